This is an optimization exercise on Yosys and OpenROAD, whose aim is small area and few clock cycles per item, not a production implementation.
Where RTL was checked, it was by simulation tests only, not by an equivalence proof against the original.
The runs stand in the order in which they began. Some may have run side by side, so a run need not build on the results above it, and the first need not be the original design.
Some runs may be left out. An edit can pass the tests and still lose a function that they never use.
The RTL of run 1 was laid out without a check of its function.
Power is estimated from default activity; no workload was simulated.

==> flow/design.v <==
module je_core (
    input  wire        clk,
    input  wire        rst,         
    input  wire        in_valid,
    output wire        in_ready,
    input  wire [39:0] in_instr,    
    input  wire [9:0]  in_smp,      
    output reg         res_valid,
    output reg  [29:0] res_val,
    output reg  [4:0]  res_flags    
);
    localparam OP_NOP  = 6'h00, OP_END  = 6'h01, OP_LDW  = 6'h02, OP_STW  = 6'h03,
               OP_LDI  = 6'h04, OP_MOV  = 6'h05, OP_ADD  = 6'h06, OP_SUB  = 6'h07,
               OP_ADDS = 6'h08, OP_SUBS = 6'h09, OP_AND  = 6'h0A, OP_OR   = 6'h0B,
               OP_XOR  = 6'h0C, OP_SHL  = 6'h0D, OP_SHR  = 6'h0E, OP_ASR  = 6'h0F,
               OP_CMP  = 6'h10, OP_MIN  = 6'h11, OP_MAX  = 6'h12, OP_SEL  = 6'h13,
               OP_MUL  = 6'h14, OP_MAC  = 6'h15, OP_ACLR = 6'h16, OP_ASHR = 6'h17,
               OP_AST  = 6'h18;
    localparam K_V = 4'h0, K_W = 4'h1, K_A = 4'h2, K_SMP = 4'h3;
    reg [159:0] v_q;      
    reg [119:0] a_q;      
    reg [639:0] w_q;      
    reg         fz_q, fn_q, fc_q, fv_q, fsat_q;
    reg         ph_q;     
    reg  [9:0]  wt_q;     
    wire [9:0] s0 = in_instr[9:0];
    wire [9:0] s1 = in_instr[19:10];
    wire [9:0] s2 = in_instr[29:20];
    wire [9:0] s3 = in_instr[39:30];
    wire [5:0] op = s0[9:4];
    wire       imm = s0[3];
    wire [2:0] m = s0[2:0];
    wire is_ldw  = (op == OP_LDW);
    wire is_stw  = (op == OP_STW);
    wire is_mac  = (op == OP_MAC);
    wire binop   = (op >= OP_ADD) && (op <= OP_MAC);    
    wire [9:0] qs  = is_stw ? s1 : s3;
    wire [3:0] k2  = s2[9:6];
    wire [3:0] kq  = qs[9:6];
    wire need2 = binop && !imm && (k2 == K_W) && (s3[9:6] == K_W);
    assign in_ready = !(need2 && !ph_q);
    wire go = in_valid && in_ready;
    wire [9:0]  v_p  = v_q[s2[3:0]*10 +: 10];
    wire [9:0]  v_qq = v_q[qs[3:0]*10 +: 10];
    wire [29:0] a_p  = a_q[s2[3:2]*30 +: 30];
    wire [29:0] a_qq = a_q[qs[3:2]*30 +: 30];
    wire [29:0] acc_d = a_q[s1[3:2]*30 +: 30];
    wire [29:0] acc_s = a_p;
    function [9:0] lane;
        input [29:0] a;
        input [1:0]  l;
        lane = (l == 2'd0) ? a[9:0] : (l == 2'd1) ? a[19:10] : a[29:20];
    endfunction
    function [12:0] radd12;           
        input [11:0] u, v;
        input        ci;
        reg c; integer k;
        begin
            c = ci;
            for (k = 0; k < 12; k = k + 1) begin
                radd12[k] = u[k] ^ v[k] ^ c;
                c = (u[k] & v[k]) | (c & (u[k] ^ v[k]));
            end
            radd12[12] = c;
        end
    endfunction
    function [30:0] radd30;           
        input [29:0] u, v;
        input        ci;
        reg c; integer k;
        begin
            c = ci;
            for (k = 0; k < 30; k = k + 1) begin
                radd30[k] = u[k] ^ v[k] ^ c;
                c = (u[k] & v[k]) | (c & (u[k] ^ v[k]));
            end
            radd30[30] = c;
        end
    endfunction
    function [29:0] rinc30;           
        input [29:0] u;
        input        ci;
        reg c; integer k;
        begin
            c = ci;
            for (k = 0; k < 30; k = k + 1) begin
                rinc30[k] = u[k] ^ c;
                c = u[k] & c;
            end
        end
    endfunction
    wire [5:0] idx   = (k2 == K_V) ? v_p[5:0] : 6'd0;
    wire [12:0] waddr_t = radd12({6'd0, idx}, {6'd0, s3[5:0]}, 1'b0);
    wire [5:0]  waddr   = waddr_t[5:0];
    wire       q_w   = (kq == K_W) && !imm;
    wire [5:0] wra   = is_ldw ? waddr :
                       (q_w && !(need2 && !ph_q)) ? qs[5:0] : s2[5:0];
    wire [9:0] w_rd  = w_q[wra*10 +: 10];
    reg [9:0] opa, qv;
    always @(*) begin
        case (k2)
            K_V:     opa = v_p;
            K_W:     opa = ph_q ? wt_q : w_rd;
            K_A:     opa = lane(a_p, s2[1:0]);
            K_SMP:   opa = in_smp;
            default: opa = 10'd0;
        endcase
        case (kq)
            K_V:     qv = v_qq;
            K_W:     qv = w_rd;
            K_A:     qv = lane(a_qq, qs[1:0]);
            K_SMP:   qv = in_smp;
            default: qv = 10'd0;
        endcase
    end
    wire [9:0] opb  = imm ? s3 : qv;
    wire [9:0] src1 = qv;
    reg cond_true;
    always @(*) begin
        case (s1[9:6])
            4'h0: cond_true = 1'b1;
            4'h1: cond_true = fz_q;
            4'h2: cond_true = !fz_q;
            4'h3: cond_true = fc_q;
            4'h4: cond_true = !fc_q;
            4'h5: cond_true = fn_q;
            4'h6: cond_true = !fn_q;
            4'h7: cond_true = fv_q;
            4'h8: cond_true = !fv_q;
            4'h9: cond_true = fc_q && !fz_q;
            4'hA: cond_true = !fc_q || fz_q;
            4'hB: cond_true = (fn_q == fv_q);
            4'hC: cond_true = (fn_q != fv_q);
            4'hD: cond_true = !fz_q && (fn_q == fv_q);
            4'hE: cond_true = fz_q || (fn_q != fv_q);
            default: cond_true = fsat_q;
        endcase
    end
    wire        u_mod = m[0];
    wire        satop = (op == OP_ADDS) || (op == OP_SUBS);
    wire        mmop  = (op == OP_MIN) || (op == OP_MAX);
    wire        sx    = (satop || mmop) && !u_mod;           
    wire        sub   = (op == OP_SUB) || (op == OP_CMP) || (op == OP_SUBS) || mmop;
    wire [11:0] ea    = {{2{sx & opa[9]}}, opa};
    wire [11:0] eb    = {{2{sx & opb[9]}}, opb} ^ {12{sub}};
    wire [12:0] t_c   = radd12(ea, eb, sub);
    wire [11:0] t     = t_c[11:0];
    wire [9:0]  r10   = t[9:0];
    wire        lt    = t[11];                                
    reg  [9:0]  sat_r;
    reg         sat_v;
    always @(*) begin
        if (u_mod) begin
            if (t[11])          begin sat_r = 10'd0;    sat_v = 1'b1; end
            else if (t[10])     begin sat_r = 10'h3FF;  sat_v = 1'b1; end
            else                begin sat_r = r10;      sat_v = 1'b0; end
        end else begin
            if (t[11] && !(t[10] && t[9]))      begin sat_r = 10'h200; sat_v = 1'b1; end
            else if (!t[11] && (t[10] || t[9])) begin sat_r = 10'h1FF; sat_v = 1'b1; end
            else                                begin sat_r = r10;     sat_v = 1'b0; end
        end
    end
    wire        is_shl = (op == OP_SHL);
    wire        is_asr = (op == OP_ASR);
    wire [9:0]  a_rev  = {opa[0], opa[1], opa[2], opa[3], opa[4], opa[5], opa[6], opa[7], opa[8], opa[9]};
    wire [9:0]  sh_in  = is_shl ? a_rev : opa;
    wire        sh_fill = is_asr & opa[9];
    wire [3:0]  sh_n   = (|opb[9:4]) ? 4'd15 : opb[3:0];
    wire [25:0] sh_ext = {{15{sh_fill}}, sh_in, 1'b0};
    wire [10:0] sh_y   = sh_ext[sh_n +: 11];
    wire [9:0]  sh_yr  = sh_y[10:1];
    wire [9:0]  sh_r   = is_shl ? {sh_yr[0], sh_yr[1], sh_yr[2], sh_yr[3], sh_yr[4], sh_yr[5], sh_yr[6], sh_yr[7], sh_yr[8], sh_yr[9]} : sh_yr;
    wire        sh_c   = sh_y[0];
    wire [1:0]  mode = m[1:0];
    wire        msa  = (mode != 2'b01) & opa[9];
    wire        msb  = (mode == 2'b00) & opb[9];
    wire [10:0] mx = {msa, opa};
    wire [10:0] my = {msb, opb};
    reg  [21:0] prod;
    reg  [10:0] pp_row;
    reg  [12:0] pp_sum;
    integer pi, pj;
    always @(*) begin
        for (pj = 0; pj < 11; pj = pj + 1) pp_row[pj] = mx[0] & my[pj];
        pp_row[10] = ~pp_row[10];
        prod = {10'd0, 1'b1, pp_row};
        for (pi = 1; pi < 11; pi = pi + 1) begin
            for (pj = 0; pj < 11; pj = pj + 1) pp_row[pj] = mx[pi] & my[pj];
            if (pi == 10) pp_row[9:0] = ~pp_row[9:0];
            else          pp_row[10]  = ~pp_row[10];
            pp_sum = radd12({1'b0, prod[pi +: 11]}, {1'b0, pp_row}, 1'b0);
            prod[pi +: 12] = pp_sum[11:0];
        end
        prod[21] = ~prod[21];
    end
    wire [29:0] prod30 = {{8{prod[21]}}, prod};
    wire [30:0] mac_c  = radd30(acc_d, prod30, 1'b0);
    wire        mac_ov = (acc_d[29] == prod[21]) && (mac_c[29] != acc_d[29]);
    wire        mac_hi = mac_ov && !acc_d[29];
    wire        mac_lo = mac_ov && acc_d[29];
    wire [29:0] mac_t  = mac_c[29:0];
    wire [29:0] mac_r  = mac_hi ? 30'h1FFFFFFF : mac_lo ? 30'h20000000 : mac_t[29:0];
    wire [4:0]  ashr_k = ((|opb[9:5]) || (opb[4:0] > 5'd28)) ? 5'd29 : opb[4:0];
    wire [60:0] ashr_e = {{30{acc_d[29]}}, acc_d, 1'b0};
    wire [30:0] ashr_s = ashr_e[ashr_k +: 31];
    wire [29:0] ashr_r = rinc30(ashr_s[30:1], m[0] & ashr_s[0]);
    reg  [9:0]  ast_r;
    reg         ast_v;
    always @(*) begin
        if (u_mod) begin
            if (acc_s[29])                         begin ast_r = 10'd0;      ast_v = 1'b1; end
            else if (acc_s[28:10] != 19'd0)        begin ast_r = 10'd1023;   ast_v = 1'b1; end
            else                                   begin ast_r = acc_s[9:0]; ast_v = 1'b0; end
        end else begin
            if (acc_s[29] && !(&acc_s[28:9]))      begin ast_r = 10'h200;    ast_v = 1'b1; end
            else if (!acc_s[29] && (|acc_s[28:9])) begin ast_r = 10'h1FF;    ast_v = 1'b1; end
            else                                   begin ast_r = acc_s[9:0]; ast_v = 1'b0; end
        end
    end
    wire [29:0] ldi_r = u_mod ? {10'd0, s2, s3} : {{10{s2[9]}}, s2, s3};
    reg        wr_v, wr_a, wr_w, end_visit;
    reg [9:0]  word_r;
    reg [29:0] acc_r;
    reg        nz_w, nz_a;
    reg        c_wr, v_wr;
    reg        c_new, v_new;
    reg        sat_or;
    always @(*) begin
        wr_v = 1'b0; wr_a = 1'b0; wr_w = 1'b0; end_visit = 1'b0;
        word_r = 10'd0; acc_r = 30'd0;
        nz_w = 1'b0; nz_a = 1'b0;
        c_wr = 1'b0; v_wr = 1'b0; c_new = 1'b0; v_new = 1'b0;
        sat_or = 1'b0;
        case (op)
            OP_END:  end_visit = 1'b1;
            OP_LDW:  begin wr_v = 1'b1; word_r = w_rd; nz_w = 1'b1; end
            OP_STW:  begin wr_w = 1'b1; word_r = src1; end
            OP_LDI:  begin wr_a = 1'b1; acc_r = ldi_r; end
            OP_MOV:  begin wr_v = 1'b1; word_r = opb; nz_w = 1'b1; end
            OP_ADD:  begin
                wr_v = 1'b1; word_r = r10; nz_w = 1'b1;
                c_wr = 1'b1; c_new = t[10];
                v_wr = 1'b1; v_new = (opa[9] == opb[9]) && (r10[9] != opa[9]);
            end
            OP_SUB, OP_CMP: begin
                wr_v = (op == OP_SUB); word_r = r10; nz_w = 1'b1;
                c_wr = 1'b1; c_new = !lt;
                v_wr = 1'b1; v_new = (opa[9] != opb[9]) && (r10[9] != opa[9]);
            end
            OP_ADDS, OP_SUBS: begin
                wr_v = 1'b1; word_r = sat_r; nz_w = 1'b1;
                c_wr = 1'b1; v_wr = 1'b1; v_new = sat_v; sat_or = 1'b1;
            end
            OP_AND:  begin wr_v = 1'b1; word_r = opa & opb; nz_w = 1'b1; c_wr = 1'b1; v_wr = 1'b1; end
            OP_OR:   begin wr_v = 1'b1; word_r = opa | opb; nz_w = 1'b1; c_wr = 1'b1; v_wr = 1'b1; end
            OP_XOR:  begin wr_v = 1'b1; word_r = opa ^ opb; nz_w = 1'b1; c_wr = 1'b1; v_wr = 1'b1; end
            OP_SHL, OP_SHR, OP_ASR: begin
                wr_v = 1'b1; word_r = sh_r; nz_w = 1'b1; c_wr = 1'b1; c_new = sh_c; v_wr = 1'b1;
            end
            OP_MIN:  begin wr_v = 1'b1; word_r = lt ? opa : opb; nz_w = 1'b1; c_wr = 1'b1; v_wr = 1'b1; end
            OP_MAX:  begin wr_v = 1'b1; word_r = lt ? opb : opa; nz_w = 1'b1; c_wr = 1'b1; v_wr = 1'b1; end
            OP_SEL:  begin wr_v = 1'b1; word_r = cond_true ? opa : opb; end
            OP_MUL:  begin wr_a = 1'b1; acc_r = prod30; nz_a = 1'b1; end
            OP_MAC:  begin
                wr_a = 1'b1; acc_r = mac_r; nz_a = 1'b1;
                v_wr = 1'b1; v_new = mac_hi || mac_lo; sat_or = 1'b1;
            end
            OP_ACLR: begin wr_a = 1'b1; acc_r = 30'd0; end
            OP_ASHR: begin wr_a = 1'b1; acc_r = ashr_r; nz_a = 1'b1; end
            OP_AST:  begin
                wr_v = 1'b1; word_r = ast_r; nz_w = 1'b1;
                v_wr = 1'b1; v_new = ast_v; sat_or = 1'b1;
            end
            default: ;
        endcase
    end
    wire fz_n   = end_visit ? 1'b0 : nz_w ? (word_r == 10'd0) : nz_a ? (acc_r == 30'd0) : fz_q;
    wire fn_n   = end_visit ? 1'b0 : nz_w ? word_r[9] : nz_a ? acc_r[29] : fn_q;
    wire fc_n   = end_visit ? 1'b0 : c_wr ? c_new : fc_q;
    wire fv_n   = end_visit ? 1'b0 : v_wr ? v_new : fv_q;
    wire fsat_n = end_visit ? 1'b0 : fsat_q | (sat_or & v_new);
    wire        clr_va = rst || (go && end_visit);
    wire [9:0]  vdat   = clr_va ? 10'd0 : word_r;
    wire [29:0] adat   = clr_va ? 30'd0 : acc_r;
    wire [9:0]  wdat   = rst ? 10'd0 : word_r;
    genvar gi;
    generate
        for (gi = 0; gi < 16; gi = gi + 1) begin : g_v
            always @(posedge clk)
                if (clr_va || (go && wr_v && s1[3:0] == gi))
                    v_q[gi*10 +: 10] <= vdat;
        end
        for (gi = 0; gi < 4; gi = gi + 1) begin : g_a
            always @(posedge clk)
                if (clr_va || (go && wr_a && s1[3:2] == gi))
                    a_q[gi*30 +: 30] <= adat;
        end
        for (gi = 0; gi < 64; gi = gi + 1) begin : g_w
            always @(posedge clk)
                if (rst || (go && wr_w && waddr == gi))
                    w_q[gi*10 +: 10] <= wdat;
        end
    endgenerate
    always @(posedge clk) begin
        if (rst) begin
            fz_q   <= 1'b0;
            fn_q   <= 1'b0;
            fc_q   <= 1'b0;
            fv_q   <= 1'b0;
            fsat_q <= 1'b0;
        end else if (go) begin
            fz_q   <= fz_n;
            fn_q   <= fn_n;
            fc_q   <= fc_n;
            fv_q   <= fv_n;
            fsat_q <= fsat_n;
        end
    end
    always @(posedge clk) begin
        if (rst) ph_q <= 1'b0;
        else     ph_q <= in_valid && need2 && !ph_q;
        wt_q <= w_rd;
    end
    always @(posedge clk) begin
        res_valid <= !rst && go;
        res_val   <= wr_a ? acc_r : (wr_v || wr_w) ? {20'd0, word_r} : 30'd0;
        res_flags <= {fsat_n, fv_n, fc_n, fn_n, fz_n};
    end
endmodule
==> flow/run.sh <==
#!/bin/bash
# synth_recipe.tcl (not shown) runs the flow's synth.tcl, then flattens the netlist and writes it again
# the make line also repeats each setting of config.mk as NAME=value (left out here)
make -C /OpenROAD-flow-scripts/flow DESIGN_CONFIG=/design/flow/config.mk WORK_HOME=/design/flow/orfs CLKGATE_MAP_FILE= SYNTH_SCRIPT=/design/flow/synth_recipe.tcl finish
==> flow/config.mk <==
export PLATFORM = sky130hd
export DESIGN_NAME = je_core
export DESIGN_NICKNAME = je_core
export VERILOG_FILES = /design/flow/design.v
export SDC_FILE = /design/flow/constraint.sdc
export NUM_CORES = 4
export LEC_CHECK = 0
export CAP_MARGIN = 20
export CORE_MARGIN = 2
export CORE_UTILIZATION = 40
export SLEW_MARGIN = 20
==> flow/constraint.sdc <==
create_clock -name core_clock -period 20.0 [get_ports {clk}]
set_input_delay 4.0000 -clock core_clock [delete_from_list [all_inputs] [get_ports {clk}]]
set_output_delay 4.0000 -clock core_clock [all_outputs]
set_load 0.01 [all_outputs]
==> out/qor.txt, run 1 <==
EDFF count, synth - 920
Effective utilization at floorplan - 40.2%
Final WS setup - -4.88 ns
Largest net degree at the start of global routing - 74
Clock power share - 35.9%
Internal power - 0.00394 W
Sequential Area - 28700 µm²
Fillers - 11100
Layout Check Failures - negative setup slack
Period minus WS final - 24.88 ns
Root Buffer - clkbuf_16
Max-cap violations - 0
Via count - 39900
Net Count, Synth - 4335
Unrepaired setup endpoints after global routing - yes
Top cells by area, synth - edfxtp_1 (53%), mux4_2 (10%), fa_1 (5.4%)
Footprint of the multi-input gates - 22900 µm²
Critical path's largest stage delay - 0.62 ns
Clk slew on worst S/H paths - 0.07 ns
Sequential area share after synthesis - 55.1%
Post-synth ARST share - 0%
DIE WIDTH - 364 µm
Combinational Power Share - 20.4%
GR Util All Layers - 29.3%
Hpwl dp - 144000 µm
Mean Syn Cell Area - 12.7 µm²
Core area - 129000 µm²
# nets final - 4992
Worst path arrival time - 25.55 ns
Top FF cell, synth - edfxtp_1
Grt ovf - 0
Period utilisation layout - 124%
CP max FO - 7
Chip height - 364 µm
Worst EP required - 20.67 ns
FF+latch count, synth - 972
H-tree Lvls - 3
Largest area contributor in the netlist - edfxtp_1
Cells after DPL - 6321
Pre-CTS setup slack - -6.10 ns
Max Freq - 0.0402 GHz
Sink Count - 972
Power, Total - 0.00550 W
Initial antenna violation count - 4
Post-route clock skew - 0.0650 ns
IO buf count - 88
Area delta synth->final - 24.9%
Drt total wl - 197000 µm
CTS tree - done
Cells after synthesis - 4079
Drt first-iter violations - 5795
Synth warnings - 1
WL/cell - 30.0 µm
Final setup viols - 158
Site Rows - 132
Maximum vdd ir drop - 0.0000870 V
Final Hold Viols - 0
Reg power frac - 43.7%
Skew-Pair Late Insertion Delay - 0.77 ns
Status - complete, but fails checks
First-pass DRT Iterations - 9
Deepest clock path buffer count - 3
Net load switching power - 0.00156 W
Switch share - 28.4%
Slowest-stage cell, CP - or4_4
Cell area after synthesis - 52000 µm²
Cts-stage hold buffer count - 0
CP Class - input port to flop
CP endpoint kind - flop
Final-report max-slew violation count - 0
Die area - 133000 µm²
Share of Yosys cell area claimed by the top area cell type - 53.1%
Ports - 90
RD Place Congestion - 0.989
Kind of start point of the critical path - input port
Share of cells above drive strength 1 - 32.0%
Max-slew headroom - 19.5%
HP Class - flop to flop
Slew @ Worst Pin - 1.20 ns
Vias in the first global route - 38500
CP most frequent cell - fa_2
Post-route ant nets - 0
Via density - 6.07
TritonCTS buffer count - 103
Fin cells - 6572
P per Cell Area - 84.7 nW/µm²
First-pass GRT wire length - 279000 µm
Leakage power - 24.4 nW
Synth cell types - 95
Drt drc - 0
[placed cells by master, fill, tap and decap left out, types with 21 or more instances in the layout]
| master | count |
|---|---|
| a211oi_1 | 78 |
| a21oi_1 | 105 |
| a221oi_1 | 23 |
| a222oi_1 | 21 |
| a22oi_1 | 28 |
| a311oi_1 | 46 |
| a31oi_1 | 30 |
| and3_1 | 85 |
| buf_12 | 25 |
| buf_4 | 660 |
| buf_6 | 59 |
| clkbuf_16 | 104 |
| clkdlybuf4s50_1 | 79 |
| clkinv_1 | 24 |
| clkinv_2 | 21 |
| dfxtp_1 | 52 |
| edfxtp_1 | 920 |
| fa_1 | 33 |
| fa_2 | 108 |
| ha_1 | 59 |
| inv_1 | 117 |
| inv_2 | 42 |
| mux2_2 | 25 |
| mux2i_1 | 96 |
| mux4_2 | 230 |
| nand2_1 | 660 |
| nand2_2 | 28 |
| nand3_1 | 122 |
| nand4_1 | 38 |
| nor2_1 | 199 |
| nor2_4 | 21 |
| nor3_1 | 29 |
| o211ai_1 | 28 |
| o21ai_0 | 121 |
| o21ai_1 | 23 |
[repair_timing]
item                                    in CTS  in global routing
resized for setup                          140                155
setup buffers                               15                 46
gates cloned                                 1                  1
endpoints found under the setup margin     158                158
pin swaps                                   29                 57
[Yosys cell counts, types with 8 or more instances]
| master | number |
|---|---|
| edfxtp_1 | 920 |
| nand2_1 | 701 |
| mux4_2 | 230 |
| nor2_1 | 229 |
| clkbuf_1 | 177 |
| o21ai_0 | 157 |
| inv_1 | 151 |
| fa_1 | 141 |
| a21oi_1 | 131 |
| nand3_1 | 125 |
| mux2i_1 | 97 |
| and3_1 | 87 |
| a211oi_1 | 82 |
| ha_1 | 62 |
| buf_2 | 55 |
| dfxtp_1 | 52 |
| a311oi_1 | 48 |
| nand4_1 | 38 |
| nor3_1 | 36 |
| a31oi_1 | 31 |
| a221oi_1 | 29 |
| a22oi_1 | 29 |
| o211ai_1 | 28 |
| mux2_2 | 26 |
| buf_1 | 24 |
| a222oi_1 | 21 |
| buf_4 | 20 |
| a21o_1 | 19 |
| and2_1 | 18 |
| or3_1 | 17 |
| a21boi_0 | 16 |
| a31o_2 | 15 |
| nand2b_1 | 13 |
| nor4_1 | 13 |
| o21a_1 | 13 |
| a2111oi_0 | 11 |
| o31ai_1 | 11 |
| xnor2_1 | 11 |
| o2111ai_1 | 10 |
| o21ai_1 | 10 |
| o221ai_1 | 10 |
| o22ai_1 | 10 |
| a221o_1 | 8 |
| inv_2 | 8 |
| o31a_1 | 8 |
[worst max-delay path, delay by kind of cell]
| family | cells | cell delay (ns) |
|---|---|---|
| simple gates | 12 | 2.33 |
| mux | 2 | 1.06 |
| compound gates | 7 | 1.10 |
| fa+ha+maj | 43 | 15.77 |
| buf+inv | 15 | 1.24 |
[registers in the layout, summed over array words and instances (netlist names)]
register and count:
res_valid 1, fz_q 1, v_q 160, ph_q 1
res_val 30, wt_q 10, fc_q 1, res_flags 5
a_q 120, w_q 640, fv_q 1, fn_q 1
fsat_q 1
[through the flow]
step / setup TNS, ns / instance area (µm²) / hold WS (ns) / util [%]
after global placement: -790.39 / 59900 / 0.514 / 46.4
after detailed placement: -825.53 / 60000 / 0.539 / 46.4
after global routing: -687.60 / 64900 / 0.574 / 50.2
after CTS: -598.71 / 64100 / 0.557 / 49.5
after floorplan: -653.73 / 52600 / 0.461 / -
final: -624.36 / 64900 / 0.564 / 50.2
[path summary, 6_finish.rpt]
| path | startpoint | end | depth (start not counted) | slack (ns) |
|---|---|---|---|---|
| setup reg to reg | v_q[150] | fz_q | 78 | -1.93 |
| hold reg to reg | fsat_q | fsat_q | 2 | 0.56 |
| setup / recovery | in_instr[20] | fz_q | 79 | -4.88 |
| hold / removal | fsat_q | fsat_q | 2 | 0.56 |
[cells by family (layout without fill, tap and decap cells)]
group                    after synthesis  in the layout  synth area share (%)
AO/OA/AOI/OAI                        770            770                  10.4
XOR/XNOR                              17             17                 0.301
adder cells (fa/ha/maj)              203            203                  6.92
buffers and inverters                443           1188                  3.55
flip-flops                           972            972                  55.1
multiplexers                         353            353                  12.4
other                                  0              6                     0
AND/OR/NAND/NOR                     1321           1321                  11.3
[layer usage]
layer / GRT usage [%] / part of all wire, % / vias up
met5: 0 / 0.021 / -
met4: 13.2 / 5.0 / 6
met3: 6.11 / 9.8 / 430
met2: 44.9 / 45 / 2287
met1: 40.4 / 40 / 20300
li1: - / - / 16900
[final cells by class]
class                           instances  share of cell area, %
Timing Repair Buffer                  833                   10.8
Clock inverter                         69                   1.24
Multi-Input combinational cell       2664                   35.3
Clock buffer                          124                   4.14
Antenna cell                            6                 0.0231
Sequential cell                       972                   44.2
Inverter                              162                  0.939
Tap cell                             1742                   3.36
[power groups by stage]
| stage | combinational, W | clock [W] | sequential [W] |
|---|---|---|---|
| 2_1_floorplan | 0.000546 | 0 | 0.00243 |
| 5_1_grt | 0.00118 | 0.00207 | 0.00241 |
| 6_report | 0.00112 | 0.00197 | 0.00240 |
| 4_1_cts | 0.00106 | 0.00199 | 0.00240 |
| 3_3_place_gp | 0.00103 | 0 | 0.00244 |
| 3_5_place_dp | 0.00102 | 0 | 0.00244 |
==> run 2: changes to the inputs <==
--- a/flow/design.v
+++ b/flow/design.v
@@ -7,7 +7,7 @@
     input  wire [9:0]  in_smp,      
     output reg         res_valid,
     output reg  [29:0] res_val,
-    output reg  [4:0]  res_flags    
+    output wire [4:0]  res_flags    
 );
     localparam OP_NOP  = 6'h00, OP_END  = 6'h01, OP_LDW  = 6'h02, OP_STW  = 6'h03,
                OP_LDI  = 6'h04, OP_MOV  = 6'h05, OP_ADD  = 6'h06, OP_SUB  = 6'h07,
@@ -166,8 +166,7 @@
     wire [9:0]  sh_in  = is_shl ? a_rev : opa;
     wire        sh_fill = is_asr & opa[9];
     wire [3:0]  sh_n   = (|opb[9:4]) ? 4'd15 : opb[3:0];
-    wire [25:0] sh_ext = {{15{sh_fill}}, sh_in, 1'b0};
-    wire [10:0] sh_y   = sh_ext[sh_n +: 11];
+    wire [10:0] sh_y;                  
     wire [9:0]  sh_yr  = sh_y[10:1];
     wire [9:0]  sh_r   = is_shl ? {sh_yr[0], sh_yr[1], sh_yr[2], sh_yr[3], sh_yr[4], sh_yr[5], sh_yr[6], sh_yr[7], sh_yr[8], sh_yr[9]} : sh_yr;
     wire        sh_c   = sh_y[0];
@@ -176,33 +175,420 @@
     wire        msb  = (mode == 2'b00) & opb[9];
     wire [10:0] mx = {msa, opa};
     wire [10:0] my = {msb, opb};
-    reg  [21:0] prod;
-    reg  [10:0] pp_row;
-    reg  [12:0] pp_sum;
-    integer pi, pj;
-    always @(*) begin
-        for (pj = 0; pj < 11; pj = pj + 1) pp_row[pj] = mx[0] & my[pj];
-        pp_row[10] = ~pp_row[10];
-        prod = {10'd0, 1'b1, pp_row};
-        for (pi = 1; pi < 11; pi = pi + 1) begin
-            for (pj = 0; pj < 11; pj = pj + 1) pp_row[pj] = mx[pi] & my[pj];
-            if (pi == 10) pp_row[9:0] = ~pp_row[9:0];
-            else          pp_row[10]  = ~pp_row[10];
-            pp_sum = radd12({1'b0, prod[pi +: 11]}, {1'b0, pp_row}, 1'b0);
-            prod[pi +: 12] = pp_sum[11:0];
+    wire [30:0] mt_acc = is_mac ? {acc_d[29], acc_d} : 31'd0;
+    wire [30:0] mt_ra, mt_rb;
+    wire mt_pp0_0 = mx[0] & my[0];
+    wire mt_pp0_1 = mx[0] & my[1];
+    wire mt_pp0_2 = mx[0] & my[2];
+    wire mt_pp0_3 = mx[0] & my[3];
+    wire mt_pp0_4 = mx[0] & my[4];
+    wire mt_pp0_5 = mx[0] & my[5];
+    wire mt_pp0_6 = mx[0] & my[6];
+    wire mt_pp0_7 = mx[0] & my[7];
+    wire mt_pp0_8 = mx[0] & my[8];
+    wire mt_pp0_9 = mx[0] & my[9];
+    wire mt_pp0_10 = ~(mx[0] & my[10]);
+    wire mt_pp1_0 = mx[1] & my[0];
+    wire mt_pp1_1 = mx[1] & my[1];
+    wire mt_pp1_2 = mx[1] & my[2];
+    wire mt_pp1_3 = mx[1] & my[3];
+    wire mt_pp1_4 = mx[1] & my[4];
+    wire mt_pp1_5 = mx[1] & my[5];
+    wire mt_pp1_6 = mx[1] & my[6];
+    wire mt_pp1_7 = mx[1] & my[7];
+    wire mt_pp1_8 = mx[1] & my[8];
+    wire mt_pp1_9 = mx[1] & my[9];
+    wire mt_pp1_10 = ~(mx[1] & my[10]);
+    wire mt_pp2_0 = mx[2] & my[0];
+    wire mt_pp2_1 = mx[2] & my[1];
+    wire mt_pp2_2 = mx[2] & my[2];
+    wire mt_pp2_3 = mx[2] & my[3];
+    wire mt_pp2_4 = mx[2] & my[4];
+    wire mt_pp2_5 = mx[2] & my[5];
+    wire mt_pp2_6 = mx[2] & my[6];
+    wire mt_pp2_7 = mx[2] & my[7];
+    wire mt_pp2_8 = mx[2] & my[8];
+    wire mt_pp2_9 = mx[2] & my[9];
+    wire mt_pp2_10 = ~(mx[2] & my[10]);
+    wire mt_pp3_0 = mx[3] & my[0];
+    wire mt_pp3_1 = mx[3] & my[1];
+    wire mt_pp3_2 = mx[3] & my[2];
+    wire mt_pp3_3 = mx[3] & my[3];
+    wire mt_pp3_4 = mx[3] & my[4];
+    wire mt_pp3_5 = mx[3] & my[5];
+    wire mt_pp3_6 = mx[3] & my[6];
+    wire mt_pp3_7 = mx[3] & my[7];
+    wire mt_pp3_8 = mx[3] & my[8];
+    wire mt_pp3_9 = mx[3] & my[9];
+    wire mt_pp3_10 = ~(mx[3] & my[10]);
+    wire mt_pp4_0 = mx[4] & my[0];
+    wire mt_pp4_1 = mx[4] & my[1];
+    wire mt_pp4_2 = mx[4] & my[2];
+    wire mt_pp4_3 = mx[4] & my[3];
+    wire mt_pp4_4 = mx[4] & my[4];
+    wire mt_pp4_5 = mx[4] & my[5];
+    wire mt_pp4_6 = mx[4] & my[6];
+    wire mt_pp4_7 = mx[4] & my[7];
+    wire mt_pp4_8 = mx[4] & my[8];
+    wire mt_pp4_9 = mx[4] & my[9];
+    wire mt_pp4_10 = ~(mx[4] & my[10]);
+    wire mt_pp5_0 = mx[5] & my[0];
+    wire mt_pp5_1 = mx[5] & my[1];
+    wire mt_pp5_2 = mx[5] & my[2];
+    wire mt_pp5_3 = mx[5] & my[3];
+    wire mt_pp5_4 = mx[5] & my[4];
+    wire mt_pp5_5 = mx[5] & my[5];
+    wire mt_pp5_6 = mx[5] & my[6];
+    wire mt_pp5_7 = mx[5] & my[7];
+    wire mt_pp5_8 = mx[5] & my[8];
+    wire mt_pp5_9 = mx[5] & my[9];
+    wire mt_pp5_10 = ~(mx[5] & my[10]);
+    wire mt_pp6_0 = mx[6] & my[0];
+    wire mt_pp6_1 = mx[6] & my[1];
+    wire mt_pp6_2 = mx[6] & my[2];
+    wire mt_pp6_3 = mx[6] & my[3];
+    wire mt_pp6_4 = mx[6] & my[4];
+    wire mt_pp6_5 = mx[6] & my[5];
+    wire mt_pp6_6 = mx[6] & my[6];
+    wire mt_pp6_7 = mx[6] & my[7];
+    wire mt_pp6_8 = mx[6] & my[8];
+    wire mt_pp6_9 = mx[6] & my[9];
+    wire mt_pp6_10 = ~(mx[6] & my[10]);
+    wire mt_pp7_0 = mx[7] & my[0];
+    wire mt_pp7_1 = mx[7] & my[1];
+    wire mt_pp7_2 = mx[7] & my[2];
+    wire mt_pp7_3 = mx[7] & my[3];
+    wire mt_pp7_4 = mx[7] & my[4];
+    wire mt_pp7_5 = mx[7] & my[5];
+    wire mt_pp7_6 = mx[7] & my[6];
+    wire mt_pp7_7 = mx[7] & my[7];
+    wire mt_pp7_8 = mx[7] & my[8];
+    wire mt_pp7_9 = mx[7] & my[9];
+    wire mt_pp7_10 = ~(mx[7] & my[10]);
+    wire mt_pp8_0 = mx[8] & my[0];
+    wire mt_pp8_1 = mx[8] & my[1];
+    wire mt_pp8_2 = mx[8] & my[2];
+    wire mt_pp8_3 = mx[8] & my[3];
+    wire mt_pp8_4 = mx[8] & my[4];
+    wire mt_pp8_5 = mx[8] & my[5];
+    wire mt_pp8_6 = mx[8] & my[6];
+    wire mt_pp8_7 = mx[8] & my[7];
+    wire mt_pp8_8 = mx[8] & my[8];
+    wire mt_pp8_9 = mx[8] & my[9];
+    wire mt_pp8_10 = ~(mx[8] & my[10]);
+    wire mt_pp9_0 = mx[9] & my[0];
+    wire mt_pp9_1 = mx[9] & my[1];
+    wire mt_pp9_2 = mx[9] & my[2];
+    wire mt_pp9_3 = mx[9] & my[3];
+    wire mt_pp9_4 = mx[9] & my[4];
+    wire mt_pp9_5 = mx[9] & my[5];
+    wire mt_pp9_6 = mx[9] & my[6];
+    wire mt_pp9_7 = mx[9] & my[7];
+    wire mt_pp9_8 = mx[9] & my[8];
+    wire mt_pp9_9 = mx[9] & my[9];
+    wire mt_pp9_10 = ~(mx[9] & my[10]);
+    wire mt_pp10_0 = ~(mx[10] & my[0]);
+    wire mt_pp10_1 = ~(mx[10] & my[1]);
+    wire mt_pp10_2 = ~(mx[10] & my[2]);
+    wire mt_pp10_3 = ~(mx[10] & my[3]);
+    wire mt_pp10_4 = ~(mx[10] & my[4]);
+    wire mt_pp10_5 = ~(mx[10] & my[5]);
+    wire mt_pp10_6 = ~(mx[10] & my[6]);
+    wire mt_pp10_7 = ~(mx[10] & my[7]);
+    wire mt_pp10_8 = ~(mx[10] & my[8]);
+    wire mt_pp10_9 = ~(mx[10] & my[9]);
+    wire mt_pp10_10 = mx[10] & my[10];
+    wire mt_s0 = mt_acc[8] ^ mt_pp8_0;
+    wire mt_c0 = mt_acc[8] & mt_pp8_0;
+    wire mt_s1 = mt_acc[9] ^ mt_pp9_0 ^ mt_pp8_1;
+    wire mt_c1 = (mt_acc[9] & mt_pp9_0) | (mt_acc[9] & mt_pp8_1) | (mt_pp9_0 & mt_pp8_1);
+    wire mt_s2 = mt_pp7_2 ^ mt_pp6_3;
+    wire mt_c2 = mt_pp7_2 & mt_pp6_3;
+    wire mt_s3 = mt_acc[10] ^ mt_pp10_0 ^ mt_pp9_1;
+    wire mt_c3 = (mt_acc[10] & mt_pp10_0) | (mt_acc[10] & mt_pp9_1) | (mt_pp10_0 & mt_pp9_1);
+    wire mt_s4 = mt_pp8_2 ^ mt_pp7_3 ^ mt_pp6_4;
+    wire mt_c4 = (mt_pp8_2 & mt_pp7_3) | (mt_pp8_2 & mt_pp6_4) | (mt_pp7_3 & mt_pp6_4);
+    wire mt_s5 = mt_pp5_5 ^ mt_pp4_6;
+    wire mt_c5 = mt_pp5_5 & mt_pp4_6;
+    wire mt_s6 = 1'b1 ^ mt_acc[11] ^ mt_pp10_1;
+    wire mt_c6 = (1'b1 & mt_acc[11]) | (1'b1 & mt_pp10_1) | (mt_acc[11] & mt_pp10_1);
+    wire mt_s7 = mt_pp9_2 ^ mt_pp8_3 ^ mt_pp7_4;
+    wire mt_c7 = (mt_pp9_2 & mt_pp8_3) | (mt_pp9_2 & mt_pp7_4) | (mt_pp8_3 & mt_pp7_4);
+    wire mt_s8 = mt_pp6_5 ^ mt_pp5_6 ^ mt_pp4_7;
+    wire mt_c8 = (mt_pp6_5 & mt_pp5_6) | (mt_pp6_5 & mt_pp4_7) | (mt_pp5_6 & mt_pp4_7);
+    wire mt_s9 = mt_acc[12] ^ mt_pp10_2 ^ mt_pp9_3;
+    wire mt_c9 = (mt_acc[12] & mt_pp10_2) | (mt_acc[12] & mt_pp9_3) | (mt_pp10_2 & mt_pp9_3);
+    wire mt_s10 = mt_pp8_4 ^ mt_pp7_5 ^ mt_pp6_6;
+    wire mt_c10 = (mt_pp8_4 & mt_pp7_5) | (mt_pp8_4 & mt_pp6_6) | (mt_pp7_5 & mt_pp6_6);
+    wire mt_s11 = mt_acc[13] ^ mt_pp10_3 ^ mt_pp9_4;
+    wire mt_c11 = (mt_acc[13] & mt_pp10_3) | (mt_acc[13] & mt_pp9_4) | (mt_pp10_3 & mt_pp9_4);
+    wire mt_s12 = mt_acc[5] ^ mt_pp5_0;
+    wire mt_c12 = mt_acc[5] & mt_pp5_0;
+    wire mt_s13 = mt_acc[6] ^ mt_pp6_0 ^ mt_pp5_1;
+    wire mt_c13 = (mt_acc[6] & mt_pp6_0) | (mt_acc[6] & mt_pp5_1) | (mt_pp6_0 & mt_pp5_1);
+    wire mt_s14 = mt_pp4_2 ^ mt_pp3_3;
+    wire mt_c14 = mt_pp4_2 & mt_pp3_3;
+    wire mt_s15 = mt_acc[7] ^ mt_pp7_0 ^ mt_pp6_1;
+    wire mt_c15 = (mt_acc[7] & mt_pp7_0) | (mt_acc[7] & mt_pp6_1) | (mt_pp7_0 & mt_pp6_1);
+    wire mt_s16 = mt_pp5_2 ^ mt_pp4_3 ^ mt_pp3_4;
+    wire mt_c16 = (mt_pp5_2 & mt_pp4_3) | (mt_pp5_2 & mt_pp3_4) | (mt_pp4_3 & mt_pp3_4);
+    wire mt_s17 = mt_pp2_5 ^ mt_pp1_6;
+    wire mt_c17 = mt_pp2_5 & mt_pp1_6;
+    wire mt_s18 = mt_pp7_1 ^ mt_pp6_2 ^ mt_pp5_3;
+    wire mt_c18 = (mt_pp7_1 & mt_pp6_2) | (mt_pp7_1 & mt_pp5_3) | (mt_pp6_2 & mt_pp5_3);
+    wire mt_s19 = mt_pp4_4 ^ mt_pp3_5 ^ mt_pp2_6;
+    wire mt_c19 = (mt_pp4_4 & mt_pp3_5) | (mt_pp4_4 & mt_pp2_6) | (mt_pp3_5 & mt_pp2_6);
+    wire mt_s20 = mt_pp1_7 ^ mt_pp0_8 ^ mt_s0;
+    wire mt_c20 = (mt_pp1_7 & mt_pp0_8) | (mt_pp1_7 & mt_s0) | (mt_pp0_8 & mt_s0);
+    wire mt_s21 = mt_pp5_4 ^ mt_pp4_5 ^ mt_pp3_6;
+    wire mt_c21 = (mt_pp5_4 & mt_pp4_5) | (mt_pp5_4 & mt_pp3_6) | (mt_pp4_5 & mt_pp3_6);
+    wire mt_s22 = mt_pp2_7 ^ mt_pp1_8 ^ mt_pp0_9;
+    wire mt_c22 = (mt_pp2_7 & mt_pp1_8) | (mt_pp2_7 & mt_pp0_9) | (mt_pp1_8 & mt_pp0_9);
+    wire mt_s23 = mt_s2 ^ mt_s1 ^ mt_c0;
+    wire mt_c23 = (mt_s2 & mt_s1) | (mt_s2 & mt_c0) | (mt_s1 & mt_c0);
+    wire mt_s24 = mt_pp3_7 ^ mt_pp2_8 ^ mt_pp1_9;
+    wire mt_c24 = (mt_pp3_7 & mt_pp2_8) | (mt_pp3_7 & mt_pp1_9) | (mt_pp2_8 & mt_pp1_9);
+    wire mt_s25 = mt_pp0_10 ^ mt_s5 ^ mt_s4;
+    wire mt_c25 = (mt_pp0_10 & mt_s5) | (mt_pp0_10 & mt_s4) | (mt_s5 & mt_s4);
+    wire mt_s26 = mt_s3 ^ mt_c2 ^ mt_c1;
+    wire mt_c26 = (mt_s3 & mt_c2) | (mt_s3 & mt_c1) | (mt_c2 & mt_c1);
+    wire mt_s27 = mt_pp3_8 ^ mt_pp2_9 ^ mt_pp1_10;
+    wire mt_c27 = (mt_pp3_8 & mt_pp2_9) | (mt_pp3_8 & mt_pp1_10) | (mt_pp2_9 & mt_pp1_10);
+    wire mt_s28 = mt_s8 ^ mt_s7 ^ mt_s6;
+    wire mt_c28 = (mt_s8 & mt_s7) | (mt_s8 & mt_s6) | (mt_s7 & mt_s6);
+    wire mt_s29 = mt_c5 ^ mt_c4 ^ mt_c3;
+    wire mt_c29 = (mt_c5 & mt_c4) | (mt_c5 & mt_c3) | (mt_c4 & mt_c3);
+    wire mt_s30 = mt_pp5_7 ^ mt_pp4_8 ^ mt_pp3_9;
+    wire mt_c30 = (mt_pp5_7 & mt_pp4_8) | (mt_pp5_7 & mt_pp3_9) | (mt_pp4_8 & mt_pp3_9);
+    wire mt_s31 = mt_pp2_10 ^ mt_s10 ^ mt_s9;
+    wire mt_c31 = (mt_pp2_10 & mt_s10) | (mt_pp2_10 & mt_s9) | (mt_s10 & mt_s9);
+    wire mt_s32 = mt_c8 ^ mt_c7 ^ mt_c6;
+    wire mt_c32 = (mt_c8 & mt_c7) | (mt_c8 & mt_c6) | (mt_c7 & mt_c6);
+    wire mt_s33 = mt_pp8_5 ^ mt_pp7_6 ^ mt_pp6_7;
+    wire mt_c33 = (mt_pp8_5 & mt_pp7_6) | (mt_pp8_5 & mt_pp6_7) | (mt_pp7_6 & mt_pp6_7);
+    wire mt_s34 = mt_pp5_8 ^ mt_pp4_9 ^ mt_pp3_10;
+    wire mt_c34 = (mt_pp5_8 & mt_pp4_9) | (mt_pp5_8 & mt_pp3_10) | (mt_pp4_9 & mt_pp3_10);
+    wire mt_s35 = mt_s11 ^ mt_c10 ^ mt_c9;
+    wire mt_c35 = (mt_s11 & mt_c10) | (mt_s11 & mt_c9) | (mt_c10 & mt_c9);
+    wire mt_s36 = mt_acc[14] ^ mt_pp10_4 ^ mt_pp9_5;
+    wire mt_c36 = (mt_acc[14] & mt_pp10_4) | (mt_acc[14] & mt_pp9_5) | (mt_pp10_4 & mt_pp9_5);
+    wire mt_s37 = mt_pp8_6 ^ mt_pp7_7 ^ mt_pp6_8;
+    wire mt_c37 = (mt_pp8_6 & mt_pp7_7) | (mt_pp8_6 & mt_pp6_8) | (mt_pp7_7 & mt_pp6_8);
+    wire mt_s38 = mt_pp5_9 ^ mt_pp4_10 ^ mt_c11;
+    wire mt_c38 = (mt_pp5_9 & mt_pp4_10) | (mt_pp5_9 & mt_c11) | (mt_pp4_10 & mt_c11);
+    wire mt_s39 = mt_acc[15] ^ mt_pp10_5 ^ mt_pp9_6;
+    wire mt_c39 = (mt_acc[15] & mt_pp10_5) | (mt_acc[15] & mt_pp9_6) | (mt_pp10_5 & mt_pp9_6);
+    wire mt_s40 = mt_pp8_7 ^ mt_pp7_8 ^ mt_pp6_9;
+    wire mt_c40 = (mt_pp8_7 & mt_pp7_8) | (mt_pp8_7 & mt_pp6_9) | (mt_pp7_8 & mt_pp6_9);
+    wire mt_s41 = mt_acc[16] ^ mt_pp10_6 ^ mt_pp9_7;
+    wire mt_c41 = (mt_acc[16] & mt_pp10_6) | (mt_acc[16] & mt_pp9_7) | (mt_pp10_6 & mt_pp9_7);
+    wire mt_s42 = mt_acc[3] ^ mt_pp3_0;
+    wire mt_c42 = mt_acc[3] & mt_pp3_0;
+    wire mt_s43 = mt_acc[4] ^ mt_pp4_0 ^ mt_pp3_1;
+    wire mt_c43 = (mt_acc[4] & mt_pp4_0) | (mt_acc[4] & mt_pp3_1) | (mt_pp4_0 & mt_pp3_1);
+    wire mt_s44 = mt_pp2_2 ^ mt_pp1_3;
+    wire mt_c44 = mt_pp2_2 & mt_pp1_3;
+    wire mt_s45 = mt_pp4_1 ^ mt_pp3_2 ^ mt_pp2_3;
+    wire mt_c45 = (mt_pp4_1 & mt_pp3_2) | (mt_pp4_1 & mt_pp2_3) | (mt_pp3_2 & mt_pp2_3);
+    wire mt_s46 = mt_pp1_4 ^ mt_pp0_5 ^ mt_s12;
+    wire mt_c46 = (mt_pp1_4 & mt_pp0_5) | (mt_pp1_4 & mt_s12) | (mt_pp0_5 & mt_s12);
+    wire mt_s47 = mt_pp2_4 ^ mt_pp1_5 ^ mt_pp0_6;
+    wire mt_c47 = (mt_pp2_4 & mt_pp1_5) | (mt_pp2_4 & mt_pp0_6) | (mt_pp1_5 & mt_pp0_6);
+    wire mt_s48 = mt_s14 ^ mt_s13 ^ mt_c12;
+    wire mt_c48 = (mt_s14 & mt_s13) | (mt_s14 & mt_c12) | (mt_s13 & mt_c12);
+    wire mt_s49 = mt_pp0_7 ^ mt_s17 ^ mt_s16;
+    wire mt_c49 = (mt_pp0_7 & mt_s17) | (mt_pp0_7 & mt_s16) | (mt_s17 & mt_s16);
+    wire mt_s50 = mt_s15 ^ mt_c14 ^ mt_c13;
+    wire mt_c50 = (mt_s15 & mt_c14) | (mt_s15 & mt_c13) | (mt_c14 & mt_c13);
+    wire mt_s51 = mt_s20 ^ mt_s19 ^ mt_s18;
+    wire mt_c51 = (mt_s20 & mt_s19) | (mt_s20 & mt_s18) | (mt_s19 & mt_s18);
+    wire mt_s52 = mt_c17 ^ mt_c16 ^ mt_c15;
+    wire mt_c52 = (mt_c17 & mt_c16) | (mt_c17 & mt_c15) | (mt_c16 & mt_c15);
+    wire mt_s53 = mt_s23 ^ mt_s22 ^ mt_s21;
+    wire mt_c53 = (mt_s23 & mt_s22) | (mt_s23 & mt_s21) | (mt_s22 & mt_s21);
+    wire mt_s54 = mt_c20 ^ mt_c19 ^ mt_c18;
+    wire mt_c54 = (mt_c20 & mt_c19) | (mt_c20 & mt_c18) | (mt_c19 & mt_c18);
+    wire mt_s55 = mt_s26 ^ mt_s25 ^ mt_s24;
+    wire mt_c55 = (mt_s26 & mt_s25) | (mt_s26 & mt_s24) | (mt_s25 & mt_s24);
+    wire mt_s56 = mt_c23 ^ mt_c22 ^ mt_c21;
+    wire mt_c56 = (mt_c23 & mt_c22) | (mt_c23 & mt_c21) | (mt_c22 & mt_c21);
+    wire mt_s57 = mt_s29 ^ mt_s28 ^ mt_s27;
+    wire mt_c57 = (mt_s29 & mt_s28) | (mt_s29 & mt_s27) | (mt_s28 & mt_s27);
+    wire mt_s58 = mt_c26 ^ mt_c25 ^ mt_c24;
+    wire mt_c58 = (mt_c26 & mt_c25) | (mt_c26 & mt_c24) | (mt_c25 & mt_c24);
+    wire mt_s59 = mt_s32 ^ mt_s31 ^ mt_s30;
+    wire mt_c59 = (mt_s32 & mt_s31) | (mt_s32 & mt_s30) | (mt_s31 & mt_s30);
+    wire mt_s60 = mt_c29 ^ mt_c28 ^ mt_c27;
+    wire mt_c60 = (mt_c29 & mt_c28) | (mt_c29 & mt_c27) | (mt_c28 & mt_c27);
+    wire mt_s61 = mt_s35 ^ mt_s34 ^ mt_s33;
+    wire mt_c61 = (mt_s35 & mt_s34) | (mt_s35 & mt_s33) | (mt_s34 & mt_s33);
+    wire mt_s62 = mt_c32 ^ mt_c31 ^ mt_c30;
+    wire mt_c62 = (mt_c32 & mt_c31) | (mt_c32 & mt_c30) | (mt_c31 & mt_c30);
+    wire mt_s63 = mt_s38 ^ mt_s37 ^ mt_s36;
+    wire mt_c63 = (mt_s38 & mt_s37) | (mt_s38 & mt_s36) | (mt_s37 & mt_s36);
+    wire mt_s64 = mt_c35 ^ mt_c34 ^ mt_c33;
+    wire mt_c64 = (mt_c35 & mt_c34) | (mt_c35 & mt_c33) | (mt_c34 & mt_c33);
+    wire mt_s65 = mt_pp5_10 ^ mt_s40 ^ mt_s39;
+    wire mt_c65 = (mt_pp5_10 & mt_s40) | (mt_pp5_10 & mt_s39) | (mt_s40 & mt_s39);
+    wire mt_s66 = mt_c38 ^ mt_c37 ^ mt_c36;
+    wire mt_c66 = (mt_c38 & mt_c37) | (mt_c38 & mt_c36) | (mt_c37 & mt_c36);
+    wire mt_s67 = mt_pp8_8 ^ mt_pp7_9 ^ mt_pp6_10;
+    wire mt_c67 = (mt_pp8_8 & mt_pp7_9) | (mt_pp8_8 & mt_pp6_10) | (mt_pp7_9 & mt_pp6_10);
+    wire mt_s68 = mt_s41 ^ mt_c40 ^ mt_c39;
+    wire mt_c68 = (mt_s41 & mt_c40) | (mt_s41 & mt_c39) | (mt_c40 & mt_c39);
+    wire mt_s69 = mt_acc[17] ^ mt_pp10_7 ^ mt_pp9_8;
+    wire mt_c69 = (mt_acc[17] & mt_pp10_7) | (mt_acc[17] & mt_pp9_8) | (mt_pp10_7 & mt_pp9_8);
+    wire mt_s70 = mt_pp8_9 ^ mt_pp7_10 ^ mt_c41;
+    wire mt_c70 = (mt_pp8_9 & mt_pp7_10) | (mt_pp8_9 & mt_c41) | (mt_pp7_10 & mt_c41);
+    wire mt_s71 = mt_acc[18] ^ mt_pp10_8 ^ mt_pp9_9;
+    wire mt_c71 = (mt_acc[18] & mt_pp10_8) | (mt_acc[18] & mt_pp9_9) | (mt_pp10_8 & mt_pp9_9);
+    wire mt_s72 = mt_acc[2] ^ mt_pp2_0;
+    wire mt_c72 = mt_acc[2] & mt_pp2_0;
+    wire mt_s73 = mt_pp2_1 ^ mt_pp1_2 ^ mt_pp0_3;
+    wire mt_c73 = (mt_pp2_1 & mt_pp1_2) | (mt_pp2_1 & mt_pp0_3) | (mt_pp1_2 & mt_pp0_3);
+    wire mt_s74 = mt_pp0_4 ^ mt_s44 ^ mt_s43;
+    wire mt_c74 = (mt_pp0_4 & mt_s44) | (mt_pp0_4 & mt_s43) | (mt_s44 & mt_s43);
+    wire mt_s75 = mt_s46 ^ mt_s45 ^ mt_c44;
+    wire mt_c75 = (mt_s46 & mt_s45) | (mt_s46 & mt_c44) | (mt_s45 & mt_c44);
+    wire mt_s76 = mt_s48 ^ mt_s47 ^ mt_c46;
+    wire mt_c76 = (mt_s48 & mt_s47) | (mt_s48 & mt_c46) | (mt_s47 & mt_c46);
+    wire mt_s77 = mt_s50 ^ mt_s49 ^ mt_c48;
+    wire mt_c77 = (mt_s50 & mt_s49) | (mt_s50 & mt_c48) | (mt_s49 & mt_c48);
+    wire mt_s78 = mt_s52 ^ mt_s51 ^ mt_c50;
+    wire mt_c78 = (mt_s52 & mt_s51) | (mt_s52 & mt_c50) | (mt_s51 & mt_c50);
+    wire mt_s79 = mt_s54 ^ mt_s53 ^ mt_c52;
+    wire mt_c79 = (mt_s54 & mt_s53) | (mt_s54 & mt_c52) | (mt_s53 & mt_c52);
+    wire mt_s80 = mt_s56 ^ mt_s55 ^ mt_c54;
+    wire mt_c80 = (mt_s56 & mt_s55) | (mt_s56 & mt_c54) | (mt_s55 & mt_c54);
+    wire mt_s81 = mt_s58 ^ mt_s57 ^ mt_c56;
+    wire mt_c81 = (mt_s58 & mt_s57) | (mt_s58 & mt_c56) | (mt_s57 & mt_c56);
+    wire mt_s82 = mt_s60 ^ mt_s59 ^ mt_c58;
+    wire mt_c82 = (mt_s60 & mt_s59) | (mt_s60 & mt_c58) | (mt_s59 & mt_c58);
+    wire mt_s83 = mt_s62 ^ mt_s61 ^ mt_c60;
+    wire mt_c83 = (mt_s62 & mt_s61) | (mt_s62 & mt_c60) | (mt_s61 & mt_c60);
+    wire mt_s84 = mt_s64 ^ mt_s63 ^ mt_c62;
+    wire mt_c84 = (mt_s64 & mt_s63) | (mt_s64 & mt_c62) | (mt_s63 & mt_c62);
+    wire mt_s85 = mt_s66 ^ mt_s65 ^ mt_c64;
+    wire mt_c85 = (mt_s66 & mt_s65) | (mt_s66 & mt_c64) | (mt_s65 & mt_c64);
+    wire mt_s86 = mt_s68 ^ mt_s67 ^ mt_c66;
+    wire mt_c86 = (mt_s68 & mt_s67) | (mt_s68 & mt_c66) | (mt_s67 & mt_c66);
+    wire mt_s87 = mt_s70 ^ mt_s69 ^ mt_c68;
+    wire mt_c87 = (mt_s70 & mt_s69) | (mt_s70 & mt_c68) | (mt_s69 & mt_c68);
+    wire mt_s88 = mt_pp8_10 ^ mt_s71 ^ mt_c70;
+    wire mt_c88 = (mt_pp8_10 & mt_s71) | (mt_pp8_10 & mt_c70) | (mt_s71 & mt_c70);
+    wire mt_s89 = mt_acc[19] ^ mt_pp10_9 ^ mt_pp9_10;
+    wire mt_c89 = (mt_acc[19] & mt_pp10_9) | (mt_acc[19] & mt_pp9_10) | (mt_pp10_9 & mt_pp9_10);
+    wire mt_s90 = mt_acc[1] ^ mt_pp1_0;
+    wire mt_c90 = mt_acc[1] & mt_pp1_0;
+    wire mt_s91 = mt_pp1_1 ^ mt_pp0_2 ^ mt_s72;
+    wire mt_c91 = (mt_pp1_1 & mt_pp0_2) | (mt_pp1_1 & mt_s72) | (mt_pp0_2 & mt_s72);
+    wire mt_s92 = mt_s42 ^ mt_s73 ^ mt_c72;
+    wire mt_c92 = (mt_s42 & mt_s73) | (mt_s42 & mt_c72) | (mt_s73 & mt_c72);
+    wire mt_s93 = mt_c42 ^ mt_s74 ^ mt_c73;
+    wire mt_c93 = (mt_c42 & mt_s74) | (mt_c42 & mt_c73) | (mt_s74 & mt_c73);
+    wire mt_s94 = mt_c43 ^ mt_s75 ^ mt_c74;
+    wire mt_c94 = (mt_c43 & mt_s75) | (mt_c43 & mt_c74) | (mt_s75 & mt_c74);
+    wire mt_s95 = mt_c45 ^ mt_s76 ^ mt_c75;
+    wire mt_c95 = (mt_c45 & mt_s76) | (mt_c45 & mt_c75) | (mt_s76 & mt_c75);
+    wire mt_s96 = mt_c47 ^ mt_s77 ^ mt_c76;
+    wire mt_c96 = (mt_c47 & mt_s77) | (mt_c47 & mt_c76) | (mt_s77 & mt_c76);
+    wire mt_s97 = mt_c49 ^ mt_s78 ^ mt_c77;
+    wire mt_c97 = (mt_c49 & mt_s78) | (mt_c49 & mt_c77) | (mt_s78 & mt_c77);
+    wire mt_s98 = mt_c51 ^ mt_s79 ^ mt_c78;
+    wire mt_c98 = (mt_c51 & mt_s79) | (mt_c51 & mt_c78) | (mt_s79 & mt_c78);
+    wire mt_s99 = mt_c53 ^ mt_s80 ^ mt_c79;
+    wire mt_c99 = (mt_c53 & mt_s80) | (mt_c53 & mt_c79) | (mt_s80 & mt_c79);
+    wire mt_s100 = mt_c55 ^ mt_s81 ^ mt_c80;
+    wire mt_c100 = (mt_c55 & mt_s81) | (mt_c55 & mt_c80) | (mt_s81 & mt_c80);
+    wire mt_s101 = mt_c57 ^ mt_s82 ^ mt_c81;
+    wire mt_c101 = (mt_c57 & mt_s82) | (mt_c57 & mt_c81) | (mt_s82 & mt_c81);
+    wire mt_s102 = mt_c59 ^ mt_s83 ^ mt_c82;
+    wire mt_c102 = (mt_c59 & mt_s83) | (mt_c59 & mt_c82) | (mt_s83 & mt_c82);
+    wire mt_s103 = mt_c61 ^ mt_s84 ^ mt_c83;
+    wire mt_c103 = (mt_c61 & mt_s84) | (mt_c61 & mt_c83) | (mt_s84 & mt_c83);
+    wire mt_s104 = mt_c63 ^ mt_s85 ^ mt_c84;
+    wire mt_c104 = (mt_c63 & mt_s85) | (mt_c63 & mt_c84) | (mt_s85 & mt_c84);
+    wire mt_s105 = mt_c65 ^ mt_s86 ^ mt_c85;
+    wire mt_c105 = (mt_c65 & mt_s86) | (mt_c65 & mt_c85) | (mt_s86 & mt_c85);
+    wire mt_s106 = mt_c67 ^ mt_s87 ^ mt_c86;
+    wire mt_c106 = (mt_c67 & mt_s87) | (mt_c67 & mt_c86) | (mt_s87 & mt_c86);
+    wire mt_s107 = mt_c69 ^ mt_s88 ^ mt_c87;
+    wire mt_c107 = (mt_c69 & mt_s88) | (mt_c69 & mt_c87) | (mt_s88 & mt_c87);
+    wire mt_s108 = mt_c71 ^ mt_s89 ^ mt_c88;
+    wire mt_c108 = (mt_c71 & mt_s89) | (mt_c71 & mt_c88) | (mt_s89 & mt_c88);
+    wire mt_s109 = mt_acc[20] ^ mt_pp10_10 ^ mt_c89;
+    wire mt_c109 = (mt_acc[20] & mt_pp10_10) | (mt_acc[20] & mt_c89) | (mt_pp10_10 & mt_c89);
+    wire mt_s110 = 1'b1 ^ mt_acc[21];
+    wire mt_c110 = 1'b1 & mt_acc[21];
+    wire mt_s111 = 1'b1 ^ mt_acc[22];
+    wire mt_c111 = 1'b1 & mt_acc[22];
+    wire mt_s112 = 1'b1 ^ mt_acc[23];
+    wire mt_c112 = 1'b1 & mt_acc[23];
+    wire mt_s113 = 1'b1 ^ mt_acc[24];
+    wire mt_c113 = 1'b1 & mt_acc[24];
+    wire mt_s114 = 1'b1 ^ mt_acc[25];
+    wire mt_c114 = 1'b1 & mt_acc[25];
+    wire mt_s115 = 1'b1 ^ mt_acc[26];
+    wire mt_c115 = 1'b1 & mt_acc[26];
+    wire mt_s116 = 1'b1 ^ mt_acc[27];
+    wire mt_c116 = 1'b1 & mt_acc[27];
+    wire mt_s117 = 1'b1 ^ mt_acc[28];
+    wire mt_c117 = 1'b1 & mt_acc[28];
+    wire mt_s118 = 1'b1 ^ mt_acc[29];
+    wire mt_c118 = 1'b1 & mt_acc[29];
+    wire mt_s119 = 1'b1 ^ mt_acc[30];
+    wire mt_c119 = 1'b1 & mt_acc[30];
+    assign mt_ra = {mt_c118, mt_c117, mt_c116, mt_c115, mt_c114, mt_c113, mt_c112, mt_c111, mt_c110, mt_c109, mt_c108, mt_c107, mt_c106, mt_c105, mt_c104, mt_c103, mt_c102, mt_c101, mt_c100, mt_c99, mt_c98, mt_c97, mt_c96, mt_c95, mt_c94, mt_c93, mt_c92, mt_c91, mt_c90, mt_s90, mt_pp0_0};
+    assign mt_rb = {mt_s119, mt_s118, mt_s117, mt_s116, mt_s115, mt_s114, mt_s113, mt_s112, mt_s111, mt_s110, mt_s109, mt_s108, mt_s107, mt_s106, mt_s105, mt_s104, mt_s103, mt_s102, mt_s101, mt_s100, mt_s99, mt_s98, mt_s97, mt_s96, mt_s95, mt_s94, mt_s93, mt_s92, mt_s91, mt_pp0_1, mt_acc[0]};
+    function [31:0] rblk;             
+        input [30:0] u, v;
+        input integer lo, hi;
+        reg c; integer k;
+        begin
+            rblk = 32'd0; c = 1'b0;
+            for (k = lo; k <= hi; k = k + 1) begin
+                rblk[k] = u[k] ^ v[k] ^ c;
+                c = (u[k] & v[k]) | (c & (u[k] ^ v[k]));
+            end
+            rblk[31] = c;
         end
-        prod[21] = ~prod[21];
-    end
-    wire [29:0] prod30 = {{8{prod[21]}}, prod};
-    wire [30:0] mac_c  = radd30(acc_d, prod30, 1'b0);
-    wire        mac_ov = (acc_d[29] == prod[21]) && (mac_c[29] != acc_d[29]);
-    wire        mac_hi = mac_ov && !acc_d[29];
-    wire        mac_lo = mac_ov && acc_d[29];
+    endfunction
+    function [31:0] iblk;             
+        input [31:0] x;
+        input integer lo, hi;
+        reg c; integer k;
+        begin
+            iblk = x; c = 1'b1;
+            for (k = lo; k <= hi; k = k + 1) begin
+                iblk[k] = x[k] ^ c;
+                c = x[k] & c;
+            end
+            iblk[31] = x[31] | c;
+        end
+    endfunction
+    wire [31:0] cs_b0  = rblk(mt_ra, mt_rb, 0, 9);
+    wire [31:0] cs_b1  = rblk(mt_ra, mt_rb, 10, 19);
+    wire [31:0] cs_b1i = iblk(cs_b1, 10, 19);
+    wire [31:0] cs_b2  = rblk(mt_ra, mt_rb, 20, 30);
+    wire [31:0] cs_b2i = iblk(cs_b2, 20, 30);
+    wire        cs_c10 = cs_b0[31];
+    wire        cs_c20 = cs_c10 ? cs_b1i[31] : cs_b1[31];
+    wire [30:0] mac_c  = {cs_c20 ? cs_b2i[30:20] : cs_b2[30:20],
+                          cs_c10 ? cs_b1i[19:10] : cs_b1[19:10],
+                          cs_b0[9:0]};
+    wire [29:0] prod30 = mac_c[29:0];           
+    wire        mac_hi = !mac_c[30] && mac_c[29];
+    wire        mac_lo = mac_c[30] && !mac_c[29];
     wire [29:0] mac_t  = mac_c[29:0];
     wire [29:0] mac_r  = mac_hi ? 30'h1FFFFFFF : mac_lo ? 30'h20000000 : mac_t[29:0];
     wire [4:0]  ashr_k = ((|opb[9:5]) || (opb[4:0] > 5'd28)) ? 5'd29 : opb[4:0];
-    wire [60:0] ashr_e = {{30{acc_d[29]}}, acc_d, 1'b0};
-    wire [30:0] ashr_s = ashr_e[ashr_k +: 31];
+    wire        is_ashr = (op == OP_ASHR);
+    wire [4:0]  sh_amt = is_ashr ? ashr_k : {1'b0, sh_n};
+    wire [30:0] sh_src = is_ashr ? {acc_d, 1'b0} : {sh_in, 21'd0};
+    wire        sh_f   = is_ashr ? acc_d[29] : sh_fill;
+    wire [61:0] sh_e   = {{31{sh_f}}, sh_src};
+    wire [30:0] ashr_s = sh_e[sh_amt +: 31];
+    assign      sh_y   = ashr_s[30:20];
     wire [29:0] ashr_r = rinc30(ashr_s[30:1], m[0] & ashr_s[0]);
     reg  [9:0]  ast_r;
     reg         ast_v;
@@ -316,6 +702,7 @@
             fsat_q <= fsat_n;
         end
     end
+    assign res_flags = {fsat_q, fv_q, fc_q, fn_q, fz_q};
     always @(posedge clk) begin
         if (rst) ph_q <= 1'b0;
         else     ph_q <= in_valid && need2 && !ph_q;
@@ -324,6 +711,5 @@
     always @(posedge clk) begin
         res_valid <= !rst && go;
         res_val   <= wr_a ? acc_r : (wr_v || wr_w) ? {20'd0, word_r} : 30'd0;
-        res_flags <= {fsat_n, fv_n, fc_n, fn_n, fz_n};
     end
 endmodule
==> run 2 against run 1 <==
Compared with the run above: the run now finishes clean; cell area down 4.1%; final cell count is 0.50% lower; sequential power is essentially flat; critical endpoint unchanged; largest cell class unchanged.
==> out/qor.txt, run 2 <==
Max-slew headroom - 20.2%
Synth cell types - 126
Fillers - 11800
Net load switching power - 0.00151 W
Vias in the first global route - 38600
Internal power - 0.00379 W
Initial antenna violation count - 3
H-tree Lvls - 3
CP endpoint kind - flop
Kind of start point of the critical path - input port
Critical path's largest stage delay - 0.57 ns
Combinational Power Share - 19.1%
Post-route ant nets - 0
Cells after synthesis - 4360
TritonCTS buffer count - 103
Net Count, Synth - 4637
Slowest-stage cell, CP - fa_1
Fin cells - 6539
Root Buffer - clkbuf_16
HP Class - flop to flop
RD Place Congestion - 1.03
First-pass DRT Iterations - 6
Period utilisation layout - 96.7%
Period minus WS final - 19.35 ns
Max Freq - 0.0517 GHz
Reg2Reg Depth - 55
IO buf count - 88
Effective utilization at floorplan - 40.4%
Share of Yosys cell area claimed by the top area cell type - 52.0%
Final setup viols - 0
Site Rows - 133
Power, Total - 0.00530 W
Slew @ Worst Pin - 1.19 ns
Share of cells above drive strength 1 - 19.4%
Drt first-iter violations - 5213
# nets final - 4975
Mean Syn Cell Area - 12.2 µm²
Post-route clock skew - 0.0427 ns
Switch share - 28.5%
Max-cap violations - 0
P per Cell Area - 85.2 nW/µm²
Unrepaired setup endpoints after global routing - no
Worst path arrival time - 20.02 ns
Cts-stage hold buffer count - 0
Most frequent cell after synthesis - edfxtp_1
Top cells by area, synth - edfxtp_1 (52%), mux4_2 (6.3%), fa_1 (5.3%)
CTS tree - done
Largest regs - w_q (640), v_q (160), a_q (120)
FF+latch count, synth - 967
Chip height - 368 µm
Leakage power - 23.6 nW
CP most frequent cell - fa_1
Core area - 132000 µm²
Drt total wl - 198000 µm
Sequential area share after synthesis - 53.8%
Worst EP required - 20.67 ns
Max reg flops - 640
DIE WIDTH - 368 µm
Footprint of the multi-input gates - 22600 µm²
Status - no timing/DRC/antenna violations
Clock power share - 35.9%
Setup_tns - 0 ns
EDFF count, synth - 920
Drt drc - 0
Via count - 40400
Post-synth top cells - edfxtp_1 (920), nand2_1 (631), a21oi_1 (214)
Deepest clock path buffer count - 3
Final Hold Viols - 0
Largest net degree at the start of global routing - 77
Via density - 6.17
Highest-count cells in the layout ignoring fill and taps - edfxtp_1 (920), nand2_1 (629), buf_4 (426), a21oi_1 (211), nor2_1 (206)
CP max FO - 11
Ports - 90
Biggest register - w_q
Reg power frac - 45.0%
Clk slew on worst S/H paths - 0.07 ns
Sequential Area - 28600 µm²
Min-Delay Path Depth - 1
Largest area contributor in the netlist - edfxtp_1
Most common cell after layout, fill and taps aside - edfxtp_1
Die area - 136000 µm²
Top FF cell, synth - edfxtp_1
Cells after DPL - 6346
Grt ovf - 0
Area delta synth->final - 17.2%
GR Util All Layers - 28.7%
Maximum vdd ir drop - 0.0000789 V
Cell area after synthesis - 53100 µm²
Post-synth ARST share - 0%
First-pass GRT wire length - 282000 µm
Hpwl dp - 143000 µm
Sink Count - 967
Synth warnings - 1
Final-report max-slew violation count - 0
Skew-Pair Late Insertion Delay - 0.72 ns
CP Class - input port to flop
WL/cell - 30.2 µm
[run 2: cell types whose count changed in the layout (fill, tap and decap cells not counted), sizes merged, moves of 66 or more]
cell	previous run	this run
a211oi	84	158
buf	751	466
and3	87	153
nand2	702	636
mux4	230	149
a21oi	134	216
[run 2: final timing paths]
check | from | end | slack [ns]
worst min-delay path | fsat_q | fsat_q | 0.62
worst max register to register | v_q[110] | fz_q | 3.78
worst min register to register | fsat_q | fsat_q | 0.62
worst max-delay path | in_instr[20] | fz_q | 0.65
[run 2: kinds of logic (layout without fill, tap and decap cells)]
kind of cell,Yosys count,count (layout),synth area share (%)
other cells,0,2,0
flops,967,967,53.8
xor+xnor,20,20,0.330
simple gates,1372,1372,12.2
mux,291,291,9.12
fa+ha+maj,224,224,7.26
buf+inv,504,926,4.36
compound gates,982,982,13.0
[run 2: layout make-up]
class                   count  share of cell area, %
multi-input cells        2889                   36.4
flip-flops and latches    967                   45.9
repair buffers            547                   7.67
well taps                1755                   3.53
inverters                 190                   1.15
clock buffers             130                   4.54
diodes                      2                0.00804
clock inverters            59                  0.846
[run 2: layer usage]
layer  vias to the layer above  global-route usage, %  part of all wire, %
li1                      17300                      -                    -
met1                     20400                   37.8                   39
met2                      2259                   45.4                   46
met3                       437                   5.40                  9.2
met4                         4                   14.9                  6.2
met5                         -                      0                0.015
[run 2: power groups by stage]
stage / logic [W] / clock network [W] / registers, W
global route: 0.00107 / 0.00200 / 0.00240
global placement: 0.000987 / 0 / 0.00242
CTS: 0.000999 / 0.00192 / 0.00238
detailed placement: 0.000996 / 0 / 0.00243
floorplan: 0.000543 / 0 / 0.00242
finish: 0.00101 / 0.00190 / 0.00239
[run 2: timing repair]
action | 4_1_cts | 5_1_grt
setup buffers | 0 | 1
gates resized for setup | 0 | 4
endpoints found under the setup margin | 0 | 1
[run 2: stage by stage]
| stage | instance area, µm² | hold slack [ns] | util, % | worst slack (ns) |
|---|---|---|---|---|
| 6_report | 62300 | 0.620 | 47.3 | 0.650 |
| 3_5_place_dp | 58800 | 0.615 | 44.7 | -0.352 |
| 4_1_cts | 62200 | 0.625 | 47.2 | 0.433 |
| 3_3_place_gp | 58700 | 0.608 | 44.6 | -0.190 |
| 2_1_floorplan | 53100 | 0.457 | - | 0.147 |
| 5_1_grt | 62200 | 0.630 | 47.3 | 0.0669 |
[run 2: critical path, delay by kind of cell]
family | cells | cell delay [ns]
fa+ha+maj | 21 | 8.70
compound gates | 6 | 1.48
mux | 3 | 1.42
buf+inv | 11 | 1.16
simple gates | 15 | 3.21
Testbench counts for the RTL of run 2, summed over its fixed seeds: cycles 24,284, items 24,000.
==> run 3: changes to the inputs <==
--- a/flow/config.mk
+++ b/flow/config.mk
@@ -7,5 +7,6 @@
 export LEC_CHECK = 0
 export CAP_MARGIN = 20
 export CORE_MARGIN = 2
-export CORE_UTILIZATION = 40
+export CORE_UTILIZATION = 60
+export CTS_CLUSTER_SIZE = 30
 export SLEW_MARGIN = 20
==> run 3 against run 2 <==
Compared with the run above: still clean; combinational power about the same; via count up 1.0%; final cell count down 9.7%; sequential share of layout area up 1.0 points; synthesized area unchanged; routed wire length down 4.0%; clock power down 4%; total power down 2.0%; global-route usage up 13 points; critical path type unchanged; critical endpoint unchanged.
==> out/qor.txt, run 3 <==
Final-report max-slew violation count - 0
IO buf count - 88
Deepest clock path buffer count - 3
Skew-Pair Late Insertion Delay - 0.72 ns
Most common cell after layout, fill and taps aside - edfxtp_1
Mean Syn Cell Area - 12.2 µm²
Max Freq - 0.0513 GHz
Post-synthesis simple-gate area fraction - 12.2%
Root Buffer - clkbuf_16
DIE WIDTH - 302 µm
Highest-count cells in the layout ignoring fill and taps - edfxtp_1 (920), nand2_1 (629), buf_4 (402), a21oi_1 (213), nor2_1 (206)
HP Class - flop to flop
Setup_tns - 0 ns
Slew @ Worst Pin - 1.18 ns
Synth cell types - 126
Slowest-stage cell, CP - mux4_2
Fin cells - 5904
Period minus WS final - 19.51 ns
Via density - 6.90
EDFF count, synth - 920
Most frequent cell after synthesis - edfxtp_1
P per Cell Area - 85.3 nW/µm²
Antenna diode count - 0
Core area - 88100 µm²
Critical path startpoint - in_instr[20]
Cell area after layout - 60900 µm²
XOR/XNOR share of the synthesized area - 0.330%
FF+latch count, synth - 967
CTS tree - done
Cell area after synthesis - 53100 µm²
Largest regs - w_q (640), v_q (160), a_q (120)
Grt ovf - 0
Max-slew headroom - 19.4%
Synth warnings - 1
Mux cell area share after synthesis - 9.12%
Site Rows - 109
Hpwl dp - 136000 µm
Max-cap violations - 0
Post-synthesis adder-cell area fraction - 7.26%
Pre-CTS setup slack - -0.0361 ns
Share of cells above drive strength 1 - 18.6%
Max reg flops - 640
Initial antenna violation count - 0
Share of Yosys cell area claimed by the top area cell type - 52.0%
Cells after synthesis - 4360
Largest net degree at the start of global routing - 86
Flop2flop setup slack - 3.61 ns
Worst path arrival time - 20.17 ns
Biggest register - w_q
Final WS setup - 0.494 ns
Worst EP required - 20.66 ns
Drt total wl - 190000 µm
Effective utilization at floorplan - 60.3%
CP max FO - 9
CP endpoint kind - flop
Sequential area share after synthesis - 53.8%
Hold Slack - 0.636 ns
H-tree Lvls - 3
Die area - 90900 µm²
Cells after DPL - 5723
Chip height - 302 µm
Final Hold Viols - 0
RD Place Congestion - 1.03
Post-route clock skew - 0.0523 ns
Critical path's largest stage delay - 0.57 ns
Post-synth ARST share - 0%
Largest area contributor in the netlist - edfxtp_1
Kind of start point of the critical path - input port
Top cells by area, synth - edfxtp_1 (52%), mux4_2 (6.3%), fa_1 (5.3%)
CP Class - input port to flop
Post-synthesis compound-gate area fraction - 13.0%
Drt first-iter violations - 5668
FF-to-FF Start - v_q[120]
Post-synth top cells - edfxtp_1 (920), nand2_1 (631), a21oi_1 (214)
Final setup viols - 0
Vias in the first global route - 38500
# nets final - 4937
Area delta synth->final - 14.6%
First-pass GRT wire length - 270000 µm
Drt drc - 0
Period utilisation layout - 97.5%
Sink Count - 967
TritonCTS buffer count - 99
Area after DPL - 57700 µm²
Reg-to-Reg End - fz_q
Post-route ant nets - 0
Reg2Reg Depth - 56
Largest family of logic cells by synthesized area - compound AO/OA/AOI/OAI gates
Via count - 40800
Unrepaired setup endpoints after global routing - no
Ports - 90
Fillers - 6457
First-pass DRT Iterations - 8
Crit path capture - fz_q
Leakage power - 23.3 nW
Status - no timing/DRC/antenna violations
Net Count, Synth - 4637
Clk slew on worst S/H paths - 0.07 ns
GR Util All Layers - 41.7%
Maximum vdd ir drop - 0.0000929 V
Top FF cell, synth - edfxtp_1
CP most frequent cell - fa_1
WL/cell - 32.1 µm
run 3: cell count changes in the layout (fill, tap and decap cells not counted), moves of 6 or more:
cell	previous run	this run
clkbuf_16	107	100
clkinv_1	30	24
buf_12	33	25
buf_4	426	402
clkbuf_1	17	26
clkbuf_8	6	0
run 3: kinds of logic after synthesis:
logic type | Yosys count
buf+inv | 504
compound gates | 982
mux | 291
flops | 967
simple gates | 1372
xor+xnor | 20
fa+ha+maj | 224
run 3: layout make-up:
cell class,count,area [µm²],area share (%)
Inverter,190,714,1.17
Clock buffer,126,2600,4.27
Sequential cell,967,28600,46.9
Multi-Input combinational cell,2889,22600,37.2
Clock inverter,54,552,0.906
Timing Repair Buffer,513,4360,7.16
Tap cell,1165,1460,2.39
run 3: report_power, final:
part | internal [W] | switching (W) | total [W]
combinational | 0.000359 | 0.000632 | 0.000991
clock | 0.00103 | 0.000789 | 0.00182
sequential | 0.00235 | 0.0000418 | 0.00239
run 3: worst max-delay path: cells and delay by family:
kind,cells,cell delay [ns]
buffers and inverters,13,1.57
AOI/OAI and AO/OA,6,1.57
muxes,3,1.33
adders and majority gates,20,8.48
and+or+nand+nor,15,3.16
run 3: how the worst min path moves through the flow:
stage	from	to	slack (ns)	cells past startpoint
detailed placement	fsat_q	fsat_q	0.62	1
global route	fsat_q	fsat_q	0.64	1
CTS	fsat_q	fsat_q	0.63	1
global placement	fsat_q	fsat_q	0.62	1
finish	fsat_q	fsat_q	0.64	1
floorplan	fsat_q	fsat_q	0.46	1
run 3: what timing repair did:
action                     CTS  global route
gates resized for setup      0             3
setup endpoints to repair    0             1
setup buffers                0             0
hold buffers                 0             0
run 3: through the flow:
| stage | power, W | utilization (%) |
|---|---|---|
| finish | 0.00519 | 69.1 |
| global route | 0.00533 | 69.1 |
| CTS | 0.00517 | 69.0 |
| detailed placement | 0.00339 | 65.5 |
| global placement | 0.00337 | 65.4 |
| floorplan | 0.00296 | - |
run 3: metal layers:
| layer | GRT usage [%] | share of wire (%) |
|---|---|---|
| met5 | 0 | 0 |
| met4 | 28.4 | 8.4 |
| met3 | 7.27 | 10 |
| met2 | 65.4 | 46 |
| met1 | 53.5 | 35 |
==> run 4: changes to the inputs <==
--- a/flow/config.mk
+++ b/flow/config.mk
@@ -8,5 +8,5 @@
 export CAP_MARGIN = 20
 export CORE_MARGIN = 2
 export CORE_UTILIZATION = 60
-export CTS_CLUSTER_SIZE = 30
+export CTS_BUF_LIST = sky130_fd_sc_hd__clkbuf_8
 export SLEW_MARGIN = 20
==> run 4 against run 3 <==
Compared with the run above: cell area down 0.58%; setup slack improved by 0.13 ns; routed wire length hardly changed; via count is 0.26% higher; global-route usage about the same; largest power group unchanged; critical endpoint unchanged; register-to-register slack worse by 0.03 ns; synthesized cell count unchanged; clock-buffer cell count is 35 higher; final cell count increased by 1.8%; worst hold slack got worse by 0.0090 ns; critical path depth did not move.
==> out/qor.txt, run 4 <==
Status - no timing/DRC/antenna violations
Grt ovf - 0
DIE WIDTH - 302 µm
GR Util All Layers - 41.7%
CP most frequent cell - fa_1
Biggest register - w_q
Drt total wl - 190000 µm
Max Freq - 0.0516 GHz
Maximum vdd ir drop - 0.000105 V
Largest net degree at the start of global routing - 86
First-pass DRT Iterations - 6
Drt first-iter violations - 5859
Period utilisation layout - 96.9%
Hpwl dp - 136000 µm
Chip height - 302 µm
Root Buffer - clkbuf_8
Final-report max-slew violation count - 0
Worst path arrival time - 20.16 ns
Highest-count cells in the layout ignoring fill and taps - edfxtp_1 (920), nand2_1 (629), buf_4 (403), inv_1 (228), a21oi_1 (213)
Fillers - 6572
Cells after DPL - 5723
Via density - 6.80
CP max FO - 9
Ports - 90
Cts-stage hold buffer count - 0
Mean Syn Cell Area - 12.2 µm²
Most common cell after layout, fill and taps aside - edfxtp_1
Final setup viols - 0
Synth warnings - 1
Leakage power - 23.4 nW
Die area - 90900 µm²
Synth cell types - 126
Share of Yosys cell area claimed by the top area cell type - 52.0%
Post-route ant nets - 0
Top Metal Used - met5
Cells after synthesis - 4360
CP Class - input port to flop
Skew-Pair Late Insertion Delay - 0.86 ns
TritonCTS buffer count - 154
CP endpoint kind - flop
HP Class - flop to flop
Max reg flops - 640
Top FF cell, synth - edfxtp_1
# nets final - 4993
WL/cell - 31.6 µm
Fin cells - 6008
Unrepaired setup endpoints after global routing - no
Post-synth ARST share - 0%
FF+latch count, synth - 967
Post-route clock skew - 0.0542 ns
Cell area after layout - 60500 µm²
Met3 Wirelength - 20000 µm
Worst EP required - 20.79 ns
Sequential area share after synthesis - 53.8%
Initial antenna violation count - 4
Met2 wire len - 86900 µm
Vias in the first global route - 38800
Area after DPL - 57700 µm²
Largest regs - w_q (640), v_q (160), a_q (120)
Sequential Area - 28600 µm²
EDFF count, synth - 920
Effective utilization at floorplan - 60.3%
Setup Buffers After CTS - 0
Clk slew on worst S/H paths - 0.08 ns
Finished Core Util - 68.7%
IO buf count - 88
H-tree Lvls - 4
Final WS setup - 0.627 ns
Footprint of the multi-input gates - 22600 µm²
Setup_tns - 0 ns
Most frequent cell after synthesis - edfxtp_1
Kind of start point of the critical path - input port
Area delta synth->final - 14.0%
Largest area contributor in the netlist - edfxtp_1
Site Rows - 109
Cell area after synthesis - 53100 µm²
Core area - 88100 µm²
Slew @ Worst Pin - 1.22 ns
Top cells by area, synth - edfxtp_1 (52%), mux4_2 (6.3%), fa_1 (5.3%)
Pre-CTS setup slack - -0.0361 ns
Drt drc - 0
Final Hold Viols - 0
Share of cells above drive strength 1 - 19.3%
CTS tree - done
Via count - 40900
Slowest-stage cell, CP - mux4_2
Post-cts gate resize count - 0
Sink Count - 967
P per Cell Area - 81.7 nW/µm²
Post-synth top cells - edfxtp_1 (920), nand2_1 (631), a21oi_1 (214)
Net Count, Synth - 4637
Routed length on met1 - 67200 µm
Deepest clock path buffer count - 3
RD Place Congestion - 1.03
Max-slew headroom - 19.0%
First-pass GRT wire length - 270000 µm
Period minus WS final - 19.37 ns
Max-cap violations - 0
Critical path's largest stage delay - 0.57 ns
==> run 4: cell counts after synthesis <==
No cell type changed its count.
==> run 4: metal layers <==
layer | GRT usage [%] | vias to the layer above
met4 | 28.5 | 2
met1 | 52.9 | 20200
met5 | 0 | -
met3 | 8.44 | 631
met2 | 65.0 | 2786
li1 | - | 17300
==> run 4: power breakdown <==
group          leakage [nW]  internal (W)  switching (W)
clock network          1.60      0.000775       0.000792
logic                  11.9      0.000358       0.000630
registers              9.85       0.00235      0.0000412
total                  23.4       0.00348        0.00146
==> run 4: stage by stage <==
stage                     total power [W]  hold WS (ns)
after global placement            0.00337         0.616
final                             0.00494         0.627
after detailed placement          0.00339         0.618
after CTS                         0.00492         0.627
after floorplan                   0.00296         0.457
after global routing              0.00509         0.641
==> run 4: final timing paths <==
path,from,end,slack (ns),cells past startpoint
worst max-delay path,in_instr[20],fz_q,0.63,57
worst min-delay path,fsat_q,fsat_q,0.63,1
worst max register to register,v_q[120],fz_q,3.58,56
worst min register to register,fsat_q,fsat_q,0.63,1
==> run 4: logic make-up after synthesis <==
group / share of synthesized area (%)
simple gates: 12.2
buf+inv: 4.36
flops: 53.8
xor+xnor: 0.330
mux: 9.12
compound gates: 13.0
fa+ha+maj: 7.26
==> run 4: layout make-up <==
type / count / area share, %
Timing Repair Buffer: 514 / 7.21
Clock buffer: 161 / 3.66
Clock inverter: 119 / 0.959
Multi-Input combinational cell: 2889 / 37.4
Inverter: 190 / 1.18
Tap cell: 1165 / 2.41
Antenna cell: 3 / 0.0124
Sequential cell: 967 / 47.2
==> run 4: worst max-delay path: cells and delay by family <==
kind                     cells  cell delay [ns]
AO/OA/AOI/OAI                6             1.58
adder cells (fa/ha/maj)     21             8.66
buffers and inverters       12             1.37
multiplexers                 3             1.34
AND/OR/NAND/NOR             15             3.17
==> run 5: changes to the inputs <==
==> flow/config.mk (replaced) <==
export PLATFORM = sky130hd
export DESIGN_NAME = je_core
export DESIGN_NICKNAME = je_core
export VERILOG_FILES = /design/flow/design.v
export SDC_FILE = /design/flow/constraint.sdc
export NUM_CORES = 4
export LEC_CHECK = 0
export CAP_MARGIN = 5
export CORE_MARGIN = 2
export CORE_UTILIZATION = 65
export CTS_BUF_LIST = sky130_fd_sc_hd__clkbuf_4
export CTS_CLUSTER_SIZE = 12
export SLEW_MARGIN = 5
==> run 5 against run 4 <==
Compared with the run above: still clean; combinational power down 0.6%; non-clock buffer count shrank 47; final cell count fell by 0.12%; flip-flop and latch count unchanged; synthesized cell count unchanged; cell area shrank 0.81%; synthesized area did not move; routed wire length shrank 1.0%; largest cell class unchanged.
==> out/qor.txt, run 5 <==
Status - no timing/DRC/antenna violations
Setup Buffers After CTS - 0
Hold Slack - 0.627 ns
Post-route ant nets - 0
Final Hold Viols - 0
Site Rows - 104
EDFF count, synth - 920
Sink Count - 967
Post-synth ARST share - 0%
FF+latch count, synth - 967
Share of cells above drive strength 1 - 20.7%
Core area - 80700 µm²
Synth cell types - 126
First-pass GRT wire length - 269000 µm
Max-slew headroom - 12.1%
Slew @ Worst Pin - 1.32 ns
Slowest-stage cell, CP - mux4_2
Worst EP required - 21.08 ns
Setup_tns - 0 ns
Via count - 41900
CTS tree - done
IO buf count - 88
Most common cell after layout, fill and taps aside - edfxtp_1
CP endpoint kind - flop
Most frequent cell after synthesis - edfxtp_1
# nets final - 5019
Highest-count cells in the layout ignoring fill and taps - edfxtp_1 (920), nand2_1 (629), buf_4 (365), clkbuf_4 (317), a21oi_1 (213)
Top FF cell, synth - edfxtp_1
Hpwl dp - 133000 µm
Area after DPL - 57100 µm²
Ports - 90
Critical path's largest stage delay - 0.60 ns
Final-report max-slew violation count - 0
HP Class - flop to flop
Drt total wl - 188000 µm
Sequential Area - 28600 µm²
Footprint of the multi-input gates - 22500 µm²
CP Class - input port to flop
Mean Syn Cell Area - 12.2 µm²
Largest area contributor in the netlist - edfxtp_1
Drt drc - 0
Final setup viols - 0
TritonCTS buffer count - 227
Net Count, Synth - 4637
Skew-Pair Late Insertion Delay - 1.15 ns
Sequential area share after synthesis - 53.8%
Largest regs - w_q (640), v_q (160), a_q (120)
Cells after synthesis - 4360
Grt ovf - 0
CP most frequent cell - fa_1
Biggest register - w_q
Max-cap violations - 0
Deepest clock path buffer count - 3
First-pass DRT Iterations - 6
GR Util All Layers - 44.5%
DIE WIDTH - 290 µm
Max Freq - 0.0514 GHz
Top cells by area, synth - edfxtp_1 (52%), mux4_2 (6.3%), fa_1 (5.3%)
Post-cts gate resize count - 0
Maximum vdd ir drop - 0.0000796 V
RD Place Congestion - 1.07
Initial antenna violation count - 8
Kind of start point of the critical path - input port
Root Buffer - clkbuf_4
WL/cell - 31.3 µm
CP max FO - 9
H-tree Lvls - 4
Cell area after layout - 60000 µm²
Die area - 84000 µm²
Worst path arrival time - 20.53 ns
Drt first-iter violations - 6643
Chip height - 290 µm
Effective utilization at floorplan - 65.8%
Area delta synth->final - 13.1%
Fillers - 5384
Period utilisation layout - 97.2%
Cell area after synthesis - 53100 µm²
Via density - 6.98
Clk slew on worst S/H paths - 0.08 ns
P per Cell Area - 82.7 nW/µm²
Leakage power - 23.2 nW
Period minus WS final - 19.45 ns
Share of Yosys cell area claimed by the top area cell type - 52.0%
Largest net degree at the start of global routing - 68
Max reg flops - 640
Post-route clock skew - 0.0942 ns
Post-synth top cells - edfxtp_1 (920), nand2_1 (631), a21oi_1 (214)
Synth warnings - 1
Vias in the first global route - 39900
Cts-stage hold buffer count - 0
-- run 5: cell counts after synthesis --
No cell type changed its count.
-- run 5: final cells by class --
type,instances,area share [%]
sequential,967,47.6
inverter,190,1.19
clock inverter,101,0.969
multi-input combinational,2889,37.5
clock buffer,317,3.96
timing repair buffer,467,6.51
antenna,10,0.0417
tap,1060,2.21
-- run 5: cell families (layout without fill, tap and decap cells) --
kind of cell | Yosys count | after routing | share of synthesized area [%]
AO/OA/AOI/OAI | 982 | 982 | 13.0
XOR/XNOR | 20 | 20 | 0.330
buffers and inverters | 504 | 1075 | 4.36
adder cells (fa/ha/maj) | 224 | 224 | 7.26
AND/OR/NAND/NOR | 1372 | 1372 | 12.2
other | 0 | 10 | 0
flip-flops | 967 | 967 | 53.8
multiplexers | 291 | 291 | 9.12
-- run 5: per-layer routing --
layer / track usage (%) / up-vias / part of all wire, %
li1: - / 17500 / -
met1: 55.6 / 20200 / 33
met2: 67.4 / 3437 / 45
met3: 11.6 / 753 / 13
met4: 33.2 / 0 / 8.9
met5: 0 / - / 0
-- run 5: worst paths after layout --
check / from / to / slack, ns / cells past startpoint
worst max-delay path: in_instr[20] / fz_q / 0.55 / 57
worst min-delay path: fsat_q / fsat_q / 0.63 / 1
worst max register to register: v_q[0] / fz_q / 3.38 / 56
worst min register to register: fsat_q / fsat_q / 0.63 / 1
-- run 5: through the flow --
| stage | instances | utilization, % | power [W] | setup slack [ns] |
|---|---|---|---|---|
| finish | 6001 | 74.4 | 0.00497 | 0.550 |
| global route | 5995 | 74.4 | 0.00512 | -0.00182 |
| CTS | 5991 | 74.4 | 0.00494 | 0.907 |
| detailed placement | 5573 | 70.7 | 0.00338 | -0.250 |
| global placement | 5573 | 70.7 | 0.00335 | -0.0900 |
| floorplan | 4360 | - | 0.00296 | 0.147 |
-- run 5: worst max-delay path: cells and delay by family --
family	cells	cell delay [ns]
multiplexers	2	1.13
buffers and inverters	12	1.35
AO/OA/AOI/OAI	6	1.47
adder cells (fa/ha/maj)	21	8.56
AND/OR/NAND/NOR	15	3.90
XOR/XNOR	1	0.09
-- run 5: power by group --
part	switching [W]	total (W)	internal, W
clock	0.000801	0.00160	0.000795
sequential	0.0000426	0.00239	0.00235
combinational	0.000641	0.000982	0.000341
total	0.00148	0.00497	0.00348
==> run 6: changes to the inputs <==
--- a/flow/design.v
+++ b/flow/design.v
@@ -27,7 +27,7 @@
     wire [9:0] s1 = in_instr[19:10];
     wire [9:0] s2 = in_instr[29:20];
     wire [9:0] s3 = in_instr[39:30];
-    wire [5:0] op = s0[9:4];
+    wire [5:0] op = rst ? OP_NOP : s0[9:4];
     wire       imm = s0[3];
     wire [2:0] m = s0[2:0];
     wire is_ldw  = (op == OP_LDW);
@@ -566,16 +566,20 @@
             iblk[31] = x[31] | c;
         end
     endfunction
-    wire [31:0] cs_b0  = rblk(mt_ra, mt_rb, 0, 9);
-    wire [31:0] cs_b1  = rblk(mt_ra, mt_rb, 10, 19);
-    wire [31:0] cs_b1i = iblk(cs_b1, 10, 19);
-    wire [31:0] cs_b2  = rblk(mt_ra, mt_rb, 20, 30);
-    wire [31:0] cs_b2i = iblk(cs_b2, 20, 30);
-    wire        cs_c10 = cs_b0[31];
-    wire        cs_c20 = cs_c10 ? cs_b1i[31] : cs_b1[31];
-    wire [30:0] mac_c  = {cs_c20 ? cs_b2i[30:20] : cs_b2[30:20],
-                          cs_c10 ? cs_b1i[19:10] : cs_b1[19:10],
-                          cs_b0[9:0]};
+    wire [31:0] cs_b0  = rblk(mt_ra, mt_rb, 0, 7);
+    wire [31:0] cs_b1  = rblk(mt_ra, mt_rb, 8, 15);
+    wire [31:0] cs_b1i = iblk(cs_b1, 8, 15);
+    wire [31:0] cs_b2  = rblk(mt_ra, mt_rb, 16, 23);
+    wire [31:0] cs_b2i = iblk(cs_b2, 16, 23);
+    wire [31:0] cs_b3  = rblk(mt_ra, mt_rb, 24, 30);
+    wire [31:0] cs_b3i = iblk(cs_b3, 24, 30);
+    wire        cs_c8  = cs_b0[31];
+    wire        cs_c16 = cs_c8  ? cs_b1i[31] : cs_b1[31];
+    wire        cs_c24 = cs_c16 ? cs_b2i[31] : cs_b2[31];
+    wire [30:0] mac_c  = {cs_c24 ? cs_b3i[30:24] : cs_b3[30:24],
+                          cs_c16 ? cs_b2i[23:16] : cs_b2[23:16],
+                          cs_c8  ? cs_b1i[15:8]  : cs_b1[15:8],
+                          cs_b0[7:0]};
     wire [29:0] prod30 = mac_c[29:0];           
     wire        mac_hi = !mac_c[30] && mac_c[29];
     wire        mac_lo = mac_c[30] && !mac_c[29];
@@ -605,70 +609,85 @@
     end
     wire [29:0] ldi_r = u_mod ? {10'd0, s2, s3} : {{10{s2[9]}}, s2, s3};
     reg        wr_v, wr_a, wr_w, end_visit;
-    reg [9:0]  word_r;
-    reg [29:0] acc_r;
+    reg        sw_a, sw_b, sw_w, sw_add, sw_and, sw_xor, sw_sh, sw_ast;
+    reg        sa_mm, sa_ldi, sa_ashr;
     reg        nz_w, nz_a;
     reg        c_wr, v_wr;
     reg        c_new, v_new;
     reg        sat_or;
     always @(*) begin
         wr_v = 1'b0; wr_a = 1'b0; wr_w = 1'b0; end_visit = 1'b0;
-        word_r = 10'd0; acc_r = 30'd0;
+        sw_a = 1'b0; sw_b = 1'b0; sw_w = 1'b0; sw_add = 1'b0;
+        sw_and = 1'b0; sw_xor = 1'b0; sw_sh = 1'b0; sw_ast = 1'b0;
+        sa_mm = 1'b0; sa_ldi = 1'b0; sa_ashr = 1'b0;
         nz_w = 1'b0; nz_a = 1'b0;
         c_wr = 1'b0; v_wr = 1'b0; c_new = 1'b0; v_new = 1'b0;
         sat_or = 1'b0;
         case (op)
             OP_END:  end_visit = 1'b1;
-            OP_LDW:  begin wr_v = 1'b1; word_r = w_rd; nz_w = 1'b1; end
-            OP_STW:  begin wr_w = 1'b1; word_r = src1; end
-            OP_LDI:  begin wr_a = 1'b1; acc_r = ldi_r; end
-            OP_MOV:  begin wr_v = 1'b1; word_r = opb; nz_w = 1'b1; end
+            OP_LDW:  begin wr_v = 1'b1; sw_w = 1'b1; nz_w = 1'b1; end
+            OP_STW:  begin wr_w = 1'b1; sw_b = 1'b1; end         
+            OP_LDI:  begin wr_a = 1'b1; sa_ldi = 1'b1; end
+            OP_MOV:  begin wr_v = 1'b1; sw_b = 1'b1; nz_w = 1'b1; end
             OP_ADD:  begin
-                wr_v = 1'b1; word_r = r10; nz_w = 1'b1;
+                wr_v = 1'b1; sw_add = 1'b1; nz_w = 1'b1;
                 c_wr = 1'b1; c_new = t[10];
                 v_wr = 1'b1; v_new = (opa[9] == opb[9]) && (r10[9] != opa[9]);
             end
             OP_SUB, OP_CMP: begin
-                wr_v = (op == OP_SUB); word_r = r10; nz_w = 1'b1;
+                wr_v = (op == OP_SUB); sw_add = 1'b1; nz_w = 1'b1;
                 c_wr = 1'b1; c_new = !lt;
                 v_wr = 1'b1; v_new = (opa[9] != opb[9]) && (r10[9] != opa[9]);
             end
             OP_ADDS, OP_SUBS: begin
-                wr_v = 1'b1; word_r = sat_r; nz_w = 1'b1;
+                wr_v = 1'b1; sw_add = 1'b1; nz_w = 1'b1;
                 c_wr = 1'b1; v_wr = 1'b1; v_new = sat_v; sat_or = 1'b1;
             end
-            OP_AND:  begin wr_v = 1'b1; word_r = opa & opb; nz_w = 1'b1; c_wr = 1'b1; v_wr = 1'b1; end
-            OP_OR:   begin wr_v = 1'b1; word_r = opa | opb; nz_w = 1'b1; c_wr = 1'b1; v_wr = 1'b1; end
-            OP_XOR:  begin wr_v = 1'b1; word_r = opa ^ opb; nz_w = 1'b1; c_wr = 1'b1; v_wr = 1'b1; end
+            OP_AND:  begin wr_v = 1'b1; sw_and = 1'b1; nz_w = 1'b1; c_wr = 1'b1; v_wr = 1'b1; end
+            OP_OR:   begin wr_v = 1'b1; sw_and = 1'b1; sw_xor = 1'b1; nz_w = 1'b1; c_wr = 1'b1; v_wr = 1'b1; end
+            OP_XOR:  begin wr_v = 1'b1; sw_xor = 1'b1; nz_w = 1'b1; c_wr = 1'b1; v_wr = 1'b1; end
             OP_SHL, OP_SHR, OP_ASR: begin
-                wr_v = 1'b1; word_r = sh_r; nz_w = 1'b1; c_wr = 1'b1; c_new = sh_c; v_wr = 1'b1;
+                wr_v = 1'b1; sw_sh = 1'b1; nz_w = 1'b1; c_wr = 1'b1; c_new = sh_c; v_wr = 1'b1;
             end
-            OP_MIN:  begin wr_v = 1'b1; word_r = lt ? opa : opb; nz_w = 1'b1; c_wr = 1'b1; v_wr = 1'b1; end
-            OP_MAX:  begin wr_v = 1'b1; word_r = lt ? opb : opa; nz_w = 1'b1; c_wr = 1'b1; v_wr = 1'b1; end
-            OP_SEL:  begin wr_v = 1'b1; word_r = cond_true ? opa : opb; end
-            OP_MUL:  begin wr_a = 1'b1; acc_r = prod30; nz_a = 1'b1; end
+            OP_MIN:  begin wr_v = 1'b1; sw_a = lt; sw_b = !lt; nz_w = 1'b1; c_wr = 1'b1; v_wr = 1'b1; end
+            OP_MAX:  begin wr_v = 1'b1; sw_a = !lt; sw_b = lt; nz_w = 1'b1; c_wr = 1'b1; v_wr = 1'b1; end
+            OP_SEL:  begin wr_v = 1'b1; sw_a = cond_true; sw_b = !cond_true; end
+            OP_MUL:  begin wr_a = 1'b1; sa_mm = 1'b1; nz_a = 1'b1; end
             OP_MAC:  begin
-                wr_a = 1'b1; acc_r = mac_r; nz_a = 1'b1;
+                wr_a = 1'b1; sa_mm = 1'b1; nz_a = 1'b1;
                 v_wr = 1'b1; v_new = mac_hi || mac_lo; sat_or = 1'b1;
             end
-            OP_ACLR: begin wr_a = 1'b1; acc_r = 30'd0; end
-            OP_ASHR: begin wr_a = 1'b1; acc_r = ashr_r; nz_a = 1'b1; end
+            OP_ACLR: begin wr_a = 1'b1; end
+            OP_ASHR: begin wr_a = 1'b1; sa_ashr = 1'b1; nz_a = 1'b1; end
             OP_AST:  begin
-                wr_v = 1'b1; word_r = ast_r; nz_w = 1'b1;
+                wr_v = 1'b1; sw_ast = 1'b1; nz_w = 1'b1;
                 v_wr = 1'b1; v_new = ast_v; sat_or = 1'b1;
             end
             default: ;
         endcase
     end
-    wire fz_n   = end_visit ? 1'b0 : nz_w ? (word_r == 10'd0) : nz_a ? (acc_r == 30'd0) : fz_q;
+    wire [9:0]  add_w  = satop ? sat_r : r10;
+    wire [9:0]  word_r = ({10{sw_a}}   & opa) |
+                         ({10{sw_b}}   & opb) |
+                         ({10{sw_w}}   & w_rd) |
+                         ({10{sw_add}} & add_w) |
+                         ({10{sw_and}} & (opa & opb)) |
+                         ({10{sw_xor}} & (opa ^ opb)) |
+                         ({10{sw_sh}}  & sh_r) |
+                         ({10{sw_ast}} & ast_r);
+    wire [29:0] acc_r  = ({30{sa_mm}}   & mac_r) |
+                         ({30{sa_ldi}}  & ldi_r) |
+                         ({30{sa_ashr}} & ashr_r);
+    wire [29:0] any_r  = {acc_r[29:10], acc_r[9:0] | word_r};
+    wire fz_n   = end_visit ? 1'b0 : (nz_w || nz_a) ? (any_r == 30'd0) : fz_q;
     wire fn_n   = end_visit ? 1'b0 : nz_w ? word_r[9] : nz_a ? acc_r[29] : fn_q;
     wire fc_n   = end_visit ? 1'b0 : c_wr ? c_new : fc_q;
     wire fv_n   = end_visit ? 1'b0 : v_wr ? v_new : fv_q;
     wire fsat_n = end_visit ? 1'b0 : fsat_q | (sat_or & v_new);
     wire        clr_va = rst || (go && end_visit);
-    wire [9:0]  vdat   = clr_va ? 10'd0 : word_r;
-    wire [29:0] adat   = clr_va ? 30'd0 : acc_r;
-    wire [9:0]  wdat   = rst ? 10'd0 : word_r;
+    wire [9:0]  vdat   = word_r;       
+    wire [29:0] adat   = acc_r;
+    wire [9:0]  wdat   = word_r;
     genvar gi;
     generate
         for (gi = 0; gi < 16; gi = gi + 1) begin : g_v
@@ -710,6 +729,6 @@
     end
     always @(posedge clk) begin
         res_valid <= !rst && go;
-        res_val   <= wr_a ? acc_r : (wr_v || wr_w) ? {20'd0, word_r} : 30'd0;
+        res_val   <= {acc_r[29:10], acc_r[9:0] | (word_r & {10{op != OP_CMP}})};
     end
 endmodule
==> flow/config.mk (replaced) <==
export PLATFORM = sky130hd
export DESIGN_NAME = je_core
export DESIGN_NICKNAME = je_core
export VERILOG_FILES = /design/flow/design.v
export SDC_FILE = /design/flow/constraint.sdc
export NUM_CORES = 4
export LEC_CHECK = 0
export ABC_AREA = 1
export CAP_MARGIN = 20
export CORE_MARGIN = 2
export CORE_UTILIZATION = 60
export CTS_BUF_LIST = sky130_fd_sc_hd__clkbuf_8
export SLEW_MARGIN = 20
==> run 6 against run 5 <==
Compared with the run above: still clean; final cell count up 14%; sequential share of layout area up 1.7 points; clock power about the same; combinational power up 26%; clock skew down 0.031 ns; critical path depth up 6; flip-flop and latch count unchanged.
==> out/qor.txt, run 6 <==
DIE WIDTH - 300 µm
RD Place Congestion - 1.04
Drt drc - 0
P per Cell Area - 92.5 nW/µm²
Final WS setup - 0.769 ns
Reg2Reg Depth - 60
Hold Path Origin - fz_q
Cell area after synthesis - 52400 µm²
Biggest register - w_q
EDFF count, synth - 920
Kind of start point of the critical path - input port
CP max FO - 13
Final-report max-slew violation count - 0
Pre-CTS setup slack - 0.0373 ns
WP depth - 63
Post-synth ARST share - 0%
Worst Hold Path EP - fz_q
Switch share - 32.5%
Max-slew headroom - 21.3%
Synth warnings - 1
Met2 Track Usage GR - 56.8%
Deepest clock path buffer count - 3
Maximum vdd ir drop - 0.0000913 V
Drt first-iter violations - 6508
HP Class - flop to flop
Via count - 43700
CP endpoint kind - flop
Clock power share - 29.6%
FF+latch count, synth - 967
Family with the most delay on the worst path - adder cells
Sink Count - 967
Share of Yosys cell area claimed by the top area cell type - 52.7%
# nets final - 5858
Largest area contributor in the netlist - edfxtp_1
Die area - 89700 µm²
Share of cells above drive strength 1 - 9.09%
Clk slew on worst S/H paths - 0.06 ns
TritonCTS buffer count - 155
Critical path's largest stage delay - 0.56 ns
Worst path arrival time - 20.02 ns
Cells after synthesis - 5462
Post-cts gate resize count - 0
Max reg flops - 640
Ports - 90
Post-route ant nets - 0
Grt met1 use - 55.6%
FF-to-FF Start - v_q[100]
Top FF cell, synth - edfxtp_1
Footprint of the multi-input gates - 20800 µm²
Most frequent cell after synthesis - nand2_1
Net load switching power - 0.00175 W
Critical path startpoint - in_instr[29]
Unrepaired setup endpoints after global routing - no
Vias in the first global route - 40500
CP Class - input port to flop
Area delta synth->final - 10.7%
Site Rows - 108
Setup_tns - 0 ns
Internal power - 0.00362 W
Period minus WS final - 19.23 ns
Grt peak-use layer - met2
Cts-stage hold buffer count - 0
Area after DPL - 55100 µm²
IO buf count - 88
First-pass GRT wire length - 259000 µm
Most common cell after layout, fill and taps aside - nand2_1
Mean Syn Cell Area - 9.60 µm²
Reg power frac - 47.3%
Largest net degree at the start of global routing - 93
Max-cap violations - 0
Skew-Pair Late Insertion Delay - 0.88 ns
Final setup viols - 0
Effective utilization at floorplan - 60.5%
WL/cell - 26.0 µm
Worst EP required - 20.79 ns
Largest regs - w_q (640), v_q (160), a_q (120)
Drt total wl - 178000 µm
H-tree Lvls - 4
Top cells by area, synth - edfxtp_1 (53%), nand2_1 (9.8%), nand3_1 (8.0%)
Via density - 6.36
Final Hold Viols - 0
Period utilisation layout - 96.2%
Status - no timing/DRC/antenna violations
Initial antenna violation count - 5
Combinational Power Share - 23.1%
Max Freq - 0.0520 GHz
Chip height - 300 µm
Slew @ Worst Pin - 1.18 ns
Sequential Area - 28600 µm²
Net Count, Synth - 5730
Post-synth top cells - nand2_1 (1362), edfxtp_1 (920), nand3_1 (838)
Synth cell types - 63
Post-route clock skew - 0.0632 ns
Reg-to-Reg End - fz_q
Flop2flop setup slack - 4.64 ns
Setup Buffers After CTS - 0
First-pass DRT Iterations - 7
Met3 GRT Util - 13.1%
Core area - 86600 µm²
Min-Delay Path Depth - 2
Slowest-stage cell, CP - fa_1
Root Buffer - clkbuf_8
Crit path buf inv count - 15
Grt ovf - 0
Power, Total - 0.00537 W
Sequential area share after synthesis - 54.5%
CP most frequent cell - fa_1
Cell area after layout - 58000 µm²
CTS tree - done
GR Util All Layers - 39.3%
Fillers - 6833
Hpwl dp - 122000 µm
Leakage power - 23.5 nW
Highest-count cells in the layout ignoring fill and taps - nand2_1 (1361), edfxtp_1 (920), nand3_1 (836), inv_1 (454), o21ai_0 (348)
[run 6: worst max-delay path by stage]
stage	to
2_1_floorplan	fz_q
3_3_place_gp	fz_q
3_5_place_dp	fz_q
4_1_cts	fz_q
5_1_grt	fz_q
6_report	fz_q
[run 6: power groups by stage]
stage	sequential (W)	clock (W)	combinational, W
after floorplan	0.00257	0	0.000706
after CTS	0.00254	0.00160	0.00120
final	0.00254	0.00159	0.00124
after detailed placement	0.00258	0	0.00119
after global routing	0.00256	0.00169	0.00133
after global placement	0.00257	0	0.00118
[run 6: cell type report]
| class | instances | share of cell area, % |
|---|---|---|
| Antenna cell | 1 | 0.00431 |
| Multi-Input combinational cell | 3730 | 35.9 |
| Clock buffer | 158 | 3.75 |
| Clock inverter | 118 | 1.17 |
| Timing Repair Buffer | 304 | 4.63 |
| Tap cell | 1155 | 2.49 |
| Inverter | 432 | 2.81 |
| Sequential cell | 967 | 49.2 |
[run 6: metrics by stage]
step                      std cells  utilization [%]  hold WS [ns]
after floorplan                5462                -         0.461
after CTS                      6862             66.9         0.617
final                          6865             67.0         0.622
after global routing           6865             67.0         0.632
after global placement         6583             63.5         0.606
after detailed placement       6586             63.6         0.609
[run 6: cell families after synthesis]
kind of cell	share of synthesized area, %
fa+ha+maj	7.12
simple gates	21.5
buf+inv	6.41
compound gates	10.2
flops	54.5
mux	0.0764
xor+xnor	0.251
[run 6: routing by layer]
layer	vias up	wire (µm)	part of all wire (%)
met4	4	6910	3.9
li1	19400	-	-
met3	442	25900	14
met2	2911	76400	43
met5	-	23	0.013
met1	20900	69300	39
[run 6: worst reg2reg max path: cells and delay by family, from the launching register on]
| family | cells | cell delay (ns) |
|---|---|---|
| DFF | 1 | 0.37 |
| and+or+nand+nor | 20 | 3.49 |
| AOI/OAI and AO/OA | 8 | 1.51 |
| adders and majority gates | 19 | 7.92 |
| buffers and inverters | 11 | 1.48 |
| xor gates and xnor gates | 2 | 0.53 |
Testbench counts for the RTL of run 6, summed over its fixed seeds: cycles 24,284, items 24,000.
==> run 7: changes to the inputs <==
==> flow/config.mk (replaced) <==
export PLATFORM = sky130hd
export DESIGN_NAME = je_core
export DESIGN_NICKNAME = je_core
export VERILOG_FILES = /design/flow/design.v
export SDC_FILE = /design/flow/constraint.sdc
export NUM_CORES = 4
export LEC_CHECK = 0
export ABC_AREA = 1
export CAP_MARGIN = 5
export CORE_MARGIN = 2
export CORE_UTILIZATION = 70
export CTS_BUF_LIST = sky130_fd_sc_hd__clkbuf_4
export CTS_CLUSTER_SIZE = 12
export SLEW_MARGIN = 5
==> run 7 against run 6 <==
Compared with the run above: sequential power about the same; flip-flop and latch count unchanged; register-to-register slack got worse by 0.23 ns; sequential share of layout area decreased by 0.052 points; worst hold slack improved by 0.0099 ns; synthesized area unchanged; clock skew increased by 0.046 ns; core utilization increased by 11 points; synthesized cell count unchanged; cell area increased by 0.11%; still clean on timing, DRC and antenna; final cell count about the same; clock power increased by 4%; highest routed layer unchanged.
==> out/qor.txt, run 7 <==
Core area - 74300 µm²
Skew-Pair Late Insertion Delay - 1.19 ns
Reg power frac - 46.9%
Hpwl dp - 122000 µm
Maximum vdd ir drop - 0.000106 V
Vias in the first global route - 44400
Final setup viols - 0
P per Cell Area - 93.7 nW/µm²
Worst Hold Path EP - fsat_q
Status - no timing/DRC/antenna violations
Max-cap violations - 0
Post-synth top cells - nand2_1 (1362), edfxtp_1 (920), nand3_1 (838)
Post-route clock skew - 0.109 ns
Largest net degree at the start of global routing - 161
Setup_tns - 0 ns
RD Place Congestion - 1.10
Deepest clock path buffer count - 3
Most frequent cell after synthesis - nand2_1
Max Freq - 0.0517 GHz
Leakage power - 23.6 nW
Sequential Area - 28600 µm²
Chip height - 278 µm
Cts-stage hold buffer count - 0
Drt first-iter violations - 9995
FF-to-FF Start - v_q[60]
Root Buffer - clkbuf_4
IO buf count - 88
Clock power share - 30.3%
Post-cts gate resize count - 0
Sequential area share after synthesis - 54.5%
Internal power - 0.00363 W
Ports - 90
CP max FO - 14
CP endpoint kind - flop
Effective utilization at floorplan - 70.5%
# nets final - 5951
Period utilisation layout - 96.7%
EDFF count, synth - 920
Worst EP required - 21.10 ns
Flop2flop setup slack - 4.41 ns
Top FF cell, synth - edfxtp_1
Max reg flops - 640
Kind of start point of the critical path - input port
Switch share - 33.3%
Via count - 47400
Drt total wl - 188000 µm
Worst path arrival time - 20.45 ns
Setup Buffers After CTS - 0
Final Hold Viols - 0
WL/cell - 27.4 µm
Max-slew headroom - 10.9%
Net load switching power - 0.00181 W
Synth cell types - 63
CTS tree - done
Sink Count - 967
Area delta synth->final - 10.8%
Post-route ant nets - 0
Clk slew on worst S/H paths - 0.07 ns
Share of cells above drive strength 1 - 11.9%
Hold Path Origin - fsat_q
Slowest-stage cell, CP - nor4_1
Pre-CTS setup slack - 0.0721 ns
GR Util All Layers - 48.4%
Cells after synthesis - 5462
Final-report max-slew violation count - 0
CP most frequent cell - fa_1
Initial antenna violation count - 12
Final WS setup - 0.650 ns
Highest-count cells in the layout ignoring fill and taps - nand2_1 (1361), edfxtp_1 (920), nand3_1 (836), inv_1 (394), o21ai_0 (353)
Synth warnings - 1
TritonCTS buffer count - 224
Share of Yosys cell area claimed by the top area cell type - 52.7%
Mean Syn Cell Area - 9.60 µm²
Largest area contributor in the netlist - edfxtp_1
Top cells by area, synth - edfxtp_1 (53%), nand2_1 (9.8%), nand3_1 (8.0%)
HP Class - flop to flop
Reg2Reg Depth - 59
FF+latch count, synth - 967
Post-synth ARST share - 0%
CP Class - input port to flop
Site Rows - 100
Fillers - 4600
Most common cell after layout, fill and taps aside - nand2_1
Biggest register - w_q
Hold Slack - 0.632 ns
Via density - 6.91
Min-Delay Path Depth - 2
Largest regs - w_q (640), v_q (160), a_q (120)
Drt drc - 0
Die area - 77100 µm²
Footprint of the multi-input gates - 20700 µm²
Critical path's largest stage delay - 0.63 ns
Reg-to-Reg End - fz_q
DIE WIDTH - 278 µm
Period minus WS final - 19.35 ns
H-tree Lvls - 4
Grt ovf - 0
First-pass GRT wire length - 276000 µm
Unrepaired setup endpoints after global routing - no
Net Count, Synth - 5730
First-pass DRT Iterations - 13
Slew @ Worst Pin - 1.34 ns
Combinational Power Share - 22.8%
Cell area after synthesis - 52400 µm²
## run 7: cell counts after synthesis
Identical to the previous run, type by type.
## run 7: worst max-delay path by stage
stage	to	startpoint	depth (start not counted)	slack, ns
2_1_floorplan	fz_q	in_instr[23]	65	2.62
3_3_place_gp	fz_q	in_instr[21]	61	0.35
3_5_place_dp	fz_q	in_instr[21]	60	0.07
4_1_cts	fz_q	in_instr[21]	60	1.20
5_1_grt	fz_q	in_instr[21]	62	0.32
6_report	fz_q	in_instr[21]	61	0.65
## run 7: routing by layer
layer / vias up / GRT usage, % / share of wire, %
met4: 16 / 22.8 / 6.5
met1: 21800 / 63.8 / 33
met3: 1031 / 18.8 / 18
met2: 4915 / 70.9 / 42
li1: 19700 / - / -
met5: - / 0.876 / 0.11
## run 7: critical path, delay by kind of cell
| family | cells | cell delay, ns |
|---|---|---|
| buffers and inverters | 14 | 3.22 |
| adder cells (fa/ha/maj) | 17 | 6.92 |
| AO/OA/AOI/OAI | 8 | 1.90 |
| AND/OR/NAND/NOR | 21 | 4.09 |
| XOR/XNOR | 1 | 0.27 |
## run 7: cell type report
type,count,area share [%]
diodes,15,0.0646
clock buffers,331,4.28
clock inverters,88,0.903
inverters,432,2.80
multi-input cells,3730,35.6
flip-flops and latches,967,49.2
well taps,969,2.09
repair buffers,328,5.03
## run 7: power by group through the flow
stage | clock [W] | combinational (W) | sequential (W)
6_report | 0.00165 | 0.00124 | 0.00255
5_1_grt | 0.00173 | 0.00131 | 0.00256
4_1_cts | 0.00164 | 0.00117 | 0.00254
3_5_place_dp | 0 | 0.00115 | 0.00258
3_3_place_gp | 0 | 0.00112 | 0.00257
2_1_floorplan | 0 | 0.000706 | 0.00257
## run 7: logic make-up (layout without fill, tap and decap cells)
family          after synthesis  count (layout)  share of synthesized area [%]
other cells                   0              15                              0
simple gates               2632            2632                           21.5
mux                           4               4                         0.0764
buf+inv                     765            1179                           6.41
compound gates              864             864                           10.2
xor+xnor                     15              15                          0.251
fa+ha+maj                   215             215                           7.12
flops                       967             967                           54.5
## run 7: through the flow
stage	instances	instance area [µm²]	utilization [%]	power, W
6_report	6860	58100	78.2	0.00544
3_3_place_gp	6425	55000	74.0	0.00369
2_1_floorplan	5462	52400	-	0.00327
4_1_cts	6844	58000	78.1	0.00536
5_1_grt	6846	58000	78.1	0.00561
3_5_place_dp	6425	55000	74.0	0.00373
==> run 8: changes to the inputs <==
--- a/flow/design.v
+++ b/flow/design.v
@@ -22,7 +22,6 @@
     reg [639:0] w_q;      
     reg         fz_q, fn_q, fc_q, fv_q, fsat_q;
     reg         ph_q;     
-    reg  [9:0]  wt_q;     
     wire [9:0] s0 = in_instr[9:0];
     wire [9:0] s1 = in_instr[19:10];
     wire [9:0] s2 = in_instr[29:20];
@@ -100,7 +99,7 @@
     always @(*) begin
         case (k2)
             K_V:     opa = v_p;
-            K_W:     opa = ph_q ? wt_q : w_rd;
+            K_W:     opa = ph_q ? res_val[9:0] : w_rd;    
             K_A:     opa = lane(a_p, s2[1:0]);
             K_SMP:   opa = in_smp;
             default: opa = 10'd0;
@@ -725,10 +724,9 @@
     always @(posedge clk) begin
         if (rst) ph_q <= 1'b0;
         else     ph_q <= in_valid && need2 && !ph_q;
-        wt_q <= w_rd;
     end
     always @(posedge clk) begin
         res_valid <= !rst && go;
-        res_val   <= {acc_r[29:10], acc_r[9:0] | (word_r & {10{op != OP_CMP}})};
+        res_val   <= {acc_r[29:10], (need2 && !ph_q) ? w_rd : (acc_r[9:0] | (word_r & {10{op != OP_CMP}}))};
     end
 endmodule
==> flow/config.mk (replaced) <==
export PLATFORM = sky130hd
export DESIGN_NAME = je_core
export DESIGN_NICKNAME = je_core
export VERILOG_FILES = /design/flow/design.v
export SDC_FILE = /design/flow/constraint.sdc
export NUM_CORES = 4
export LEC_CHECK = 0
export ABC_AREA = 1
export CAP_MARGIN = 20
export CORE_MARGIN = 2
export CORE_UTILIZATION = 70
export CTS_BUF_LIST = sky130_fd_sc_hd__clkbuf_8
export SLEW_MARGIN = 20
==> run 8 against run 7 <==
Compared with the run above: setup slack got worse by 0.027 ns; worst hold slack got worse by 0.12 ns; still clean; via count decreased by 3.6%; global-route usage decreased by 2.2 points; fmax decreased by 0.14%; sequential share of layout area decreased by 0.070 points; first-iteration DRC count decreased by 3.7%.
==> out/qor.txt, run 8 <==
IO buf count - 88
Most frequent cell after synthesis - nand2_1
Post-synth top cells - nand2_1 (1296), edfxtp_1 (920), nand3_1 (831)
Fillers - 4693
Footprint of the multi-input gates - 20800 µm²
Mean Syn Cell Area - 9.66 µm²
Top Metal Used - met5
First-pass DRT Iterations - 12
FF+latch count, synth - 957
Max reg flops - 640
Max-slew headroom - 10.4%
Family with the most delay on the worst path - adder cells
Net Count, Synth - 5678
Site Rows - 100
Drt first-iter violations - 9627
Kind of start point of the critical path - input port
Synth warnings - 1
Final-report max-slew violation count - 0
GR Util All Layers - 46.2%
Via density - 6.88
Via count - 45700
Power, Total - 0.00540 W
Biggest register - w_q
Worst path arrival time - 20.11 ns
Grt ovf - 0
Cell area after synthesis - 52200 µm²
Max-cap violations - 0
Sink Count - 957
Synth cell types - 65
Clk slew on worst S/H paths - 0.06 ns
Final WS setup - 0.623 ns
Status - no timing/DRC/antenna violations
Setup_tns - 0 ns
CP most frequent cell - fa_1
Top FF cell, synth - edfxtp_1
Die area - 76800 µm²
Most common cell after layout, fill and taps aside - nand2_1
Worst EP required - 20.73 ns
Crit path buf inv count - 15
Maximum vdd ir drop - 0.0000910 V
CTS tree - done
Final Hold Viols - 0
Ports - 90
Effective utilization at floorplan - 70.4%
Area delta synth->final - 10.6%
H-tree Lvls - 4
Period utilisation layout - 96.9%
RD Place Congestion - 1.07
Unrepaired setup endpoints after global routing - no
Chip height - 277 µm
Share of Yosys cell area claimed by the top area cell type - 52.9%
Initial antenna violation count - 10
TritonCTS buffer count - 149
Largest area contributor in the netlist - edfxtp_1
# nets final - 5814
CP endpoint kind - flop
Drt drc - 0
Critical path's largest stage delay - 0.56 ns
Skew-Pair Late Insertion Delay - 0.85 ns
Slowest-stage cell, CP - fa_1
Cts-stage hold buffer count - 0
Post-route clock skew - 0.0577 ns
P per Cell Area - 93.5 nW/µm²
Deepest clock path buffer count - 3
Leakage power - 23.2 nW
Routed length on met1 - 60700 µm
WL/cell - 26.9 µm
Sequential Area - 28400 µm²
Highest-count cells in the layout ignoring fill and taps - nand2_1 (1291), edfxtp_1 (920), nand3_1 (830), inv_1 (430), o21ai_0 (344)
Drt total wl - 178000 µm
DIE WIDTH - 277 µm
CP Class - input port to flop
Largest regs - w_q (640), v_q (160), a_q (120)
Root Buffer - clkbuf_8
Met3 Wirelength - 29600 µm
Sequential area share after synthesis - 54.3%
Pre-CTS setup slack - -0.0599 ns
Final setup viols - 0
Period minus WS final - 19.38 ns
First-pass GRT wire length - 263000 µm
Max Freq - 0.0516 GHz
Hpwl dp - 120000 µm
Slew @ Worst Pin - 1.34 ns
Share of cells above drive strength 1 - 9.89%
Post-synth ARST share - 0%
CP max FO - 24
Hold Slack - 0.509 ns
Cell area after layout - 57800 µm²
Post-route ant nets - 0
EDFF count, synth - 920
Largest net degree at the start of global routing - 101
Core area - 74200 µm²
Vias in the first global route - 42400
HP Class - flop to flop
Cells after synthesis - 5410
Met2 wire len - 76200 µm
Area after DPL - 54700 µm²
Top cells by area, synth - edfxtp_1 (53%), nand2_1 (9.3%), nand3_1 (8.0%)
run 8: cell count changes after synthesis, sizes merged, moves of 8 or more:
cell and delta:
a21oi +8, nor2 -18, o221ai +12, o21ai -9, nand2 -59, dfxtp -10
nor3 -9, o211ai +21
run 8: tightest hold or removal path, delay by kind of cell, from the launching register on:
family           cells  cell delay, ns
AO/OA/AOI/OAI        1            0.06
AND/OR/NAND/NOR      1            0.07
flip-flops           1            0.33
run 8: routing by layer:
metal | vias to the layer above | global-route usage, %
li1 | 19300 | -
met1 | 21200 | 62.7
met2 | 4330 | 67.2
met3 | 848 | 14.6
met4 | 10 | 24.1
met5 | - | 0
run 8: logic make-up (layout without fill, tap and decap cells):
family | after synthesis | count (layout) | synth area share (%)
compound gates | 898 | 898 | 10.7
other cells | 0 | 5 | 0
buf+inv | 764 | 1019 | 6.45
flops | 957 | 957 | 54.3
xor+xnor | 14 | 14 | 0.235
fa+ha+maj | 215 | 215 | 7.15
simple gates | 2562 | 2562 | 21.2
run 8: final cells by class:
type	instances	area share [%]
well taps	969	2.10
repair buffers	323	5.00
clock inverters	117	1.32
diodes	5	0.0217
multi-input cells	3689	36.0
clock buffers	153	3.65
inverters	426	2.79
flip-flops and latches	957	49.1
run 8: timing repair:
| action | in CTS | in global routing |
|---|---|---|
| setup buffers | 0 | 6 |
| gates resized for setup | 0 | 8 |
| endpoints found under the setup margin | 0 | 1 |
run 8: final timing paths:
path | cells past startpoint | from | slack, ns | endpoint
setup / recovery | 64 | in_instr[20] | 0.62 | fz_q
hold / removal | 2 | fz_q | 0.51 | fz_q
setup reg to reg | 61 | v_q[100] | 4.34 | fz_q
hold reg to reg | 2 | fz_q | 0.51 | fz_q
run 8: stage by stage:
step           instances  util, %
4_1_cts             6626     77.6
6_report            6639     77.8
3_3_place_gp        6356     73.7
2_1_floorplan       5410        -
3_5_place_dp        6356     73.8
5_1_grt             6635     77.8
run 8: report_power, final:
part | total [W] | switching (W) | internal [W]
clock | 0.00160 | 0.000811 | 0.000785
combinational | 0.00125 | 0.000884 | 0.000370
sequential | 0.00255 | 0.0000785 | 0.00247
Testbench counts for the RTL of run 8, summed over its fixed seeds: cycles 24,284, items 24,000.
==> run 9: changes to the inputs <==
--- a/flow/design.v
+++ b/flow/design.v
@@ -89,8 +89,25 @@
         end
     endfunction
     wire [5:0] idx   = (k2 == K_V) ? v_p[5:0] : 6'd0;
-    wire [12:0] waddr_t = radd12({6'd0, idx}, {6'd0, s3[5:0]}, 1'b0);
-    wire [5:0]  waddr   = waddr_t[5:0];
+    function [5:0] cla6;
+        input [5:0] u, v;
+        reg [5:0] g, pr, c;
+        reg       t;
+        integer i, j, k;
+        begin
+            g = u & v; pr = u ^ v;
+            for (i = 0; i < 6; i = i + 1) begin
+                c[i] = 1'b0;
+                for (j = 0; j < i; j = j + 1) begin
+                    t = g[j];
+                    for (k = j + 1; k < i; k = k + 1) t = t & pr[k];
+                    c[i] = c[i] | t;
+                end
+            end
+            cla6 = pr ^ c;
+        end
+    endfunction
+    wire [5:0]  waddr   = cla6(idx, s3[5:0]);
     wire       q_w   = (kq == K_W) && !imm;
     wire [5:0] wra   = is_ldw ? waddr :
                        (q_w && !(need2 && !ph_q)) ? qs[5:0] : s2[5:0];
@@ -579,6 +596,10 @@
                           cs_c16 ? cs_b2i[23:16] : cs_b2[23:16],
                           cs_c8  ? cs_b1i[15:8]  : cs_b1[15:8],
                           cs_b0[7:0]};
+    wire        mac_z  = ~|cs_b0[7:0] &
+                         (cs_c8  ? ~|cs_b1i[15:8]  : ~|cs_b1[15:8]) &
+                         (cs_c16 ? ~|cs_b2i[23:16] : ~|cs_b2[23:16]) &
+                         (cs_c24 ? ~|cs_b3i[30:24] : ~|cs_b3[30:24]);
     wire [29:0] prod30 = mac_c[29:0];           
     wire        mac_hi = !mac_c[30] && mac_c[29];
     wire        mac_lo = mac_c[30] && !mac_c[29];
@@ -674,11 +695,13 @@
                          ({10{sw_xor}} & (opa ^ opb)) |
                          ({10{sw_sh}}  & sh_r) |
                          ({10{sw_ast}} & ast_r);
+    wire [29:0] acc_o  = ({30{sa_ldi}}  & ldi_r) |
+                         ({30{sa_ashr}} & ashr_r);
     wire [29:0] acc_r  = ({30{sa_mm}}   & mac_r) |
                          ({30{sa_ldi}}  & ldi_r) |
                          ({30{sa_ashr}} & ashr_r);
-    wire [29:0] any_r  = {acc_r[29:10], acc_r[9:0] | word_r};
-    wire fz_n   = end_visit ? 1'b0 : (nz_w || nz_a) ? (any_r == 30'd0) : fz_q;
+    wire [29:0] any_r  = {acc_o[29:10], acc_o[9:0] | word_r};
+    wire fz_n   = end_visit ? 1'b0 : (nz_w || nz_a) ? ((any_r == 30'd0) && (!sa_mm || mac_z)) : fz_q;
     wire fn_n   = end_visit ? 1'b0 : nz_w ? word_r[9] : nz_a ? acc_r[29] : fn_q;
     wire fc_n   = end_visit ? 1'b0 : c_wr ? c_new : fc_q;
     wire fv_n   = end_visit ? 1'b0 : v_wr ? v_new : fv_q;
==> run 9 against run 8 <==
Compared with the run above: final cell count up 0.69%; worst hold slack worse by 0.0036 ns; routed wire length up 3.3%; die area up 0.31%; critical path depth up 11; clock-buffer cell count up 2; total power up 2.5%; fmax down 0.69%; highest routed layer unchanged.
==> out/qor.txt, run 9 <==
Initial antenna violation count - 8
Cell area after synthesis - 52400 µm²
Hpwl dp - 122000 µm
Setup_tns - 0 ns
Post-route ant nets - 0
CP endpoint kind - flop
Cell area after layout - 57700 µm²
Area after DPL - 54800 µm²
EDFF count, synth - 920
Die area - 77100 µm²
Max-slew headroom - 20.1%
Slew @ Worst Pin - 1.20 ns
H-tree Lvls - 4
Clk slew on worst S/H paths - 0.06 ns
Max reg flops - 640
WL/cell - 27.5 µm
Final Hold Viols - 0
TritonCTS buffer count - 146
Area delta synth->final - 10.1%
Synth warnings - 1
Critical path's largest stage delay - 0.78 ns
Worst path arrival time - 20.26 ns
Largest regs - w_q (640), v_q (160), a_q (120)
Drt drc - 0
Grt ovf - 0
Site Rows - 100
Core area - 74300 µm²
Post-route clock skew - 0.0656 ns
Finished Core Util - 77.6%
# nets final - 5876
Largest area contributor in the netlist - edfxtp_1
Sink Count - 957
Ports - 90
Family with the most delay on the worst path - adder cells
Highest-count cells in the layout ignoring fill and taps - nand2_1 (1311), edfxtp_1 (920), nand3_1 (853), inv_1 (455), o21ai_0 (375)
CP Class - input port to flop
Skew-Pair Late Insertion Delay - 0.87 ns
Effective utilization at floorplan - 70.5%
Final-report max-slew violation count - 0
Final setup viols - 0
Final WS setup - 0.489 ns
Top FF cell, synth - edfxtp_1
Synth cell types - 63
Post-synth ARST share - 0%
Share of cells above drive strength 1 - 8.54%
DIE WIDTH - 278 µm
CP max FO - 55
Cells after synthesis - 5498
Kind of start point of the critical path - input port
Post-synth top cells - nand2_1 (1315), edfxtp_1 (920), nand3_1 (860)
Vias in the first global route - 44300
P per Cell Area - 95.9 nW/µm²
Period minus WS final - 19.51 ns
Hold Slack - 0.505 ns
Mean Syn Cell Area - 9.53 µm²
Maximum vdd ir drop - 0.0000863 V
Net Count, Synth - 5774
CP most frequent cell - ha_1
RD Place Congestion - 1.06
Period utilisation layout - 97.6%
Worst EP required - 20.75 ns
Largest net degree at the start of global routing - 83
Via count - 46700
Via density - 6.99
FF+latch count, synth - 957
Deepest clock path buffer count - 3
Leakage power - 23.1 nW
Drt total wl - 184000 µm
GR Util All Layers - 47.3%
Sequential area share after synthesis - 54.1%
Root Buffer - clkbuf_8
Max-cap violations - 0
First-pass GRT wire length - 270000 µm
Unrepaired setup endpoints after global routing - no
Crit path buf inv count - 7
IO buf count - 88
Max Freq - 0.0513 GHz
HP Class - flop to flop
Fillers - 4647
Status - no timing/DRC/antenna violations
Most common cell after layout, fill and taps aside - nand2_1
Chip height - 278 µm
First-pass DRT Iterations - 9
Top cells by area, synth - edfxtp_1 (53%), nand2_1 (9.4%), nand3_1 (8.2%)
Cts-stage hold buffer count - 0
Slowest-stage cell, CP - clkdlybuf4s50_1
Biggest register - w_q
CTS tree - done
Pre-CTS setup slack - 0.203 ns
Drt first-iter violations - 9441
Share of Yosys cell area claimed by the top area cell type - 52.7%
Most frequent cell after synthesis - nand2_1
-- run 9: changes by cell type in the layout (fill, tap and decap cells not counted), moves of 20 or more --
| cell | delta |
|---|---|
| buf_4 | -35 |
| inv_1 | +25 |
| nand2_1 | +20 |
| nand3_1 | +23 |
| o21ai_0 | +31 |
| o221ai_1 | -21 |
-- run 9: final timing paths --
path | startpoint | end | slack (ns) | depth (start not counted)
worst max-delay path | in_instr[21] | fz_q | 0.49 | 75
worst min-delay path | fz_q | fz_q | 0.50 | 2
worst max register to register | v_q[40] | fz_q | 4.65 | 70
worst min register to register | fz_q | fz_q | 0.50 | 2
-- run 9: cell families after synthesis --
logic type	Yosys count	synth area share, %
AND/OR/NAND/NOR	2581	21.1
XOR/XNOR	14	0.234
multiplexers	2	0.0382
buffers and inverters	798	6.39
AO/OA/AOI/OAI	923	10.9
flip-flops	957	54.1
adder cells (fa/ha/maj)	223	7.27
-- run 9: routing by layer --
| layer | global-route usage [%] | part of all wire (%) |
|---|---|---|
| met5 | 0 | 0.026 |
| met4 | 24.2 | 6.6 |
| met3 | 16.3 | 17 |
| met2 | 69.1 | 43 |
| met1 | 63.3 | 34 |
-- run 9: layout make-up --
type / count / area, µm² / share of cell area, %
inverter: 466 / 1750 / 3.04
timing repair buffer: 286 / 2570 / 4.45
sequential: 957 / 28400 / 49.2
multi-input combinational: 3743 / 21000 / 36.4
antenna: 5 / 12.5 / 0.0217
tap: 969 / 1210 / 2.10
clock buffer: 155 / 2130 / 3.70
clock inverter: 104 / 647 / 1.12
-- run 9: per-stage QoR --
stage                     cells  power (W)
final                      6685    0.00553
after global routing       6682    0.00570
after CTS                  6677    0.00545
after detailed placement   6418    0.00389
after global placement     6418    0.00385
after floorplan            5498    0.00341
-- run 9: power breakdown --
part | internal, W | switching (W)
Combinational | 0.000391 | 0.000947
Clock | 0.000764 | 0.000825
Sequential | 0.00251 | 0.0000937
Total | 0.00367 | 0.00187
-- run 9: worst reg2reg max path: cells and delay by family (launching register included) --
family | cells | cell delay [ns]
compound gates | 9 | 2.23
xor+xnor | 1 | 0.52
fa+ha+maj | 31 | 6.63
buf+inv | 5 | 1.45
flops | 1 | 0.40
simple gates | 24 | 4.10
-- run 9: timing repair --
item	CTS	global route
setup buffers	0	0
gates resized for setup	0	1
endpoints found under the setup margin	0	1
Testbench counts for the RTL of run 9, summed over its fixed seeds: cycles 24,284, items 24,000.
==> run 10: changes to the inputs <==
--- a/flow/config.mk
+++ b/flow/config.mk
@@ -8,6 +8,8 @@
 export ABC_AREA = 1
 export CAP_MARGIN = 20
 export CORE_MARGIN = 2
-export CORE_UTILIZATION = 70
-export CTS_BUF_LIST = sky130_fd_sc_hd__clkbuf_8
+export CORE_UTILIZATION = 65
+export CTS_BUF_LIST = sky130_fd_sc_hd__clkbuf_16
+export CTS_CLUSTER_DIAMETER = 100
+export CTS_CLUSTER_SIZE = 20
 export SLEW_MARGIN = 20
==> run 10 against run 9 <==
Compared with the run above: die area increased by 7.6%; clock-buffer cell count decreased by 101; sequential share of layout area increased by 0.97 points; first-iteration DRC count decreased by 20%; sequential power about the same; combinational power about the same; critical path type unchanged.
==> out/qor.txt, run 10 <==
Status - no timing/DRC/antenna violations
Period utilisation layout - 98.1%
Largest regs - w_q (640), v_q (160), a_q (120)
Mean Syn Cell Area - 9.53 µm²
EDFF count, synth - 920
Maximum vdd ir drop - 0.000103 V
Critical path's largest stage delay - 0.67 ns
Max-slew headroom - 21.5%
Setup_tns - 0 ns
Largest area contributor in the netlist - edfxtp_1
Chip height - 288 µm
Cts-stage hold buffer count - 0
Cell area after synthesis - 52400 µm²
Most common cell after layout, fill and taps aside - nand2_1
Drt drc - 0
Vias in the first global route - 40300
Deepest clock path buffer count - 3
Grt ovf - 0
FF+latch count, synth - 957
Hold Path Origin - fz_q
Via count - 44200
Sequential area share after synthesis - 54.1%
Pre-CTS setup slack - 0.208 ns
Ports - 90
CP most frequent cell - fa_1
Flop2flop setup slack - 4.54 ns
Kind of start point of the critical path - input port
Area delta synth->final - 7.99%
Leakage power - 22.4 nW
Post-route ant nets - 0
Period minus WS final - 19.62 ns
Top FF cell, synth - edfxtp_1
Post-route clock skew - 0.0772 ns
Net Count, Synth - 5774
TritonCTS buffer count - 54
Worst Hold Path EP - fz_q
Drt first-iter violations - 7548
Hpwl dp - 119000 µm
Sink Count - 957
Max reg flops - 640
Power, Total - 0.00506 W
Via density - 6.69
Final setup viols - 0
Slowest-stage cell, CP - o21ai_0
CP max FO - 34
H-tree Lvls - 2
Min-Delay Path Depth - 2
Worst path arrival time - 20.06 ns
RD Place Congestion - 1.10
Highest-count cells in the layout ignoring fill and taps - nand2_1 (1312), edfxtp_1 (920), nand3_1 (853), inv_1 (445), o21ai_0 (371)
Final-report max-slew violation count - 0
Biggest register - w_q
Skew-Pair Late Insertion Delay - 0.69 ns
Post-cts gate resize count - 0
IO buf count - 88
Initial antenna violation count - 2
Post-synth top cells - nand2_1 (1315), edfxtp_1 (920), nand3_1 (860)
Synth cell types - 63
WL/cell - 26.5 µm
Most frequent cell after synthesis - nand2_1
Drt total wl - 175000 µm
Final WS setup - 0.378 ns
Share of cells above drive strength 1 - 6.72%
Effective utilization at floorplan - 65.4%
CP endpoint kind - flop
Max-cap violations - 0
Core area - 80200 µm²
Clk slew on worst S/H paths - 0.09 ns
Cells after synthesis - 5498
Cells after DPL - 6517
GR Util All Layers - 41.9%
P per Cell Area - 89.4 nW/µm²
Worst EP required - 20.44 ns
# nets final - 5791
CP Class - input port to flop
Unrepaired setup endpoints after global routing - no
CTS tree - done
Final Hold Viols - 0
Die area - 82900 µm²
Max Freq - 0.0510 GHz
HP Class - flop to flop
First-pass GRT wire length - 255000 µm
Setup Buffers After CTS - 0
Post-synth ARST share - 0%
Top cells by area, synth - edfxtp_1 (53%), nand2_1 (9.4%), nand3_1 (8.2%)
Largest net degree at the start of global routing - 108
Finished Core Util - 70.6%
Reg2Reg Depth - 52
Share of Yosys cell area claimed by the top area cell type - 52.7%
Fin cells - 6608
Site Rows - 104
First-pass DRT Iterations - 9
Reg-to-Reg End - a_q[70]
Root Buffer - clkbuf_16
Synth warnings - 1
DIE WIDTH - 288 µm
FF-to-FF Start - v_q[40]
Slew @ Worst Pin - 1.16 ns
## run 10: logic make-up after synthesis
group | synth area share [%]
AOI/OAI and AO/OA | 10.9
xor gates and xnor gates | 0.234
adders and majority gates | 7.27
buffers and inverters | 6.39
DFF | 54.1
muxes | 0.0382
and+or+nand+nor | 21.1
## run 10: power breakdown
group          switching, W  leakage, nW  internal (W)
Combinational      0.000947         11.9      0.000381
Clock              0.000638        0.859      0.000506
Sequential        0.0000785         9.68       0.00251
Total               0.00166         22.4       0.00340
## run 10: through the flow
stage	cell area (µm²)	hold WS, ns
after floorplan	52400	0.457
after global placement	54900	0.473
after detailed placement	54900	0.473
after CTS	56500	0.486
after global routing	56600	0.521
final	56600	0.483
## run 10: layout make-up
| cell class | instances | area, µm² |
|---|---|---|
| clock buffer | 54 | 1350 |
| antenna | 1 | 2.50 |
| tap | 1060 | 1330 |
| sequential | 957 | 28400 |
| inverter | 466 | 1760 |
| fill | 6070 | 23600 |
| timing repair buffer | 293 | 2560 |
| clock inverter | 34 | 214 |
| multi-input combinational | 3743 | 21000 |
## run 10: critical path: cells and delay by family
kind            cells  cell delay [ns]
simple gates       12             2.76
fa+ha+maj          16             6.51
buf+inv            16             3.67
xor+xnor            1             0.59
compound gates     10             2.46
## run 10: how the worst max path moves through the flow
stage | start | cells after the start | endpoint
2_1_floorplan | in_instr[21] | 57 | a_q[111]
3_3_place_gp | in_instr[21] | 55 | a_q[21]
3_5_place_dp | in_instr[21] | 55 | a_q[51]
4_1_cts | in_instr[21] | 55 | a_q[21]
5_1_grt | in_instr[21] | 55 | a_q[10]
6_report | in_instr[21] | 55 | a_q[70]
## run 10: metal layers
layer  share of wire, %  GRT usage [%]
met1                 37           59.1
met2                 43           61.5
met3                 15           11.5
met4                5.3           17.6
met5              0.017              0
==> run 11: changes to the inputs <==
--- a/flow/config.mk
+++ b/flow/config.mk
@@ -10,6 +10,6 @@
 export CORE_MARGIN = 2
 export CORE_UTILIZATION = 65
 export CTS_BUF_LIST = sky130_fd_sc_hd__clkbuf_16
-export CTS_CLUSTER_DIAMETER = 100
-export CTS_CLUSTER_SIZE = 20
+export CTS_CLUSTER_DIAMETER = 120
+export CTS_CLUSTER_SIZE = 28
 export SLEW_MARGIN = 20
==> run 11 against run 10 <==
Compared with the run above: still clean on timing, DRC and antenna; setup slack improved by 0.11 ns; total power is 2.6% lower; final cell count shrank 0.32%; core utilization shrank 0.39 points; synthesized area unchanged; critical endpoint unchanged; largest cell class unchanged; highest routed layer unchanged.
==> out/qor.txt, run 11 <==
Status - no timing/DRC/antenna violations
Share of Yosys cell area claimed by the top area cell type - 52.7%
Grt ovf - 0
GR Util All Layers - 41.8%
Initial antenna violation count - 2
Top cells by area, synth - edfxtp_1 (53%), nand2_1 (9.4%), nand3_1 (8.2%)
Setup_tns - 0 ns
Period utilisation layout - 97.5%
Pre-CTS setup slack - 0.208 ns
Drt drc - 0
Ports - 90
Kind of start point of the critical path - input port
Crit path buf inv count - 16
Post-route ant nets - 0
Slew @ Worst Pin - 1.20 ns
Net Count, Synth - 5774
Final Hold Viols - 0
Unrepaired setup endpoints after global routing - no
FF+latch count, synth - 957
Drt first-iter violations - 7478
Worst path arrival time - 19.93 ns
H-tree Lvls - 2
Biggest register - w_q
Post-route clock skew - 0.0623 ns
Leakage power - 22.2 nW
Max reg flops - 640
CP Class - input port to flop
First-pass DRT Iterations - 8
XOR/XNOR share of the synthesized area - 0.234%
IO buf count - 88
Fillers - 6119
Highest-count cells in the layout ignoring fill and taps - nand2_1 (1312), edfxtp_1 (920), nand3_1 (853), inv_1 (438), o21ai_0 (371)
Largest regs - w_q (640), v_q (160), a_q (120)
WL/cell - 26.6 µm
Largest net degree at the start of global routing - 108
Final setup viols - 0
Skew-Pair Late Insertion Delay - 0.65 ns
DIE WIDTH - 288 µm
First-pass GRT wire length - 254000 µm
Final WS setup - 0.492 ns
Site Rows - 104
P per Cell Area - 87.6 nW/µm²
Post-synth ARST share - 0%
Drt total wl - 175000 µm
Setup Buffers After CTS - 0
Maximum vdd ir drop - 0.000110 V
Largest area contributor in the netlist - edfxtp_1
Post-synth top cells - nand2_1 (1315), edfxtp_1 (920), nand3_1 (860)
Post-synthesis compound-gate area fraction - 10.9%
CTS tree - done
Core area - 80200 µm²
Mean Syn Cell Area - 9.53 µm²
Post-synthesis adder-cell area fraction - 7.27%
RD Place Congestion - 1.10
Period minus WS final - 19.51 ns
Largest family of logic cells by synthesized area - simple AND/OR/NAND/NOR gates
Final-report max-slew violation count - 0
Max-cap violations - 0
Worst EP required - 20.42 ns
Slowest-stage cell, CP - o21ai_0
Sequential area share after synthesis - 54.1%
Most common cell after layout, fill and taps aside - nand2_1
Hpwl dp - 119000 µm
Most frequent cell after synthesis - nand2_1
Hold Slack - 0.486 ns
Synth warnings - 1
CP endpoint kind - flop
Finished Core Util - 70.2%
Max-slew headroom - 19.3%
Effective utilization at floorplan - 65.4%
Family with the most delay on the worst path - adder cells
# nets final - 5777
EDFF count, synth - 920
HP Class - flop to flop
Deepest clock path buffer count - 3
Cells after synthesis - 5498
Area delta synth->final - 7.39%
Root Buffer - clkbuf_16
Mux cell area share after synthesis - 0.0382%
Via density - 6.71
Sink Count - 957
Critical path's largest stage delay - 0.63 ns
TritonCTS buffer count - 41
Chip height - 288 µm
Cells after DPL - 6517
Die area - 82900 µm²
Vias in the first global route - 40200
CP max FO - 34
CP most frequent cell - fa_1
Cell area after synthesis - 52400 µm²
Clk slew on worst S/H paths - 0.11 ns
Share of cells above drive strength 1 - 6.51%
Via count - 44200
Post-cts gate resize count - 0
Post-synthesis simple-gate area fraction - 21.1%
Synth cell types - 63
Top FF cell, synth - edfxtp_1
Max Freq - 0.0513 GHz
Cts-stage hold buffer count - 0
Fin cells - 6587
[run 11: cell count changes in the layout (fill, tap and decap cells not counted), sizes merged]
cell / previous run / this run
clkinv: 20 / 22
clkbuf: 56 / 44
bufinv: 1 / 0
clkinvlp: 3 / 2
inv: 476 / 467
[run 11: worst paths after layout]
| check | depth (start not counted) | start | end | slack (ns) |
|---|---|---|---|---|
| setup / recovery | 55 | in_instr[21] | a_q[70] | 0.49 |
| setup reg to reg | 52 | v_q[40] | a_q[70] | 4.72 |
| hold / removal | 2 | fz_q | fz_q | 0.49 |
| hold reg to reg | 2 | fz_q | fz_q | 0.49 |
[run 11: layout make-up]
cell class / count / area [µm²] / share of cell area [%]
tap: 1060 / 1330 / 2.36
timing repair buffer: 292 / 2550 / 4.54
sequential: 957 / 28400 / 50.4
antenna: 1 / 2.50 / 0.00445
clock buffer: 43 / 1080 / 1.91
multi-input combinational: 3743 / 21000 / 37.3
clock inverter: 25 / 173 / 0.307
inverter: 466 / 1760 / 3.13
[run 11: routing by layer]
metal	routed length, µm	GRT usage, %
met5	14	0
met4	9770	17.8
met3	26300	11.6
met2	75000	61.3
met1	64300	59.0
[run 11: stage by stage]
step           total power (W)  instance area [µm²]
2_1_floorplan          0.00341                52400
3_3_place_gp           0.00387                54900
3_5_place_dp           0.00390                54900
4_1_cts                0.00488                56200
5_1_grt                0.00510                56300
6_report               0.00493                56300
[run 11: power by group]
part / internal, W / switching [W]
combinational: 0.000382 / 0.000945
sequential: 0.00251 / 0.0000785
clock: 0.000402 / 0.000611
[run 11: logic make-up (layout without fill, tap and decap cells)]
group,Yosys count,count (layout)
buf+inv,798,826
other cells,0,1
mux,2,2
flops,957,957
compound gates,923,923
xor+xnor,14,14
simple gates,2581,2581
fa+ha+maj,223,223
[run 11: worst register-to-register path: cells and delay by family, from the launching register on]
| kind | cells | cell delay [ns] |
|---|---|---|
| fa+ha+maj | 17 | 6.85 |
| flops | 1 | 0.42 |
| buf+inv | 12 | 2.25 |
| compound gates | 8 | 2.21 |
| xor+xnor | 1 | 0.46 |
| simple gates | 14 | 2.84 |
==> run 12: changes to the inputs <==
--- a/flow/config.mk
+++ b/flow/config.mk
@@ -8,8 +8,8 @@
 export ABC_AREA = 1
 export CAP_MARGIN = 20
 export CORE_MARGIN = 2
-export CORE_UTILIZATION = 65
+export CORE_UTILIZATION = 70
 export CTS_BUF_LIST = sky130_fd_sc_hd__clkbuf_16
-export CTS_CLUSTER_DIAMETER = 120
-export CTS_CLUSTER_SIZE = 28
+export CTS_CLUSTER_DIAMETER = 100
+export CTS_CLUSTER_SIZE = 20
 export SLEW_MARGIN = 20
==> run 12 against run 11 <==
Compared with the run above: final cell count fell by 0.99%; first-iteration DRC count rose by 14%; clock power rose by 13%; synthesized cell count did not move; critical path depth rose by 15; global-route usage rose by 4.2 points; register-to-register slack got worse by 0.17 ns; setup slack improved by 0.10 ns; non-clock buffer count fell by 6; sequential power barely moved; via count rose by 3.1%; highest routed layer unchanged.
==> out/qor.txt, run 12 <==
Period utilisation layout - 97.0%
CTS tree - done
Post-synthesis simple-gate area fraction - 21.1%
P per Cell Area - 89.9 nW/µm²
Mux cell area share after synthesis - 0.0382%
Chip height - 278 µm
Hpwl dp - 122000 µm
Post-synthesis compound-gate area fraction - 10.9%
Initial antenna violation count - 9
Setup_tns - 0 ns
First-pass GRT wire length - 264000 µm
Worst path arrival time - 20.02 ns
TritonCTS buffer count - 54
EDFF count, synth - 920
Reg power frac - 51.2%
Kind of start point of the critical path - input port
Top cells by area, synth - edfxtp_1 (53%), nand2_1 (9.4%), nand3_1 (8.2%)
Antenna diode count - 0
# nets final - 5784
Site Rows - 100
Worst EP required - 20.61 ns
Deepest clock path buffer count - 3
Area delta synth->final - 7.77%
Ports - 90
Maximum vdd ir drop - 0.0000894 V
Core area - 74300 µm²
Internal power - 0.00340 W
Mean Syn Cell Area - 9.53 µm²
DIE WIDTH - 278 µm
CP most frequent cell - ha_1
Max-cap violations - 0
Max reg flops - 640
Drt first-iter violations - 8533
Skew-Pair Late Insertion Delay - 0.69 ns
Grt ovf - 0
Final Hold Viols - 0
H-tree Lvls - 2
CP Class - input port to flop
GR Util All Layers - 46.0%
Switch share - 33.1%
Period minus WS final - 19.41 ns
Post-cts gate resize count - 0
Cts-stage hold buffer count - 0
Post-route ant nets - 0
Cell area after synthesis - 52400 µm²
Critical path's largest stage delay - 0.53 ns
Synth warnings - 1
HP Class - flop to flop
Net load switching power - 0.00168 W
Cells after synthesis - 5498
Clk slew on worst S/H paths - 0.09 ns
Largest family of logic cells by synthesized area - simple AND/OR/NAND/NOR gates
Max Freq - 0.0515 GHz
Most common cell after layout, fill and taps aside - nand2_1
Drt drc - 0
Via density - 6.99
Post-synth ARST share - 0%
Final-report max-slew violation count - 0
Die area - 77100 µm²
Highest-count cells in the layout ignoring fill and taps - nand2_1 (1312), edfxtp_1 (920), nand3_1 (853), inv_1 (461), o21ai_0 (375)
Crit path buf inv count - 6
Post-synthesis adder-cell area fraction - 7.27%
Share of cells above drive strength 1 - 6.46%
Family with the most delay on the worst path - adder cells
First-pass DRT Iterations - 10
Slew @ Worst Pin - 1.16 ns
Effective utilization at floorplan - 70.5%
XOR/XNOR share of the synthesized area - 0.234%
Area after DPL - 54800 µm²
Cell area after layout - 56500 µm²
Largest net degree at the start of global routing - 83
Setup Buffers After CTS - 0
Leakage power - 22.5 nW
Vias in the first global route - 42700
Largest regs - w_q (640), v_q (160), a_q (120)
Share of Yosys cell area claimed by the top area cell type - 52.7%
Biggest register - w_q
WL/cell - 27.5 µm
Post-synth top cells - nand2_1 (1315), edfxtp_1 (920), nand3_1 (860)
Root Buffer - clkbuf_16
IO buf count - 88
Sink Count - 957
Top FF cell, synth - edfxtp_1
Unrepaired setup endpoints after global routing - no
Sequential area share after synthesis - 54.1%
Largest area contributor in the netlist - edfxtp_1
Slowest-stage cell, CP - clkinv_1
Post-route clock skew - 0.0614 ns
Via count - 45600
RD Place Congestion - 1.06
Most frequent cell after synthesis - nand2_1
Status - no timing/DRC/antenna violations
CP max FO - 40
CP endpoint kind - flop
Clock power share - 22.5%
Max-slew headroom - 21.9%
Net Count, Synth - 5774
Drt total wl - 179000 µm
FF+latch count, synth - 957
Final setup viols - 0
Combinational Power Share - 26.2%
Synth cell types - 63
run 12: cell count changes in the layout (fill, tap and decap cells not counted), moves of 2 or more:
cell        before  now
buf_12          12   14
o21ai_0        371  375
inv_1          438  461
o21ai_2          4    2
buf_4          192  182
clkinv_1        18   20
o21ai_1         16   14
clkbuf_16       43   54
clkinvlp_4       2    0
run 12: path summary, 6_finish.rpt:
kind | startpoint | endpoint | slack (ns) | cells past startpoint
setup / recovery | in_instr[22] | fz_q | 0.59 | 70
hold / removal | fz_q | fz_q | 0.50 | 2
setup reg to reg | v_q[40] | fz_q | 4.55 | 68
hold reg to reg | fz_q | fz_q | 0.50 | 2
run 12: through the flow:
| stage | hold slack, ns | cells | utilization, % | worst slack (ns) | total power (W) |
|---|---|---|---|---|---|
| CTS | 0.501 | 6519 | 75.9 | 0.836 | 0.00499 |
| finish | 0.505 | 6522 | 76.0 | 0.595 | 0.00507 |
| detailed placement | 0.487 | 6418 | 73.8 | 0.203 | 0.00389 |
| global route | 0.509 | 6522 | 76.0 | 0.0287 | 0.00523 |
| floorplan | 0.457 | 5498 | - | 3.93 | 0.00341 |
| global placement | 0.481 | 6418 | 73.7 | 0.441 | 0.00385 |
run 12: cell type report:
class / count / area (µm²)
repair buffers: 286 / 2550
inverters: 466 / 1750
clock inverters: 47 / 235
multi-input cells: 3743 / 21000
clock buffers: 54 / 1350
well taps: 969 / 1210
flip-flops and latches: 957 / 28400
fillers: 4890 / 17800
run 12: power by group through the flow:
stage          logic [W]  registers [W]  clock network, W
6_report         0.00133        0.00260           0.00114
5_1_grt          0.00142        0.00262           0.00119
4_1_cts          0.00127        0.00259           0.00112
3_5_place_dp     0.00125        0.00264                 0
3_3_place_gp     0.00123        0.00262                 0
2_1_floorplan   0.000788        0.00262                 0
run 12: routing by layer:
| metal | routed length (µm) | GRT usage, % | up-vias |
|---|---|---|---|
| li1 | - | - | 19200 |
| met1 | 61700 | 62.3 | 21200 |
| met2 | 76700 | 68.0 | 4334 |
| met3 | 29900 | 15.2 | 757 |
| met4 | 10900 | 21.0 | 16 |
| met5 | 116 | 0 | - |
run 12: logic make-up after synthesis:
group                    after synthesis
AND/OR/NAND/NOR                     2581
buffers and inverters                798
AO/OA/AOI/OAI                        923
adder cells (fa/ha/maj)              223
XOR/XNOR                              14
multiplexers                           2
flip-flops                           957
run 12: worst register-to-register path: cells and delay by family (launching register included):
family	cells	cell delay (ns)
AND/OR/NAND/NOR	21	4.01
adder cells (fa/ha/maj)	31	6.62
flip-flops	1	0.40
XOR/XNOR	1	0.53
buffers and inverters	4	1.04
AO/OA/AOI/OAI	11	2.82
==> run 13: changes to the inputs <==
--- a/flow/config.mk
+++ b/flow/config.mk
@@ -10,6 +10,6 @@
 export CORE_MARGIN = 2
 export CORE_UTILIZATION = 70
 export CTS_BUF_LIST = sky130_fd_sc_hd__clkbuf_16
-export CTS_CLUSTER_DIAMETER = 100
-export CTS_CLUSTER_SIZE = 20
+export CTS_CLUSTER_DIAMETER = 120
+export CTS_CLUSTER_SIZE = 28
 export SLEW_MARGIN = 20
==> run 13 against run 12 <==
Compared with the run above: synthesized cell count unchanged; fmax shrank 0.15%; total power decreased by 2.7%; critical path type unchanged; critical endpoint is now res_val[5]; highest routed layer unchanged.
==> out/qor.txt, run 13 <==
Status - no timing/DRC/antenna violations
Kind of start point of the critical path - input port
P per Cell Area - 88.0 nW/µm²
Setup_tns - 0 ns
Max Freq - 0.0515 GHz
Cells after synthesis - 5498
Initial antenna violation count - 6
Largest net degree at the start of global routing - 83
Finished Core Util - 75.5%
Grt ovf - 0
Max-cap violations - 0
Sink Count - 957
Biggest register - w_q
Die area - 77100 µm²
CP most frequent cell - fa_1
Post-synth ARST share - 0%
CP Class - input port to flop
Synth cell types - 63
Ports - 90
Most frequent cell after synthesis - nand2_1
Met3 GRT Util - 14.0%
EDFF count, synth - 920
Share of cells above drive strength 1 - 6.32%
Met2 Track Usage GR - 67.6%
Post-route clock skew - 0.0631 ns
Slew @ Worst Pin - 1.18 ns
DIE WIDTH - 278 µm
IO buf count - 88
Root Buffer - clkbuf_16
Grt met1 use - 62.2%
Top cells by area, synth - edfxtp_1 (53%), nand2_1 (9.4%), nand3_1 (8.2%)
Deepest clock path buffer count - 3
Final-report max-slew violation count - 0
Synth warnings - 1
TritonCTS buffer count - 41
Via density - 6.97
Site Rows - 100
Via count - 45200
Max-slew headroom - 20.7%
Effective utilization at floorplan - 70.5%
Drt drc - 0
Drt first-iter violations - 8893
CTS tree - done
Final Hold Viols - 0
GR Util All Layers - 45.3%
Post-route ant nets - 0
Area delta synth->final - 7.09%
Period utilisation layout - 97.2%
Final setup viols - 0
Net Count, Synth - 5774
Period minus WS final - 19.43 ns
First-pass DRT Iterations - 12
Vias in the first global route - 42300
Largest regs - w_q (640), v_q (160), a_q (120)
Top FF cell, synth - edfxtp_1
Most common cell after layout, fill and taps aside - nand2_1
Mean Syn Cell Area - 9.53 µm²
Largest area contributor in the netlist - edfxtp_1
First-pass GRT wire length - 260000 µm
H-tree Lvls - 2
WL/cell - 27.3 µm
Setup Buffers After CTS - 0
RD Place Congestion - 1.06
Cell area after synthesis - 52400 µm²
Worst EP required - 20.59 ns
CP max FO - 80
Chip height - 278 µm
Drt total wl - 177000 µm
Maximum vdd ir drop - 0.000169 V
Highest-count cells in the layout ignoring fill and taps - nand2_1 (1311), edfxtp_1 (920), nand3_1 (853), inv_1 (440), o21ai_0 (375)
Max reg flops - 640
Critical path's largest stage delay - 0.77 ns
Slowest-stage cell, CP - o21ai_0
Core area - 74300 µm²
Unrepaired setup endpoints after global routing - no
Leakage power - 22.2 nW
FF+latch count, synth - 957
Hold Slack - 0.507 ns
# nets final - 5771
Grt peak-use layer - met2
Sequential area share after synthesis - 54.1%
Skew-Pair Late Insertion Delay - 0.66 ns
Clk slew on worst S/H paths - 0.11 ns
Share of Yosys cell area claimed by the top area cell type - 52.7%
Hpwl dp - 122000 µm
HP Class - flop to flop
CP endpoint kind - flop
Post-synth top cells - nand2_1 (1315), edfxtp_1 (920), nand3_1 (860)
Worst path arrival time - 20.03 ns
-- run 13: layer usage --
| metal | routed length, µm | vias to the layer above |
|---|---|---|
| met5 | 55 | - |
| met1 | 61100 | 21200 |
| met4 | 10200 | 8 |
| li1 | - | 19200 |
| met3 | 29700 | 691 |
| met2 | 76200 | 4128 |
-- run 13: worst paths after layout --
| path | start | to | slack (ns) | cells past startpoint |
|---|---|---|---|---|
| max | in_instr[22] | res_val[5] | 0.57 | 52 |
| min | fz_q | fz_q | 0.51 | 2 |
| max reg2reg | v_q[40] | res_val[5] | 4.58 | 50 |
| min reg2reg | fz_q | fz_q | 0.51 | 2 |
-- run 13: final cells by class --
cell class / instances / area [µm²]
fillers: 4970 / 18200
diodes: 1 / 2.50
well taps: 969 / 1210
flip-flops and latches: 957 / 28400
multi-input cells: 3743 / 21000
inverters: 466 / 1750
clock buffers: 43 / 1080
clock inverters: 25 / 165
repair buffers: 286 / 2550
-- run 13: per-stage QoR --
step                cells  setup WS (ns)  cell area (µm²)  total power, W
detailed placement   6418          0.203            54800         0.00389
floorplan            5498           3.93            52400         0.00341
global placement     6418          0.441            54800         0.00385
CTS                  6486          0.772            56100         0.00486
global route         6489          0.345            56100         0.00510
finish               6490          0.566            56100         0.00494
-- run 13: cells by family (layout without fill, tap and decap cells) --
| kind of cell | count (synthesis) | count (layout) | synth area share, % |
|---|---|---|---|
| xor gates and xnor gates | 14 | 14 | 0.234 |
| other | 0 | 1 | 0 |
| and+or+nand+nor | 2581 | 2581 | 21.1 |
| buffers and inverters | 798 | 820 | 6.39 |
| muxes | 2 | 2 | 0.0382 |
| AOI/OAI and AO/OA | 923 | 923 | 10.9 |
| DFF | 957 | 957 | 54.1 |
| adders and majority gates | 223 | 223 | 7.27 |
-- run 13: where the power goes --
| group | leakage, nW | internal, W | total, W | switching [W] |
|---|---|---|---|---|
| Combinational | 11.9 | 0.000389 | 0.00133 | 0.000937 |
| Sequential | 9.68 | 0.00251 | 0.00260 | 0.0000887 |
| Clock | 0.680 | 0.000403 | 0.00101 | 0.000610 |
-- run 13: critical path: cells and delay by family --
family / cells / cell delay [ns]
buffers and inverters: 13 / 2.97
AO/OA/AOI/OAI: 11 / 3.56
adder cells (fa/ha/maj): 15 / 6.34
AND/OR/NAND/NOR: 12 / 2.42
XOR/XNOR: 1 / 0.52
-- run 13: what timing repair did --
item	4_1_cts	5_1_grt
endpoints found under the setup margin	0	7
gates resized for setup	0	2
hold buffers	0	0

re-timing with driven ports:
No port has a modelled driver above. Below, the same layouts with a new extraction and two added sets of constraints. Step 1 assumes that a clkbuf_16 drives the clock port and a buf_2 every other input. Step 2, shift: input delay + t, output delay - t, t = (earliest + latest rising clock arrival at the registers) / 2. This alone moves slack from input paths to output paths. Slacks: ideal ports / drivers / drivers and shift; pairs: ideal ports / drivers.
| run | t, ns | setup slack, ns | worst setup path after step 2 |
|---|---|---|---|
| run 1 | 0.817 | -4.880 / -4.891 / -5.707 | input to register |
| run 2 | 0.777 | 0.650 / 0.599 / -0.178 | input to register |
| run 3 | 0.769 | 0.494 / 0.539 / -0.230 | input to register |
| run 4 | 0.899 | 0.627 / 0.669 / -0.230 | input to register |
| run 5 | 1.174 | 0.550 / 0.593 / -0.581 | input to register |
| run 6 | 0.919 | 0.769 / 0.810 / -0.109 | input to register |
| run 7 | 1.198 | 0.650 / 0.676 / -0.523 | input to register |
| run 8 | 0.896 | 0.623 / 0.674 / -0.222 | input to register |
| run 9 | 0.907 | 0.489 / 0.532 / -0.375 | input to register |
| run 10 | 0.720 | 0.378 / 0.425 / -0.295 | input to register |
| run 11 | 0.688 | 0.492 / 0.538 / -0.149 | input to register |
| run 12 | 0.726 | 0.595 / 0.635 / -0.091 | input to register |
| run 13 | 0.696 | 0.566 / 0.609 / -0.087 | input to register |
With both steps, setup timing fails in 12 of these runs, where it was met with ideal ports. For run 7, which loses most, drivers alone change the setup slack by +0.026 ns; drivers and shift together by -1.173 ns.
